What follows belongs to an exercise in optimizing a design on an open flow for small area; a production flow would make more cautious choices.
RTL that was checked went through simulation tests only; none was proved equivalent to the original.
The runs stand in the order in which they began. Some may have run side by side, so a run need not build on the results above it, and the first need not be the original design.
Some runs may be left out. An edit can pass the tests and still lose a function that they never use.
For run 1, only the layout was checked, not whether the RTL still works.

==> flow/config.mk <==
export PLATFORM = sky130hd
export DESIGN_NAME = le_lane_alu
export DESIGN_NICKNAME = le_lane_alu
export VERILOG_FILES = /design/flow/design.v
export SDC_FILE = /design/flow/constraint.sdc
export NUM_CORES = 4
export LEC_CHECK = 0
export CAP_MARGIN = 20
export CORE_MARGIN = 2
export CORE_UTILIZATION = 40
export SLEW_MARGIN = 20
==> flow/constraint.sdc <==
create_clock -name core_clock -period 18.0 [get_ports {clk}]
set_input_delay 3.6000 -clock core_clock [delete_from_list [all_inputs] [get_ports {clk}]]
set_output_delay 3.6000 -clock core_clock [all_outputs]
set_load 0.01 [all_outputs]
==> flow/design.v <==
module le_lane_alu (
    input  wire        clk,
    input  wire        rst,         
    input  wire        in_valid,
    input  wire [2:0]  op,
    input  wire        mod_sel,     
    input  wire [31:0] a,
    input  wire [31:0] b,
    input  wire [31:0] w,
    output reg         out_valid,
    output reg  [31:0] x,
    output reg  [31:0] y
);
    localparam [22:0] Q_KEM = 23'd3329;
    localparam [22:0] Q_DSA = 23'd8380417;
    localparam [34:0] MU_KEM = 35'd21138102786;
    localparam [34:0] MU_DSA = 35'd8396807;
    localparam [31:0] QI_KEM = 32'h94570cff;
    localparam [31:0] QI_DSA = 32'hfc7fdfff;
    localparam [2:0] OP_ADD = 3'd0, OP_SUB = 3'd1, OP_MUL = 3'd2, OP_MONT = 3'd3,
                     OP_RED = 3'd4, OP_CT  = 3'd5, OP_GS  = 3'd6;
    reg        v1, md1;
    reg [2:0]  op1;
    reg [31:0] a1, b1, w1;
    always @(posedge clk) begin
        if (rst) v1 <= 1'b0;
        else     v1 <= in_valid;
        op1 <= op;
        md1 <= mod_sel;
        a1  <= a;
        b1  <= b;
        w1  <= w;
    end
    wire [22:0] q1 = md1 ? Q_DSA : Q_KEM;
    wire [23:0] sum1  = a1[22:0] + b1[22:0];
    wire [22:0] addm1 = (sum1 >= {1'b0, q1}) ? sum1 - q1 : sum1[22:0];
    wire [22:0] subm1 = (a1[22:0] >= b1[22:0]) ? a1[22:0] - b1[22:0]
                                               : a1[22:0] + q1 - b1[22:0];
    reg  [22:0] mul_x, mul_y;
    always @(*) begin
        case (op1)
            OP_CT:   begin mul_x = w1[22:0]; mul_y = b1[22:0]; end
            OP_GS:   begin mul_x = w1[22:0]; mul_y = subm1;    end
            default: begin mul_x = a1[22:0]; mul_y = b1[22:0]; end
        endcase
    end
    wire [45:0] prod1 = mul_x * mul_y;
    reg        v2, md2;
    reg [2:0]  op2;
    reg [45:0] p2;
    reg [22:0] a2, addm2, subm2;
    always @(posedge clk) begin
        if (rst) v2 <= 1'b0;
        else     v2 <= v1;
        op2   <= op1;
        md2   <= md1;
        p2    <= (op1 == OP_RED) ? {14'd0, a1} : prod1;
        a2    <= a1[22:0];
        addm2 <= addm1;
        subm2 <= subm1;
    end
    wire [80:0] bk_t    = (p2 * MU_KEM) >> 46;
    wire [45:0] bk_r    = p2 - bk_t[34:0] * Q_KEM;
    wire [22:0] bk_red  = (bk_r >= Q_KEM) ? bk_r - Q_KEM : bk_r[22:0];
    wire [80:0] bd_t    = (p2 * MU_DSA) >> 46;
    wire [45:0] bd_r    = p2 - bd_t[34:0] * Q_DSA;
    wire [22:0] bd_red  = (bd_r >= Q_DSA) ? bd_r - Q_DSA : bd_r[22:0];
    wire [31:0] mk_m    = p2[31:0] * QI_KEM;
    wire [56:0] mk_s    = p2 + mk_m * Q_KEM;
    wire [24:0] mk_t    = mk_s[56:32];
    wire [22:0] mk_red  = (mk_t >= Q_KEM) ? mk_t - Q_KEM : mk_t[22:0];
    wire [31:0] md_m    = p2[31:0] * QI_DSA;
    wire [56:0] md_s    = p2 + md_m * Q_DSA;
    wire [24:0] md_t    = md_s[56:32];
    wire [22:0] md_red  = (md_t >= Q_DSA) ? md_t - Q_DSA : md_t[22:0];
    wire [22:0] red2 = (op2 == OP_MONT) ? (md2 ? md_red : mk_red)
                                        : (md2 ? bd_red : bk_red);
    reg        v3, md3;
    reg [2:0]  op3;
    reg [22:0] r3, a3, addm3, subm3;
    always @(posedge clk) begin
        if (rst) v3 <= 1'b0;
        else     v3 <= v2;
        op3   <= op2;
        md3   <= md2;
        r3    <= red2;
        a3    <= a2;
        addm3 <= addm2;
        subm3 <= subm2;
    end
    wire [22:0] q3 = md3 ? Q_DSA : Q_KEM;
    wire [23:0] bsum  = a3 + r3;
    wire [22:0] badd  = (bsum >= {1'b0, q3}) ? bsum - q3 : bsum[22:0];
    wire [22:0] bsub  = (a3 >= r3) ? a3 - r3 : a3 + q3 - r3;
    reg [22:0] x_n, y_n;
    always @(*) begin
        x_n = 23'd0;
        y_n = 23'd0;
        case (op3)
            OP_ADD:  x_n = addm3;
            OP_SUB:  x_n = subm3;
            OP_MUL, OP_MONT, OP_RED:
                     x_n = r3;
            OP_CT:   begin x_n = badd;  y_n = bsub; end
            OP_GS:   begin x_n = addm3; y_n = r3;   end
            default: ;
        endcase
    end
    always @(posedge clk) begin
        if (rst) out_valid <= 1'b0;
        else     out_valid <= v3;
        x <= {9'd0, x_n};
        y <= {9'd0, y_n};
    end
endmodule
==> flow/run.sh <==
#!/bin/bash
# synth_recipe.tcl (not shown) runs the flow's synth.tcl, then flattens the netlist and writes it again
# the make line also repeats each setting of config.mk as NAME=value (left out here)
make -C /OpenROAD-flow-scripts/flow DESIGN_CONFIG=/design/flow/config.mk WORK_HOME=/design/flow/orfs CLKGATE_MAP_FILE= SYNTH_SCRIPT=/design/flow/synth_recipe.tcl finish
==> results of run 1 <==
-- area by class of cell --
class                   instances  share of cell area (%)
clock inverters                28                   0.355
clock buffers                  46                   0.856
multi-input cells            8565                    77.3
repair buffers                345                    2.35
flip-flops and latches        347                    5.63
well taps                    3781                    3.81
diodes                          8                  0.0161
inverters                    3197                    9.66
-- worst paths after layout --
check / start / end / slack [ns] / cells past startpoint
min reg2reg: addm2[1]$_DFF_P_ / addm3[1]$_DFF_P_ / 0.30 / 0
max: p2[3]$_DFF_P_ / r3[7]$_DFF_P_ / 1.74 / 46
min: addm2[1]$_DFF_P_ / addm3[1]$_DFF_P_ / 0.30 / 0
max reg2reg: p2[3]$_DFF_P_ / r3[7]$_DFF_P_ / 1.74 / 46
-- layer usage --
metal  up-vias  wire length (µm)  GRT usage, %
li1      39100                 -             -
met1     43000            157000          34.4
met2      3032            169000          40.9
met3       672             30900          4.76
met4        12             18400          10.3
met5         -                82             0
-- cell families (layout without fill, tap and decap cells) --
family	count (synthesis)	in the layout	share of synthesized area, %
buffers and inverters	3430	3616	11.2
adders and majority gates	4309	4309	60.8
other	1	26	0.00324
DFF	347	347	6.00
AOI/OAI and AO/OA	1566	1566	8.75
muxes	86	86	0.782
and+or+nand+nor	2039	2039	8.28
xor gates and xnor gates	547	547	4.14
-- per-stage QoR --
stage | std cells | setup slack (ns)
2_1_floorplan | 12300 | 4.14
3_3_place_gp | 16200 | 2.05
3_5_place_dp | 16200 | 2.03
4_1_cts | 16300 | 1.92
5_1_grt | 16300 | 0.839
6_report | 16300 | 1.74
-- Yosys cell counts, drive strengths merged, types with 25 or more instances --
| cell | n | area share (%) |
|---|---|---|
| inv | 3197 | 10 |
| fa | 2202 | 38 |
| ha | 2107 | 23 |
| nand2 | 754 | 2.4 |
| nor2 | 483 | 1.6 |
| a21oi | 445 | 1.9 |
| xnor2 | 361 | 2.7 |
| dfxtp | 347 | 6.0 |
| o21ai | 335 | 1.5 |
| clkbuf | 206 | 0.67 |
| xor2 | 186 | 1.4 |
| a21o | 153 | 0.99 |
| nand3 | 133 | 0.58 |
| nor3 | 128 | 0.56 |
| nand4 | 78 | 0.42 |
| nand2b | 77 | 0.42 |
| nor2b | 76 | 0.41 |
| and2 | 69 | 0.37 |
| o21a | 68 | 0.44 |
| o21bai | 60 | 0.39 |
| a211oi | 54 | 0.37 |
| a22oi | 53 | 0.34 |
| a31oi | 51 | 0.28 |
| mux2i | 50 | 0.43 |
| o211ai | 49 | 0.32 |
| and3 | 48 | 0.26 |
| mux2 | 36 | 0.35 |
| or3 | 36 | 0.19 |
| or2 | 34 | 0.18 |
| a211o | 30 | 0.23 |
| a21boi | 28 | 0.18 |
| buf | 27 | 0.16 |
| o31ai | 25 | 0.17 |
-- critical path: cells and delay by family (launching register included) --
kind | cells | cell delay (ns)
AO/OA/AOI/OAI | 16 | 5.67
XOR/XNOR | 3 | 0.53
adder cells (fa/ha/maj) | 12 | 5.59
buffers and inverters | 7 | 1.31
flip-flops | 1 | 1.01
AND/OR/NAND/NOR | 8 | 1.97
==> impl_results.md, run 1 <==
* Sum Neg Setup Slack at 0 ns
* Pre-antenna DRT Iters at 5
* Slew @ Worst Pin at roughly 1.2 ns
* PortBufs at 131
* Seq/Total Area, Yosys at under 10%
* Vias in the first global route at 87600
* CP Class: reg -> reg
* GRT Overall Usage at ~26%
* Fmax achieved at a little over 60 MHz
* Fillcell total at 28400
* Final Critical Period at roughly 16 ns
* Hold Vio Cnt, Final at 0
* Worst path arrival time at around 17 ns
* Largest net degree at the start of global routing at 75
* Crit-path max cell delay at 1.01 ns
* Final instance area at ~0.12 mm²
* DR vias/cell at roughly 5.3
* Gr ovfl total at 0
* Async S/R FF share, synth at 0%
* Synth cell types at between 100 and 150
* Synth Area per Inst at ~9.4 µm²
* Post-synth EDFFs at 0
* Clock Latency Late Sink at between 0.6 and 0.7 ns
* Multi-input logic area at roughly 0.096 mm²
* CP endpoint kind: flip-flop
* Cell Area, Placed at 0.123 mm²
* Max FO, Critical Path at 7
* Crit path required time at 18.51 ns
* Largest Register: p2
* Max reg flops at 46
* Run status: no timing/DRC/antenna violations
* Antenna-violating nets left at 0
* Post-CTS resize count at 0
* First-pass GRT wire length at ~560 mm
* Fin util at 43.1%
* GPL Wtd Cong at approximately 1
* Clock tree buffer depth at 3
* Slew headroom at about a fifth
* Post-Syn Instances at about 12000
* 1st-iter DRT viols at 6619
* Final setup fails at 0
* Max Slew Vio Count at 0
* Number of H-tree levels at 2
* MaxCap Viol Count at 0
* Synthesized cell area at approximately 0.12 mm²
* Most common cell after layout, fill and taps aside: inv_1
* Clk slew on worst S/H paths at 0.07 ns
* Min Hold Slack at 0.300 ns
* Biggest regs: p2: 46 flops, a1: 32 flops
* Via Count at 85800
* Slowest-stage cell, CP: dfxtp_1
* Hold Path Class: reg -> reg
* Main synth FF type: dfxtp_1
* CTS tree: done
* Avg WL per Cell at between 20 and 25 µm
* YS warnings at 1
* RSZ-0062 raised after global routing: false
* Die W at around 540 µm
* Num ports at 168
* Layout cell share with drive strength beyond 1 at approximately 3.5%
* Initial Utilization at between 40% and 50%
* Tcrit/Tclk final at about 90%
* Post-DP HPWL at 321 mm
* # DRC at 0
* Nets at between 15000 and 20000
* CTS Hold Bufs at 0
* Die area at 0.294 mm²
* Post-CTS Repair Setup Buffers at 0
* Antenna violations before repair at 22
* Type of element launching the critical path: flip-flop
* Num CTS Buffers at 40
* Synth-to-layout area growth at 7.26%
* Synthesized flop and latch total at between 300 and 400
* Clock Sinks at 347
* Final wirelength at 375 mm
* Flip-flop and latch area at 0.00699 mm²
* Clk_skew at between 0.04 and 0.05 ns
* Most frequent cells in the layout: inv_1 (3197), fa_1 (2202), ha_1 (2107)
* Row count at just under 200
* Root buffer cell: clkbuf_16
* Die Y at ~540 µm
* Core area at 0.288 mm²
Power of run 1 is left out: the tool's default activity adds up to more than one toggle a clock period on the data nets, which glitch-free logic cannot reach.
## Run 2: large edit since run 1, in outline
flow/design.v: 115 -> 3441 lines; modules unchanged: 0
  le_lane_alu: edited, 115 -> 3430 lines, shown in part
  le_fa: new, 4 lines
  le_bsel: new, 3 lines
  le_ha: new, 4 lines
==> module le_lane_alu as of run 2, first 48 of 3430 lines <==
module le_lane_alu (
    input  wire        clk,
    input  wire        rst,         
    input  wire        in_valid,
    input  wire [2:0]  op,
    input  wire        mod_sel,     
    input  wire [31:0] a,
    input  wire [31:0] b,
    input  wire [31:0] w,
    output reg         out_valid,
    output wire [31:0] x,
    output wire [31:0] y
);
    wire op_add = (op == 3'd0), op_sub = (op == 3'd1), op_mul = (op == 3'd2),
         op_mont = (op == 3'd3), op_red = (op == 3'd4), op_ct = (op == 3'd5),
         op_gs = (op == 3'd6);
    wire [23:0] ab_sum;
    wire gs1, gc2;
    le_ha ugs1 (.a(a[0]), .b(b[0]), .s(gs1), .co(gc2));
    assign ab_sum[0] = gs1;
    wire gs3, gc4;
    le_fa ugs3 (.a(a[1]), .b(b[1]), .c(gc2), .s(gs3), .co(gc4));
    assign ab_sum[1] = gs3;
    wire gs5, gc6;
    le_fa ugs5 (.a(a[2]), .b(b[2]), .c(gc4), .s(gs5), .co(gc6));
    assign ab_sum[2] = gs5;
    wire gs7, gc8;
    le_fa ugs7 (.a(a[3]), .b(b[3]), .c(gc6), .s(gs7), .co(gc8));
    assign ab_sum[3] = gs7;
    wire gs9, gc10;
    le_fa ugs9 (.a(a[4]), .b(b[4]), .c(gc8), .s(gs9), .co(gc10));
    assign ab_sum[4] = gs9;
    wire gs11, gc12;
    le_fa ugs11 (.a(a[5]), .b(b[5]), .c(gc10), .s(gs11), .co(gc12));
    assign ab_sum[5] = gs11;
    wire gs13, gc14;
    le_fa ugs13 (.a(a[6]), .b(b[6]), .c(gc12), .s(gs13), .co(gc14));
    assign ab_sum[6] = gs13;
    wire gs15, gc16;
    le_fa ugs15 (.a(a[7]), .b(b[7]), .c(gc14), .s(gs15), .co(gc16));
    assign ab_sum[7] = gs15;
    wire gs17, gc18;
    le_fa ugs17 (.a(a[8]), .b(b[8]), .c(gc16), .s(gs17), .co(gc18));
    assign ab_sum[8] = gs17;
    wire gs19, gc20;
    le_fa ugs19 (.a(a[9]), .b(b[9]), .c(gc18), .s(gs19), .co(gc20));
    assign ab_sum[9] = gs19;
    wire gs21, gc22;
==> module le_fa as of run 2 <==
module le_fa (input wire a, input wire b, input wire c, output wire s, output wire co);
    assign s  = a ^ b ^ c;
    assign co = (a & b) | (a & c) | (b & c);
endmodule
==> module le_bsel as of run 2 <==
module le_bsel (input wire one, input wire two, input wire x, input wire xm, input wire neg, output wire p);
    assign p = ((one & x) | (two & xm)) ^ neg;
endmodule
==> module le_ha as of run 2 <==
module le_ha (input wire a, input wire b, output wire s, output wire co);
    assign s  = a ^ b;
    assign co = a & b;
endmodule
--- a/flow/config.mk
+++ b/flow/config.mk
@@ -5,6 +5,7 @@
 export SDC_FILE = /design/flow/constraint.sdc
 export NUM_CORES = 4
 export LEC_CHECK = 0
+export ABC_AREA = 1
 export CAP_MARGIN = 20
 export CORE_MARGIN = 2
 export CORE_UTILIZATION = 40
==> run 2 against run 1 <==
Against the previous run: area after synthesis fell by 69%; non-clock buffer count fell by 137; final area shrank 68%; largest cell class unchanged.
==> impl_results.md, run 2 <==
* Critical path's top delay family: adder cells
* Antenna-violating nets left at 0 (unchanged)
* CP endpoint kind: output port
* Post-Syn Instances at 3978 (-68%)
* Die W at 302 µm (-44%)
* Post-synth top cells: inv_1 (968), fa_1 (688), nand2_1 (440)
* Via Count at 26500 (-69%)
* RSZ-0062 raised after global routing: false
* Synthesized flop and latch total at 260 (-25%)
* Crit-path max cell delay at 0.55 ns (-0.46 ns)
* Slew headroom at 25.8% (+5.2 points)
* GPL Wtd Cong at 0.948 (-5.4%)
* CTS tree: done
* Most frequent cells in the layout: inv_1 (967), fa_1 (688), nand2_1 (440)
* Die area at 0.0915 mm² (-69%)
* Register-to-register setup slack at 3.70 ns (+1.96 ns)
* Main synth FF type: dfxtp_1
* Final wirelength at 104 mm (-72%)
* Max reg flops at 47 (+2.2%)
* Final setup fails at 0 (unchanged)
* Run status: no timing/DRC/antenna violations
* Slew @ Worst Pin at 1.11 ns (-0.0458 ns)
* Sum Neg Setup Slack at 0 ns (unchanged)
* GRT Overall Usage at 23.2% (-2.5 points)
* Yosys top cell by area: fa_1
* Root buffer cell: clkbuf_16
* Avg WL per Cell at 20.0 µm (-13%)
* Initial Utilization at 40.3% (+0.095 points)
* Max Slew Vio Count at 0 (unchanged)
* Tcrit/Tclk final at 96.0% (+5.6 points)
* Synth area leaders: fa_1 (39%), dfxtp_1 (15%), inv_1 (10%), ha_1 (8.5%), xor2_1 (6.8%)
* Row count at 109 (-45%)
* Num CTS Buffers at 29 (-28%)
* 1st-iter DRT viols at 2025 (-69%)
* Post-synth EDFFs at 0 (unchanged)
* YS warnings at 1 (unchanged)
* Worst path buffer plus inverter count at 5 (-2)
* Clk slew on worst S/H paths at 0.06 ns (about the same)
* Worst path arrival time at 13.67 ns (-3.10 ns)
* Final Critical Period at 17.27 ns (+1.01 ns)
* Clk_skew at 0.0293 ns (-0.0130 ns)
* Vias in the first global route at 27500 (-69%)
* Most common cell after layout, fill and taps aside: inv_1
* Largest Register: p2
* Number of stages on the worst setup path at 37 (-20%)
* Most frequent cell after synthesis: inv_1
* Gr ovfl total at 0 (unchanged)
* R2R cell count at 42 (-8.7%)
* Die Y at 302 µm (-44%)
* Synth Area per Inst at 8.95 µm² (-4.7%)
* Seq/Total Area, Yosys at 14.6% (+8.6 points)
* Clock tree buffer depth at 3 (unchanged)
* Fmax achieved at 57.9 MHz (-5.9%)
* Core area at 0.0884 mm² (-69%)
* Hold Vio Cnt, Final at 0 (unchanged)
* Synth-to-layout area growth at 10.1%
* CP Class: reg -> out
* Number of H-tree levels at 1 (-1)
* Antenna violations before repair at 3 (-86%)
* Type of element launching the critical path: flip-flop
* MaxCap Viol Count at 0 (unchanged)
* # DRC at 0 (unchanged)
* Pre-antenna DRT Iters at 8 (+3)
* Clock Latency Late Sink at 0.59 ns (-0.06 ns)
* Nets at 5053 (-70%)
* Fillcell total at 8690 (-69%)
* First-pass GRT wire length at 162 mm (-71%)
* PortBufs at 131 (unchanged)
* Async S/R FF share, synth at 0% (unchanged)
* Largest net degree at the start of global routing at 53 (-29%)
* Synth cell types at 38 (-62%)
* Flip-flop and latch area at 0.00520 mm² (-26%)
* Hold Path Stages at 0 (unchanged)
* Most frequent CP cell: fa_1
* Hold Path Class: reg -> reg
* Post-DP HPWL at 82.5 mm (-74%)
* Num ports at 168 (unchanged)
* Synthesized cell area at 0.0356 mm² (-69%)
* Layout cell share with drive strength beyond 1 at 4.31% (+0.82 points)
* Multi-input logic area at 0.0260 mm² (-73%)
* Crit path required time at 14.40 ns (-4.11 ns)
* Clock Sinks at 260 (-25%)
* Slowest-stage cell, CP: clkdlybuf4s50_1
* DR vias/cell at 5.10 (-3.1%)
* Biggest regs: p2: 47 flops, r3: 27 flops
* Max FO, Critical Path at 23 (+16)
* Synth top area share at 38.7% (+0.59 points)
==> run 2: cell types whose count changed in the layout (fill, tap and decap cells not counted), moves of 84 or more <==
| cell | change |
|---|---|
| nand3_1 | -84 |
| o22ai_1 | +246 |
| ha_1 | -1864 |
| nor3_1 | -119 |
| buf_4 | -137 |
| xor2_1 | +92 |
| xnor2_1 | -331 |
| a21oi_1 | -400 |
| nor2_1 | -327 |
| o21ai_0 | -140 |
| a21o_1 | -150 |
| nand2_1 | -312 |
| fa_1 | -1514 |
| inv_1 | -2230 |
==> run 2: worst reg2reg max path, delay by kind of cell (launching register included) <==
kind	cells	cell delay, ns
compound gates	1	0.27
xor+xnor	2	0.69
fa+ha+maj	28	10.52
buf+inv	7	1.63
flops	1	0.32
simple gates	4	0.69
==> run 2: path summary, 6_finish.rpt <==
path             startpoint              to
max          op4[1]$_DFF_P_            x[0]
min          s1[18]$_DFF_P_  s2[18]$_DFF_P_
max reg2reg   y1[1]$_DFF_P_  p2[32]$_DFF_P_
min reg2reg  s1[18]$_DFF_P_  s2[18]$_DFF_P_
==> run 2: cell families after synthesis <==
group	count (synthesis)	share of synthesized area [%]
other	1	0.0105
AOI/OAI and AO/OA	599	10.2
and+or+nand+nor	685	7.66
buffers and inverters	1195	12.8
muxes	3	0.0843
adders and majority gates	931	47.2
DFF	260	14.6
xor gates and xnor gates	304	7.47
==> run 2: layer usage <==
layer  global-route usage (%)  share of wire, %  wire, µm
met1                     31.1                41     43100
met2                     38.0                47     49300
met3                     4.07               7.5      7810
met4                     7.71               3.7      3840
met5                        0                 0         0
==> run 2: area by class of cell <==
class	count	area share, %
Timing Repair Buffer	208	4.82
Sequential cell	260	13.3
Tap cell	1165	3.71
Inverter	980	9.38
Antenna cell	2	0.0128
Clock inverter	18	0.641
Multi-Input combinational cell	2540	66.2
Clock buffer	34	1.97
==> run 2: what timing repair did <==
action	4_1_cts	5_1_grt
hold buffers	0	0
endpoints found under the setup margin	0	18
resized for setup	0	2
setup buffers	0	3
==> run 2: stage by stage <==
stage / hold slack [ns] / utilization, % / instances / area (µm²) / worst slack, ns
after floorplan: 0.310 / - / 3995 / 35700 / 1.79
after global placement: 0.311 / 43.2 / 5150 / 38200 / 1.15
after detailed placement: 0.312 / 43.2 / 5150 / 38200 / 1.10
after CTS: 0.294 / 44.4 / 5202 / 39200 / 0.454
after global routing: 0.293 / 44.4 / 5205 / 39200 / 0.0439
final: 0.302 / 44.4 / 5207 / 39200 / 0.727
Power of run 2 is left out for the same reason.
==> inputs of run 3 (changes only) <==
--- a/flow/config.mk
+++ b/flow/config.mk
@@ -9,4 +9,5 @@
 export CAP_MARGIN = 20
 export CORE_MARGIN = 2
 export CORE_UTILIZATION = 40
+export CTS_BUF_LIST = sky130_fd_sc_hd__clkbuf_4
 export SLEW_MARGIN = 20
==> run 3 against run 2 <==
Against the previous run: sequential share of layout area about the same; via count rose by 1.4%; hold slack worse by 0.017 ns; wire length increased by 0.40%; critical path depth is the same; non-clock buffer count up 1; fmax is essentially flat; sequential cell count unchanged; core utilization rose by 0.10 points; die area did not move; first-iteration DRC count decreased by 1.3%; final cell count up 1.5%.
==> impl_results.md, run 3 <==
* Run status: no timing/DRC/antenna violations
* Root buffer cell: clkbuf_4
* Most frequent cell after synthesis: inv_1
* CP endpoint kind: output port
* Sum Neg Setup Slack at 0 ns (unchanged)
* Main synth FF type: dfxtp_1
* Number of H-tree levels at 3 (+2)
* PortBufs at 131 (unchanged)
* Antenna violations before repair at 5 (+2)
* Max FO, Critical Path at 23 (unchanged)
* Synth cell types at 38 (unchanged)
* Layout cell share with drive strength beyond 1 at 5.95% (+1.6 points)
* MaxCap Viol Count at 0 (unchanged)
* Num ports at 168 (unchanged)
* Async S/R FF share, synth at 0% (unchanged)
* Via Count at 26900 (+1.4%)
* CTS Hold Bufs at 0 (unchanged)
* Worst path arrival time at 13.68 ns (about the same)
* Critical path's top delay family: adder cells
* Die W at 302 µm (unchanged)
* Seq/Total Area, Yosys at 14.6% (unchanged)
* Hold Vio Cnt, Final at 0 (unchanged)
* Die area at 0.0915 mm² (unchanged)
* First-pass GRT wire length at 162 mm (+0.39%)
* Avg WL per Cell at 19.8 µm (-1.1%)
* Max reg flops at 47 (unchanged)
* Crit-path max cell delay at 0.55 ns (about the same)
* Antenna-violating nets left at 0 (unchanged)
* CP Class: reg -> out
* Clk_skew at 0.0991 ns (+0.0698 ns)
* 1st-iter DRT viols at 1999 (-1.3%)
* Nets at 5096 (+0.85%)
* Clk slew on worst S/H paths at 0.06 ns (about the same)
* Pre-antenna DRT Iters at 6 (-2)
* Min Hold Slack at 0.285 ns (-0.0173 ns)
* Most frequent CP cell: fa_1
* Most frequent cells in the layout: inv_1 (967), fa_1 (687), nand2_1 (440)
* Type of element launching the critical path: flip-flop
* Clock Latency Late Sink at 0.77 ns (+0.18 ns)
* GRT Overall Usage at 23.4% (+0.23 points)
* Fmax achieved at 57.9 MHz (about the same)
* Fillcell total at 8746 (+0.64%)
* Flip-flop and latch area at 0.00521 mm² (about the same)
* Multi-input logic area at 0.0260 mm² (about the same)
* Synth area leaders: fa_1 (39%), dfxtp_1 (15%), inv_1 (10%), ha_1 (8.5%), xor2_1 (6.8%)
* Row count at 109 (unchanged)
* Final Critical Period at 17.28 ns (+0.00904 ns)
* Post-DP HPWL at 82.5 mm (unchanged)
* Yosys top cell by area: fa_1
* Synth-to-layout area growth at 10.4%
* Hold Path Class: reg -> reg
* Final wirelength at 105 mm (+0.40%)
* RSZ-0062 raised after global routing: false
* Largest net degree at the start of global routing at 53 (unchanged)
* Slowest-stage cell, CP: clkdlybuf4s50_1
* Initial Utilization at 40.3% (unchanged)
* DR vias/cell at 5.09 (-0.17%)
* Crit path required time at 14.40 ns (about the same)
* Core area at 0.0884 mm² (unchanged)
* Clock tree buffer depth at 3 (unchanged)
* Biggest regs: p2: 47 flops, r3: 27 flops
* Tcrit/Tclk final at 96.0% (about the same)
* Slew @ Worst Pin at 1.11 ns (-0.00614 ns)
* Worst path buffer plus inverter count at 5 (unchanged)
* Clock Sinks at 260 (unchanged)
* Num CTS Buffers at 70 (+140%)
* GPL Wtd Cong at 0.948 (unchanged)
* Max Slew Vio Count at 0 (unchanged)
* Final setup fails at 0 (unchanged)
* CTS tree: done
* Synth Area per Inst at 8.95 µm² (unchanged)
* Slew headroom at 26.2% (+0.41 points)
* Synth top area share at 38.7% (unchanged)
* Post-synth EDFFs at 0 (unchanged)
* Most common cell after layout, fill and taps aside: inv_1
* Synthesized flop and latch total at 260 (unchanged)
* Gr ovfl total at 0 (unchanged)
* Synthesized cell area at 0.0356 mm² (unchanged)
* Largest Register: p2
* # DRC at 0 (unchanged)
* Vias in the first global route at 27800 (+1.1%)
* Post-synth top cells: inv_1 (968), fa_1 (688), nand2_1 (440)
* Die Y at 302 µm (unchanged)
* Post-Syn Instances at 3978 (unchanged)
* YS warnings at 1 (unchanged)
[run 3: cell counts after synthesis]
Identical to the previous run, type by type.
[run 3: per-stage QoR]
step / utilization (%) / instance area (µm²) / setup WS [ns] / std cells
detailed placement: 43.2 / 38200 / 1.10 / 5150
global route: 44.5 / 39300 / 0.0376 / 5286
floorplan: - / 35700 / 1.79 / 3995
finish: 44.5 / 39300 / 0.718 / 5287
global placement: 43.2 / 38200 / 1.15 / 5150
CTS: 44.4 / 39200 / 0.260 / 5278
[run 3: layout make-up]
| type | instances | share of cell area, % |
|---|---|---|
| Sequential cell | 260 | 13.2 |
| Timing Repair Buffer | 209 | 4.90 |
| Clock inverter | 28 | 0.779 |
| Clock buffer | 100 | 1.91 |
| Inverter | 980 | 9.36 |
| Timing Repair inverter | 1 | 0.0127 |
| Tap cell | 1165 | 3.71 |
| Antenna cell | 4 | 0.0255 |
| Multi-Input combinational cell | 2540 | 66.1 |
[run 3: path summary, 6_finish.rpt]
path | from | endpoint | slack, ns | depth (start not counted)
max | op4[1]$_DFF_P_ | x[0] | 0.72 | 37
min | s1[10]$_DFF_P_ | s2[10]$_DFF_P_ | 0.28 | 0
max reg2reg | y1[1]$_DFF_P_ | p2[32]$_DFF_P_ | 3.87 | 42
min reg2reg | s1[10]$_DFF_P_ | s2[10]$_DFF_P_ | 0.28 | 0
[run 3: worst reg2reg max path, delay by kind of cell, from the launching register on]
family / cells / cell delay [ns]
xor+xnor: 2 / 0.60
fa+ha+maj: 28 / 10.50
buf+inv: 7 / 1.64
flops: 1 / 0.31
compound gates: 1 / 0.27
simple gates: 4 / 0.67
[run 3: per-layer routing]
layer  up-vias  global-route usage (%)  share of wire (%)
li1      12300                       -                  -
met1     13200                    30.9                 41
met2      1129                    38.2                 47
met3       213                    4.82                7.8
met4         0                    8.43                3.7
met5         -                       0                  0
[run 3: timing repair]
action,in CTS,in global routing
setup buffers,0,4
setup endpoints to repair,0,23
gates resized for setup,0,16
[run 3: logic make-up (layout without fill, tap and decap cells)]
logic type | Yosys count | count (layout) | share of synthesized area [%]
compound gates | 599 | 599 | 10.2
xor+xnor | 304 | 304 | 7.47
fa+ha+maj | 931 | 931 | 47.2
buf+inv | 1195 | 1318 | 12.8
flops | 260 | 260 | 14.6
mux | 3 | 3 | 0.0843
other cells | 1 | 22 | 0.0105
simple gates | 685 | 685 | 7.66
Power of run 3 is left out for the same reason.
==> inputs of run 4 (changes only) <==
--- a/flow/design.v
+++ b/flow/design.v
@@ -227,7 +227,7 @@
     assign ab_dif[22] = gs137;
     wire gs139, gc140;
     assign gs139 = gc92 ^ 1'b1 ^ gc138;
-    assign gc140 = (gc92 & 1'b1) | (gc92 & gc138) | (1'b1 & gc138);
+    assign gc140 = 1'b0;
     assign ab_dif[23] = gs139;
     wire gs141, gc142;
     assign gs141 = 1'b1 ^ a[7];
@@ -285,7 +285,7 @@
     assign gc186 = 1'b1 & a[10];
     wire gs187, gc188;
     assign gs187 = 1'b1 ^ a[11];
-    assign gc188 = 1'b1 & a[11];
+    assign gc188 = 1'b0;
     wire [22:0] a_k;
     assign a_k[0] = a[0];
     assign a_k[1] = a[1];
@@ -348,7 +348,8 @@
     le_fa ugs225 (.a(gc184), .b(gs185), .c(gc224), .s(gs225), .co(gc226));
     assign a_k[21] = gs225;
     wire gs227, gc228;
-    le_fa ugs227 (.a(gc186), .b(gs187), .c(gc226), .s(gs227), .co(gc228));
+    assign gs227 = gc186 ^ gs187 ^ gc226;
+    assign gc228 = 1'b0;
     assign a_k[22] = gs227;
     wire [22:0] x0 = (op_ct | op_gs)         ? w[22:0] :
                      (op_add | op_sub)       ? b[22:0] :
@@ -2268,7 +2269,7 @@
     assign sd2[25] = gs1752;
     wire gs1754, gc1755;
     assign gs1754 = gc1701 ^ 1'b1 ^ gc1753;
-    assign gc1755 = (gc1701 & 1'b1) | (gc1701 & gc1753) | (1'b1 & gc1753);
+    assign gc1755 = 1'b0;
     assign sd2[26] = gs1754;
     wire gs1756, gc1757;
     le_fa ugs1756 (.a(p2[1]), .b(p2[19]), .c(p2[21]), .s(gs1756), .co(gc1757));
@@ -2614,7 +2615,7 @@
     assign gc2021 = 1'b1 & r3[21];
     wire gs2022, gc2023;
     assign gs2022 = 1'b1 ^ r3[22];
-    assign gc2023 = 1'b1 & r3[22];
+    assign gc2023 = 1'b0;
     wire [22:0] td0;
     wire gs2024, gc2025;
     assign gs2024 = gs1978 ^ (~r3[23]);
@@ -2684,7 +2685,8 @@
     le_fa ugs2066 (.a(gc2019), .b(gs2020), .c(gc2065), .s(gs2066), .co(gc2067));
     assign td0[21] = gs2066;
     wire gs2068, gc2069;
-    le_fa ugs2068 (.a(gc2021), .b(gs2022), .c(gc2067), .s(gs2068), .co(gc2069));
+    assign gs2068 = gc2021 ^ gs2022 ^ gc2067;
+    assign gc2069 = 1'b0;
     assign td0[22] = gs2068;
     wire [24:0] td1;
     wire gs2070, gc2071;
@@ -2772,7 +2774,7 @@
     assign td1[23] = gs2116;
     wire gs2118, gc2119;
     assign gs2118 = 1'b1 ^ gc2117;
-    assign gc2119 = 1'b1 & gc2117;
+    assign gc2119 = 1'b0;
     assign td1[24] = gs2118;
     wire [22:0] td = td1[24] ? td0 : td1[22:0];
     wire gge2120 = r3[13:0] >= 14'd3329;
@@ -2825,12 +2827,12 @@
     le_fa ugs2144 (.a(r3[10]), .b(kq[10]), .c(gc2143), .s(gs2144), .co(gc2145));
     assign tk[10] = gs2144;
     wire gs2146, gc2147;
-    le_fa ugs2146 (.a(r3[11]), .b(kq[11]), .c(gc2145), .s(gs2146), .co(gc2147));
+    assign gs2146 = r3[11] ^ kq[11] ^ gc2145;
+    assign gc2147 = 1'b0;
     assign tk[11] = gs2146;
     wire [22:0] t3 = md3 ? td : {11'd0, tk};
     wire ct4 = (op4 == 3'd5), gs4 = (op4 == 3'd6), add4 = (op4 == 3'd0),
          sub4 = (op4 == 3'd1);
-    wire [22:0] q4 = md4 ? 23'd8380417 : 23'd3329;
     wire [22:0] tt4 = gs4 ? 23'd0 : t4;
     wire [24:0] u0;
     wire gs2148, gc2149;
@@ -2906,507 +2908,428 @@
     le_ha ugs2194 (.a(s4[23]), .b(gc2193), .s(gs2194), .co(gc2195));
     assign u0[23] = gs2194;
     assign u0[24] = gc2195;
+    wire nmd4 = ~md4;
     wire gs2196, gc2197;
     assign gs2196 = 1'b1 ^ s4[0];
     assign gc2197 = 1'b1 & s4[0];
     wire gs2198, gc2199;
-    le_ha ugs2198 (.a(s4[1]), .b(tt4[1]), .s(gs2198), .co(gc2199));
+    assign gs2198 = 1'b1 ^ s4[1] ^ tt4[1];
+    assign gc2199 = (1'b1 & s4[1]) | (1'b1 & tt4[1]) | (s4[1] & tt4[1]);
     wire gs2200, gc2201;
-    le_ha ugs2200 (.a(s4[2]), .b(tt4[2]), .s(gs2200), .co(gc2201));
+    assign gs2200 = 1'b1 ^ s4[2] ^ tt4[2];
+    assign gc2201 = (1'b1 & s4[2]) | (1'b1 & tt4[2]) | (s4[2] & tt4[2]);
     wire gs2202, gc2203;
-    le_ha ugs2202 (.a(s4[3]), .b(tt4[3]), .s(gs2202), .co(gc2203));
+    assign gs2202 = 1'b1 ^ s4[3] ^ tt4[3];
+    assign gc2203 = (1'b1 & s4[3]) | (1'b1 & tt4[3]) | (s4[3] & tt4[3]);
     wire gs2204, gc2205;
-    le_ha ugs2204 (.a(s4[4]), .b(tt4[4]), .s(gs2204), .co(gc2205));
+    assign gs2204 = 1'b1 ^ s4[4] ^ tt4[4];
+    assign gc2205 = (1'b1 & s4[4]) | (1'b1 & tt4[4]) | (s4[4] & tt4[4]);
     wire gs2206, gc2207;
-    le_ha ugs2206 (.a(s4[5]), .b(tt4[5]), .s(gs2206), .co(gc2207));
+    assign gs2206 = 1'b1 ^ s4[5] ^ tt4[5];
+    assign gc2207 = (1'b1 & s4[5]) | (1'b1 & tt4[5]) | (s4[5] & tt4[5]);
     wire gs2208, gc2209;
-    le_ha ugs2208 (.a(s4[6]), .b(tt4[6]), .s(gs2208), .co(gc2209));
+    assign gs2208 = 1'b1 ^ s4[6] ^ tt4[6];
+    assign gc2209 = (1'b1 & s4[6]) | (1'b1 & tt4[6]) | (s4[6] & tt4[6]);
     wire gs2210, gc2211;
-    le_ha ugs2210 (.a(s4[7]), .b(tt4[7]), .s(gs2210), .co(gc2211));
+    assign gs2210 = 1'b1 ^ s4[7] ^ tt4[7];
+    assign gc2211 = (1'b1 & s4[7]) | (1'b1 & tt4[7]) | (s4[7] & tt4[7]);
     wire gs2212, gc2213;
-    le_ha ugs2212 (.a(s4[8]), .b(tt4[8]), .s(gs2212), .co(gc2213));
+    le_fa ugs2212 (.a(s4[8]), .b(tt4[8]), .c((~nmd4)), .s(gs2212), .co(gc2213));
     wire gs2214, gc2215;
-    le_ha ugs2214 (.a(s4[9]), .b(tt4[9]), .s(gs2214), .co(gc2215));
+    assign gs2214 = 1'b1 ^ s4[9] ^ tt4[9];
+    assign gc2215 = (1'b1 & s4[9]) | (1'b1 & tt4[9]) | (s4[9] & tt4[9]);
     wire gs2216, gc2217;
-    le_ha ugs2216 (.a(s4[10]), .b(tt4[10]), .s(gs2216), .co(gc2217));
+    le_fa ugs2216 (.a(s4[10]), .b(tt4[10]), .c((~nmd4)), .s(gs2216), .co(gc2217));
     wire gs2218, gc2219;
-    le_ha ugs2218 (.a(s4[11]), .b(tt4[11]), .s(gs2218), .co(gc2219));
+    le_fa ugs2218 (.a(s4[11]), .b(tt4[11]), .c((~nmd4)), .s(gs2218), .co(gc2219));
     wire gs2220, gc2221;
-    le_ha ugs2220 (.a(s4[12]), .b(tt4[12]), .s(gs2220), .co(gc2221));
+    assign gs2220 = 1'b1 ^ s4[12] ^ tt4[12];
+    assign gc2221 = (1'b1 & s4[12]) | (1'b1 & tt4[12]) | (s4[12] & tt4[12]);
     wire gs2222, gc2223;
-    le_ha ugs2222 (.a(s4[13]), .b(tt4[13]), .s(gs2222), .co(gc2223));
+    le_fa ugs2222 (.a(s4[13]), .b(tt4[13]), .c((~md4)), .s(gs2222), .co(gc2223));
     wire gs2224, gc2225;
-    le_ha ugs2224 (.a(s4[14]), .b(tt4[14]), .s(gs2224), .co(gc2225));
+    le_fa ugs2224 (.a(s4[14]), .b(tt4[14]), .c((~md4)), .s(gs2224), .co(gc2225));
     wire gs2226, gc2227;
-    le_ha ugs2226 (.a(s4[15]), .b(tt4[15]), .s(gs2226), .co(gc2227));
+    le_fa ugs2226 (.a(s4[15]), .b(tt4[15]), .c((~md4)), .s(gs2226), .co(gc2227));
     wire gs2228, gc2229;
-    le_ha ugs2228 (.a(s4[16]), .b(tt4[16]), .s(gs2228), .co(gc2229));
+    le_fa ugs2228 (.a(s4[16]), .b(tt4[16]), .c((~md4)), .s(gs2228), .co(gc2229));
     wire gs2230, gc2231;
-    le_ha ugs2230 (.a(s4[17]), .b(tt4[17]), .s(gs2230), .co(gc2231));
+    le_fa ugs2230 (.a(s4[17]), .b(tt4[17]), .c((~md4)), .s(gs2230), .co(gc2231));
     wire gs2232, gc2233;
-    le_ha ugs2232 (.a(s4[18]), .b(tt4[18]), .s(gs2232), .co(gc2233));
+    le_fa ugs2232 (.a(s4[18]), .b(tt4[18]), .c((~md4)), .s(gs2232), .co(gc2233));
     wire gs2234, gc2235;
-    le_ha ugs2234 (.a(s4[19]), .b(tt4[19]), .s(gs2234), .co(gc2235));
+    le_fa ugs2234 (.a(s4[19]), .b(tt4[19]), .c((~md4)), .s(gs2234), .co(gc2235));
     wire gs2236, gc2237;
-    le_ha ugs2236 (.a(s4[20]), .b(tt4[20]), .s(gs2236), .co(gc2237));
+    le_fa ugs2236 (.a(s4[20]), .b(tt4[20]), .c((~md4)), .s(gs2236), .co(gc2237));
     wire gs2238, gc2239;
-    le_ha ugs2238 (.a(s4[21]), .b(tt4[21]), .s(gs2238), .co(gc2239));
+    le_fa ugs2238 (.a(s4[21]), .b(tt4[21]), .c((~md4)), .s(gs2238), .co(gc2239));
     wire gs2240, gc2241;
-    le_ha ugs2240 (.a(s4[22]), .b(tt4[22]), .s(gs2240), .co(gc2241));
+    le_fa ugs2240 (.a(s4[22]), .b(tt4[22]), .c((~md4)), .s(gs2240), .co(gc2241));
     wire gs2242, gc2243;
-    assign gs2242 = tt4[0] ^ (~q4[0]);
-    assign gc2243 = tt4[0] & (~q4[0]);
+    assign gs2242 = 1'b1 ^ s4[23];
+    assign gc2243 = 1'b1 & s4[23];
+    wire [25:0] u1;
     wire gs2244, gc2245;
-    le_fa ugs2244 (.a((~q4[1])), .b(gc2197), .c(gs2198), .s(gs2244), .co(gc2245));
+    le_ha ugs2244 (.a(gs2196), .b(tt4[0]), .s(gs2244), .co(gc2245));
+    assign u1[0] = gs2244;
     wire gs2246, gc2247;
-    le_fa ugs2246 (.a((~q4[2])), .b(gc2199), .c(gs2200), .s(gs2246), .co(gc2247));
+    le_fa ugs2246 (.a(gc2197), .b(gs2198), .c(gc2245), .s(gs2246), .co(gc2247));
+    assign u1[1] = gs2246;
     wire gs2248, gc2249;
-    le_fa ugs2248 (.a((~q4[3])), .b(gc2201), .c(gs2202), .s(gs2248), .co(gc2249));
+    le_fa ugs2248 (.a(gc2199), .b(gs2200), .c(gc2247), .s(gs2248), .co(gc2249));
+    assign u1[2] = gs2248;
     wire gs2250, gc2251;
-    le_fa ugs2250 (.a((~q4[4])), .b(gc2203), .c(gs2204), .s(gs2250), .co(gc2251));
+    le_fa ugs2250 (.a(gc2201), .b(gs2202), .c(gc2249), .s(gs2250), .co(gc2251));
+    assign u1[3] = gs2250;
     wire gs2252, gc2253;
-    le_fa ugs2252 (.a((~q4[5])), .b(gc2205), .c(gs2206), .s(gs2252), .co(gc2253));
+    le_fa ugs2252 (.a(gc2203), .b(gs2204), .c(gc2251), .s(gs2252), .co(gc2253));
+    assign u1[4] = gs2252;
     wire gs2254, gc2255;
-    le_fa ugs2254 (.a((~q4[6])), .b(gc2207), .c(gs2208), .s(gs2254), .co(gc2255));
+    le_fa ugs2254 (.a(gc2205), .b(gs2206), .c(gc2253), .s(gs2254), .co(gc2255));
+    assign u1[5] = gs2254;
     wire gs2256, gc2257;
-    le_fa ugs2256 (.a((~q4[7])), .b(gc2209), .c(gs2210), .s(gs2256), .co(gc2257));
+    le_fa ugs2256 (.a(gc2207), .b(gs2208), .c(gc2255), .s(gs2256), .co(gc2257));
+    assign u1[6] = gs2256;
     wire gs2258, gc2259;
-    le_fa ugs2258 (.a((~q4[8])), .b(gc2211), .c(gs2212), .s(gs2258), .co(gc2259));
+    le_fa ugs2258 (.a(gc2209), .b(gs2210), .c(gc2257), .s(gs2258), .co(gc2259));
+    assign u1[7] = gs2258;
     wire gs2260, gc2261;
-    le_fa ugs2260 (.a((~q4[9])), .b(gc2213), .c(gs2214), .s(gs2260), .co(gc2261));
+    le_fa ugs2260 (.a(gc2211), .b(gs2212), .c(gc2259), .s(gs2260), .co(gc2261));
+    assign u1[8] = gs2260;
     wire gs2262, gc2263;
-    le_fa ugs2262 (.a((~q4[10])), .b(gc2215), .c(gs2216), .s(gs2262), .co(gc2263));
+    le_fa ugs2262 (.a(gc2213), .b(gs2214), .c(gc2261), .s(gs2262), .co(gc2263));
+    assign u1[9] = gs2262;
     wire gs2264, gc2265;
-    le_fa ugs2264 (.a((~q4[11])), .b(gc2217), .c(gs2218), .s(gs2264), .co(gc2265));
+    le_fa ugs2264 (.a(gc2215), .b(gs2216), .c(gc2263), .s(gs2264), .co(gc2265));
+    assign u1[10] = gs2264;
     wire gs2266, gc2267;
-    le_fa ugs2266 (.a((~q4[12])), .b(gc2219), .c(gs2220), .s(gs2266), .co(gc2267));
+    le_fa ugs2266 (.a(gc2217), .b(gs2218), .c(gc2265), .s(gs2266), .co(gc2267));
+    assign u1[11] = gs2266;
     wire gs2268, gc2269;
-    le_fa ugs2268 (.a((~q4[13])), .b(gc2221), .c(gs2222), .s(gs2268), .co(gc2269));
+    le_fa ugs2268 (.a(gc2219), .b(gs2220), .c(gc2267), .s(gs2268), .co(gc2269));
+    assign u1[12] = gs2268;
     wire gs2270, gc2271;
-    le_fa ugs2270 (.a((~q4[14])), .b(gc2223), .c(gs2224), .s(gs2270), .co(gc2271));
+    le_fa ugs2270 (.a(gc2221), .b(gs2222), .c(gc2269), .s(gs2270), .co(gc2271));
+    assign u1[13] = gs2270;
     wire gs2272, gc2273;
-    le_fa ugs2272 (.a((~q4[15])), .b(gc2225), .c(gs2226), .s(gs2272), .co(gc2273));
+    le_fa ugs2272 (.a(gc2223), .b(gs2224), .c(gc2271), .s(gs2272), .co(gc2273));
+    assign u1[14] = gs2272;
     wire gs2274, gc2275;
-    le_fa ugs2274 (.a((~q4[16])), .b(gc2227), .c(gs2228), .s(gs2274), .co(gc2275));
+    le_fa ugs2274 (.a(gc2225), .b(gs2226), .c(gc2273), .s(gs2274), .co(gc2275));
+    assign u1[15] = gs2274;
     wire gs2276, gc2277;
-    le_fa ugs2276 (.a((~q4[17])), .b(gc2229), .c(gs2230), .s(gs2276), .co(gc2277));
+    le_fa ugs2276 (.a(gc2227), .b(gs2228), .c(gc2275), .s(gs2276), .co(gc2277));
+    assign u1[16] = gs2276;
     wire gs2278, gc2279;
-    le_fa ugs2278 (.a((~q4[18])), .b(gc2231), .c(gs2232), .s(gs2278), .co(gc2279));
+    le_fa ugs2278 (.a(gc2229), .b(gs2230), .c(gc2277), .s(gs2278), .co(gc2279));
+    assign u1[17] = gs2278;
     wire gs2280, gc2281;
-    le_fa ugs2280 (.a((~q4[19])), .b(gc2233), .c(gs2234), .s(gs2280), .co(gc2281));
+    le_fa ugs2280 (.a(gc2231), .b(gs2232), .c(gc2279), .s(gs2280), .co(gc2281));
+    assign u1[18] = gs2280;
     wire gs2282, gc2283;
-    le_fa ugs2282 (.a((~q4[20])), .b(gc2235), .c(gs2236), .s(gs2282), .co(gc2283));
+    le_fa ugs2282 (.a(gc2233), .b(gs2234), .c(gc2281), .s(gs2282), .co(gc2283));
+    assign u1[19] = gs2282;
     wire gs2284, gc2285;
-    le_fa ugs2284 (.a((~q4[21])), .b(gc2237), .c(gs2238), .s(gs2284), .co(gc2285));
+    le_fa ugs2284 (.a(gc2235), .b(gs2236), .c(gc2283), .s(gs2284), .co(gc2285));
+    assign u1[20] = gs2284;
     wire gs2286, gc2287;
-    le_fa ugs2286 (.a((~q4[22])), .b(gc2239), .c(gs2240), .s(gs2286), .co(gc2287));
+    le_fa ugs2286 (.a(gc2237), .b(gs2238), .c(gc2285), .s(gs2286), .co(gc2287));
+    assign u1[21] = gs2286;
     wire gs2288, gc2289;
-    assign gs2288 = 1'b1 ^ s4[23] ^ gc2241;
-    assign gc2289 = (1'b1 & s4[23]) | (1'b1 & gc2241) | (s4[23] & gc2241);
-    wire [25:0] u1;
+    le_fa ugs2288 (.a(gc2239), .b(gs2240), .c(gc2287), .s(gs2288), .co(gc2289));
+    assign u1[22] = gs2288;
     wire gs2290, gc2291;
-    le_ha ugs2290 (.a(gs2242), .b(gs2196), .s(gs2290), .co(gc2291));
-    assign u1[0] = gs2290;
+    le_fa ugs2290 (.a(gc2241), .b(gs2242), .c(gc2289), .s(gs2290), .co(gc2291));
+    assign u1[23] = gs2290;
     wire gs2292, gc2293;
-    le_fa ugs2292 (.a(gc2243), .b(gs2244), .c(gc2291), .s(gs2292), .co(gc2293));
-    assign u1[1] = gs2292;
+    assign gs2292 = gc2243 ^ 1'b1 ^ gc2291;
+    assign gc2293 = (gc2243 & 1'b1) | (gc2243 & gc2291) | (1'b1 & gc2291);
+    assign u1[24] = gs2292;
     wire gs2294, gc2295;
-    le_fa ugs2294 (.a(gc2245), .b(gs2246), .c(gc2293), .s(gs2294), .co(gc2295));
-    assign u1[2] = gs2294;
+    assign gs2294 = 1'b1 ^ gc2293;
+    assign gc2295 = 1'b0;
+    assign u1[25] = gs2294;
+    wire [22:0] addr4 = u1[25] ? u0[22:0] : u1[22:0];
     wire gs2296, gc2297;
-    le_fa ugs2296 (.a(gc2247), .b(gs2248), .c(gc2295), .s(gs2296), .co(gc2297));
-    assign u1[3] = gs2296;
+    assign gs2296 = 1'b1 ^ s4[0];
+    assign gc2297 = 1'b1 & s4[0];
     wire gs2298, gc2299;
-    le_fa ugs2298 (.a(gc2249), .b(gs2250), .c(gc2297), .s(gs2298), .co(gc2299));
-    assign u1[4] = gs2298;
+    assign gs2298 = s4[1] ^ (~t4[1]);
+    assign gc2299 = s4[1] & (~t4[1]);
     wire gs2300, gc2301;
-    le_fa ugs2300 (.a(gc2251), .b(gs2252), .c(gc2299), .s(gs2300), .co(gc2301));
-    assign u1[5] = gs2300;
+    assign gs2300 = s4[2] ^ (~t4[2]);
+    assign gc2301 = s4[2] & (~t4[2]);
     wire gs2302, gc2303;
-    le_fa ugs2302 (.a(gc2253), .b(gs2254), .c(gc2301), .s(gs2302), .co(gc2303));
-    assign u1[6] = gs2302;
+    assign gs2302 = s4[3] ^ (~t4[3]);
+    assign gc2303 = s4[3] & (~t4[3]);
     wire gs2304, gc2305;
-    le_fa ugs2304 (.a(gc2255), .b(gs2256), .c(gc2303), .s(gs2304), .co(gc2305));
-    assign u1[7] = gs2304;
+    assign gs2304 = s4[4] ^ (~t4[4]);
+    assign gc2305 = s4[4] & (~t4[4]);
     wire gs2306, gc2307;
-    le_fa ugs2306 (.a(gc2257), .b(gs2258), .c(gc2305), .s(gs2306), .co(gc2307));
-    assign u1[8] = gs2306;
+    assign gs2306 = s4[5] ^ (~t4[5]);
+    assign gc2307 = s4[5] & (~t4[5]);
     wire gs2308, gc2309;
-    le_fa ugs2308 (.a(gc2259), .b(gs2260), .c(gc2307), .s(gs2308), .co(gc2309));
-    assign u1[9] = gs2308;
+    assign gs2308 = s4[6] ^ (~t4[6]);
+    assign gc2309 = s4[6] & (~t4[6]);
     wire gs2310, gc2311;
-    le_fa ugs2310 (.a(gc2261), .b(gs2262), .c(gc2309), .s(gs2310), .co(gc2311));
-    assign u1[10] = gs2310;
+    assign gs2310 = s4[7] ^ (~t4[7]);
+    assign gc2311 = s4[7] & (~t4[7]);
     wire gs2312, gc2313;
-    le_fa ugs2312 (.a(gc2263), .b(gs2264), .c(gc2311), .s(gs2312), .co(gc2313));
-    assign u1[11] = gs2312;
+    assign gs2312 = s4[8] ^ (~t4[8]);
+    assign gc2313 = s4[8] & (~t4[8]);
     wire gs2314, gc2315;
-    le_fa ugs2314 (.a(gc2265), .b(gs2266), .c(gc2313), .s(gs2314), .co(gc2315));
-    assign u1[12] = gs2314;
+    assign gs2314 = s4[9] ^ (~t4[9]);
+    assign gc2315 = s4[9] & (~t4[9]);
     wire gs2316, gc2317;
-    le_fa ugs2316 (.a(gc2267), .b(gs2268), .c(gc2315), .s(gs2316), .co(gc2317));
-    assign u1[13] = gs2316;
+    assign gs2316 = s4[10] ^ (~t4[10]);
+    assign gc2317 = s4[10] & (~t4[10]);
     wire gs2318, gc2319;
-    le_fa ugs2318 (.a(gc2269), .b(gs2270), .c(gc2317), .s(gs2318), .co(gc2319));
-    assign u1[14] = gs2318;
+    assign gs2318 = s4[11] ^ (~t4[11]);
+    assign gc2319 = s4[11] & (~t4[11]);
     wire gs2320, gc2321;
-    le_fa ugs2320 (.a(gc2271), .b(gs2272), .c(gc2319), .s(gs2320), .co(gc2321));
-    assign u1[15] = gs2320;
+    assign gs2320 = s4[12] ^ (~t4[12]);
+    assign gc2321 = s4[12] & (~t4[12]);
     wire gs2322, gc2323;
-    le_fa ugs2322 (.a(gc2273), .b(gs2274), .c(gc2321), .s(gs2322), .co(gc2323));
-    assign u1[16] = gs2322;
+    assign gs2322 = s4[13] ^ (~t4[13]);
+    assign gc2323 = s4[13] & (~t4[13]);
     wire gs2324, gc2325;
-    le_fa ugs2324 (.a(gc2275), .b(gs2276), .c(gc2323), .s(gs2324), .co(gc2325));
-    assign u1[17] = gs2324;
+    assign gs2324 = s4[14] ^ (~t4[14]);
+    assign gc2325 = s4[14] & (~t4[14]);
     wire gs2326, gc2327;
-    le_fa ugs2326 (.a(gc2277), .b(gs2278), .c(gc2325), .s(gs2326), .co(gc2327));
-    assign u1[18] = gs2326;
+    assign gs2326 = s4[15] ^ (~t4[15]);
+    assign gc2327 = s4[15] & (~t4[15]);
     wire gs2328, gc2329;
-    le_fa ugs2328 (.a(gc2279), .b(gs2280), .c(gc2327), .s(gs2328), .co(gc2329));
-    assign u1[19] = gs2328;
+    assign gs2328 = s4[16] ^ (~t4[16]);
+    assign gc2329 = s4[16] & (~t4[16]);
     wire gs2330, gc2331;
-    le_fa ugs2330 (.a(gc2281), .b(gs2282), .c(gc2329), .s(gs2330), .co(gc2331));
-    assign u1[20] = gs2330;
+    assign gs2330 = s4[17] ^ (~t4[17]);
+    assign gc2331 = s4[17] & (~t4[17]);
     wire gs2332, gc2333;
-    le_fa ugs2332 (.a(gc2283), .b(gs2284), .c(gc2331), .s(gs2332), .co(gc2333));
-    assign u1[21] = gs2332;
+    assign gs2332 = s4[18] ^ (~t4[18]);
+    assign gc2333 = s4[18] & (~t4[18]);
     wire gs2334, gc2335;
-    le_fa ugs2334 (.a(gc2285), .b(gs2286), .c(gc2333), .s(gs2334), .co(gc2335));
-    assign u1[22] = gs2334;
+    assign gs2334 = s4[19] ^ (~t4[19]);
+    assign gc2335 = s4[19] & (~t4[19]);
     wire gs2336, gc2337;
-    le_fa ugs2336 (.a(gc2287), .b(gs2288), .c(gc2335), .s(gs2336), .co(gc2337));
-    assign u1[23] = gs2336;
+    assign gs2336 = s4[20] ^ (~t4[20]);
+    assign gc2337 = s4[20] & (~t4[20]);
     wire gs2338, gc2339;
-    assign gs2338 = gc2289 ^ 1'b1 ^ gc2337;
-    assign gc2339 = (gc2289 & 1'b1) | (gc2289 & gc2337) | (1'b1 & gc2337);
-    assign u1[24] = gs2338;
+    assign gs2338 = s4[21] ^ (~t4[21]);
+    assign gc2339 = s4[21] & (~t4[21]);
     wire gs2340, gc2341;
-    assign gs2340 = 1'b1 ^ gc2339;
-    assign gc2341 = 1'b1 & gc2339;
-    assign u1[25] = gs2340;
-    wire [22:0] addr4 = u1[25] ? u0[22:0] : u1[22:0];
+    assign gs2340 = s4[22] ^ (~t4[22]);
+    assign gc2341 = s4[22] & (~t4[22]);
+    wire [24:0] sb0;
     wire gs2342, gc2343;
-    assign gs2342 = 1'b1 ^ s4[0];
-    assign gc2343 = 1'b1 & s4[0];
+    assign gs2342 = gs2296 ^ (~t4[0]);
+    assign gc2343 = gs2296 & (~t4[0]);
+    assign sb0[0] = gs2342;
     wire gs2344, gc2345;
-    assign gs2344 = s4[1] ^ (~t4[1]);
-    assign gc2345 = s4[1] & (~t4[1]);
+    le_fa ugs2344 (.a(gc2297), .b(gs2298), .c(gc2343), .s(gs2344), .co(gc2345));
+    assign sb0[1] = gs2344;
     wire gs2346, gc2347;
-    assign gs2346 = s4[2] ^ (~t4[2]);
-    assign gc2347 = s4[2] & (~t4[2]);
+    le_fa ugs2346 (.a(gc2299), .b(gs2300), .c(gc2345), .s(gs2346), .co(gc2347));
+    assign sb0[2] = gs2346;
     wire gs2348, gc2349;
-    assign gs2348 = s4[3] ^ (~t4[3]);
-    assign gc2349 = s4[3] & (~t4[3]);
+    le_fa ugs2348 (.a(gc2301), .b(gs2302), .c(gc2347), .s(gs2348), .co(gc2349));
+    assign sb0[3] = gs2348;
     wire gs2350, gc2351;
-    assign gs2350 = s4[4] ^ (~t4[4]);
-    assign gc2351 = s4[4] & (~t4[4]);
+    le_fa ugs2350 (.a(gc2303), .b(gs2304), .c(gc2349), .s(gs2350), .co(gc2351));
+    assign sb0[4] = gs2350;
     wire gs2352, gc2353;
-    assign gs2352 = s4[5] ^ (~t4[5]);
-    assign gc2353 = s4[5] & (~t4[5]);
+    le_fa ugs2352 (.a(gc2305), .b(gs2306), .c(gc2351), .s(gs2352), .co(gc2353));
+    assign sb0[5] = gs2352;
     wire gs2354, gc2355;
-    assign gs2354 = s4[6] ^ (~t4[6]);
-    assign gc2355 = s4[6] & (~t4[6]);
+    le_fa ugs2354 (.a(gc2307), .b(gs2308), .c(gc2353), .s(gs2354), .co(gc2355));
+    assign sb0[6] = gs2354;
     wire gs2356, gc2357;
-    assign gs2356 = s4[7] ^ (~t4[7]);
-    assign gc2357 = s4[7] & (~t4[7]);
+    le_fa ugs2356 (.a(gc2309), .b(gs2310), .c(gc2355), .s(gs2356), .co(gc2357));
+    assign sb0[7] = gs2356;
     wire gs2358, gc2359;
-    assign gs2358 = s4[8] ^ (~t4[8]);
-    assign gc2359 = s4[8] & (~t4[8]);
+    le_fa ugs2358 (.a(gc2311), .b(gs2312), .c(gc2357), .s(gs2358), .co(gc2359));
+    assign sb0[8] = gs2358;
     wire gs2360, gc2361;
-    assign gs2360 = s4[9] ^ (~t4[9]);
-    assign gc2361 = s4[9] & (~t4[9]);
+    le_fa ugs2360 (.a(gc2313), .b(gs2314), .c(gc2359), .s(gs2360), .co(gc2361));
+    assign sb0[9] = gs2360;
     wire gs2362, gc2363;
-    assign gs2362 = s4[10] ^ (~t4[10]);
-    assign gc2363 = s4[10] & (~t4[10]);
+    le_fa ugs2362 (.a(gc2315), .b(gs2316), .c(gc2361), .s(gs2362), .co(gc2363));
+    assign sb0[10] = gs2362;
     wire gs2364, gc2365;
-    assign gs2364 = s4[11] ^ (~t4[11]);
-    assign gc2365 = s4[11] & (~t4[11]);
+    le_fa ugs2364 (.a(gc2317), .b(gs2318), .c(gc2363), .s(gs2364), .co(gc2365));
+    assign sb0[11] = gs2364;
     wire gs2366, gc2367;
-    assign gs2366 = s4[12] ^ (~t4[12]);
-    assign gc2367 = s4[12] & (~t4[12]);
+    le_fa ugs2366 (.a(gc2319), .b(gs2320), .c(gc2365), .s(gs2366), .co(gc2367));
+    assign sb0[12] = gs2366;
     wire gs2368, gc2369;
-    assign gs2368 = s4[13] ^ (~t4[13]);
-    assign gc2369 = s4[13] & (~t4[13]);
+    le_fa ugs2368 (.a(gc2321), .b(gs2322), .c(gc2367), .s(gs2368), .co(gc2369));
+    assign sb0[13] = gs2368;
     wire gs2370, gc2371;
-    assign gs2370 = s4[14] ^ (~t4[14]);
-    assign gc2371 = s4[14] & (~t4[14]);
+    le_fa ugs2370 (.a(gc2323), .b(gs2324), .c(gc2369), .s(gs2370), .co(gc2371));
+    assign sb0[14] = gs2370;
     wire gs2372, gc2373;
-    assign gs2372 = s4[15] ^ (~t4[15]);
-    assign gc2373 = s4[15] & (~t4[15]);
+    le_fa ugs2372 (.a(gc2325), .b(gs2326), .c(gc2371), .s(gs2372), .co(gc2373));
+    assign sb0[15] = gs2372;
     wire gs2374, gc2375;
-    assign gs2374 = s4[16] ^ (~t4[16]);
-    assign gc2375 = s4[16] & (~t4[16]);
+    le_fa ugs2374 (.a(gc2327), .b(gs2328), .c(gc2373), .s(gs2374), .co(gc2375));
+    assign sb0[16] = gs2374;
     wire gs2376, gc2377;
-    assign gs2376 = s4[17] ^ (~t4[17]);
-    assign gc2377 = s4[17] & (~t4[17]);
+    le_fa ugs2376 (.a(gc2329), .b(gs2330), .c(gc2375), .s(gs2376), .co(gc2377));
+    assign sb0[17] = gs2376;
     wire gs2378, gc2379;
-    assign gs2378 = s4[18] ^ (~t4[18]);
-    assign gc2379 = s4[18] & (~t4[18]);
+    le_fa ugs2378 (.a(gc2331), .b(gs2332), .c(gc2377), .s(gs2378), .co(gc2379));
+    assign sb0[18] = gs2378;
     wire gs2380, gc2381;
-    assign gs2380 = s4[19] ^ (~t4[19]);
-    assign gc2381 = s4[19] & (~t4[19]);
+    le_fa ugs2380 (.a(gc2333), .b(gs2334), .c(gc2379), .s(gs2380), .co(gc2381));
+    assign sb0[19] = gs2380;
     wire gs2382, gc2383;
-    assign gs2382 = s4[20] ^ (~t4[20]);
-    assign gc2383 = s4[20] & (~t4[20]);
+    le_fa ugs2382 (.a(gc2335), .b(gs2336), .c(gc2381), .s(gs2382), .co(gc2383));
+    assign sb0[20] = gs2382;
     wire gs2384, gc2385;
-    assign gs2384 = s4[21] ^ (~t4[21]);
-    assign gc2385 = s4[21] & (~t4[21]);
+    le_fa ugs2384 (.a(gc2337), .b(gs2338), .c(gc2383), .s(gs2384), .co(gc2385));
+    assign sb0[21] = gs2384;
     wire gs2386, gc2387;
-    assign gs2386 = s4[22] ^ (~t4[22]);
-    assign gc2387 = s4[22] & (~t4[22]);
-    wire [24:0] sb0;
+    le_fa ugs2386 (.a(gc2339), .b(gs2340), .c(gc2385), .s(gs2386), .co(gc2387));
+    assign sb0[22] = gs2386;
     wire gs2388, gc2389;
-    assign gs2388 = gs2342 ^ (~t4[0]);
-    assign gc2389 = gs2342 & (~t4[0]);
-    assign sb0[0] = gs2388;
+    assign gs2388 = gc2341 ^ 1'b1 ^ gc2387;
+    assign gc2389 = (gc2341 & 1'b1) | (gc2341 & gc2387) | (1'b1 & gc2387);
+    assign sb0[23] = gs2388;
     wire gs2390, gc2391;
-    le_fa ugs2390 (.a(gc2343), .b(gs2344), .c(gc2389), .s(gs2390), .co(gc2391));
-    assign sb0[1] = gs2390;
+    assign gs2390 = 1'b1 ^ gc2389;
+    assign gc2391 = 1'b0;
+    assign sb0[24] = gs2390;
     wire gs2392, gc2393;
-    le_fa ugs2392 (.a(gc2345), .b(gs2346), .c(gc2391), .s(gs2392), .co(gc2393));
-    assign sb0[2] = gs2392;
+    assign gs2392 = 1'b1 ^ s4[1];
+    assign gc2393 = 1'b1 & s4[1];
     wire gs2394, gc2395;
-    le_fa ugs2394 (.a(gc2347), .b(gs2348), .c(gc2393), .s(gs2394), .co(gc2395));
-    assign sb0[3] = gs2394;
+    assign gs2394 = s4[2] ^ (~t4[2]);
+    assign gc2395 = s4[2] & (~t4[2]);
     wire gs2396, gc2397;
-    le_fa ugs2396 (.a(gc2349), .b(gs2350), .c(gc2395), .s(gs2396), .co(gc2397));
-    assign sb0[4] = gs2396;
+    assign gs2396 = s4[3] ^ (~t4[3]);
+    assign gc2397 = s4[3] & (~t4[3]);
     wire gs2398, gc2399;
-    le_fa ugs2398 (.a(gc2351), .b(gs2352), .c(gc2397), .s(gs2398), .co(gc2399));
-    assign sb0[5] = gs2398;
+    assign gs2398 = s4[4] ^ (~t4[4]);
+    assign gc2399 = s4[4] & (~t4[4]);
     wire gs2400, gc2401;
-    le_fa ugs2400 (.a(gc2353), .b(gs2354), .c(gc2399), .s(gs2400), .co(gc2401));
-    assign sb0[6] = gs2400;
+    assign gs2400 = s4[5] ^ (~t4[5]);
+    assign gc2401 = s4[5] & (~t4[5]);
     wire gs2402, gc2403;
-    le_fa ugs2402 (.a(gc2355), .b(gs2356), .c(gc2401), .s(gs2402), .co(gc2403));
-    assign sb0[7] = gs2402;
+    assign gs2402 = s4[6] ^ (~t4[6]);
+    assign gc2403 = s4[6] & (~t4[6]);
     wire gs2404, gc2405;
-    le_fa ugs2404 (.a(gc2357), .b(gs2358), .c(gc2403), .s(gs2404), .co(gc2405));
-    assign sb0[8] = gs2404;
+    assign gs2404 = s4[7] ^ (~t4[7]);
+    assign gc2405 = s4[7] & (~t4[7]);
     wire gs2406, gc2407;
-    le_fa ugs2406 (.a(gc2359), .b(gs2360), .c(gc2405), .s(gs2406), .co(gc2407));
-    assign sb0[9] = gs2406;
+    le_fa ugs2406 (.a(s4[8]), .b(nmd4), .c((~t4[8])), .s(gs2406), .co(gc2407));
     wire gs2408, gc2409;
-    le_fa ugs2408 (.a(gc2361), .b(gs2362), .c(gc2407), .s(gs2408), .co(gc2409));
-    assign sb0[10] = gs2408;
+    assign gs2408 = s4[9] ^ (~t4[9]);
+    assign gc2409 = s4[9] & (~t4[9]);
     wire gs2410, gc2411;
-    le_fa ugs2410 (.a(gc2363), .b(gs2364), .c(gc2409), .s(gs2410), .co(gc2411));
-    assign sb0[11] = gs2410;
+    le_fa ugs2410 (.a(s4[10]), .b(nmd4), .c((~t4[10])), .s(gs2410), .co(gc2411));
     wire gs2412, gc2413;
-    le_fa ugs2412 (.a(gc2365), .b(gs2366), .c(gc2411), .s(gs2412), .co(gc2413));
-    assign sb0[12] = gs2412;
+    le_fa ugs2412 (.a(s4[11]), .b(nmd4), .c((~t4[11])), .s(gs2412), .co(gc2413));
     wire gs2414, gc2415;
-    le_fa ugs2414 (.a(gc2367), .b(gs2368), .c(gc2413), .s(gs2414), .co(gc2415));
-    assign sb0[13] = gs2414;
+    assign gs2414 = s4[12] ^ (~t4[12]);
+    assign gc2415 = s4[12] & (~t4[12]);
     wire gs2416, gc2417;
-    le_fa ugs2416 (.a(gc2369), .b(gs2370), .c(gc2415), .s(gs2416), .co(gc2417));
-    assign sb0[14] = gs2416;
+    le_fa ugs2416 (.a(s4[13]), .b(md4), .c((~t4[13])), .s(gs2416), .co(gc2417));
     wire gs2418, gc2419;
-    le_fa ugs2418 (.a(gc2371), .b(gs2372), .c(gc2417), .s(gs2418), .co(gc2419));
-    assign sb0[15] = gs2418;
+    le_fa ugs2418 (.a(s4[14]), .b(md4), .c((~t4[14])), .s(gs2418), .co(gc2419));
     wire gs2420, gc2421;
-    le_fa ugs2420 (.a(gc2373), .b(gs2374), .c(gc2419), .s(gs2420), .co(gc2421));
-    assign sb0[16] = gs2420;
+    le_fa ugs2420 (.a(s4[15]), .b(md4), .c((~t4[15])), .s(gs2420), .co(gc2421));
     wire gs2422, gc2423;
-    le_fa ugs2422 (.a(gc2375), .b(gs2376), .c(gc2421), .s(gs2422), .co(gc2423));
-    assign sb0[17] = gs2422;
+    le_fa ugs2422 (.a(s4[16]), .b(md4), .c((~t4[16])), .s(gs2422), .co(gc2423));
     wire gs2424, gc2425;
-    le_fa ugs2424 (.a(gc2377), .b(gs2378), .c(gc2423), .s(gs2424), .co(gc2425));
-    assign sb0[18] = gs2424;
+    le_fa ugs2424 (.a(s4[17]), .b(md4), .c((~t4[17])), .s(gs2424), .co(gc2425));
     wire gs2426, gc2427;
-    le_fa ugs2426 (.a(gc2379), .b(gs2380), .c(gc2425), .s(gs2426), .co(gc2427));
-    assign sb0[19] = gs2426;
+    le_fa ugs2426 (.a(s4[18]), .b(md4), .c((~t4[18])), .s(gs2426), .co(gc2427));
     wire gs2428, gc2429;
-    le_fa ugs2428 (.a(gc2381), .b(gs2382), .c(gc2427), .s(gs2428), .co(gc2429));
-    assign sb0[20] = gs2428;
+    le_fa ugs2428 (.a(s4[19]), .b(md4), .c((~t4[19])), .s(gs2428), .co(gc2429));
     wire gs2430, gc2431;
-    le_fa ugs2430 (.a(gc2383), .b(gs2384), .c(gc2429), .s(gs2430), .co(gc2431));
-    assign sb0[21] = gs2430;
+    le_fa ugs2430 (.a(s4[20]), .b(md4), .c((~t4[20])), .s(gs2430), .co(gc2431));
     wire gs2432, gc2433;
-    le_fa ugs2432 (.a(gc2385), .b(gs2386), .c(gc2431), .s(gs2432), .co(gc2433));
-    assign sb0[22] = gs2432;
+    le_fa ugs2432 (.a(s4[21]), .b(md4), .c((~t4[21])), .s(gs2432), .co(gc2433));
     wire gs2434, gc2435;
-    assign gs2434 = gc2387 ^ 1'b1 ^ gc2433;
-    assign gc2435 = (gc2387 & 1'b1) | (gc2387 & gc2433) | (1'b1 & gc2433);
-    assign sb0[23] = gs2434;
+    le_fa ugs2434 (.a(s4[22]), .b(md4), .c((~t4[22])), .s(gs2434), .co(gc2435));
+    wire [24:0] sb1;
     wire gs2436, gc2437;
-    assign gs2436 = 1'b1 ^ gc2435;
-    assign gc2437 = 1'b1 & gc2435;
-    assign sb0[24] = gs2436;
+    assign gs2436 = s4[0] ^ (~t4[0]);
+    assign gc2437 = s4[0] & (~t4[0]);
+    assign sb1[0] = gs2436;
     wire gs2438, gc2439;
-    assign gs2438 = 1'b1 ^ s4[0];
-    assign gc2439 = 1'b1 & s4[0];
+    le_fa ugs2438 (.a(gs2392), .b((~t4[1])), .c(gc2437), .s(gs2438), .co(gc2439));
+    assign sb1[1] = gs2438;
     wire gs2440, gc2441;
-    le_ha ugs2440 (.a(s4[1]), .b(q4[1]), .s(gs2440), .co(gc2441));
+    le_fa ugs2440 (.a(gc2393), .b(gs2394), .c(gc2439), .s(gs2440), .co(gc2441));
+    assign sb1[2] = gs2440;
     wire gs2442, gc2443;
-    le_ha ugs2442 (.a(s4[2]), .b(q4[2]), .s(gs2442), .co(gc2443));
+    le_fa ugs2442 (.a(gc2395), .b(gs2396), .c(gc2441), .s(gs2442), .co(gc2443));
+    assign sb1[3] = gs2442;
     wire gs2444, gc2445;
-    le_ha ugs2444 (.a(s4[3]), .b(q4[3]), .s(gs2444), .co(gc2445));
+    le_fa ugs2444 (.a(gc2397), .b(gs2398), .c(gc2443), .s(gs2444), .co(gc2445));
+    assign sb1[4] = gs2444;
     wire gs2446, gc2447;
-    le_ha ugs2446 (.a(s4[4]), .b(q4[4]), .s(gs2446), .co(gc2447));
+    le_fa ugs2446 (.a(gc2399), .b(gs2400), .c(gc2445), .s(gs2446), .co(gc2447));
+    assign sb1[5] = gs2446;
     wire gs2448, gc2449;
-    le_ha ugs2448 (.a(s4[5]), .b(q4[5]), .s(gs2448), .co(gc2449));
+    le_fa ugs2448 (.a(gc2401), .b(gs2402), .c(gc2447), .s(gs2448), .co(gc2449));
+    assign sb1[6] = gs2448;
     wire gs2450, gc2451;
-    le_ha ugs2450 (.a(s4[6]), .b(q4[6]), .s(gs2450), .co(gc2451));
+    le_fa ugs2450 (.a(gc2403), .b(gs2404), .c(gc2449), .s(gs2450), .co(gc2451));
+    assign sb1[7] = gs2450;
     wire gs2452, gc2453;
-    le_ha ugs2452 (.a(s4[7]), .b(q4[7]), .s(gs2452), .co(gc2453));
+    le_fa ugs2452 (.a(gc2405), .b(gs2406), .c(gc2451), .s(gs2452), .co(gc2453));
+    assign sb1[8] = gs2452;
     wire gs2454, gc2455;
-    le_ha ugs2454 (.a(s4[8]), .b(q4[8]), .s(gs2454), .co(gc2455));
+    le_fa ugs2454 (.a(gc2407), .b(gs2408), .c(gc2453), .s(gs2454), .co(gc2455));
+    assign sb1[9] = gs2454;
     wire gs2456, gc2457;
-    le_ha ugs2456 (.a(s4[9]), .b(q4[9]), .s(gs2456), .co(gc2457));
+    le_fa ugs2456 (.a(gc2409), .b(gs2410), .c(gc2455), .s(gs2456), .co(gc2457));
+    assign sb1[10] = gs2456;
     wire gs2458, gc2459;
-    le_ha ugs2458 (.a(s4[10]), .b(q4[10]), .s(gs2458), .co(gc2459));
+    le_fa ugs2458 (.a(gc2411), .b(gs2412), .c(gc2457), .s(gs2458), .co(gc2459));
+    assign sb1[11] = gs2458;
     wire gs2460, gc2461;
-    le_ha ugs2460 (.a(s4[11]), .b(q4[11]), .s(gs2460), .co(gc2461));
+    le_fa ugs2460 (.a(gc2413), .b(gs2414), .c(gc2459), .s(gs2460), .co(gc2461));
+    assign sb1[12] = gs2460;
     wire gs2462, gc2463;
-    le_ha ugs2462 (.a(s4[12]), .b(q4[12]), .s(gs2462), .co(gc2463));
+    le_fa ugs2462 (.a(gc2415), .b(gs2416), .c(gc2461), .s(gs2462), .co(gc2463));
+    assign sb1[13] = gs2462;
     wire gs2464, gc2465;
-    le_ha ugs2464 (.a(s4[13]), .b(q4[13]), .s(gs2464), .co(gc2465));
+    le_fa ugs2464 (.a(gc2417), .b(gs2418), .c(gc2463), .s(gs2464), .co(gc2465));
+    assign sb1[14] = gs2464;
     wire gs2466, gc2467;
-    le_ha ugs2466 (.a(s4[14]), .b(q4[14]), .s(gs2466), .co(gc2467));
+    le_fa ugs2466 (.a(gc2419), .b(gs2420), .c(gc2465), .s(gs2466), .co(gc2467));
+    assign sb1[15] = gs2466;
     wire gs2468, gc2469;
-    le_ha ugs2468 (.a(s4[15]), .b(q4[15]), .s(gs2468), .co(gc2469));
+    le_fa ugs2468 (.a(gc2421), .b(gs2422), .c(gc2467), .s(gs2468), .co(gc2469));
+    assign sb1[16] = gs2468;
     wire gs2470, gc2471;
-    le_ha ugs2470 (.a(s4[16]), .b(q4[16]), .s(gs2470), .co(gc2471));
+    le_fa ugs2470 (.a(gc2423), .b(gs2424), .c(gc2469), .s(gs2470), .co(gc2471));
+    assign sb1[17] = gs2470;
     wire gs2472, gc2473;
-    le_ha ugs2472 (.a(s4[17]), .b(q4[17]), .s(gs2472), .co(gc2473));
+    le_fa ugs2472 (.a(gc2425), .b(gs2426), .c(gc2471), .s(gs2472), .co(gc2473));
+    assign sb1[18] = gs2472;
     wire gs2474, gc2475;
-    le_ha ugs2474 (.a(s4[18]), .b(q4[18]), .s(gs2474), .co(gc2475));
+    le_fa ugs2474 (.a(gc2427), .b(gs2428), .c(gc2473), .s(gs2474), .co(gc2475));
+    assign sb1[19] = gs2474;
     wire gs2476, gc2477;
-    le_ha ugs2476 (.a(s4[19]), .b(q4[19]), .s(gs2476), .co(gc2477));
+    le_fa ugs2476 (.a(gc2429), .b(gs2430), .c(gc2475), .s(gs2476), .co(gc2477));
+    assign sb1[20] = gs2476;
     wire gs2478, gc2479;
-    le_ha ugs2478 (.a(s4[20]), .b(q4[20]), .s(gs2478), .co(gc2479));
+    le_fa ugs2478 (.a(gc2431), .b(gs2432), .c(gc2477), .s(gs2478), .co(gc2479));
+    assign sb1[21] = gs2478;
     wire gs2480, gc2481;
-    le_ha ugs2480 (.a(s4[21]), .b(q4[21]), .s(gs2480), .co(gc2481));
+    le_fa ugs2480 (.a(gc2433), .b(gs2434), .c(gc2479), .s(gs2480), .co(gc2481));
+    assign sb1[22] = gs2480;
     wire gs2482, gc2483;
-    le_ha ugs2482 (.a(s4[22]), .b(q4[22]), .s(gs2482), .co(gc2483));
+    assign gs2482 = gc2435 ^ 1'b1 ^ gc2481;
+    assign gc2483 = (gc2435 & 1'b1) | (gc2435 & gc2481) | (1'b1 & gc2481);
+    assign sb1[23] = gs2482;
     wire gs2484, gc2485;
-    assign gs2484 = q4[0] ^ (~t4[0]);
-    assign gc2485 = q4[0] & (~t4[0]);
-    wire gs2486, gc2487;
-    le_fa ugs2486 (.a((~t4[1])), .b(gc2439), .c(gs2440), .s(gs2486), .co(gc2487));
-    wire gs2488, gc2489;
-    le_fa ugs2488 (.a((~t4[2])), .b(gc2441), .c(gs2442), .s(gs2488), .co(gc2489));
-    wire gs2490, gc2491;
-    le_fa ugs2490 (.a((~t4[3])), .b(gc2443), .c(gs2444), .s(gs2490), .co(gc2491));
-    wire gs2492, gc2493;
-    le_fa ugs2492 (.a((~t4[4])), .b(gc2445), .c(gs2446), .s(gs2492), .co(gc2493));
-    wire gs2494, gc2495;
-    le_fa ugs2494 (.a((~t4[5])), .b(gc2447), .c(gs2448), .s(gs2494), .co(gc2495));
-    wire gs2496, gc2497;
-    le_fa ugs2496 (.a((~t4[6])), .b(gc2449), .c(gs2450), .s(gs2496), .co(gc2497));
-    wire gs2498, gc2499;
-    le_fa ugs2498 (.a((~t4[7])), .b(gc2451), .c(gs2452), .s(gs2498), .co(gc2499));
-    wire gs2500, gc2501;
-    le_fa ugs2500 (.a((~t4[8])), .b(gc2453), .c(gs2454), .s(gs2500), .co(gc2501));
-    wire gs2502, gc2503;
-    le_fa ugs2502 (.a((~t4[9])), .b(gc2455), .c(gs2456), .s(gs2502), .co(gc2503));
-    wire gs2504, gc2505;
-    le_fa ugs2504 (.a((~t4[10])), .b(gc2457), .c(gs2458), .s(gs2504), .co(gc2505));
-    wire gs2506, gc2507;
-    le_fa ugs2506 (.a((~t4[11])), .b(gc2459), .c(gs2460), .s(gs2506), .co(gc2507));
-    wire gs2508, gc2509;
-    le_fa ugs2508 (.a((~t4[12])), .b(gc2461), .c(gs2462), .s(gs2508), .co(gc2509));
-    wire gs2510, gc2511;
-    le_fa ugs2510 (.a((~t4[13])), .b(gc2463), .c(gs2464), .s(gs2510), .co(gc2511));
-    wire gs2512, gc2513;
-    le_fa ugs2512 (.a((~t4[14])), .b(gc2465), .c(gs2466), .s(gs2512), .co(gc2513));
-    wire gs2514, gc2515;
-    le_fa ugs2514 (.a((~t4[15])), .b(gc2467), .c(gs2468), .s(gs2514), .co(gc2515));
-    wire gs2516, gc2517;
-    le_fa ugs2516 (.a((~t4[16])), .b(gc2469), .c(gs2470), .s(gs2516), .co(gc2517));
-    wire gs2518, gc2519;
-    le_fa ugs2518 (.a((~t4[17])), .b(gc2471), .c(gs2472), .s(gs2518), .co(gc2519));
-    wire gs2520, gc2521;
-    le_fa ugs2520 (.a((~t4[18])), .b(gc2473), .c(gs2474), .s(gs2520), .co(gc2521));
-    wire gs2522, gc2523;
-    le_fa ugs2522 (.a((~t4[19])), .b(gc2475), .c(gs2476), .s(gs2522), .co(gc2523));
-    wire gs2524, gc2525;
-    le_fa ugs2524 (.a((~t4[20])), .b(gc2477), .c(gs2478), .s(gs2524), .co(gc2525));
-    wire gs2526, gc2527;
-    le_fa ugs2526 (.a((~t4[21])), .b(gc2479), .c(gs2480), .s(gs2526), .co(gc2527));
-    wire gs2528, gc2529;
-    le_fa ugs2528 (.a((~t4[22])), .b(gc2481), .c(gs2482), .s(gs2528), .co(gc2529));
-    wire gs2530, gc2531;
-    assign gs2530 = 1'b1 ^ gc2483;
-    assign gc2531 = 1'b1 & gc2483;
-    wire [24:0] sb1;
-    wire gs2532, gc2533;
-    le_ha ugs2532 (.a(gs2484), .b(gs2438), .s(gs2532), .co(gc2533));
-    assign sb1[0] = gs2532;
-    wire gs2534, gc2535;
-    le_fa ugs2534 (.a(gc2485), .b(gs2486), .c(gc2533), .s(gs2534), .co(gc2535));
-    assign sb1[1] = gs2534;
-    wire gs2536, gc2537;
-    le_fa ugs2536 (.a(gc2487), .b(gs2488), .c(gc2535), .s(gs2536), .co(gc2537));
-    assign sb1[2] = gs2536;
-    wire gs2538, gc2539;
-    le_fa ugs2538 (.a(gc2489), .b(gs2490), .c(gc2537), .s(gs2538), .co(gc2539));
-    assign sb1[3] = gs2538;
-    wire gs2540, gc2541;
-    le_fa ugs2540 (.a(gc2491), .b(gs2492), .c(gc2539), .s(gs2540), .co(gc2541));
-    assign sb1[4] = gs2540;
-    wire gs2542, gc2543;
-    le_fa ugs2542 (.a(gc2493), .b(gs2494), .c(gc2541), .s(gs2542), .co(gc2543));
-    assign sb1[5] = gs2542;
-    wire gs2544, gc2545;
-    le_fa ugs2544 (.a(gc2495), .b(gs2496), .c(gc2543), .s(gs2544), .co(gc2545));
-    assign sb1[6] = gs2544;
-    wire gs2546, gc2547;
-    le_fa ugs2546 (.a(gc2497), .b(gs2498), .c(gc2545), .s(gs2546), .co(gc2547));
-    assign sb1[7] = gs2546;
-    wire gs2548, gc2549;
-    le_fa ugs2548 (.a(gc2499), .b(gs2500), .c(gc2547), .s(gs2548), .co(gc2549));
-    assign sb1[8] = gs2548;
-    wire gs2550, gc2551;
-    le_fa ugs2550 (.a(gc2501), .b(gs2502), .c(gc2549), .s(gs2550), .co(gc2551));
-    assign sb1[9] = gs2550;
-    wire gs2552, gc2553;
-    le_fa ugs2552 (.a(gc2503), .b(gs2504), .c(gc2551), .s(gs2552), .co(gc2553));
-    assign sb1[10] = gs2552;
-    wire gs2554, gc2555;
-    le_fa ugs2554 (.a(gc2505), .b(gs2506), .c(gc2553), .s(gs2554), .co(gc2555));
-    assign sb1[11] = gs2554;
-    wire gs2556, gc2557;
-    le_fa ugs2556 (.a(gc2507), .b(gs2508), .c(gc2555), .s(gs2556), .co(gc2557));
-    assign sb1[12] = gs2556;
-    wire gs2558, gc2559;
-    le_fa ugs2558 (.a(gc2509), .b(gs2510), .c(gc2557), .s(gs2558), .co(gc2559));
-    assign sb1[13] = gs2558;
-    wire gs2560, gc2561;
-    le_fa ugs2560 (.a(gc2511), .b(gs2512), .c(gc2559), .s(gs2560), .co(gc2561));
-    assign sb1[14] = gs2560;
-    wire gs2562, gc2563;
-    le_fa ugs2562 (.a(gc2513), .b(gs2514), .c(gc2561), .s(gs2562), .co(gc2563));
-    assign sb1[15] = gs2562;
-    wire gs2564, gc2565;
-    le_fa ugs2564 (.a(gc2515), .b(gs2516), .c(gc2563), .s(gs2564), .co(gc2565));
-    assign sb1[16] = gs2564;
-    wire gs2566, gc2567;
-    le_fa ugs2566 (.a(gc2517), .b(gs2518), .c(gc2565), .s(gs2566), .co(gc2567));
-    assign sb1[17] = gs2566;
-    wire gs2568, gc2569;
-    le_fa ugs2568 (.a(gc2519), .b(gs2520), .c(gc2567), .s(gs2568), .co(gc2569));
-    assign sb1[18] = gs2568;
-    wire gs2570, gc2571;
-    le_fa ugs2570 (.a(gc2521), .b(gs2522), .c(gc2569), .s(gs2570), .co(gc2571));
-    assign sb1[19] = gs2570;
-    wire gs2572, gc2573;
-    le_fa ugs2572 (.a(gc2523), .b(gs2524), .c(gc2571), .s(gs2572), .co(gc2573));
-    assign sb1[20] = gs2572;
-    wire gs2574, gc2575;
-    le_fa ugs2574 (.a(gc2525), .b(gs2526), .c(gc2573), .s(gs2574), .co(gc2575));
-    assign sb1[21] = gs2574;
-    wire gs2576, gc2577;
-    le_fa ugs2576 (.a(gc2527), .b(gs2528), .c(gc2575), .s(gs2576), .co(gc2577));
-    assign sb1[22] = gs2576;
-    wire gs2578, gc2579;
-    le_fa ugs2578 (.a(gc2529), .b(gs2530), .c(gc2577), .s(gs2578), .co(gc2579));
-    assign sb1[23] = gs2578;
-    wire gs2580, gc2581;
-    assign gs2580 = gc2531 ^ 1'b1 ^ gc2579;
-    assign gc2581 = (gc2531 & 1'b1) | (gc2531 & gc2579) | (1'b1 & gc2579);
-    assign sb1[24] = gs2580;
+    assign gs2484 = 1'b1 ^ gc2483;
+    assign gc2485 = 1'b0;
+    assign sb1[24] = gs2484;
     wire [22:0] subr4 = sb0[24] ? sb1[22:0] : sb0[22:0];
     wire [22:0] x4 = (ct4 | gs4 | add4) ? addr4 :
                      sub4                  ? subr4 :
==> flow/flow/run.sh (new file) <==
#!/bin/bash
# Own flow: the standard layout, except that synthesis maps the logic
# between the flip-flops with ABC's default script (see abc_wrap.tcl).
# Synthesis is otherwise the standard flow's own script (synth_recipe.tcl), so the
# registers and their names are the standard synthesis's.
set -euo pipefail
W=$(pwd)
cat "$W/flow/abc_wrap.tcl" "$W/synth_recipe.tcl" > "$W/own_synth.tcl"
sed "s#SYNTH_SCRIPT=[^ ]*#SYNTH_SCRIPT=$W/own_synth.tcl#" "$W/standard.sh" > "$W/own_synth.sh"
grep -q "SYNTH_SCRIPT=$W/own_synth.tcl" "$W/own_synth.sh"
bash "$W/own_synth.sh" synth > "$W/synth.log" 2>&1
bash "$W/standard.sh" > "$W/layout.log" 2>&1
==> flow/flow/abc_wrap.tcl (new file) <==
# Runs before synth_recipe.tcl. Every abc call of ORFS's synthesis is made with
# ABC's own default mapping script for a liberty, and with the clock period in
# picoseconds (ORFS hands ABC the period in the SDC's unit, nanoseconds here,
# which ABC reads as picoseconds and so maps every cone for speed).
proc abc {args} {
  foreach opt {-script -D} {
    set i [lsearch -exact $args $opt]
    if {$i >= 0} { set args [lreplace $args $i [expr {$i + 1}]] }
  }
  set ps 18000
  if {[info exists ::env(FLOW_PERIOD_NS)] && $::env(FLOW_PERIOD_NS) ne ""} {
    set ps [expr {int(round($::env(FLOW_PERIOD_NS) * 1000))}]
  }
  lappend args -D $ps
  yosys abc {*}$args
}
==> flow/standard.sh (new file) <==
#!/bin/bash
# synth_recipe.tcl (not shown) runs the flow's synth.tcl, then flattens the netlist and writes it again
# the make line also repeats each setting of config.mk as NAME=value (left out here)
make -C /OpenROAD-flow-scripts/flow DESIGN_CONFIG=/design/flow/config.mk WORK_HOME=/design/flow/orfs CLKGATE_MAP_FILE= SYNTH_SCRIPT=/design/flow/synth_recipe.tcl "${@:-finish}"
--- a/flow/config.mk
+++ b/flow/config.mk
@@ -9,5 +9,6 @@
 export CAP_MARGIN = 20
 export CORE_MARGIN = 2
 export CORE_UTILIZATION = 40
-export CTS_BUF_LIST = sky130_fd_sc_hd__clkbuf_4
 export SLEW_MARGIN = 20
+export SYNTH_HIERARCHICAL = 1
+export SYNTH_MINIMUM_KEEP_SIZE = 0
removed: flow/run.sh
==> run 4 against run 3 <==
Against the previous run: largest cell class unchanged; area after synthesis decreased by 8.4%; count of clock-buffer cells in the layout decreased by 65; highest routed layer unchanged; synthesized cell count decreased by 28%; hold slack improved by 0.011 ns; worst setup slack improved by 0.82 ns; global-route usage decreased by 0.28 points.
==> impl_results.md, run 4 <==
* Run status: no timing/DRC/antenna violations
* Clock Sinks at 260 (unchanged)
* Most common cell after layout, fill and taps aside: fa_1
* Num ports at 168 (unchanged)
* 1st-iter DRT viols at 1972 (-1.4%)
* CTS Hold Bufs at 0 (unchanged)
* Layout cell share with drive strength beyond 1 at 6.02% (+0.071 points)
* Flip-flop and latch area at 0.00522 mm² (+0.22%)
* MaxCap Viol Count at 0 (unchanged)
* Pre-antenna DRT Iters at 6 (unchanged)
* Main synth FF type: dfxtp_1
* # DRC at 0 (unchanged)
* GPL Wtd Cong at 0.916 (-3.4%)
* Post-Syn Instances at 2875 (-28%)
* Fmax achieved at 60.8 MHz (+5.0%)
* Via Count at 22600 (-16%)
* Num CTS Buffers at 30 (-57%)
* Final Critical Period at 16.46 ns (-0.825 ns)
* GRT Overall Usage at 23.1% (-0.28 points)
* Slew headroom at 27.7% (+1.4 points)
* Clock tree buffer depth at 3 (unchanged)
* Synth area leaders: fa_1 (46%), dfxtp_1 (16%), xnor2_1 (7.7%), a22oi_1 (6.6%), ha_1 (6.5%)
* Max reg flops at 47 (unchanged)
* Post-synth top cells: fa_1 (751), inv_1 (311), xnor2_1 (288)
* RSZ-0062 raised after global routing: false
* Biggest regs: p2: 47 flops, r3: 27 flops
* Avg WL per Cell at 23.0 µm (+17%)
* Async S/R FF share, synth at 0% (unchanged)
* Number of H-tree levels at 1 (-2)
* Clock Latency Late Sink at 0.60 ns (-0.17 ns)
* Clk slew on worst S/H paths at 0.06 ns (about the same)
* YS warnings at 7 (+6)
* Post-CTS resize count at 0 (unchanged)
* Synth-to-layout area growth at 12.2%
* Vias in the first global route at 24500 (-12%)
* Synth Area per Inst at 11.4 µm² (+27%)
* Core area at 0.0807 mm² (-8.7%)
* First-pass GRT wire length at 147 mm (-9.7%)
* Slowest-stage cell, CP: nand3b_1
* CP endpoint kind: output port
* Fin util at 45.4% (+0.90 points)
* Initial Utilization at 40.5% (+0.16 points)
* Cell Area, Placed at 0.0356 mm² (-6.7%)
* Most frequent cells in the layout: fa_1 (751), inv_1 (311), xnor2_1 (288)
* Multi-input logic area at 0.0261 mm² (+0.25%)
* Hold Crit Start: s1[23]$_SDFF_PN0_
* Post-synth EDFFs at 0 (unchanged)
* Min Hold Slack at 0.296 ns (+0.0106 ns)
* Most frequent CP cell: fa_1
* Synthesized cell area at 0.0326 mm² (-8.4%)
* CTS tree: done
* Root buffer cell: clkbuf_16
* Seq/Total Area, Yosys at 15.9% (+1.3 points)
* Post-CTS Repair Setup Buffers at 0 (unchanged)
* PortBufs at 131 (unchanged)
* Crit path from: op4[2]$_DFF_P_
* Die Y at 290 µm (-4.2%)
* FF-to-FF Start: y1[1]$_DFF_P_
* Post-DP HPWL at 70.8 mm (-14%)
* Final wirelength at 94.8 mm (-9.3%)
* Synthesized flop and latch total at 260 (unchanged)
* Final instance area at 0.0366 mm² (-6.9%)
* Nets at 4062 (-20%)
* Crit path required time at 14.40 ns (about the same)
* DR vias/cell at 5.49 (+7.8%)
* Max Slew Vio Count at 0 (unchanged)
* Yosys top cell by area: fa_1
* Tcrit/Tclk final at 91.4% (-4.6 points)
* Hold Vio Cnt, Final at 0 (unchanged)
* Largest net degree at the start of global routing at 48 (-9.4%)
* Synth top area share at 46.1% (+7.4 points)
* Antenna violations before repair at 1 (-4)
* Die W at 290 µm (-4.2%)
* Die area at 0.0839 mm² (-8.2%)
* Most frequent cell after synthesis: fa_1
* Crit-path max cell delay at 0.57 ns (+0.02 ns)
* Sum Neg Setup Slack at 0 ns (unchanged)
* Fillcell total at 7526 (-14%)
* Largest Register: p2
* Row count at 104 (-4.6%)
* CP Class: reg -> out
* Worst path arrival time at 12.86 ns (-0.82 ns)
* Type of element launching the critical path: flip-flop
* Max FO, Critical Path at 23 (unchanged)
* Clk_skew at 0.0468 ns (-0.0522 ns)
* Final setup fails at 0 (unchanged)
* Slew @ Worst Pin at 1.08 ns (-0.0230 ns)
* Synth cell types at 43 (+13%)
* Hold Path Class: reg -> reg
* Antenna-violating nets left at 0 (unchanged)
* Gr ovfl total at 0 (unchanged)
run 4: path summary, 6_finish.rpt:
| check | to | cells past startpoint | slack, ns |
|---|---|---|---|
| worst max-delay path | x[0] | 31 | 1.54 |
| worst min-delay path | s2[23]$_DFF_P_ | 0 | 0.30 |
| worst max register to register | p2[34]$_DFF_P_ | 36 | 3.79 |
| worst min register to register | s2[23]$_DFF_P_ | 0 | 0.30 |
run 4: layout make-up:
class / count / area share (%)
diodes: 1 / 0.00683
repair buffers: 207 / 5.15
clock buffers: 35 / 2.18
well taps: 1060 / 3.62
inverters: 311 / 3.19
multi-input cells: 2228 / 71.1
clock inverters: 15 / 0.488
flip-flops and latches: 260 / 14.2
run 4: critical path, delay by kind of cell (launching register included):
family                     cells  cell delay [ns]
adders and majority gates     24             9.32
and+or+nand+nor                5             1.78
buffers and inverters          1             0.48
DFF                            1             0.43
AOI/OAI and AO/OA              1             0.23
run 4: kinds of logic (layout without fill, tap and decap cells):
| family | Yosys count | in the layout | synth area share, % |
|---|---|---|---|
| other | 1 | 19 | 0.0115 |
| DFF | 260 | 260 | 15.9 |
| adders and majority gates | 921 | 921 | 52.6 |
| buffers and inverters | 404 | 568 | 4.85 |
| muxes | 58 | 58 | 1.88 |
| and+or+nand+nor | 375 | 375 | 5.05 |
| AOI/OAI and AO/OA | 553 | 553 | 11.6 |
| xor gates and xnor gates | 303 | 303 | 8.13 |
run 4: per-layer routing:
layer	global-route usage, %	up-vias	part of all wire [%]	wire length (µm)
met4	6.24	0	3.0	2820
met1	30.6	11700	42	39400
met3	4.83	194	7.7	7270
li1	-	9791	-	-
met2	38.6	946	48	45400
met5	0	-	0	0
run 4: through the flow:
stage	instances	setup WS (ns)
3_5_place_dp	4065	2.18
3_3_place_gp	4065	2.17
6_report	4117	1.54
5_1_grt	4116	1.07
4_1_cts	4115	1.49
2_1_floorplan	2892	3.72
run 4: Yosys stat by module, one instance, submodules excluded:
module,area (µm²),times used
le_ha,12.5,58
le_fa,20.0,751
le_bsel,16.3,264
le_lane_alu,12600,1
Power of run 4 is left out for the same reason.
==> inputs of run 5 (changes only) <==
==> flow/flow/run.sh (replaced) <==
#!/bin/bash
# Own flow: the standard layout, except that
#  - synthesis maps the logic between the flip-flops with flow/abc.script
#    (see abc_wrap.tcl); it is otherwise the standard flow's own script (synth_recipe.tcl),
#    so the registers and their names are the standard synthesis's;
#  - the buffers ORFS puts on every input and output port are buf_1 cells.
set -euo pipefail
W=$(pwd)
{ echo "set ::own_abc_script $W/flow/abc.script"; cat "$W/flow/abc_wrap.tcl" "$W/synth_recipe.tcl"; } > "$W/own_synth.tcl"
sed "s#SYNTH_SCRIPT=[^ ]*#SYNTH_SCRIPT=$W/own_synth.tcl#" "$W/standard.sh" > "$W/own_synth.sh"
grep -q "SYNTH_SCRIPT=$W/own_synth.tcl" "$W/own_synth.sh"
sed 's#^make -C \(.*\) "\${@:-finish}"$#make -C \1 BUFFER_PORTS_ARGS=-buffer_cell\\ sky130_fd_sc_hd__buf_1 "${@:-finish}"#' "$W/standard.sh" > "$W/own_layout.sh"
grep -q "BUFFER_PORTS_ARGS" "$W/own_layout.sh"
bash "$W/own_synth.sh" synth > "$W/synth.log" 2>&1
bash "$W/own_layout.sh" > "$W/layout.log" 2>&1
==> flow/flow/abc.script (new file) <==
strash
ifraig
scorr
dc2
strash
&get -n
&dch -f
&nf -R 1000 {D}
&put
==> flow/flow/abc_wrap.tcl (replaced) <==
# Runs before synth_recipe.tcl. Every abc call of ORFS's synthesis is made with
# flow/abc.script (ABC's default mapping script for a liberty, with more area
# recovery rounds in &nf), and with the clock period in picoseconds (ORFS hands
# ABC the period in the SDC's unit, nanoseconds here, which ABC reads as
# picoseconds and so maps every cone for speed).
proc abc {args} {
  foreach opt {-script -D} {
    set i [lsearch -exact $args $opt]
    if {$i >= 0} { set args [lreplace $args $i [expr {$i + 1}]] }
  }
  set ps 18000
  if {[info exists ::env(FLOW_PERIOD_NS)] && $::env(FLOW_PERIOD_NS) ne ""} {
    set ps [expr {int(round($::env(FLOW_PERIOD_NS) * 1000))}]
  }
  yosys abc -script $::own_abc_script -D $ps {*}$args
}
==> run 5 against run 4 <==
Against the previous run: synthesized cell count is 2.2% lower; critical path depth rose by 2; global-route usage grew 0.15 points; non-clock buffer count grew 5; largest cell class unchanged.
==> impl_results.md, run 5 <==
* Run status: no timing/DRC/antenna violations
* Initial Utilization at 40.3% (-0.21 points)
* Tcrit/Tclk final at 89.1% (-2.3 points)
* Row count at 104 (unchanged)
* PortBufs at 131 (unchanged)
* Post-synth top cells: fa_1 (751), clkinv_1 (315), xnor2_1 (287)
* Most common cell after layout, fill and taps aside: fa_1
* Most frequent CP cell: fa_1
* Worst path arrival time at 12.43 ns (-0.43 ns)
* Num ports at 168 (unchanged)
* Hold Vio Cnt, Final at 0 (unchanged)
* Post-DP HPWL at 70.5 mm (-0.48%)
* Die area at 0.0829 mm² (-1.2%)
* Gr ovfl total at 0 (unchanged)
* Root buffer cell: clkbuf_16
* Post-CTS resize count at 0 (unchanged)
* 1st-iter DRT viols at 1949 (-1.2%)
* Post-Syn Instances at 2812 (-2.2%)
* Max reg flops at 47 (unchanged)
* GPL Wtd Cong at 0.949 (+3.6%)
* Final setup fails at 0 (unchanged)
* Yosys top cell by area: fa_1
* Pre-antenna DRT Iters at 5 (-1)
* Max FO, Critical Path at 31 (+35%)
* Synth Area per Inst at 11.5 µm² (+1.0%)
* Fillcell total at 7676 (+2.0%)
* Final instance area at 0.0359 mm² (-2.0%)
* Main synth FF type: dfxtp_1
* YS warnings at 7 (unchanged)
* Type of element launching the critical path: flip-flop
* # DRC at 0 (unchanged)
* Clock Sinks at 260 (unchanged)
* Fmax achieved at 62.4 MHz (+2.6%)
* Sum Neg Setup Slack at 0 ns (unchanged)
* Number of H-tree levels at 1 (unchanged)
* Die Y at 288 µm (-0.58%)
* Slowest-stage cell, CP: buf_4
* Nets at 4080 (+0.44%)
* Num CTS Buffers at 31 (+3.3%)
* Core area at 0.0802 mm² (-0.65%)
* Most frequent cell after synthesis: fa_1
* Synthesized flop and latch total at 260 (unchanged)
* Biggest regs: p2: 47 flops, r3: 27 flops
* Final Critical Period at 16.03 ns (-0.423 ns)
* Synth-to-layout area growth at 11.2%
* Slew @ Worst Pin at 1.04 ns (-0.0471 ns)
* Crit path required time at 14.40 ns (about the same)
* Antenna violations before repair at 4 (+3)
* Post-CTS Repair Setup Buffers at 0 (unchanged)
* Hold Path Class: reg -> reg
* Synthesized cell area at 0.0323 mm² (-1.2%)
* CP Class: reg -> out
* Clk slew on worst S/H paths at 0.06 ns (about the same)
* Final wirelength at 94.0 mm (-0.85%)
* GRT Overall Usage at 23.3% (+0.15 points)
* CTS Hold Bufs at 0 (unchanged)
* Largest net degree at the start of global routing at 48 (unchanged)
* First-pass GRT wire length at 147 mm (about the same)
* Avg WL per Cell at 22.7 µm (-1.4%)
* Async S/R FF share, synth at 0% (unchanged)
* CTS tree: done
* RSZ-0062 raised after global routing: false
* Die W at 288 µm (-0.58%)
* Synth cell types at 34 (-21%)
* Clock tree buffer depth at 3 (unchanged)
* DR vias/cell at 5.49 (about the same)
* Via Count at 22700 (+0.62%)
* Layout cell share with drive strength beyond 1 at 5.32% (-0.70 points)
* Most frequent cells in the layout: fa_1 (751), clkinv_1 (315), xnor2_1 (287)
* Synth area leaders: fa_1 (47%), dfxtp_1 (16%), xnor2_1 (7.8%), ha_1 (6.6%), a22oi_1 (6.2%)
* Seq/Total Area, Yosys at 16.1% (+0.19 points)
* MaxCap Viol Count at 0 (unchanged)
* Slew headroom at 31.0% (+3.3 points)
* Clk_skew at 0.0307 ns (-0.0162 ns)
* Post-synth EDFFs at 0 (unchanged)
* Largest Register: p2
* Crit-path max cell delay at 0.44 ns (-0.13 ns)
* Synth top area share at 46.6% (+0.54 points)
* CP endpoint kind: output port
* Antenna-violating nets left at 0 (unchanged)
* Clock Latency Late Sink at 0.61 ns (about the same)
* Max Slew Vio Count at 0 (unchanged)
* Cell Area, Placed at 0.0347 mm² (-2.5%)
* Vias in the first global route at 24500 (-0.16%)
run 5: changes by cell type after synthesis, sizes merged, moves of 6 or more:
cell | previous run | this run
inv | 311 | 0
a22oi | 286 | 267
nand2b | 8 | 2
a21oi | 76 | 97
mux2i | 32 | 25
nor3 | 2 | 12
clkinv | 0 | 315
clkbuf | 73 | 0
nor2 | 139 | 128
nand2 | 142 | 155
o21ai | 64 | 85
run 5: worst max-delay path, delay by kind of cell (launching register included):
| family | cells | cell delay [ns] |
|---|---|---|
| DFF | 1 | 0.42 |
| adders and majority gates | 23 | 9.02 |
| AOI/OAI and AO/OA | 2 | 0.41 |
| and+or+nand+nor | 3 | 0.74 |
| buffers and inverters | 5 | 1.21 |
run 5: path summary, 6_finish.rpt:
check | startpoint | depth (start not counted) | to | slack [ns]
worst min register to register | s3[22]$_DFF_P_ | 0 | s4[22]$_DFF_P_ | 0.30
worst max-delay path | op4[0]$_DFF_P_ | 33 | x[5] | 1.97
worst min-delay path | s3[22]$_DFF_P_ | 0 | s4[22]$_DFF_P_ | 0.30
worst max register to register | y1[1]$_DFF_P_ | 35 | p2[32]$_DFF_P_ | 3.51
run 5: layout make-up:
cell class | count | area (µm²) | area share, %
multi-input combinational | 2236 | 25900 | 72.2
sequential | 260 | 5220 | 14.5
tap | 1060 | 1330 | 3.70
inverter | 315 | 1180 | 3.29
timing repair buffer | 212 | 1100 | 3.08
clock buffer | 37 | 838 | 2.34
clock inverter | 20 | 287 | 0.798
antenna | 1 | 2.50 | 0.00697
run 5: through the flow:
step	utilization (%)	worst slack [ns]	instances	hold slack [ns]
2_1_floorplan	-	2.53	2829	0.310
3_3_place_gp	43.3	2.27	4081	0.310
3_5_place_dp	43.3	2.21	4081	0.312
4_1_cts	44.7	1.45	4138	0.279
5_1_grt	44.8	1.60	4140	0.288
6_report	44.8	1.97	4141	0.304
run 5: logic make-up after synthesis:
family	share of synthesized area, %
fa+ha+maj	53.2
mux	1.68
simple gates	5.15
compound gates	11.5
other cells	0.0116
buf+inv	4.08
xor+xnor	8.23
flops	16.1
run 5: per-layer routing:
layer  global-route usage, %  vias up  wire length, µm
met2                    38.7      952            44900
met1                    31.6    11700            38900
met5                       0        -               13
met3                    3.78      193             7320
li1                        -     9837                -
met4                    6.23        2             2870
run 5: per-module statistics from Yosys (local to each module, per instance):
module,cells inside,flops+latches,copies in the design
le_bsel,2,0,264
le_ha,1,0,58
le_fa,1,0,751
le_lane_alu,1475,260,1
Power of run 5 is left out for the same reason.
==> inputs of run 6 (changes only) <==
--- a/flow/config.mk
+++ b/flow/config.mk
@@ -9,6 +9,8 @@
 export CAP_MARGIN = 20
 export CORE_MARGIN = 2
 export CORE_UTILIZATION = 40
+export CTS_CLUSTER_DIAMETER = 150
+export CTS_CLUSTER_SIZE = 32
 export SLEW_MARGIN = 20
 export SYNTH_HIERARCHICAL = 1
 export SYNTH_MINIMUM_KEEP_SIZE = 0
==> run 6 against run 5 <==
Against the previous run: count of clock-buffer cells in the layout is 24 lower; still clean; clock skew rose by 0.013 ns; critical path depth did not move; critical path type unchanged; final cell count decreased by 0.94%; sequential cell count stayed put; core utilization shrank 0.90 points; via count down 0.98%; final area fell by 2.0%; first-iteration DRC count is 7.2% higher.
==> impl_results.md, run 6 <==
* Most common cell after layout, fill and taps aside: fa_1
* Post-CTS resize count at 0 (unchanged)
* 1st-iter DRT viols at 2089 (+7.2%)
* Max reg flops at 47 (unchanged)
* Final Critical Period at 15.89 ns (-0.147 ns)
* Die area at 0.0829 mm² (unchanged)
* Root buffer cell: clkbuf_16
* Antenna violations before repair at 5 (+1)
* Antenna-violating nets left at 0 (unchanged)
* Clock Sinks at 260 (unchanged)
* PortBufs at 131 (unchanged)
* Most frequent cell after synthesis: fa_1
* Post-synth EDFFs at 0 (unchanged)
* Non-filler cells in the finished layout at 4102 (-0.94%)
* Most frequent cells in the layout: fa_1 (751), clkinv_1 (315), xnor2_1 (287)
* Min Hold Slack at 0.333 ns (+0.0290 ns)
* Synth cell types at 34 (unchanged)
* Post-DP HPWL at 70.5 mm (unchanged)
* Crit path required time at 14.40 ns (about the same)
* GRT Overall Usage at 23.2% (-0.095 points)
* Max Slew Vio Count at 0 (unchanged)
* Nets at 4062 (-0.44%)
* Initial Utilization at 40.3% (unchanged)
* Type of element launching the critical path: flip-flop
* Run status: no timing/DRC/antenna violations
* Largest net degree at the start of global routing at 48 (unchanged)
* Tcrit/Tclk final at 88.3% (-0.82 points)
* Layout cell share with drive strength beyond 1 at 4.14% (-1.2 points)
* Synth Area per Inst at 11.5 µm² (unchanged)
* Seq/Total Area, Yosys at 16.1% (unchanged)
* Synth area leaders: fa_1 (47%), dfxtp_1 (16%), xnor2_1 (7.8%), ha_1 (6.6%), a22oi_1 (6.2%)
* Synthesized flop and latch total at 260 (unchanged)
* Post-synth top cells: fa_1 (751), clkinv_1 (315), xnor2_1 (287)
* Post-Syn Instances at 2812 (unchanged)
* Gr ovfl total at 0 (unchanged)
* Slowest-stage cell, CP: dfxtp_1
* Clock Latency Late Sink at 0.53 ns (-0.08 ns)
* CP endpoint kind: output port
* CTS Hold Bufs at 0 (unchanged)
* Num ports at 168 (unchanged)
* Most frequent CP cell: fa_1
* Clk_skew at 0.0438 ns (+0.0131 ns)
* Post-CTS Repair Setup Buffers at 0 (unchanged)
* Async S/R FF share, synth at 0% (unchanged)
* Biggest regs: p2: 47 flops, r3: 27 flops
* Synth top area share at 46.6% (unchanged)
* Crit-path max cell delay at 0.43 ns (about the same)
* RSZ-0062 raised after global routing: false
* CP Class: reg -> out
* Clk slew on worst S/H paths at 0.12 ns (+0.06 ns)
* Final setup fails at 0 (unchanged)
* Worst path arrival time at 12.29 ns (-0.14 ns)
* Final wirelength at 93.4 mm (-0.67%)
* Core area at 0.0802 mm² (unchanged)
* Final setup margin at 2.11 ns (+0.147 ns)
* Row count at 104 (unchanged)
* Vias in the first global route at 24200 (-0.92%)
* Clock tree buffer depth at 3 (unchanged)
* Via Count at 22500 (-0.98%)
* DR vias/cell at 5.49 (about the same)
* YS warnings at 7 (unchanged)
* Largest Register: p2
* Worst slack, placed at 2.21 ns (unchanged)
* Number of H-tree levels at 1 (unchanged)
* Num CTS Buffers at 13 (-58%)
* Die W at 288 µm (unchanged)
* MaxCap Viol Count at 0 (unchanged)
* First-pass GRT wire length at 146 mm (-0.44%)
* Pre-antenna DRT Iters at 6 (+1)
* Hold Path Class: reg -> reg
* Slew @ Worst Pin at 1.05 ns (+0.0101 ns)
* Yosys top cell by area: fa_1
* Sum Neg Setup Slack at 0 ns (unchanged)
* # DRC at 0 (unchanged)
* # placed instances at 4081 (unchanged)
* Main synth FF type: dfxtp_1
* CTS tree: done
* Synthesized cell area at 0.0323 mm² (unchanged)
* Slew headroom at 30.3% (-0.68 points)
* Avg WL per Cell at 22.8 µm (+0.27%)
* Synth-to-layout area growth at 8.99%
* Die Y at 288 µm (unchanged)
* GPL Wtd Cong at 0.949 (unchanged)
* Hold Vio Cnt, Final at 0 (unchanged)
* Max FO, Critical Path at 31 (unchanged)
* Fmax achieved at 62.9 MHz (+0.93%)
[run 6: cell counts after synthesis]
No cell type changed its count.
[run 6: path summary, 6_finish.rpt]
| check | start | depth (start not counted) | to | slack [ns] |
|---|---|---|---|---|
| min reg2reg | s2[5]$_DFF_P_ | 0 | s3[5]$_DFF_P_ | 0.33 |
| max reg2reg | y1[1]$_DFF_P_ | 35 | p2[35]$_DFF_P_ | 3.56 |
| min | s2[5]$_DFF_P_ | 0 | s3[5]$_DFF_P_ | 0.33 |
| max | op4[0]$_DFF_P_ | 33 | x[5] | 2.11 |
[run 6: worst max-delay path: cells and delay by family, from the launching register on]
family          cells  cell delay, ns
fa+ha+maj          23            9.02
buf+inv             5            1.21
simple gates        3            0.70
flops               1            0.43
compound gates      2            0.39
[run 6: cell type report]
class | instances | area (µm²)
Sequential cell | 260 | 5220
Antenna cell | 2 | 5.00
Tap cell | 1060 | 1330
Fill cell | 7748 | 45000
Timing Repair Buffer | 212 | 1100
Multi-Input combinational cell | 2236 | 25900
Clock buffer | 13 | 325
Inverter | 315 | 1180
Clock inverter | 4 | 76.3
[run 6: per-module statistics from Yosys, one instance, submodules excluded]
module	cells	copies in the design
le_bsel	2	264
le_fa	1	751
le_ha	1	58
le_lane_alu	1475	1
[run 6: kinds of logic after synthesis]
group / after synthesis / share of synthesized area [%]
other cells: 1 / 0.0116
xor+xnor: 303 / 8.23
mux: 51 / 1.68
simple gates: 382 / 5.15
compound gates: 561 / 11.5
fa+ha+maj: 921 / 53.2
buf+inv: 333 / 4.08
flops: 260 / 16.1
[run 6: per-stage QoR]
step / instance area [µm²] / util (%)
6_report: 35200 / 43.9
3_5_place_dp: 34700 / 43.3
4_1_cts: 35100 / 43.8
5_1_grt: 35200 / 43.9
2_1_floorplan: 32300 / -
3_3_place_gp: 34700 / 43.3
[run 6: routing by layer]
metal	routed length [µm]	global-route usage (%)	vias to the layer above
li1	-	-	9771
met3	6900	3.22	162
met4	2430	5.79	2
met1	39000	31.7	11600
met5	13	0	-
met2	45000	38.8	939
Power of run 6 is left out for the same reason.
==> inputs of run 7 (changes only) <==
--- a/flow/config.mk
+++ b/flow/config.mk
@@ -6,11 +6,11 @@
 export NUM_CORES = 4
 export LEC_CHECK = 0
 export ABC_AREA = 1
-export CAP_MARGIN = 20
+export CAP_MARGIN = 5
 export CORE_MARGIN = 2
 export CORE_UTILIZATION = 40
-export CTS_CLUSTER_DIAMETER = 150
-export CTS_CLUSTER_SIZE = 32
-export SLEW_MARGIN = 20
+export CTS_CLUSTER_DIAMETER = 120
+export CTS_CLUSTER_SIZE = 24
+export SLEW_MARGIN = 5
 export SYNTH_HIERARCHICAL = 1
 export SYNTH_MINIMUM_KEEP_SIZE = 0
==> run 7 against run 6 <==
Against the previous run: area after synthesis stayed put; synthesized cell count stayed put; register-to-register slack hardly changed; critical path depth is 1 lower; die area stayed put; critical path type unchanged; highest routed layer unchanged.
==> impl_results.md, run 7 <==
* Max FO, Critical Path at 31 (unchanged)
* Post-CTS Repair Setup Buffers at 0 (unchanged)
* CTS tree: done
* Synth-to-layout area growth at 9.28%
* Slowest-stage cell, CP: nor2_1
* Final setup fails at 0 (unchanged)
* Max reg flops at 47 (unchanged)
* Die W at 288 µm (unchanged)
* Vias in the first global route at 24400 (+0.51%)
* Synth top area share at 46.6% (unchanged)
* Biggest regs: p2: 47 flops, r3: 27 flops
* Number of H-tree levels at 1 (unchanged)
* YS warnings at 7 (unchanged)
* Post-Syn Instances at 2812 (unchanged)
* Clock Sinks at 260 (unchanged)
* DR vias/cell at 5.49 (about the same)
* Sum Neg Setup Slack at 0 ns (unchanged)
* 1st-iter DRT viols at 2051 (-1.8%)
* Die Y at 288 µm (unchanged)
* Crit-path max cell delay at 0.86 ns (+0.43 ns)
* Tcrit/Tclk final at 90.6% (+2.3 points)
* Clk_skew at 0.0420 ns (-0.00184 ns)
* FF-to-FF Start: y1[1]$_DFF_P_
* Crit path required time at 14.40 ns (about the same)
* Synth area leaders: fa_1 (47%), dfxtp_1 (16%), xnor2_1 (7.8%), ha_1 (6.6%), a22oi_1 (6.2%)
* Largest net degree at the start of global routing at 48 (unchanged)
* Avg WL per Cell at 22.8 µm (about the same)
* Clk slew on worst S/H paths at 0.09 ns (-0.03 ns)
* RSZ-0062 raised after global routing: false
* Most common cell after layout, fill and taps aside: fa_1
* CTS Hold Bufs at 0 (unchanged)
* GRT Overall Usage at 23.3% (+0.088 points)
* Antenna-violating nets left at 0 (unchanged)
* Antenna violations before repair at 5 (unchanged)
* Initial Utilization at 40.3% (unchanged)
* CP endpoint kind: output port
* Final setup margin at 1.70 ns (-0.418 ns)
* Post-synth top cells: fa_1 (751), clkinv_1 (315), xnor2_1 (287)
* Async S/R FF share, synth at 0% (unchanged)
* Hold Vio Cnt, Final at 0 (unchanged)
* Final Critical Period at 16.30 ns (+0.418 ns)
* Synthesized cell area at 0.0323 mm² (unchanged)
* Hold Crit Start: md1$_DFF_P_
* Num CTS Buffers at 17 (+4)
* Largest Register: p2
* Run status: no timing/DRC/antenna violations
* Clock tree buffer depth at 3 (unchanged)
* Post-CTS resize count at 0 (unchanged)
* Core area at 0.0802 mm² (unchanged)
* Max Slew Vio Count at 0 (unchanged)
* Yosys top cell by area: fa_1
* Register-to-register setup slack at 3.57 ns (about the same)
* Row count at 104 (unchanged)
* Num ports at 168 (unchanged)
* Clock Latency Late Sink at 0.55 ns (+0.02 ns)
* MaxCap Viol Count at 0 (unchanged)
* Worst slack, placed at 2.21 ns (unchanged)
* R2R cell count at 35 (unchanged)
* Gr ovfl total at 0 (unchanged)
* Hold Path End: md2$_DFF_P_
* Via Count at 22500 (+0.031%)
* Type of element launching the critical path: flip-flop
* PortBufs at 131 (unchanged)
* CP Class: reg -> out
* Final wirelength at 93.5 mm (+0.10%)
* Layout cell share with drive strength beyond 1 at 4.24% (+0.093 points)
* Die area at 0.0829 mm² (unchanged)
* Synth Area per Inst at 11.5 µm² (unchanged)
* Post-DP HPWL at 70.5 mm (unchanged)
* Fmax achieved at 61.3 MHz (-2.6%)
* Pre-antenna DRT Iters at 6 (unchanged)
* GPL Wtd Cong at 0.949 (unchanged)
* RR Endpoint: p2[32]$_DFF_P_
* Nets at 4064 (+0.049%)
* Fillcell total at 7730 (-0.23%)
* Min Hold Slack at 0.321 ns (-0.0125 ns)
* Final instance area at 0.0353 mm² (+0.27%)
* Multi-input logic area at 0.0259 mm² (about the same)
* Slew headroom at 20.2% (-10 points)
* Most frequent CP cell: fa_1
* Seq/Total Area, Yosys at 16.1% (unchanged)
* # DRC at 0 (unchanged)
* Main synth FF type: dfxtp_1
* Cell Area, Placed at 0.0347 mm² (unchanged)
* Root buffer cell: clkbuf_16
* Synth cell types at 34 (unchanged)
* Slew @ Worst Pin at 1.19 ns (+0.148 ns)
* Synthesized flop and latch total at 260 (unchanged)
* First-pass GRT wire length at 146 mm (+0.32%)
* Post-synth EDFFs at 0 (unchanged)
* Hold Path Class: reg -> reg
* Most frequent cell after synthesis: fa_1
* Hold Path Stages at 0 (unchanged)
* Flip-flop and latch area at 0.00522 mm² (unchanged)
* Worst path arrival time at 12.70 ns (+0.41 ns)
* Most frequent cells in the layout: fa_1 (751), clkinv_1 (315), xnor2_1 (287)
## run 7: changes by cell type in the layout (fill, tap and decap cells not counted), sizes merged
cell | previous run | this run
buf | 212 | 210
diode | 2 | 1
clkbuf | 13 | 17
clkinvlp | 1 | 0
inv | 1 | 4
## run 7: worst max-delay path by stage
stage | cells past startpoint | start | end
CTS | 32 | op4[0]$_DFF_P_ | x[5]
detailed placement | 32 | op4[0]$_DFF_P_ | x[5]
finish | 32 | op4[0]$_DFF_P_ | x[5]
global placement | 32 | op4[0]$_DFF_P_ | x[5]
global route | 33 | op4[2]$_DFF_P_ | x[3]
floorplan | 31 | op4[2]$_DFF_P_ | x[13]
## run 7: critical path: cells and delay by family (launching register included)
family | cells | cell delay [ns]
buf+inv | 4 | 1.06
simple gates | 3 | 1.28
flops | 1 | 0.41
fa+ha+maj | 23 | 9.00
compound gates | 2 | 0.37
## run 7: layout make-up
class,instances,area share [%]
flip-flops and latches,260,14.8
clock buffers,17,1.21
repair buffers,210,3.08
diodes,1,0.00710
multi-input cells,2236,73.5
clock inverters,6,0.277
well taps,1060,3.76
inverters,315,3.35
## run 7: per-layer routing
metal | part of all wire (%) | track usage (%)
met1 | 42 | 31.8
met2 | 48 | 38.9
met3 | 7.4 | 3.34
met4 | 2.9 | 6.05
met5 | 0.014 | 0
## run 7: logic make-up (layout without fill, tap and decap cells)
group / after synthesis / after routing / share of synthesized area (%)
AOI/OAI and AO/OA: 561 / 561 / 11.5
DFF: 260 / 260 / 16.1
buffers and inverters: 333 / 548 / 4.08
and+or+nand+nor: 382 / 382 / 5.15
xor gates and xnor gates: 303 / 303 / 8.23
other: 1 / 19 / 0.0116
adders and majority gates: 921 / 921 / 53.2
muxes: 51 / 51 / 1.68
## run 7: per-stage QoR
| stage | instances | utilization, % |
|---|---|---|
| 5_1_grt | 4104 | 44.0 |
| 3_5_place_dp | 4081 | 43.3 |
| 2_1_floorplan | 2829 | - |
| 4_1_cts | 4104 | 44.0 |
| 6_report | 4105 | 44.0 |
| 3_3_place_gp | 4081 | 43.3 |
## run 7: modules after synthesis, one instance, submodules excluded
module	area, µm²	times used
le_fa	20.0	751
le_ha	12.5	58
le_bsel	16.3	264
le_lane_alu	12200	1
Power of run 7 is left out for the same reason.
==> inputs of run 8 (changes only) <==
--- a/flow/config.mk
+++ b/flow/config.mk
@@ -6,11 +6,11 @@
 export NUM_CORES = 4
 export LEC_CHECK = 0
 export ABC_AREA = 1
-export CAP_MARGIN = 5
+export CAP_MARGIN = 20
 export CORE_MARGIN = 2
 export CORE_UTILIZATION = 40
 export CTS_CLUSTER_DIAMETER = 120
 export CTS_CLUSTER_SIZE = 24
-export SLEW_MARGIN = 5
+export SLEW_MARGIN = 20
 export SYNTH_HIERARCHICAL = 1
 export SYNTH_MINIMUM_KEEP_SIZE = 0
==> run 8 against run 7 <==
Against the previous run: still clean on timing, DRC and antenna; via count is 0.19% higher; worst setup slack better by 0.42 ns; non-clock buffer count grew 2; die area unchanged; critical path depth grew 1; count of clock-buffer cells in the layout unchanged; final area about the same; first-iteration DRC count down 7.1%; global-route usage unchanged; hold slack better by 0.0013 ns; register-to-register slack worse by 0.04 ns; core utilization about the same; largest cell class unchanged.
==> impl_results.md, run 8 <==
* Run status: no timing/DRC/antenna violations
* Clk slew on worst S/H paths at 0.09 ns (about the same)
* Synth area leaders: fa_1 (47%), dfxtp_1 (16%), xnor2_1 (7.8%), ha_1 (6.6%), a22oi_1 (6.2%)
* XOR/XNOR Fraction of Synth Area at 8.23% (unchanged)
* Fin util at 44.0% (about the same)
* Die W at 288 µm (unchanged)
* Yosys top cell by area: fa_1
* Adder-Cell Fraction of Synth Area at 53.2% (unchanged)
* Type of element launching the critical path: flip-flop
* Row count at 104 (unchanged)
* Crit path from: op4[0]$_DFF_P_
* Crit-path max cell delay at 0.43 ns (-0.43 ns)
* Biggest regs: p2: 47 flops, r3: 27 flops
* Avg WL per Cell at 22.8 µm (+0.17%)
* Largest family of logic cells by synthesized area: adder cells
* RR Endpoint: p2[32]$_DFF_P_
* Most common cell after layout, fill and taps aside: fa_1
* Hold Path Class: reg -> reg
* R2R cell count at 35 (unchanged)
* CTS Hold Bufs at 0 (unchanged)
* Num ports at 168 (unchanged)
* Clock Latency Late Sink at 0.55 ns (about the same)
* Antenna violations before repair at 5 (unchanged)
* PortBufs at 131 (unchanged)
* Slew @ Worst Pin at 1.05 ns (-0.147 ns)
* Synth Area per Inst at 11.5 µm² (unchanged)
* Crit path required time at 14.40 ns (about the same)
* Synthesized cell area at 0.0323 mm² (unchanged)
* Root buffer cell: clkbuf_16
* Number of H-tree levels at 1 (unchanged)
* Max FO, Critical Path at 31 (unchanged)
* Pre-antenna DRT Iters at 5 (-1)
* Post-CTS Repair Setup Buffers at 0 (unchanged)
* Final setup fails at 0 (unchanged)
* Num CTS Buffers at 17 (unchanged)
* 1st-iter DRT viols at 1905 (-7.1%)
* Slowest-stage cell, CP: fa_1
* DR vias/cell at 5.49 (+0.14%)
* Final Critical Period at 15.89 ns (-0.418 ns)
* Cell Area, Placed at 0.0347 mm² (unchanged)
* Post-Syn Instances at 2812 (unchanged)
* Post-synth EDFFs at 0 (unchanged)
* CTS tree: done
* Synthesized flop and latch total at 260 (unchanged)
* Final instance area at 0.0353 mm² (about the same)
* Max Slew Vio Count at 0 (unchanged)
* Post-synth top cells: fa_1 (751), clkinv_1 (315), xnor2_1 (287)
* Via Count at 22600 (+0.19%)
* Fmax achieved at 62.9 MHz (+2.6%)
* YS warnings at 7 (unchanged)
* RSZ-0062 raised after global routing: false
* Seq/Total Area, Yosys at 16.1% (unchanged)
* Simple-gate area share of the yosys netlist at 5.15% (unchanged)
* Tcrit/Tclk final at 88.3% (-2.3 points)
* Synth-to-layout area growth at 9.36% (about the same)
* Clock tree buffer depth at 3 (unchanged)
* Crit path capture: x[5]
* Slew headroom at 30.3% (+10 points)
* Min Hold Slack at 0.322 ns (+0.00130 ns)
* Most frequent cell after synthesis: fa_1
* Register-to-register setup slack at 3.53 ns (-0.04 ns)
* Fillcell total at 7731 (+0.013%)
* Post-DP HPWL at 70.5 mm (unchanged)
* Compound-Gate Fraction of Synth Area at 11.5% (unchanged)
* Die Y at 288 µm (unchanged)
* Max reg flops at 47 (unchanged)
* Most frequent cells in the layout: fa_1 (751), clkinv_1 (315), xnor2_1 (287)
* GRT Overall Usage at 23.3% (unchanged)
* Nets at 4066 (+0.049%)
* Synth cell types at 34 (unchanged)
* Die area at 0.0829 mm² (unchanged)
* Layout cell share with drive strength beyond 1 at 4.33% (+0.096 points)
* Initial Utilization at 40.3% (unchanged)
* Largest net degree at the start of global routing at 48 (unchanged)
* Core area at 0.0802 mm² (unchanged)
* Vias in the first global route at 24400 (unchanged)
* Final wirelength at 93.7 mm (+0.22%)
* Post-CTS resize count at 0 (unchanged)
* First-pass GRT wire length at 146 mm (unchanged)
* Fraction of synthesized area in multiplexers at 1.68% (unchanged)
* Sum Neg Setup Slack at 0 ns (unchanged)
* Clk_skew at 0.0415 ns (-0.000508 ns)
* Most frequent CP cell: fa_1
* MaxCap Viol Count at 0 (unchanged)
* CP endpoint kind: output port
* Worst path arrival time at 12.29 ns (-0.41 ns)
* Hold Vio Cnt, Final at 0 (unchanged)
* CP Class: reg -> out
* Antenna-violating nets left at 0 (unchanged)
* GPL Wtd Cong at 0.949 (unchanged)
* # DRC at 0 (unchanged)
* Clock Sinks at 260 (unchanged)
* FF-to-FF Start: y1[1]$_DFF_P_
* Gr ovfl total at 0 (unchanged)
* Synth top area share at 46.6% (unchanged)
* Main synth FF type: dfxtp_1
* Async S/R FF share, synth at 0% (unchanged)
* Largest Register: p2
-- run 8: Yosys stat by module, one instance, submodules excluded --
module / area, µm² / cells inside / flip-flops and latches
le_ha: 12.5 / 1 / 0
le_fa: 20.0 / 1 / 0
le_lane_alu: 12200 / 1475 / 260
le_bsel: 16.3 / 2 / 0
-- run 8: worst max-delay path, delay by kind of cell (launching register included) --
family | cells | cell delay [ns]
DFF | 1 | 0.42
adders and majority gates | 23 | 9.00
and+or+nand+nor | 3 | 0.70
buffers and inverters | 5 | 1.19
AOI/OAI and AO/OA | 2 | 0.38
-- run 8: logic make-up (layout without fill, tap and decap cells) --
family	count (synthesis)	after routing
mux	51	51
fa+ha+maj	921	921
buf+inv	333	550
compound gates	561	561
simple gates	382	382
other cells	1	19
xor+xnor	303	303
flops	260	260
-- run 8: stage by stage --
| step | setup WS, ns | cells |
|---|---|---|
| 2_1_floorplan | 2.53 | 2829 |
| 3_3_place_gp | 2.27 | 4081 |
| 3_5_place_dp | 2.21 | 4081 |
| 4_1_cts | 1.56 | 4104 |
| 5_1_grt | 1.65 | 4106 |
| 6_report | 2.11 | 4107 |
-- run 8: how the worst min path moves through the flow --
stage	start	end	slack [ns]	cells after the start
global route	md1$_DFF_P_	md2$_DFF_P_	0.32	0
global placement	op3[2]$_DFF_P_	op4[2]$_DFF_P_	0.31	0
floorplan	md1$_DFF_P_	md2$_DFF_P_	0.31	0
finish	md1$_DFF_P_	md2$_DFF_P_	0.32	0
detailed placement	s1[17]$_DFF_P_	s2[17]$_DFF_P_	0.31	0
CTS	md1$_DFF_P_	md2$_DFF_P_	0.30	0
-- run 8: layout make-up --
type / instances / area (µm²) / area share [%]
well taps: 1060 / 1330 / 3.76
clock buffers: 17 / 425 / 1.21
repair buffers: 212 / 1100 / 3.13
flip-flops and latches: 260 / 5220 / 14.8
clock inverters: 6 / 97.6 / 0.277
multi-input cells: 2236 / 25900 / 73.5
inverters: 315 / 1180 / 3.35
diodes: 1 / 2.50 / 0.00709
-- run 8: routing by layer --
| metal | part of all wire [%] | global-route usage (%) |
|---|---|---|
| met1 | 42 | 31.8 |
| met2 | 48 | 38.9 |
| met3 | 7.1 | 3.34 |
| met4 | 2.9 | 6.05 |
| met5 | 0.014 | 0 |
Power of run 8 is left out for the same reason.
--- run 9: outline of the changes from run 8 ---
flow/design.v: 3364 -> 3352 lines; modules unchanged: 3
  le_lane_alu: edited, 3353 -> 3341 lines, shown in part
==> module le_lane_alu, changes in run 9, first 37 of 2743 lines <==
@@ -1615,20 +1615,26 @@
     le_fa ugs1166 (.a(gc1073), .b(gs1074), .c(gc1165), .s(gs1166), .co(gc1167));
     assign prod1[29] = gs1166;
     wire gs1168, gc1169;
-    assign gs1168 = gc1075 ^ gs1076 ^ 1'b0;
-    assign gc1169 = (gc1075 & gs1076) | (gc1075 & 1'b0) | (gs1076 & 1'b0);
+    le_fa ugs1168 (.a(gc1075), .b(gs1076), .c(gc1167), .s(gs1168), .co(gc1169));
+    assign prod1[30] = gs1168;
     wire gs1170, gc1171;
     le_fa ugs1170 (.a(gc1077), .b(gs1078), .c(gc1169), .s(gs1170), .co(gc1171));
+    assign prod1[31] = gs1170;
     wire gs1172, gc1173;
     le_fa ugs1172 (.a(gc1079), .b(gs1080), .c(gc1171), .s(gs1172), .co(gc1173));
+    assign prod1[32] = gs1172;
     wire gs1174, gc1175;
     le_fa ugs1174 (.a(gc1081), .b(gs1082), .c(gc1173), .s(gs1174), .co(gc1175));
+    assign prod1[33] = gs1174;
     wire gs1176, gc1177;
     le_fa ugs1176 (.a(gc1083), .b(gs1084), .c(gc1175), .s(gs1176), .co(gc1177));
+    assign prod1[34] = gs1176;
     wire gs1178, gc1179;
     le_fa ugs1178 (.a(gc1085), .b(gs1086), .c(gc1177), .s(gs1178), .co(gc1179));
+    assign prod1[35] = gs1178;
     wire gs1180, gc1181;
-    le_fa ugs1180 (.a(gc1087), .b(gs1088), .c(gc1179), .s(gs1180), .co(gc1181));
+    assign gs1180 = gc1087 ^ gs1088 ^ 1'b0;
+    assign gc1181 = (gc1087 & gs1088) | (gc1087 & 1'b0) | (gs1088 & 1'b0);
     wire gs1182, gc1183;
     le_fa ugs1182 (.a(gc1089), .b(gs1090), .c(gc1181), .s(gs1182), .co(gc1183));
     wire gs1184, gc1185;
@@ -1650,1140 +1656,1122 @@
     wire gs1200, gc1201;
     le_fa ugs1200 (.a(gc1107), .b((~gbn_528)), .c(gc1199), .s(gs1200), .co(gc1201));
     wire gs1202, gc1203;
-    assign gs1202 = gc1075 ^ gs1076 ^ 1'b1;
-    assign gc1203 = (gc1075 & gs1076) | (gc1075 & 1'b1) | (gs1076 & 1'b1);
+    assign gs1202 = gc1087 ^ gs1088 ^ 1'b1;
--- a/flow/config.mk
+++ b/flow/config.mk
@@ -8,9 +8,10 @@
 export ABC_AREA = 1
 export CAP_MARGIN = 20
 export CORE_MARGIN = 2
-export CORE_UTILIZATION = 40
+export CORE_UTILIZATION = 55
 export CTS_CLUSTER_DIAMETER = 120
 export CTS_CLUSTER_SIZE = 24
+export GPL_TIMING_DRIVEN = 0
 export SLEW_MARGIN = 20
 export SYNTH_HIERARCHICAL = 1
 export SYNTH_MINIMUM_KEEP_SIZE = 0
==> run 9 against run 8 <==
Against the previous run: count of clock-buffer cells in the layout grew 1; fmax shrank 6.4%; largest cell class unchanged; final area grew 0.47%; worst setup slack lost 1.1 ns; hold slack lost 0.0016 ns.
==> impl_results.md, run 9 <==
* Fillcell total at 4823 (-38%)
* Via Count at 22800 (+1.1%)
* Clk_skew at 0.0264 ns (-0.0151 ns)
* Die W at 246 µm (-15%)
* GPL Wtd Cong at 0.932 (-1.7%)
* Antenna-violating nets left at 0 (unchanged)
* Synthesized flop and latch total at 260 (unchanged)
* Synth cell types at 35 (+2.9%)
* DR vias/cell at 6.04 (+10%)
* Gr ovfl total at 0 (unchanged)
* Biggest regs: p2: 47 flops, r3: 27 flops
* Post-DP HPWL at 75.9 mm (+7.7%)
* Most common cell after layout, fill and taps aside: fa_1
* Die area at 0.0603 mm² (-27%)
* FF-to-FF Start: y1[1]$_DFF_P_
* 1st-iter DRT viols at 1938 (+1.7%)
* Register-to-register setup slack at 1.03 ns (-2.50 ns)
* Max Slew Vio Count at 0 (unchanged)
* Largest net degree at the start of global routing at 47 (-2.1%)
* Crit-path max cell delay at 0.79 ns (+0.36 ns)
* Antenna violations before repair at 7 (+2)
* Main synth FF type: dfxtp_1
* Clock tree buffer depth at 3 (unchanged)
* Slowest-stage cell, CP: dfxtp_2
* Max reg flops at 47 (unchanged)
* Critical path's top delay family: adder cells
* Post-CTS resize count at 0 (unchanged)
* CTS tree: done
* Fmax achieved at 58.9 MHz (-6.4%)
* Hold Path Class: reg -> reg
* Async S/R FF share, synth at 0% (unchanged)
* Clock Latency Late Sink at 0.54 ns (about the same)
* Non-filler cells in the finished layout at 3776 (-8.1%)
* YS warnings at 7 (unchanged)
* Yosys top cell by area: fa_1
* PortBufs at 131 (unchanged)
* Worst path arrival time at 17.39 ns (+5.10 ns)
* Post-Syn Instances at 2792 (-0.71%)
* Largest Register: p2
* Row count at 88 (-15%)
* Post-CTS Repair Setup Buffers at 0 (unchanged)
* Layout cell share with drive strength beyond 1 at 5.38% (+1.1 points)
* R2R cell count at 42 (+20%)
* Die Y at 246 µm (-15%)
* Post-synth EDFFs at 0 (unchanged)
* MaxCap Viol Count at 0 (unchanged)
* Most frequent cell after synthesis: fa_1
* Vias in the first global route at 25000 (+2.8%)
* Core area at 0.0577 mm² (-28%)
* Hold Vio Cnt, Final at 0 (unchanged)
* Seq/Total Area, Yosys at 16.2% (+0.089 points)
* Synth area leaders: fa_1 (46%), dfxtp_1 (16%), xnor2_1 (7.9%), ha_1 (6.6%), a22oi_1 (6.3%)
* Sum Neg Setup Slack at 0 ns (unchanged)
* # placed instances at 3748 (-8.2%)
* Hold Crit Start: s3[18]$_DFF_P_
* Min Hold Slack at 0.320 ns (-0.00165 ns)
* Num ports at 168 (unchanged)
* Final setup fails at 0 (unchanged)
* Clk slew on worst S/H paths at 0.10 ns (about the same)
* Clock Sinks at 260 (unchanged)
* Worst path buffer plus inverter count at 3 (-2)
* Type of element launching the critical path: flip-flop
* Tcrit/Tclk final at 94.3% (+6.0 points)
* Hold Path Stages at 0 (unchanged)
* Final Critical Period at 16.97 ns (+1.08 ns)
* Hold Path End: s4[18]$_DFF_P_
* # DRC at 0 (unchanged)
* Slew @ Worst Pin at 1.09 ns (+0.0471 ns)
* Max FO, Critical Path at 16 (-48%)
* GRT Overall Usage at 33.1% (+9.9 points)
* Most frequent CP cell: fa_1
* Synth-to-layout area growth at 10.5%
* CP Class: reg -> reg
* Final wirelength at 96.7 mm (+3.2%)
* Pre-antenna DRT Iters at 6 (+1)
* Slew headroom at 27.0% (-3.2 points)
* Synth top area share at 46.5% (-0.12 points)
* Avg WL per Cell at 25.6 µm (+12%)
* Num CTS Buffers at 17 (unchanged)
* Number of H-tree levels at 1 (unchanged)
* Synthesized cell area at 0.0321 mm² (-0.55%)
* Crit path required time at 18.42 ns (+4.02 ns)
* First-pass GRT wire length at 149 mm (+2.0%)
* CP endpoint kind: flip-flop
* Nets at 4021 (-1.1%)
* Initial Utilization at 55.6% (+15 points)
* RSZ-0062 raised after global routing: false
* Root buffer cell: clkbuf_16
* Post-synth top cells: fa_1 (745), clkinv_1 (316), xnor2_1 (288)
* CTS Hold Bufs at 0 (unchanged)
* RR Endpoint: p2[39]$_DFF_P_
* Synth Area per Inst at 11.5 µm² (+0.17%)
* Run status: no timing/DRC/antenna violations
* Most frequent cells in the layout: fa_1 (745), clkinv_1 (316), xnor2_1 (288)
==> run 9: worst max-delay path by stage <==
stage / from / end / slack, ns / depth (start not counted)
2_1_floorplan: y1[1]$_DFF_P_ / p2[37]$_DFF_P_ / 1.50 / 40
5_1_grt: y1[1]$_DFF_P_ / p2[37]$_DFF_P_ / 0.63 / 42
6_report: y1[1]$_DFF_P_ / p2[39]$_DFF_P_ / 1.03 / 42
3_5_place_dp: y1[1]$_DFF_P_ / p2[39]$_DFF_P_ / 1.04 / 42
4_1_cts: y1[1]$_DFF_P_ / p2[39]$_DFF_P_ / 1.03 / 42
3_3_place_gp: y1[3]$_DFF_P_ / p2[39]$_DFF_P_ / -0.80 / 37
==> run 9: Yosys stat by module (local to each module, per instance) <==
module	cells	times used	cell area, µm²
le_bsel	2	264	16.3
le_ha	1	58	12.5
le_lane_alu	1461	1	12200
le_fa	1	745	20.0
==> run 9: through the flow <==
step | setup WS, ns | utilization, % | cell area [µm²]
2_1_floorplan | 1.50 | - | 32200
4_1_cts | 1.03 | 61.4 | 35400
6_report | 1.03 | 61.4 | 35400
3_5_place_dp | 1.04 | 60.4 | 34900
5_1_grt | 0.626 | 61.4 | 35400
3_3_place_gp | -0.797 | 58.2 | 33600
==> run 9: metal layers <==
| layer | share of wire, % | global-route usage (%) | vias to the layer above |
|---|---|---|---|
| li1 | - | - | 9707 |
| met1 | 40 | 44.2 | 11900 |
| met2 | 49 | 55.3 | 1019 |
| met3 | 6.9 | 5.09 | 224 |
| met4 | 3.6 | 11.6 | 2 |
| met5 | 0.013 | 0 | - |
==> run 9: cell type report <==
cell class | count | area [µm²] | area share (%)
clock inverters | 7 | 108 | 0.304
diodes | 2 | 5.00 | 0.0141
plain buffers | 18 | 135 | 0.381
clock buffers | 18 | 439 | 1.24
well taps | 765 | 957 | 2.70
multi-input cells | 2215 | 26000 | 73.4
repair buffers | 175 | 1360 | 3.83
flip-flops and latches | 260 | 5250 | 14.8
inverters | 316 | 1190 | 3.35
==> run 9: cell families (layout without fill, tap and decap cells) <==
kind of cell,count (synthesis),count (layout),synth area share [%]
compound gates,555,555,11.7
xor+xnor,304,304,8.30
fa+ha+maj,915,915,53.1
buf+inv,334,534,4.12
flops,260,260,16.2
mux,45,45,1.48
other cells,1,20,0.0117
simple gates,378,378,5.10
Power of run 9 is left out for the same reason.
==> inputs of run 10 (changes only) <==
--- a/flow/config.mk
+++ b/flow/config.mk
@@ -8,10 +8,9 @@
 export ABC_AREA = 1
 export CAP_MARGIN = 20
 export CORE_MARGIN = 2
-export CORE_UTILIZATION = 55
+export CORE_UTILIZATION = 40
 export CTS_CLUSTER_DIAMETER = 120
 export CTS_CLUSTER_SIZE = 24
-export GPL_TIMING_DRIVEN = 0
 export SLEW_MARGIN = 20
 export SYNTH_HIERARCHICAL = 1
 export SYNTH_MINIMUM_KEEP_SIZE = 0
==> run 10 against run 9 <==
Against the previous run: critical path type unchanged; global-route usage is 10 points lower; largest cell class unchanged; wire length is 3.6% lower; critical path depth is 1 lower; worst setup slack better by 0.70 ns; fmax is 4.3% higher; final cell count is 8.0% higher; highest routed layer unchanged; non-clock buffer count is 17 higher; die area is 37% higher.
==> impl_results.md, run 10 <==
* Die Y at 287 µm (+17%)
* Slew @ Worst Pin at 1.01 ns (-0.0786 ns)
* Clock Sinks at 260 (unchanged)
* Gr ovfl total at 0 (unchanged)
* Synth cell types at 35 (unchanged)
* Biggest regs: p2: 47 flops, r3: 27 flops
* Register-to-register setup slack at 1.73 ns (+0.70 ns)
* Fillcell total at 7542 (+56%)
* Slew headroom at 32.4% (+5.3 points)
* Post-DP HPWL at 71.8 mm (-5.4%)
* Sum Neg Setup Slack at 0 ns (unchanged)
* Worst path buffer plus inverter count at 2 (-1)
* CP endpoint kind: flip-flop
* 1st-iter DRT viols at 1861 (-4.0%)
* Via Count at 22300 (-2.1%)
* Final setup fails at 0 (unchanged)
* Post-Syn Instances at 2792 (unchanged)
* Run status: no timing/DRC/antenna violations
* First-pass GRT wire length at 144 mm (-3.6%)
* Post-CTS Repair Setup Buffers at 0 (unchanged)
* Seq/Total Area, Yosys at 16.2% (unchanged)
* RR Endpoint: p2[39]$_DFF_P_
* Type of element launching the critical path: flip-flop
* Tcrit/Tclk final at 90.4% (-3.9 points)
* Synth Area per Inst at 11.5 µm² (unchanged)
* YS warnings at 7 (unchanged)
* Final wirelength at 93.2 mm (-3.6%)
* Max reg flops at 47 (unchanged)
* Largest Register: p2
* Main synth FF type: dfxtp_1
* Max FO, Critical Path at 14 (-2)
* Synth top area share at 46.5% (unchanged)
* CP Class: reg -> reg
* Number of H-tree levels at 1 (unchanged)
* Crit path required time at 18.46 ns (+0.04 ns)
* Most common cell after layout, fill and taps aside: fa_1
* Post-CTS resize count at 0 (unchanged)
* Nets at 4039 (+0.45%)
* Post-synth EDFFs at 0 (unchanged)
* Final Critical Period at 16.27 ns (-0.698 ns)
* Clk_skew at 0.0392 ns (+0.0128 ns)
* FF-to-FF Start: y1[1]$_DFF_P_
* R2R cell count at 41 (-2.4%)
* Clock tree buffer depth at 3 (unchanged)
* Post-synth top cells: fa_1 (745), clkinv_1 (316), xnor2_1 (288)
* Worst path arrival time at 16.74 ns (-0.65 ns)
* Num CTS Buffers at 18 (+1)
* Hold Crit Start: s3[16]$_DFF_P_
* MaxCap Viol Count at 0 (unchanged)
* Die area at 0.0825 mm² (+37%)
* Initial Utilization at 40.5% (-15 points)
* Critical path's top delay family: adder cells
* Row count at 103 (+17%)
* Hold Path Class: reg -> reg
* Synthesized flop and latch total at 260 (unchanged)
* Most frequent cells in the layout: fa_1 (745), clkinv_1 (316), xnor2_1 (288)
* Synthesized cell area at 0.0321 mm² (unchanged)
* Hold Path End: s4[16]$_DFF_P_
* DR vias/cell at 5.47 (-9.4%)
* Crit-path max cell delay at 0.66 ns (-0.13 ns)
* Max Slew Vio Count at 0 (unchanged)
* Hold Path Stages at 0 (unchanged)
* CTS Hold Bufs at 0 (unchanged)
* Layout cell share with drive strength beyond 1 at 4.16% (-1.2 points)
* Most frequent CP cell: fa_1
* RSZ-0062 raised after global routing: false
* # DRC at 0 (unchanged)
* Synth area leaders: fa_1 (46%), dfxtp_1 (16%), xnor2_1 (7.9%), ha_1 (6.6%), a22oi_1 (6.3%)
* Most frequent cell after synthesis: fa_1
* PortBufs at 131 (unchanged)
* Slowest-stage cell, CP: fa_1
* GPL Wtd Cong at 0.934 (+0.20%)
* Antenna-violating nets left at 0 (unchanged)
* Core area at 0.0793 mm² (+37%)
* Largest net degree at the start of global routing at 48 (+2.1%)
* Clk slew on worst S/H paths at 0.10 ns (about the same)
* Pre-antenna DRT Iters at 6 (unchanged)
* Async S/R FF share, synth at 0% (unchanged)
* GRT Overall Usage at 23.1% (-10 points)
* Die W at 287 µm (+17%)
* Root buffer cell: clkbuf_16
* Avg WL per Cell at 22.9 µm (-11%)
* Clock Latency Late Sink at 0.58 ns (+0.04 ns)
* Vias in the first global route at 23900 (-4.6%)
* Fmax achieved at 61.4 MHz (+4.3%)
* Antenna violations before repair at 6 (-1)
* Hold Vio Cnt, Final at 0 (unchanged)
* Synth-to-layout area growth at 9.39%
* CTS tree: done
* Yosys top cell by area: fa_1
* Num ports at 168 (unchanged)
[run 10: cell count changes in the layout (fill, tap and decap cells not counted), moves of 10 or more]
| cell | change |
|---|---|
| buf_4 | +58 |
| dfxtp_1 | +27 |
| dfxtp_2 | -26 |
| buf_8 | -17 |
| buf_16 | -15 |
| xor2_4 | -11 |
| o21ai_1 | +10 |
[run 10: layout make-up]
| class | count | area (µm²) | area share, % |
|---|---|---|---|
| antenna | 1 | 2.50 | 0.00713 |
| multi-input combinational | 2215 | 25700 | 73.2 |
| sequential | 260 | 5220 | 14.9 |
| clock inverter | 8 | 155 | 0.442 |
| timing repair buffer | 210 | 1080 | 3.08 |
| clock buffer | 18 | 450 | 1.28 |
| tap | 1050 | 1310 | 3.74 |
| inverter | 316 | 1190 | 3.38 |
[run 10: kinds of logic (layout without fill, tap and decap cells)]
| family | after synthesis | after routing | synth area share [%] |
|---|---|---|---|
| and+or+nand+nor | 378 | 378 | 5.10 |
| DFF | 260 | 260 | 16.2 |
| buffers and inverters | 334 | 552 | 4.12 |
| xor gates and xnor gates | 304 | 304 | 8.30 |
| other | 1 | 19 | 0.0117 |
| AOI/OAI and AO/OA | 555 | 555 | 11.7 |
| muxes | 45 | 45 | 1.48 |
| adders and majority gates | 915 | 915 | 53.1 |
[run 10: Yosys stat by module, one instance, submodules excluded]
module,cells,area [µm²]
le_ha,1,12.5
le_lane_alu,1461,12200
le_bsel,2,16.3
le_fa,1,20.0
[run 10: metal layers]
layer  global-route usage (%)  share of wire, %  up-vias
met3                     3.85               7.4      212
met2                     37.2                47      897
met5                        0             0.032        -
li1                         -                 -     9734
met1                     31.0                41    11500
met4                     9.21               4.3        4
[run 10: worst max path at each step]
stage,startpoint,endpoint,slack [ns],cells past startpoint
after floorplan,y1[1]$_DFF_P_,p2[37]$_DFF_P_,1.50,40
after global routing,y1[1]$_DFF_P_,p2[46]$_DFF_P_,1.25,41
final,y1[1]$_DFF_P_,p2[39]$_DFF_P_,1.73,41
after global placement,y1[0]$_DFF_P_,p2[45]$_DFF_P_,1.86,41
after CTS,y1[0]$_DFF_P_,p2[39]$_DFF_P_,1.75,41
after detailed placement,y1[0]$_DFF_P_,p2[42]$_DFF_P_,1.77,41
[run 10: stage by stage]
stage | util, % | setup slack [ns] | hold WS [ns] | instance area, µm² | cells
final | 44.3 | 1.73 | 0.319 | 35100 | 4078
after global routing | 44.3 | 1.25 | 0.333 | 35100 | 4077
after CTS | 44.3 | 1.75 | 0.321 | 35100 | 4077
after detailed placement | 43.5 | 1.77 | 0.312 | 34500 | 4051
after global placement | 43.5 | 1.86 | 0.310 | 34500 | 4050
after floorplan | - | 1.50 | 0.310 | 32200 | 2809
Power of run 10 is left out for the same reason.
==> inputs of run 11 (changes only) <==
--- a/flow/config.mk
+++ b/flow/config.mk
@@ -8,7 +8,7 @@
 export ABC_AREA = 1
 export CAP_MARGIN = 20
 export CORE_MARGIN = 2
-export CORE_UTILIZATION = 40
+export CORE_UTILIZATION = 30
 export CTS_CLUSTER_DIAMETER = 120
 export CTS_CLUSTER_SIZE = 24
 export SLEW_MARGIN = 20
==> run 11 against run 10 <==
Against the previous run: register-to-register slack worse by 0.18 ns; global-route usage down 5.4 points; core utilization decreased by 11 points; clock skew down 0.020 ns; area after synthesis is the same; first-iteration DRC count rose by 2.5%; synthesized cell count unchanged; via count increased by 0.54%; wire length grew 1.5%; final area grew 0.94%; worst setup slack lost 0.18 ns; critical endpoint is now p2[46]$_DFF_P_.
==> impl_results.md, run 11 <==
* Fmax achieved at 60.8 MHz (-1.1%)
* MaxCap Viol Count at 0 (unchanged)
* Post-DP HPWL at 72.1 mm (+0.46%)
* Largest Register: p2
* 1st-iter DRT viols at 1908 (+2.5%)
* Avg WL per Cell at 21.4 µm (-6.3%)
* Post-Syn Instances at 2792 (unchanged)
* Fillcell total at 10700 (+41%)
* GPL Wtd Cong at 0.920 (-1.6%)
* Via Count at 22400 (+0.54%)
* Clock tree buffer depth at 3 (unchanged)
* Synth area leaders: fa_1 (46%), dfxtp_1 (16%), xnor2_1 (7.9%), ha_1 (6.6%), a22oi_1 (6.3%)
* Clk_skew at 0.0193 ns (-0.0199 ns)
* Final setup fails at 0 (unchanged)
* CTS tree: done
* CP endpoint kind: flip-flop
* Crit-path max cell delay at 0.82 ns (+0.16 ns)
* Initial Utilization at 30.4% (-10 points)
* Clock Latency Late Sink at 0.54 ns (-0.04 ns)
* Max FO, Critical Path at 25 (+11)
* Die Y at 331 µm (+15%)
* Number of H-tree levels at 1 (unchanged)
* Run status: no timing/DRC/antenna violations
* YS warnings at 7 (unchanged)
* Max Slew Vio Count at 0 (unchanged)
* Clk slew on worst S/H paths at 0.10 ns (about the same)
* # DRC at 0 (unchanged)
* CTS Hold Bufs at 0 (unchanged)
* Slew @ Worst Pin at 1.05 ns (+0.0355 ns)
* Hold Vio Cnt, Final at 0 (unchanged)
* RSZ-0062 raised after global routing: false
* Die W at 331 µm (+15%)
* Layout cell share with drive strength beyond 1 at 4.00% (-0.16 points)
* Root buffer cell: clkbuf_16
* Async S/R FF share, synth at 0% (unchanged)
* Post-CTS resize count at 0 (unchanged)
* Max reg flops at 47 (unchanged)
* Die area at 0.110 mm² (+33%)
* Post-synth top cells: fa_1 (745), clkinv_1 (316), xnor2_1 (288)
* Critical path's top delay family: adder cells
* Yosys top cell by area: fa_1
* Slowest-stage cell, CP: nor2_1
* Final wirelength at 94.6 mm (+1.5%)
* Type of element launching the critical path: flip-flop
* Most frequent cells in the layout: fa_1 (745), clkinv_1 (316), xnor2_1 (288)
* Final Critical Period at 16.46 ns (+0.185 ns)
* Pre-antenna DRT Iters at 6 (unchanged)
* GRT Overall Usage at 17.7% (-5.4 points)
* Gr ovfl total at 0 (unchanged)
* Synth-to-layout area growth at 10.4%
* CP Class: reg -> reg
* Most frequent CP cell: fa_1
* Vias in the first global route at 24400 (+2.2%)
* Num CTS Buffers at 16 (-2)
* Num ports at 168 (unchanged)
* Crit path required time at 18.43 ns (-0.03 ns)
* Synth Area per Inst at 11.5 µm² (unchanged)
* Main synth FF type: dfxtp_1
* Most frequent cell after synthesis: fa_1
* Nets at 4038 (-0.025%)
* Worst path arrival time at 16.89 ns (+0.15 ns)
* Antenna violations before repair at 7 (+1)
* Largest net degree at the start of global routing at 48 (unchanged)
* Biggest regs: p2: 47 flops, r3: 27 flops
* Most common cell after layout, fill and taps aside: fa_1
* Worst path buffer plus inverter count at 1 (-1)
* Synthesized flop and latch total at 260 (unchanged)
* Tcrit/Tclk final at 91.4% (+1.0 points)
* Row count at 119 (+16%)
* Antenna-violating nets left at 0 (unchanged)
* Multi-input logic area at 0.0257 mm² (about the same)
* First-pass GRT wire length at 147 mm (+2.0%)
* Synthesized cell area at 0.0321 mm² (unchanged)
* DR vias/cell at 5.08 (-7.2%)
* Seq/Total Area, Yosys at 16.2% (unchanged)
* Synth cell types at 35 (unchanged)
* PortBufs at 131 (unchanged)
* Post-CTS Repair Setup Buffers at 0 (unchanged)
* Sum Neg Setup Slack at 0 ns (unchanged)
* Hold Path Class: reg -> reg
* Post-synth EDFFs at 0 (unchanged)
* Synth top area share at 46.5% (unchanged)
* Clock Sinks at 260 (unchanged)
* Flip-flop and latch area at 0.00522 mm² (unchanged)
* Core area at 0.106 mm² (+33%)
* Slew headroom at 29.7% (-2.6 points)
==> run 11: Yosys stat by module (local to each module, per instance) <==
module | area, µm² | flops+latches | cells inside
le_bsel | 16.3 | 0 | 2
le_fa | 20.0 | 0 | 1
le_ha | 12.5 | 0 | 1
le_lane_alu | 12200 | 260 | 1461
==> run 11: path summary, 6_finish.rpt <==
| kind | start | to | slack (ns) | cells after the start |
|---|---|---|---|---|
| max | y1[0]$_DFF_P_ | p2[46]$_DFF_P_ | 1.54 | 40 |
| min | s2[2]$_DFF_P_ | s3[2]$_DFF_P_ | 0.32 | 0 |
| max reg2reg | y1[0]$_DFF_P_ | p2[46]$_DFF_P_ | 1.54 | 40 |
| min reg2reg | s2[2]$_DFF_P_ | s3[2]$_DFF_P_ | 0.32 | 0 |
==> run 11: worst register-to-register path: cells and delay by family, from the launching register on <==
family / cells / cell delay [ns]
multiplexers: 1 / 0.43
adder cells (fa/ha/maj): 35 / 14.19
XOR/XNOR: 1 / 0.18
AND/OR/NAND/NOR: 1 / 0.82
buffers and inverters: 1 / 0.22
AO/OA/AOI/OAI: 1 / 0.19
flip-flops: 1 / 0.31
==> run 11: cells by family (layout without fill, tap and decap cells) <==
kind of cell,Yosys count,in the layout,synth area share (%)
and+or+nand+nor,378,378,5.10
adders and majority gates,915,915,53.1
other,1,19,0.0117
xor gates and xnor gates,304,304,8.30
DFF,260,260,16.2
buffers and inverters,334,551,4.12
muxes,45,45,1.48
AOI/OAI and AO/OA,555,555,11.7
==> run 11: layout make-up <==
class                   instances  area share (%)
diodes                          1         0.00706
clock buffers                  19            1.19
clock inverters                 5           0.198
inverters                     316            3.35
multi-input cells            2215            72.5
flip-flops and latches        260            14.7
well taps                    1391            4.91
repair buffers                211            3.14
==> run 11: per-stage QoR <==
step	cell area, µm²	worst slack, ns	hold WS, ns	cells	util [%]
2_1_floorplan	32200	1.50	0.310	2809	-
3_3_place_gp	34900	1.69	0.310	4391	33.0
3_5_place_dp	34900	1.60	0.312	4392	33.0
4_1_cts	35400	1.53	0.322	4416	33.5
5_1_grt	35400	0.982	0.334	4417	33.5
6_report	35400	1.54	0.324	4418	33.5
==> run 11: metal layers <==
| metal | vias up | routed length, µm | part of all wire (%) | GRT usage [%] |
|---|---|---|---|---|
| li1 | 9721 | - | - | - |
| met3 | 240 | 7800 | 8.2 | 3.66 |
| met2 | 991 | 44200 | 47 | 28.7 |
| met5 | - | 19 | 0.020 | 0 |
| met4 | 2 | 4670 | 4.9 | 7.36 |
| met1 | 11500 | 37900 | 40 | 22.9 |
Power of run 11 is left out for the same reason.
==> run 12: too many edits to list; what changed since run 11 <==
flow/design.v: 3352 -> 3424 lines; modules unchanged: 3
  le_lane_alu: edited, 3341 -> 3407 lines, shown in part
  le_bsel3: new, 3 lines
  le_bseln: new, 3 lines
==> module le_lane_alu as of run 12, first 48 of 3407 lines <==
module le_lane_alu (
    input  wire        clk,
    input  wire        rst,         
    input  wire        in_valid,
    input  wire [2:0]  op,
    input  wire        mod_sel,     
    input  wire [31:0] a,
    input  wire [31:0] b,
    input  wire [31:0] w,
    output reg         out_valid,
    output wire [31:0] x,
    output wire [31:0] y
);
    wire op_add = (op == 3'd0), op_sub = (op == 3'd1), op_mul = (op == 3'd2),
         op_mont = (op == 3'd3), op_red = (op == 3'd4), op_ct = (op == 3'd5),
         op_gs = (op == 3'd6);
    wire [23:0] ab_sum;
    wire gs1, gc2;
    le_ha ugs1 (.a(a[0]), .b(b[0]), .s(gs1), .co(gc2));
    assign ab_sum[0] = gs1;
    wire gs3, gc4;
    le_fa ugs3 (.a(a[1]), .b(b[1]), .c(gc2), .s(gs3), .co(gc4));
    assign ab_sum[1] = gs3;
    wire gs5, gc6;
    le_fa ugs5 (.a(a[2]), .b(b[2]), .c(gc4), .s(gs5), .co(gc6));
    assign ab_sum[2] = gs5;
    wire gs7, gc8;
    le_fa ugs7 (.a(a[3]), .b(b[3]), .c(gc6), .s(gs7), .co(gc8));
    assign ab_sum[3] = gs7;
    wire gs9, gc10;
    le_fa ugs9 (.a(a[4]), .b(b[4]), .c(gc8), .s(gs9), .co(gc10));
    assign ab_sum[4] = gs9;
    wire gs11, gc12;
    le_fa ugs11 (.a(a[5]), .b(b[5]), .c(gc10), .s(gs11), .co(gc12));
    assign ab_sum[5] = gs11;
    wire gs13, gc14;
    le_fa ugs13 (.a(a[6]), .b(b[6]), .c(gc12), .s(gs13), .co(gc14));
    assign ab_sum[6] = gs13;
    wire gs15, gc16;
    le_fa ugs15 (.a(a[7]), .b(b[7]), .c(gc14), .s(gs15), .co(gc16));
    assign ab_sum[7] = gs15;
    wire gs17, gc18;
    le_fa ugs17 (.a(a[8]), .b(b[8]), .c(gc16), .s(gs17), .co(gc18));
    assign ab_sum[8] = gs17;
    wire gs19, gc20;
    le_fa ugs19 (.a(a[9]), .b(b[9]), .c(gc18), .s(gs19), .co(gc20));
    assign ab_sum[9] = gs19;
    wire gs21, gc22;
==> module le_bsel3 as of run 12 <==
module le_bsel3 (input wire x, input wire xn, input wire xm, input wire p1, input wire m1, input wire p2, output wire pn);
    assign pn = ~((x & p1) | (xn & m1) | (xm & p2));
endmodule
==> module le_bseln as of run 12 <==
module le_bseln (input wire one, input wire two, input wire x, input wire xm, input wire neg, output wire pn);
    assign pn = ~(((one & x) | (two & xm)) ^ neg);
endmodule
--- a/flow/config.mk
+++ b/flow/config.mk
@@ -8,7 +8,7 @@
 export ABC_AREA = 1
 export CAP_MARGIN = 20
 export CORE_MARGIN = 2
-export CORE_UTILIZATION = 30
+export CORE_UTILIZATION = 40
 export CTS_CLUSTER_DIAMETER = 120
 export CTS_CLUSTER_SIZE = 24
 export SLEW_MARGIN = 20
==> run 12 against run 11 <==
Against the previous run: still clean; global-route usage up 5.8 points; clock skew up 0.00059 ns; hold slack worse by 0.015 ns; count of clock-buffer cells in the layout down 3; non-clock buffer count down 2; area after synthesis down 2.7%; via count up 3.8%; final cell count down 9.6%; core utilization up 10 points; first-iteration DRC count up 110%; worst setup slack better by 0.62 ns; largest cell class unchanged.
==> impl_results.md, run 12 <==
* Run status: no timing/DRC/antenna violations
* Root buffer cell: clkbuf_16
* Post-CTS resize count at 0 (unchanged)
* Vias in the first global route at 25000 (+2.6%)
* Slowest-stage cell, CP: or2_1
* # DRC at 0 (unchanged)
* Clock Sinks at 260 (unchanged)
* Synth top area share at 47.8% (+1.3 points)
* Final wirelength at 92.4 mm (-2.3%)
* Die Y at 283 µm (-14%)
* Crit-path max cell delay at 0.60 ns (-0.22 ns)
* First-pass GRT wire length at 147 mm (-0.16%)
* Synthesized flop and latch total at 260 (unchanged)
* Biggest regs: p2: 47 flops, r3: 27 flops
* Fillcell total at 7500 (-30%)
* CTS tree: done
* Synth Area per Inst at 11.4 µm² (-0.39%)
* GPL Wtd Cong at 0.997 (+8.4%)
* 1st-iter DRT viols at 4012 (+110%)
* Antenna-violating nets left at 0 (unchanged)
* Main synth FF type: dfxtp_1
* Slew @ Worst Pin at 1.11 ns (+0.0559 ns)
* Crit path from: op4[0]$_DFF_P_
* Most frequent cell after synthesis: fa_1
* Min Hold Slack at 0.309 ns (-0.0148 ns)
* Final setup fails at 0 (unchanged)
* Clk_skew at 0.0199 ns (+0.000595 ns)
* Largest net degree at the start of global routing at 49 (+2.1%)
* Post-Syn Instances at 2728 (-2.3%)
* Synthesized cell area at 0.0312 mm² (-2.7%)
* Fin util at 44.0% (+10 points)
* Clock tree buffer depth at 3 (unchanged)
* Hold Path Class: reg -> reg
* YS warnings at 7 (unchanged)
* Synth-to-layout area growth at 8.85%
* Async S/R FF share, synth at 0% (unchanged)
* Post-synth EDFFs at 0 (unchanged)
* Num CTS Buffers at 15 (-1)
* Post-CTS Repair Setup Buffers at 0 (unchanged)
* Number of H-tree levels at 1 (unchanged)
* Max Slew Vio Count at 0 (unchanged)
* PortBufs at 131 (unchanged)
* Sum Neg Setup Slack at 0 ns (unchanged)
* Antenna violations before repair at 2 (-5)
* Final Critical Period at 15.84 ns (-0.617 ns)
* CP Class: reg -> out
* RSZ-0062 raised after global routing: false
* Total inserted antenna cells at 0 (-1)
* Clock Latency Late Sink at 0.52 ns (-0.02 ns)
* Row count at 102 (-14%)
* Tcrit/Tclk final at 88.0% (-3.4 points)
* Gr ovfl total at 0 (unchanged)
* Max FO, Critical Path at 33 (+32%)
* Yosys top cell by area: fa_1
* DR vias/cell at 5.83 (+15%)
* Post-synth top cells: fa_1 (745), clkinv_1 (468), dfxtp_1 (260)
* Synth cell types at 38 (+8.6%)
* Die W at 283 µm (-14%)
* GRT Overall Usage at 23.5% (+5.8 points)
* Initial Utilization at 40.4% (+10 points)
* Synth area leaders: fa_1 (48%), dfxtp_1 (17%), a222oi_1 (7.8%), ha_1 (7.3%), clkinv_1 (5.6%)
* Type of element launching the critical path: flip-flop
* Nets at 3983 (-1.4%)
* Pre-antenna DRT Iters at 19 (+13)
* Core area at 0.0773 mm² (-27%)
* Most frequent CP cell: fa_1
* Layout cell share with drive strength beyond 1 at 3.48% (-0.51 points)
* Die area at 0.0803 mm² (-27%)
* Via Count at 23300 (+3.8%)
* Post-DP HPWL at 72.2 mm (+0.12%)
* Num ports at 168 (unchanged)
* CTS Hold Bufs at 0 (unchanged)
* Max reg flops at 47 (unchanged)
* Clk slew on worst S/H paths at 0.11 ns (about the same)
* Seq/Total Area, Yosys at 16.7% (+0.45 points)
* Avg WL per Cell at 23.1 µm (+8.0%)
* Slew headroom at 25.7% (-4.0 points)
* Crit path required time at 14.40 ns (-4.03 ns)
* Worst path arrival time at 12.24 ns (-4.65 ns)
* MaxCap Viol Count at 0 (unchanged)
* Fmax achieved at 63.1 MHz (+3.9%)
* Most common cell after layout, fill and taps aside: fa_1
* Most frequent cells in the layout: fa_1 (745), clkinv_1 (468), dfxtp_1 (260)
* CP endpoint kind: output port
* Hold Vio Cnt, Final at 0 (unchanged)
* FF-to-FF Start: y1[0]$_DFF_P_
* Largest Register: p2
* Hold Crit Start: s3[17]$_DFF_P_
[run 12: changes by cell type in the layout (fill, tap and decap cells not counted), sizes merged, moves of 10 or more]
cell and delta:
a21oi +17, a222oi +242, a22oi -243, and2 -30, clkinv +151, ha +12, nand2 -26, nand2b +26
nor2 +30, nor2b +15, o21ai +17, xnor2 -283, xor2 +10
[run 12: final timing paths]
kind,to,slack [ns],cells after the start
min,s4[17]$_DFF_P_,0.31,0
max reg2reg,p2[41]$_DFF_P_,2.37,46
max,x[5],2.16,32
min reg2reg,s4[17]$_DFF_P_,0.31,0
[run 12: layout make-up]
cell class / instances / area, µm² / area share (%)
multi-input cells: 1999 / 24200 / 71.3
flip-flops and latches: 260 / 5200 / 15.3
inverters: 468 / 1760 / 5.17
well taps: 1040 / 1300 / 3.83
repair buffers: 209 / 1080 / 3.17
clock buffers: 16 / 389 / 1.14
clock inverters: 4 / 43.8 / 0.129
[run 12: cells by family (layout without fill, tap and decap cells)]
kind of cell,Yosys count,in the layout,share of synthesized area (%)
buffers and inverters,486,697,6.06
AOI/OAI and AO/OA,568,568,14.0
other,1,18,0.0120
adders and majority gates,927,927,55.0
DFF,260,260,16.7
xor gates and xnor gates,31,31,0.869
and+or+nand+nor,405,405,5.69
muxes,50,50,1.68
[run 12: worst max-delay path: cells and delay by family (launching register included)]
kind	cells	cell delay (ns)
simple gates	4	1.07
fa+ha+maj	24	9.50
buf+inv	3	0.57
flops	1	0.41
compound gates	1	0.12
[run 12: Yosys stat by module (local to each module, per instance)]
module | times used | cell area, µm²
le_fa | 745 | 20.0
le_lane_alu | 1 | 13100
le_ha | 38 | 12.5
le_bseln | 22 | 16.3
le_bsel3 | 242 | 10.0
[run 12: layer usage]
| metal | global-route usage, % | vias up | routed length [µm] |
|---|---|---|---|
| li1 | - | 9885 | - |
| met1 | 31.4 | 11800 | 36500 |
| met2 | 38.1 | 1289 | 42900 |
| met3 | 4.98 | 292 | 8970 |
| met4 | 7.65 | 0 | 4030 |
| met5 | 0 | - | 0 |
[run 12: stage by stage]
step	cells	worst slack, ns	area (µm²)
after floorplan	2745	2.53	31300
after global placement	3976	2.49	33600
after detailed placement	3976	2.42	33600
after CTS	3996	2.09	34000
after global routing	3996	1.67	34000
final	3996	2.16	34000
Power of run 12 is left out for the same reason.

## afterwards: timing with drivers on the ports
How much do the figures lean on ideal ports? The routed layouts below were timed once more, with nothing changed but the port constraints.
Step 1, drivers: a clkbuf_16 drives clk and a buf_2 each remaining input, both assumed.
Step 2 also shifts input and output timing later by t, the mid clock arrival at the registers, as if the neighbouring blocks saw the same clock.
a / b / c = ideal / step 1 / step 2; a / b = the first two.
run	shift t [ns]	setup WS [ns]	hold slack, ns	worst slew at a driven data input, ns	cell pins on the clock port's net
run 1	0.696	1.738 / 1.738 / 1.738	0.300 / 0.300 / 0.300	0.07	1
run 2	0.625	0.727 / 0.673 / 1.298	0.302 / 0.302 / 0.302	0.06	1
run 3	0.780	0.718 / 0.664 / 1.444	0.285 / 0.285 / 0.285	0.06	1
run 4	0.645	1.543 / 1.476 / 2.122	0.296 / 0.296 / 0.296	0.06	1
run 5	0.655	1.966 / 1.905 / 2.561	0.304 / 0.304 / 0.304	0.06	1
run 6	0.583	2.113 / 2.044 / 2.627	0.333 / 0.333 / 0.333	0.07	1
run 7	0.593	1.695 / 1.634 / 2.226	0.321 / 0.321 / 0.321	0.06	1
run 8	0.593	2.114 / 2.053 / 2.646	0.322 / 0.322 / 0.322	0.06	1
run 9	0.598	1.029 / 1.029 / 1.029	0.320 / 0.320 / 0.320	0.08	1
run 10	0.628	1.726 / 1.726 / 1.726	0.319 / 0.319 / 0.319	0.05	1
run 11	0.587	1.542 / 1.542 / 1.542	0.324 / 0.324 / 0.324	0.06	1
run 12	0.573	2.159 / 2.093 / 2.369	0.309 / 0.309 / 0.309	0.06	1
After both steps setup and hold are still met in every run listed.
